This is an optimization exercise on Yosys and OpenROAD, whose aim is small area, a short achievable clock period and few clock cycles, not a production implementation.
At most, simulation tests tie the RTL to the original design; equivalence was not proved.
Order is by start time. A run may have started before the one above it ended, and the first run may already hold edits.
Not every run is shown, and edits may drop behaviour that the tests do not exercise.
Only the layout flow was run in run 2; the RTL was not checked for function there.
Power figures rest on the tool's default switching activity, not on a simulated workload.

[run.sh]
#!/bin/bash
# synth_recipe.tcl (not shown) runs the flow's synth.tcl, then flattens the netlist and writes it again
# the make line also repeats each setting of config.mk as NAME=value (left out here)
make -C /OpenROAD-flow-scripts/flow DESIGN_CONFIG=/design/flow/config.mk WORK_HOME=/design/flow/orfs CLKGATE_MAP_FILE= SYNTH_SCRIPT=/design/flow/synth_recipe.tcl finish
[config.mk]
export PLATFORM = sky130hd
export DESIGN_NAME = grd_sha256
export DESIGN_NICKNAME = grd_sha256
export VERILOG_FILES = /design/flow/design.v
export SDC_FILE = /design/flow/constraint.sdc
export NUM_CORES = 4
export LEC_CHECK = 0
export CAP_MARGIN = 20
export CORE_MARGIN = 2
export CORE_UTILIZATION = 40
export PLACE_DENSITY = 0.6
export SLEW_MARGIN = 20
[constraint.sdc]
create_clock -name core_clock -period 12.0 [get_ports {clk}]
set_input_delay 2.4000 -clock core_clock [delete_from_list [all_inputs] [get_ports {clk}]]
set_output_delay 2.4000 -clock core_clock [all_outputs]
set_load 0.01 [all_outputs]
[design.v]
module grd_sha256 (
    input  wire         clk,
    input  wire         rst,         
    input  wire         in_valid,
    output wire         in_ready,
    input  wire [31:0]  in_word,
    output reg          out_valid,
    output reg  [255:0] out_dig
);
    localparam ST_LOAD = 2'd0, ST_RUN = 2'd1, ST_FIN = 2'd2;
    reg  [1:0]  state;
    reg  [3:0]  wcnt;         
    reg  [5:0]  rnd;          
    reg         second;       
    reg  [31:0] w   [0:15];   
    reg  [31:0] h   [0:7];    
    reg  [31:0] a, b, c, d, e, f, g, hh;
    integer i;
    localparam [31:0] IV0 = 32'h6a09e667, IV1 = 32'hbb67ae85,
                      IV2 = 32'h3c6ef372, IV3 = 32'ha54ff53a,
                      IV4 = 32'h510e527f, IV5 = 32'h9b05688c,
                      IV6 = 32'h1f83d9ab, IV7 = 32'h5be0cd19;
    reg [31:0] kt;
    always @(*) begin
        case (rnd)
            6'd0:  kt = 32'h428a2f98; 6'd1:  kt = 32'h71374491;
            6'd2:  kt = 32'hb5c0fbcf; 6'd3:  kt = 32'he9b5dba5;
            6'd4:  kt = 32'h3956c25b; 6'd5:  kt = 32'h59f111f1;
            6'd6:  kt = 32'h923f82a4; 6'd7:  kt = 32'hab1c5ed5;
            6'd8:  kt = 32'hd807aa98; 6'd9:  kt = 32'h12835b01;
            6'd10: kt = 32'h243185be; 6'd11: kt = 32'h550c7dc3;
            6'd12: kt = 32'h72be5d74; 6'd13: kt = 32'h80deb1fe;
            6'd14: kt = 32'h9bdc06a7; 6'd15: kt = 32'hc19bf174;
            6'd16: kt = 32'he49b69c1; 6'd17: kt = 32'hefbe4786;
            6'd18: kt = 32'h0fc19dc6; 6'd19: kt = 32'h240ca1cc;
            6'd20: kt = 32'h2de92c6f; 6'd21: kt = 32'h4a7484aa;
            6'd22: kt = 32'h5cb0a9dc; 6'd23: kt = 32'h76f988da;
            6'd24: kt = 32'h983e5152; 6'd25: kt = 32'ha831c66d;
            6'd26: kt = 32'hb00327c8; 6'd27: kt = 32'hbf597fc7;
            6'd28: kt = 32'hc6e00bf3; 6'd29: kt = 32'hd5a79147;
            6'd30: kt = 32'h06ca6351; 6'd31: kt = 32'h14292967;
            6'd32: kt = 32'h27b70a85; 6'd33: kt = 32'h2e1b2138;
            6'd34: kt = 32'h4d2c6dfc; 6'd35: kt = 32'h53380d13;
            6'd36: kt = 32'h650a7354; 6'd37: kt = 32'h766a0abb;
            6'd38: kt = 32'h81c2c92e; 6'd39: kt = 32'h92722c85;
            6'd40: kt = 32'ha2bfe8a1; 6'd41: kt = 32'ha81a664b;
            6'd42: kt = 32'hc24b8b70; 6'd43: kt = 32'hc76c51a3;
            6'd44: kt = 32'hd192e819; 6'd45: kt = 32'hd6990624;
            6'd46: kt = 32'hf40e3585; 6'd47: kt = 32'h106aa070;
            6'd48: kt = 32'h19a4c116; 6'd49: kt = 32'h1e376c08;
            6'd50: kt = 32'h2748774c; 6'd51: kt = 32'h34b0bcb5;
            6'd52: kt = 32'h391c0cb3; 6'd53: kt = 32'h4ed8aa4a;
            6'd54: kt = 32'h5b9cca4f; 6'd55: kt = 32'h682e6ff3;
            6'd56: kt = 32'h748f82ee; 6'd57: kt = 32'h78a5636f;
            6'd58: kt = 32'h84c87814; 6'd59: kt = 32'h8cc70208;
            6'd60: kt = 32'h90befffa; 6'd61: kt = 32'ha4506ceb;
            6'd62: kt = 32'hbef9a3f7; default: kt = 32'hc67178f2;
        endcase
    end
    wire [31:0] s1   = {e[5:0], e[31:6]} ^ {e[10:0], e[31:11]} ^ {e[24:0], e[31:25]};
    wire [31:0] ch   = (e & f) ^ (~e & g);
    wire [31:0] t1   = hh + s1 + ch + kt + w[0];
    wire [31:0] s0   = {a[1:0], a[31:2]} ^ {a[12:0], a[31:13]} ^ {a[21:0], a[31:22]};
    wire [31:0] maj  = (a & b) ^ (a & c) ^ (b & c);
    wire [31:0] t2   = s0 + maj;
    wire [31:0] ss0  = {w[1][6:0], w[1][31:7]} ^ {w[1][17:0], w[1][31:18]} ^ (w[1] >> 3);
    wire [31:0] ss1  = {w[14][16:0], w[14][31:17]} ^ {w[14][18:0], w[14][31:19]} ^ (w[14] >> 10);
    wire [31:0] wnew = ss1 + w[9] + ss0 + w[0];
    wire [31:0] hn0 = h[0] + a;
    wire [31:0] hn1 = h[1] + b;
    wire [31:0] hn2 = h[2] + c;
    wire [31:0] hn3 = h[3] + d;
    wire [31:0] hn4 = h[4] + e;
    wire [31:0] hn5 = h[5] + f;
    wire [31:0] hn6 = h[6] + g;
    wire [31:0] hn7 = h[7] + hh;
    assign in_ready = (state == ST_LOAD);
    always @(posedge clk) begin
        if (rst) begin
            state     <= ST_LOAD;
            wcnt      <= 4'd0;
            out_valid <= 1'b0;
        end else begin
            out_valid <= 1'b0;
            case (state)
                ST_LOAD: begin
                    if (in_valid) begin
                        for (i = 0; i < 15; i = i + 1)
                            w[i] <= w[i + 1];
                        w[15] <= {in_word[7:0], in_word[15:8], in_word[23:16], in_word[31:24]};
                        wcnt  <= wcnt + 4'd1;
                        if (wcnt == 4'd15) begin
                            state  <= ST_RUN;
                            rnd    <= 6'd0;
                            second <= 1'b0;
                            h[0] <= IV0; h[1] <= IV1; h[2] <= IV2; h[3] <= IV3;
                            h[4] <= IV4; h[5] <= IV5; h[6] <= IV6; h[7] <= IV7;
                            a <= IV0; b <= IV1;
                            c <= IV2; d <= IV3;
                            e <= IV4; f <= IV5;
                            g <= IV6; hh <= IV7;
                        end
                    end
                end
                ST_RUN: begin
                    hh <= g;
                    g  <= f;
                    f  <= e;
                    e  <= d + t1;
                    d  <= c;
                    c  <= b;
                    b  <= a;
                    a  <= t1 + t2;
                    for (i = 0; i < 15; i = i + 1)
                        w[i] <= w[i + 1];
                    w[15] <= wnew;
                    rnd <= rnd + 6'd1;
                    if (rnd == 6'd63)
                        state <= ST_FIN;
                end
                default: begin  
                    if (!second) begin
                        h[0] <= hn0; h[1] <= hn1; h[2] <= hn2; h[3] <= hn3;
                        h[4] <= hn4; h[5] <= hn5; h[6] <= hn6; h[7] <= hn7;
                        a <= hn0; b <= hn1; c <= hn2; d <= hn3;
                        e <= hn4; f <= hn5; g <= hn6; hh <= hn7;
                        w[0] <= 32'h80000000;
                        for (i = 1; i < 15; i = i + 1)
                            w[i] <= 32'd0;
                        w[15] <= 32'h00000200;
                        second <= 1'b1;
                        rnd    <= 6'd0;
                        state  <= ST_RUN;
                    end else begin
                        out_dig <= {{hn7[7:0], hn7[15:8], hn7[23:16], hn7[31:24]}, {hn6[7:0], hn6[15:8], hn6[23:16], hn6[31:24]}, {hn5[7:0], hn5[15:8], hn5[23:16], hn5[31:24]}, {hn4[7:0], hn4[15:8], hn4[23:16], hn4[31:24]},
                                    {hn3[7:0], hn3[15:8], hn3[23:16], hn3[31:24]}, {hn2[7:0], hn2[15:8], hn2[23:16], hn2[31:24]}, {hn1[7:0], hn1[15:8], hn1[23:16], hn1[31:24]}, {hn0[7:0], hn0[15:8], hn0[23:16], hn0[31:24]}};
                        out_valid <= 1'b1;
                        state     <= ST_LOAD;
                    end
                end
            endcase
        end
    end
endmodule
==> results of run 1 <==
==> critical path, delay by kind of cell, from the launching register on <==
family | cells | cell delay (ns)
compound gates | 17 | 3.47
xor+xnor | 4 | 0.85
fa+ha+maj | 6 | 2.57
buf+inv | 5 | 0.29
flops | 1 | 0.53
simple gates | 2 | 0.22
==> placed cells by master (no fill, tap or decap), drive strengths merged, types with 208 or more instances in the layout <==
| master | netlist | routed |
|---|---|---|
| a21oi | 472 | 472 |
| nor2b | 521 | 521 |
| clkdlybuf4s50 | 0 | 292 |
| nor2 | 389 | 389 |
| inv | 557 | 566 |
| ha | 390 | 390 |
| xor2 | 209 | 209 |
| edfxtp | 1287 | 1287 |
| nand2 | 381 | 381 |
| a21o | 208 | 208 |
| o21ai | 284 | 284 |
| xnor2 | 383 | 383 |
==> cell type report <==
type                            instances  area, µm²
Tap cell                             2511       3142
Multi-Input combinational cell       4503      33510
Clock buffer                          183       3994
Antenna cell                            4      10.01
Fill cell                           17430     102900
Sequential cell                      1326      39430
Timing Repair Buffer                  339       3326
Clock inverter                         97       1142
Inverter                              558       2095
==> worst max path at each step <==
| stage | start | end | slack (ns) | cells after the start |
|---|---|---|---|---|
| finish | e[27] | a[29] | 3.77 | 34 |
| floorplan | rst | h[0][0] | 1.77 | 5 |
| CTS | e[27] | a[29] | 3.79 | 34 |
| global route | e[27] | a[28] | 3.19 | 34 |
| global placement | e[27] | a[29] | 3.92 | 34 |
| detailed placement | e[27] | a[29] | 3.80 | 34 |
==> metal layers <==
metal	share of wire, %	wire [µm]
met1	44	106400
met2	46	112100
met3	6.7	16180
met4	3.4	8341
met5	0.0053	13
==> power by group through the flow <==
stage | clock (mW) | combinational, mW | sequential, mW
floorplan | 0 | 6.78 | 5.53
global placement | 0 | 9.85 | 5.59
detailed placement | 0 | 9.88 | 5.59
CTS | 4.88 | 9.97 | 5.50
global route | 5.06 | 11.1 | 5.51
finish | 4.79 | 10.2 | 5.50
==> cell families after synthesis <==
| group | Yosys count | share of synthesized area, % |
|---|---|---|
| AO/OA/AOI/OAI | 1509 | 12.90 |
| XOR/XNOR | 593 | 6.845 |
| buffers and inverters | 847 | 4.230 |
| multiplexers | 66 | 0.9408 |
| flip-flops | 1326 | 51.83 |
| adder cells (fa/ha/maj) | 589 | 11.60 |
| AND/OR/NAND/NOR | 1746 | 11.66 |
==> results_dict.tcl, run 1 <==
set metrics [dict create \
    via_per_inst 5.583 \
    fin_area_um2 86650 \
    hold_buffers 0 \
    power_switching_mw 8.671 \
    cts_sinks 1326 \
    grt_max_degree 181 \
    r2r_slack_ns 3.77 \
    r2r-end "a[29]" \
    io_pins 293 \
    setup_tns_ns 0 \
    timing.final.ws_setup_ns 3.774 \
    rsz0062_at_grt "no" \
    first_iter_violations 5936 \
    grt_pass1_wl_mm 349.9 \
    synth.most_common_cell "edfxtp_1" \
    arrival_ns 8.78 \
    r2r-start "e[27]" \
    synth_area_um2 76080 \
    grt_pass1_vias 50590 \
    ys_seq_area_share_pct 51.83 \
    final_cells 9521 \
    drc_errors 0 \
    grt_usage_pct 24.72 \
    run_status "finished clean" \
    path_class "reg -> reg" \
    ys.flop_type "edfxtp_1" \
    p_leak_nw 32.11 \
    min_path_type "reg -> reg" \
    yosysTopAreaCellShare_pct 50.80 \
    cp_common_cell "a21o_1" \
    place_area_um2 81500 \
    use_met2_pct 38.92 \
    syn_avg_cell_area_um2 11.40 \
    grt_overflow 0 \
    synth_commonest_cells "1287 x edfxtp_1, 555 x inv_1, 521 x nor2b_1, 470 x a21oi_1, 390 x ha_1" \
    largest_register_ffs 512 \
    h-tree-depth 4 \
    drtPass1Iterations 8 \
    worst_hold_slack_ns 0.4892 \
    ys_types 91 \
    avgRoutedWirePerCell_um 25.53 \
    synth-edff-count 1287 \
    die_y_um 440.1 \
    slowest_delay_ns 0.53 \
    dp_hpwl_mm 179.3 \
    hold_start "wcnt[3]" \
    ys_top_cells_by_area "edfxtp_1 51%, ha_1 6.4%, fa_1 5.1%, xnor2_1 4.4%, nor2b_1 4.3%" \
    cp-start-kind "flop" \
    path_clk_slew_ns 0.07 \
    setup_viol 0 \
    rows 160 \
    grt_antenna_before_repair 5 \
    period_needed_ns 8.226 \
    seqPwrFrac_pct 26.9 \
    total_power_mw 20.46 \
    async_reset_ff_share_pct 0 \
    cts_resized 0 \
    finalClockSkew_ns 0.05150 \
    combPwrFrac_pct 49.7 \
    detail-route-antenna-nets 0 \
    tritoncts "done" \
    wl_mm 243.0 \
    crit_path_end_kind "flop" \
    fin_util_pct 45.71 \
    reg_top3 "w: 512 flops, h: 256 flops, out_dig: 256 flops" \
    slew_viol_final 0 \
    yosysWarningCount 3 \
    dieArea_um2 193700 \
    slew-limit-headroom_pct 26.33 \
    port-buffer-count 292 \
    switching_share_pct 42.37 \
    worst_pin_slew_ns 1.105 \
    ir_worst_vdd_mv 0.3213 \
    cts_setup_buffers 0 \
    syn_nets 7296 \
    critPathMaxFanout 6 \
    min_path_cells 2 \
    cts_max_path_buffers 3 \
    top_usage_layer "met2" \
    ys_seq_elements 1326 \
    fmax_mhz 121.6 \
    pwr-share-clk_pct 23.4 \
    dp_cells 9237 \
    min_period_over_period_pct 68.55 \
    yosysTopAreaCell "edfxtp_1" \
    finalHoldViolCount 0 \
    coreArea_um2 189600 \
    min_to "wcnt[3]" \
    regMostFlops "w" \
    cts_root_buffer "clkbuf_16" \
    layout-drive-gt1-share_pct 5.153 \
    use_met3_pct 3.667 \
    use_met1_pct 34.96 \
    globalplace.congestion 0.9900 \
    critPathSlowestCell "edfxtp_1" \
    die-width_um 440.1 \
    power.density_nw_per_um2 236.2 \
    numCtsBuffers 153 \
    start_util_pct 40.13 \
    synthCells 6676 \
    drv_cap 0 \
    p_int_mw 11.79 \
    area.growth.synth_to_final_pct 13.90 \
    cp.required_ns 12.56 \
    place_ws_ns 3.799 \
    reg2regPathDepth 34 \
    worstSkewPairLatency_ns 0.85 \
    fin_nets 7501 \
    route.vias.total 53150 \
]
Testbench counts, summed over its fixed seeds: cycles 87,606.
==> run 2: changes to the inputs <==
==> design.v (replaced) <==
module grd_sha256 (
    input  wire         clk,
    input  wire         rst,         
    input  wire         in_valid,
    output wire         in_ready,
    input  wire [31:0]  in_word,
    output reg          out_valid,
    output wire [255:0] out_dig
);
    localparam [31:0] IV0 = 32'h6a09e667, IV1 = 32'hbb67ae85,
                      IV2 = 32'h3c6ef372, IV3 = 32'ha54ff53a,
                      IV4 = 32'h510e527f, IV5 = 32'h9b05688c,
                      IV6 = 32'h1f83d9ab, IV7 = 32'h5be0cd19;
    reg  [7:0]  n;
    reg  [31:0] a, b, c, d, e, f, g, h;
    reg  [511:0] wq;      
    wire [31:0] w [0:15];
    genvar gi;
    generate for (gi = 0; gi < 16; gi = gi + 1) begin : g_w
        assign w[gi] = wq[32*gi +: 32];
    end endgenerate
    reg  [31:0] hkw;      
    reg  [31:0] dhkw;     
    wire load   = (n < 8'd16);
    wire stall  = load & ~in_valid;
    wire init   = (n < 8'd2);                         
    wire ffa    = (n >= 8'd66) & (n <= 8'd69);
    wire ffb    = (n >= 8'd134);
    wire ff     = ffa | ffb;
    wire rundb  = (n >= 8'd70) & (n <= 8'd133);       
    wire wsched = (n <= 8'd63);
    assign in_ready = load;
    reg [31:0] rom_k, rom_kw;
    always @(*) begin
        case (n[5:0])
            6'd1: rom_k = 32'h428a2f98;
            6'd2: rom_k = 32'h71374491;
            6'd3: rom_k = 32'hb5c0fbcf;
            6'd4: rom_k = 32'he9b5dba5;
            6'd5: rom_k = 32'h3956c25b;
            6'd6: rom_k = 32'h59f111f1;
            6'd7: rom_k = 32'h923f82a4;
            6'd8: rom_k = 32'hab1c5ed5;
            6'd9: rom_k = 32'hd807aa98;
            6'd10: rom_k = 32'h12835b01;
            6'd11: rom_k = 32'h243185be;
            6'd12: rom_k = 32'h550c7dc3;
            6'd13: rom_k = 32'h72be5d74;
            6'd14: rom_k = 32'h80deb1fe;
            6'd15: rom_k = 32'h9bdc06a7;
            6'd16: rom_k = 32'hc19bf174;
            6'd17: rom_k = 32'he49b69c1;
            6'd18: rom_k = 32'hefbe4786;
            6'd19: rom_k = 32'h0fc19dc6;
            6'd20: rom_k = 32'h240ca1cc;
            6'd21: rom_k = 32'h2de92c6f;
            6'd22: rom_k = 32'h4a7484aa;
            6'd23: rom_k = 32'h5cb0a9dc;
            6'd24: rom_k = 32'h76f988da;
            6'd25: rom_k = 32'h983e5152;
            6'd26: rom_k = 32'ha831c66d;
            6'd27: rom_k = 32'hb00327c8;
            6'd28: rom_k = 32'hbf597fc7;
            6'd29: rom_k = 32'hc6e00bf3;
            6'd30: rom_k = 32'hd5a79147;
            6'd31: rom_k = 32'h06ca6351;
            6'd32: rom_k = 32'h14292967;
            6'd33: rom_k = 32'h27b70a85;
            6'd34: rom_k = 32'h2e1b2138;
            6'd35: rom_k = 32'h4d2c6dfc;
            6'd36: rom_k = 32'h53380d13;
            6'd37: rom_k = 32'h650a7354;
            6'd38: rom_k = 32'h766a0abb;
            6'd39: rom_k = 32'h81c2c92e;
            6'd40: rom_k = 32'h92722c85;
            6'd41: rom_k = 32'ha2bfe8a1;
            6'd42: rom_k = 32'ha81a664b;
            6'd43: rom_k = 32'hc24b8b70;
            6'd44: rom_k = 32'hc76c51a3;
            6'd45: rom_k = 32'hd192e819;
            6'd46: rom_k = 32'hd6990624;
            6'd47: rom_k = 32'hf40e3585;
            6'd48: rom_k = 32'h106aa070;
            6'd49: rom_k = 32'h19a4c116;
            6'd50: rom_k = 32'h1e376c08;
            6'd51: rom_k = 32'h2748774c;
            6'd52: rom_k = 32'h34b0bcb5;
            6'd53: rom_k = 32'h391c0cb3;
            6'd54: rom_k = 32'h4ed8aa4a;
            6'd55: rom_k = 32'h5b9cca4f;
            6'd56: rom_k = 32'h682e6ff3;
            6'd57: rom_k = 32'h748f82ee;
            6'd58: rom_k = 32'h78a5636f;
            6'd59: rom_k = 32'h84c87814;
            6'd60: rom_k = 32'h8cc70208;
            6'd61: rom_k = 32'h90befffa;
            6'd62: rom_k = 32'ha4506ceb;
            6'd63: rom_k = 32'hbef9a3f7;
            6'd0: rom_k = 32'hc67178f2;
        endcase
    end
    always @(*) begin
        case (n[5:0])
            6'd5: rom_kw = 32'hc28a2f98;
            6'd6: rom_kw = 32'h71374491;
            6'd7: rom_kw = 32'hb5c0fbcf;
            6'd8: rom_kw = 32'he9b5dba5;
            6'd9: rom_kw = 32'h3956c25b;
            6'd10: rom_kw = 32'h59f111f1;
            6'd11: rom_kw = 32'h923f82a4;
            6'd12: rom_kw = 32'hab1c5ed5;
            6'd13: rom_kw = 32'hd807aa98;
            6'd14: rom_kw = 32'h12835b01;
            6'd15: rom_kw = 32'h243185be;
            6'd16: rom_kw = 32'h550c7dc3;
            6'd17: rom_kw = 32'h72be5d74;
            6'd18: rom_kw = 32'h80deb1fe;
            6'd19: rom_kw = 32'h9bdc06a7;
            6'd20: rom_kw = 32'hc19bf374;
            6'd21: rom_kw = 32'h649b69c1;
            6'd22: rom_kw = 32'hf0fe4786;
            6'd23: rom_kw = 32'h0fe1edc6;
            6'd24: rom_kw = 32'h240cf254;
            6'd25: rom_kw = 32'h4fe9346f;
            6'd26: rom_kw = 32'h6cc984be;
            6'd27: rom_kw = 32'h61b9411e;
            6'd28: rom_kw = 32'h16f988fa;
            6'd29: rom_kw = 32'hf2c65152;
            6'd30: rom_kw = 32'ha88e5a6d;
            6'd31: rom_kw = 32'hb019fc65;
            6'd32: rom_kw = 32'hb9d99ec7;
            6'd33: rom_kw = 32'h9a1231c3;
            6'd34: rom_kw = 32'he70eeaa0;
            6'd35: rom_kw = 32'hfdb1232b;
            6'd36: rom_kw = 32'hc7353eb0;
            6'd37: rom_kw = 32'h3069bad5;
            6'd38: rom_kw = 32'hcb976d5f;
            6'd39: rom_kw = 32'h5a0f118f;
            6'd40: rom_kw = 32'hdc1eeefd;
            6'd41: rom_kw = 32'h0a35b689;
            6'd42: rom_kw = 32'hde0b7a04;
            6'd43: rom_kw = 32'h58f4ca9d;
            6'd44: rom_kw = 32'he15d5b16;
            6'd45: rom_kw = 32'h007f3e86;
            6'd46: rom_kw = 32'h37088980;
            6'd47: rom_kw = 32'ha507ea32;
            6'd48: rom_kw = 32'h6fab9537;
            6'd49: rom_kw = 32'h17406110;
            6'd50: rom_kw = 32'h0d8cd6f1;
            6'd51: rom_kw = 32'hcdaa3b6d;
            6'd52: rom_kw = 32'hc0bbbe37;
            6'd53: rom_kw = 32'h83613bda;
            6'd54: rom_kw = 32'hdb48a363;
            6'd55: rom_kw = 32'h0b02e931;
            6'd56: rom_kw = 32'h6fd15ca7;
            6'd57: rom_kw = 32'h521afaca;
            6'd58: rom_kw = 32'h31338431;
            6'd59: rom_kw = 32'h6ed41a95;
            6'd60: rom_kw = 32'h6d437890;
            6'd61: rom_kw = 32'hc39c91f2;
            6'd62: rom_kw = 32'h9eccabbd;
            6'd63: rom_kw = 32'hb5c9a0e6;
            6'd0: rom_kw = 32'h532fb63c;
            6'd1: rom_kw = 32'hd2c741c6;
            6'd2: rom_kw = 32'h07237ea3;
            6'd3: rom_kw = 32'ha4954b68;
            6'd4: rom_kw = 32'h4c191d76;
        endcase
    end
    wire [31:0] rom = n[7] | (n[6] & |n[5:0]) ? rom_kw : rom_k;
    reg [31:0] ivx, ivy;  
    always @(*) begin
        case (n[1:0])
            2'd2:    begin ivx = IV3; ivy = IV7; end
            2'd3:    begin ivx = IV2; ivy = IV6; end
            2'd0:    begin ivx = IV1; ivy = IV5; end
            default: begin ivx = IV0; ivy = IV4; end
        endcase
    end
    wire [31:0] win  = {in_word[7:0], in_word[15:8], in_word[23:16], in_word[31:24]};
    wire [31:0] ss0  = {w[1][6:0], w[1][31:7]} ^ {w[1][17:0], w[1][31:18]} ^ (w[1] >> 3);
    wire [31:0] ss1  = {w[14][16:0], w[14][31:17]} ^ {w[14][18:0], w[14][31:19]} ^ (w[14] >> 10);
    wire [31:0] wnew = ss1 + w[9] + ss0 + w[0];
    wire [31:0] ffx   = ffb ? w[12] : ivx;
    wire [31:0] ffy   = ffb ? w[4]  : ivy;
    wire [31:0] sum_a = ffx + d;
    wire [31:0] sum_e = ffy + h;
    wire [31:0] nh   = init ? h : g;
    wire [31:0] nd   = init ? d : c;
    wire [31:0] wop  = (n <= 8'd64) ? w[15] : 32'd0;
    wire [31:0] hkw_n  = nh + rom + wop;
    wire [31:0] dhkw_n = nd + nh + rom + wop;
    wire [31:0] s1   = {e[5:0], e[31:6]} ^ {e[10:0], e[31:11]} ^ {e[24:0], e[31:25]};
    wire [31:0] ch   = (e & f) ^ (~e & g);
    wire [31:0] s0   = {a[1:0], a[31:2]} ^ {a[12:0], a[31:13]} ^ {a[21:0], a[31:22]};
    wire [31:0] maj  = (a & b) ^ (a & c) ^ (b & c);
    wire [31:0] e_new = s1 + ch + dhkw;
    wire [31:0] a_new = s1 + ch + s0 + maj + hkw;
    always @(posedge clk) begin
        if (rst) begin
            n         <= 8'd0;
            out_valid <= 1'b0;
        end else begin
            out_valid <= (n == 8'd137);
            if (!stall)
                n <= (n == 8'd137) ? 8'd0 : n + 8'd1;
        end
    end
    always @(posedge clk) begin
        if (init) begin
            a <= IV0; b <= IV1; c <= IV2; d <= IV3;
            e <= IV4; f <= IV5; g <= IV6; h <= IV7;
        end else if (!stall) begin
            a <= ff ? sum_a : a_new;
            b <= a; c <= b; d <= c;
            e <= ff ? sum_e : e_new;
            f <= e; g <= f; h <= g;
        end
    end
    always @(posedge clk) begin
        if (!stall) begin
            hkw  <= hkw_n;
            dhkw <= dhkw_n;
        end
    end
    always @(posedge clk) begin
        if (!stall && !rundb) begin
            wq[223:0]   <= wq[255:32];
            wq[255:224] <= ff ? sum_e : w[8];
            wq[479:256] <= wq[511:288];
            wq[511:480] <= load ? win : wsched ? wnew : sum_a;
        end
    end
    function [31:0] bswap(input [31:0] x);
        bswap = {x[7:0], x[15:8], x[23:16], x[31:24]};
    endfunction
    assign out_dig = {bswap(h), bswap(g), bswap(f), bswap(e),
                      bswap(d), bswap(c), bswap(b), bswap(a)};
endmodule
==> results_dict.tcl, run 2 <==
set metrics [dict create \
    seq_area_um2 23880 \
    critPathSlowestCell "or4_4" \
    grt_pass1_vias 44210 \
    via_per_inst 5.937 \
    syn_avg_cell_area_um2 9.580 \
    yosysWarningCount 1 \
    multi_input_area_um2 29710 \
    min_period_over_period_pct 63.76 \
    muxShareOfSynthArea_pct 1.544 \
    final_cell_mix "964 x nand2_1, 576 x edfxtp_1, 447 x a21oi_1" \
    synth-edff-count 576 \
    cp-endpoint "dhkw[31]" \
    nFillCells 13240 \
    numCtsBuffers 102 \
    path_clk_slew_ns 0.06 \
    die_y_um 378.7 \
    wl_mm 251.1 \
    run_status "finished clean" \
    synth_area_um2 56160 \
    drc_errors 0 \
    rows 137 \
    dieArea_um2 143400 \
    crit_buf_inv 3 \
    grt_antenna_before_repair 4 \
    synthAdderAreaFrac_pct 14.59 \
    io_pins 293 \
    slew_viol_final 0 \
    slowest_delay_ns 0.86 \
    synth_comb_area_leader "compound AO/OA/AOI/OAI gates" \
    reg2regPathDepth 20 \
    layout-drive-gt1-share_pct 5.889 \
    finalClockSkew_ns 0.06552 \
    crit_chain "or4_1 > or4_4 > buf_4 > nand2_1 > nand2_1 > inv_1 > fa_1 > inv_1 > fa_1 > ha_1 > a21o_1 > a31oi_1 > o21ai_0 > a221oi_1 > a21oi_1 > o41ai_2 > o211a_1 > o21bai_1 > a21oi_1 > xnor2_1" \
    yosysTopAreaCell "edfxtp_1" \
    synth_compound_area_share_pct 15.70 \
    r2r_slack_ns 4.35 \
    synth-simple-area-share_pct 13.36 \
    setup_viol 0 \
    drv_cap 0 \
    final_common_cell "nand2_1" \
    globalplace.congestion 1.058 \
    timing.final.ws_setup_ns 4.349 \
    start_util_pct 40.30 \
    cts_root_buffer "clkbuf_16" \
    top_usage_layer "met2" \
    grt_max_degree 193 \
    use_met3_pct 8.219 \
    ys.flop_type "edfxtp_1" \
    port-buffer-count 292 \
    yosysTopAreaCellShare_pct 30.80 \
    h-tree-depth 3 \
    async_reset_ff_share_pct 0 \
    place_ws_ns 4.529 \
    ys_seq_area_share_pct 42.53 \
    synthXorXnorAreaFrac_pct 7.452 \
    arrival_ns 8.12 \
    ys_seq_elements 905 \
    finalHoldViolCount 0 \
    cts_sinks 905 \
    cts_setup_buffers 0 \
    crit_family "compound AO/OA/AOI/OAI gates" \
    r2r-end "dhkw[31]" \
    grt_pass1_wl_mm 348.1 \
    dp_hpwl_mm 191.7 \
    cp-start-kind "flop" \
    fin_nets 6540 \
    worst-path-stages 20 \
    use_met1_pct 47.86 \
    syn_nets 6394 \
    grt_usage_pct 34.55 \
    ys_top_cells_by_area "edfxtp_1 31%, dfxtp_1 12%, fa_1 7.9%, nand2_1 6.5%, ha_1 6.1%" \
    ys_types 95 \
    worstSkewPairLatency_ns 0.77 \
    detail-route-antenna-nets 0 \
    critPathLaunch "n[6]" \
    avgRoutedWirePerCell_um 31.48 \
    min_path_type "reg -> reg" \
    grt_overflow 0 \
    use_met2_pct 51.14 \
    tritoncts "done" \
    synthCells 5862 \
    synth.most_common_cell "nand2_1" \
    area.growth.synth_to_final_pct 14.83 \
    cts_max_path_buffers 3 \
    cp.required_ns 12.47 \
    crit_path_end_kind "flop" \
    slew-limit-headroom_pct 11.77 \
    path_class "reg -> reg" \
    rsz0062_at_grt "no" \
    fmax_mhz 130.7 \
    period_needed_ns 7.651 \
    synth_commonest_cells "966 x nand2_1, 576 x edfxtp_1, 448 x a21oi_1, 367 x inv_1, 350 x xnor2_1" \
    regMostFlops "wq" \
    coreArea_um2 139400 \
    critPathMaxFanout 71 \
    first_iter_violations 5955 \
    die-width_um 378.7 \
    route.vias.total 47360 \
    cts_resized 0 \
    worst_pin_slew_ns 1.314 \
    hold_buffers 0 \
    drtPass1Iterations 6 \
    largest_register_ffs 512 \
    r2r-start "n[6]" \
]
[run 2: cell count changes after synthesis, sizes merged, moves of 115 or more]
| cell | previous run | this run |
|---|---|---|
| nand2 | 381 | 967 |
| dfxtp | 39 | 329 |
| nor2b | 521 | 17 |
| inv | 557 | 368 |
| ha | 390 | 275 |
| edfxtp | 1287 | 576 |
[run 2: area by class of cell]
| type | count | share of cell area, % |
|---|---|---|
| multi-input cells | 4251 | 46.08 |
| repair buffers | 380 | 5.685 |
| inverters | 368 | 2.159 |
| diodes | 5 | 0.01940 |
| clock inverters | 60 | 1.071 |
| well taps | 1876 | 3.640 |
| clock buffers | 132 | 4.313 |
| flip-flops and latches | 905 | 37.03 |
[run 2: kinds of logic after synthesis]
group	count (synthesis)
AO/OA/AOI/OAI	1399
XOR/XNOR	477
adder cells (fa/ha/maj)	528
buffers and inverters	706
flip-flops	905
multiplexers	80
AND/OR/NAND/NOR	1767
[run 2: per-stage QoR]
stage	util, %	setup TNS [ns]	cells	area [µm²]	hold WS [ns]
5_1_grt	46.27	0	7972	64480	0.3694
4_1_cts	46.22	0	7971	64410	0.3621
6_report	46.27	0	7977	64490	0.3703
3_5_place_dp	43.72	0	7779	60930	0.4045
2_1_floorplan	-	-2423.01	5862	56210	0.4003
3_3_place_gp	43.72	0	7779	60930	0.4003
[run 2: routing by layer]
layer / routed length, µm / vias to the layer above
li1: - / 20760
met1: 105800 / 23390
met2: 107900 / 2666
met3: 23960 / 539
met4: 13360 / 2
met5: 13 / -
[run 2: worst register-to-register path, cell delays in order, from the launching register on]
cell	delay (ns)
dfxtp_1	0.67
or4_1	0.57
or4_4	0.87
buf_4	0.89
nand2_1	0.20
nand2_1	0.41
inv_1	0.13
fa_1	0.55
inv_1	0.06
fa_1	0.43
ha_1	0.40
a21o_1	0.23
a31oi_1	0.15
o21ai_0	0.10
a221oi_1	0.51
a21oi_1	0.19
o41ai_2	0.43
o211a_1	0.26
o21bai_1	0.08
a21oi_1	0.19
xnor2_1	0.08
[run 2: worst min path at each step]
stage | start | to | cells past startpoint
3_5_place_dp | wq[173] | wq[141] | 0
4_1_cts | wq[418] | wq[386] | 0
6_report | wq[418] | wq[386] | 0
3_3_place_gp | wq[441] | wq[409] | 0
2_1_floorplan | wq[160] | wq[128] | 0
5_1_grt | wq[418] | wq[386] | 0
Power of run 2 is not shown: the default activity estimate is doubtful for this run.
==> run 3: changes to the inputs <==
--- a/design.v
+++ b/design.v
@@ -12,7 +12,11 @@
                       IV4 = 32'h510e527f, IV5 = 32'h9b05688c,
                       IV6 = 32'h1f83d9ab, IV7 = 32'h5be0cd19;
-    reg  [7:0]  n;
-    reg  [31:0] a, b, c, d, e, f, g, h;
+    reg  [7:0]   n;
+    reg  [31:0]  a, b, c, d, e, f, g, h;
     reg  [511:0] wq;      
+    reg  [31:0]  hkw;     
+    reg  [31:0]  kreg;    
+    reg  [31:0]  wr;      
+    reg          vr;      
     wire [31:0] w [0:15];
     genvar gi;
@@ -20,18 +24,48 @@
         assign w[gi] = wq[32*gi +: 32];
     end endgenerate
-    reg  [31:0] hkw;      
-    reg  [31:0] dhkw;     
-    wire load   = (n < 8'd16);
-    wire stall  = load & ~in_valid;
-    wire init   = (n < 8'd2);                         
-    wire ffa    = (n >= 8'd66) & (n <= 8'd69);
-    wire ffb    = (n >= 8'd134);
-    wire ff     = ffa | ffb;
-    wire rundb  = (n >= 8'd70) & (n <= 8'd133);       
-    wire wsched = (n <= 8'd63);
-    assign in_ready = load;
+    reg f_load, f_init, f_ffa, f_ffb, f_rundb, f_wsched, f_wop;
+    reg  f_lt15, f_eq15, f_last;
+    wire f_rdy = f_lt15 | f_last | (f_eq15 & ~vr);
+    wire stall = f_load & ~vr;
+    wire ff    = f_ffa | f_ffb;
+    wire [7:0] n1 = (n == 8'd137) ? 8'd0 : n + 8'd1;
+    assign in_ready = f_rdy;
+    wire acc = in_valid & f_rdy;
+    always @(posedge clk) begin
+        if (rst) begin
+            n         <= 8'd0;
+            out_valid <= 1'b0;
+            vr        <= 1'b0;
+            f_lt15    <= 1'b1;
+            f_eq15    <= 1'b0;
+            f_last    <= 1'b0;
+            f_load    <= 1'b1;
+            f_init    <= 1'b1;
+            f_ffa     <= 1'b0;
+            f_ffb     <= 1'b0;
+            f_rundb   <= 1'b0;
+            f_wsched  <= 1'b1;
+            f_wop     <= 1'b1;
+        end else begin
+            out_valid <= f_last;
+            vr        <= acc;
+            if (!stall) begin
+                n        <= n1;
+                f_load   <= (n1 < 8'd16);
+                f_lt15   <= (n1 < 8'd15);
+                f_eq15   <= (n1 == 8'd15);
+                f_last   <= (n1 == 8'd137);
+                f_init   <= (n1 < 8'd2);
+                f_ffa    <= (n1 >= 8'd66) & (n1 <= 8'd69);
+                f_ffb    <= (n1 >= 8'd134);
+                f_rundb  <= (n1 >= 8'd70) & (n1 <= 8'd133);
+                f_wsched <= (n1 <= 8'd63);
+                f_wop    <= (n1 <= 8'd64);
+            end
+        end
+    end
     reg [31:0] rom_k, rom_kw;
     always @(*) begin
-        case (n[5:0])
+        case (n1[5:0])
             6'd1: rom_k = 32'h428a2f98;
             6'd2: rom_k = 32'h71374491;
@@ -101,5 +135,5 @@
     end
     always @(*) begin
-        case (n[5:0])
+        case (n1[5:0])
             6'd5: rom_kw = 32'hc28a2f98;
             6'd6: rom_kw = 32'h71374491;
@@ -168,5 +202,7 @@
         endcase
     end
-    wire [31:0] rom = n[7] | (n[6] & |n[5:0]) ? rom_kw : rom_k;
+    always @(posedge clk)
+        if (!stall)
+            kreg <= (n1 > 8'd64) ? rom_kw : rom_k;
     reg [31:0] ivx, ivy;  
     always @(*) begin
@@ -178,35 +214,40 @@
         endcase
     end
-    wire [31:0] win  = {in_word[7:0], in_word[15:8], in_word[23:16], in_word[31:24]};
+    function [63:0] csa(input [31:0] x, input [31:0] y, input [31:0] z);
+        reg [31:0] s, cy;
+        begin
+            s  = x ^ y ^ z;
+            cy = ((x & y) | (x & z) | (y & z)) << 1;
+            csa = {cy, s};
+        end
+    endfunction
+    always @(posedge clk)
+        wr <= {in_word[7:0], in_word[15:8], in_word[23:16], in_word[31:24]};
     wire [31:0] ss0  = {w[1][6:0], w[1][31:7]} ^ {w[1][17:0], w[1][31:18]} ^ (w[1] >> 3);
     wire [31:0] ss1  = {w[14][16:0], w[14][31:17]} ^ {w[14][18:0], w[14][31:19]} ^ (w[14] >> 10);
-    wire [31:0] wnew = ss1 + w[9] + ss0 + w[0];
-    wire [31:0] ffx   = ffb ? w[12] : ivx;
-    wire [31:0] ffy   = ffb ? w[4]  : ivy;
+    wire [63:0] ws1  = csa(w[0], w[9], ss0);
+    wire [63:0] ws2  = csa(ws1[31:0], ws1[63:32], ss1);
+    wire [31:0] wnew = ws2[31:0] + ws2[63:32];
+    wire [31:0] ffx   = f_ffb ? w[12] : ivx;
+    wire [31:0] ffy   = f_ffb ? w[4]  : ivy;
     wire [31:0] sum_a = ffx + d;
     wire [31:0] sum_e = ffy + h;
-    wire [31:0] nh   = init ? h : g;
-    wire [31:0] nd   = init ? d : c;
-    wire [31:0] wop  = (n <= 8'd64) ? w[15] : 32'd0;
-    wire [31:0] hkw_n  = nh + rom + wop;
-    wire [31:0] dhkw_n = nd + nh + rom + wop;
+    wire [31:0] nh   = f_init ? h : g;
+    wire [31:0] wop  = f_wop ? w[15] : 32'd0;
+    wire [63:0] hs1  = csa(nh, kreg, wop);
+    wire [31:0] hkw_n = hs1[31:0] + hs1[63:32];
     wire [31:0] s1   = {e[5:0], e[31:6]} ^ {e[10:0], e[31:11]} ^ {e[24:0], e[31:25]};
     wire [31:0] ch   = (e & f) ^ (~e & g);
     wire [31:0] s0   = {a[1:0], a[31:2]} ^ {a[12:0], a[31:13]} ^ {a[21:0], a[31:22]};
     wire [31:0] maj  = (a & b) ^ (a & c) ^ (b & c);
-    wire [31:0] e_new = s1 + ch + dhkw;
-    wire [31:0] a_new = s1 + ch + s0 + maj + hkw;
+    wire [63:0] es1  = csa(hkw, d, ch);
+    wire [63:0] es2  = csa(es1[31:0], es1[63:32], s1);
+    wire [31:0] e_new = es2[31:0] + es2[63:32];
+    wire [63:0] as1  = csa(hkw, ch, maj);
+    wire [63:0] as2  = csa(as1[31:0], as1[63:32], s0);
+    wire [63:0] as3  = csa(as2[31:0], as2[63:32], s1);
+    wire [31:0] a_new = as3[31:0] + as3[63:32];
     always @(posedge clk) begin
-        if (rst) begin
-            n         <= 8'd0;
-            out_valid <= 1'b0;
-        end else begin
-            out_valid <= (n == 8'd137);
-            if (!stall)
-                n <= (n == 8'd137) ? 8'd0 : n + 8'd1;
-        end
-    end
-    always @(posedge clk) begin
-        if (init) begin
+        if (f_init) begin
             a <= IV0; b <= IV1; c <= IV2; d <= IV3;
             e <= IV4; f <= IV5; g <= IV6; h <= IV7;
@@ -218,16 +259,13 @@
         end
     end
+    always @(posedge clk)
+        if (!stall)
+            hkw <= hkw_n;
     always @(posedge clk) begin
-        if (!stall) begin
-            hkw  <= hkw_n;
-            dhkw <= dhkw_n;
-        end
-    end
-    always @(posedge clk) begin
-        if (!stall && !rundb) begin
+        if (!stall && !f_rundb) begin
             wq[223:0]   <= wq[255:32];
             wq[255:224] <= ff ? sum_e : w[8];
             wq[479:256] <= wq[511:288];
-            wq[511:480] <= load ? win : wsched ? wnew : sum_a;
+            wq[511:480] <= f_load ? wr : f_wsched ? wnew : sum_a;
         end
     end
==> results_dict.tcl, run 3 <==
set metrics [dict create \
    rsz0062_at_grt "no" \
    cts_resized 0 \
    ys_types 87 \
    run_status "finished clean" \
    hold_buffers 0 \
    grt_pass1_wl_mm 348.9 \
    layout-drive-gt1-share_pct 6.200 \
    crit_family "compound AO/OA/AOI/OAI gates" \
    drtPass1Iterations 6 \
    cts_setup_buffers 0 \
    area.growth.synth_to_final_pct 15.67 \
    synth_area_um2 53420 \
    place_area_um2 58350 \
    period_needed_ns 6.372 \
    fin_area_um2 61790 \
    p_leak_nw 23.87 \
    ir_worst_vdd_mv 0.1229 \
    drc_errors 0 \
    seqPwrFrac_pct 32.5 \
    worstSkewPairLatency_ns 0.76 \
    largest_register_ffs 512 \
    synthCells 5398 \
    use_met3_pct 11.32 \
    regMostFlops "wq" \
    grt_max_degree 175 \
    syn_nets 5888 \
    finalClockSkew_ns 0.06501 \
    async_reset_ff_share_pct 0 \
    path_class "reg -> reg" \
    cts_root_buffer "clkbuf_16" \
    ys_seq_elements 884 \
    arrival_ns 6.93 \
    detail-route-antenna-nets 0 \
    critPathMaxFanout 43 \
    synth_commonest_cells "782 x nand2_1, 576 x edfxtp_1, 424 x a21oi_1, 315 x inv_1, 308 x dfxtp_1" \
    min_period_over_period_pct 53.10 \
    cp-start-kind "flop" \
    globalplace.congestion 1.044 \
    h-tree-depth 3 \
    crit_path_end_kind "flop" \
    ys_top_cells_by_area "edfxtp_1 32%, dfxtp_1 12%, fa_1 9.4%, nand2_1 5.5%, xnor2_1 5.0%" \
    use_met1_pct 51.42 \
    path_clk_slew_ns 0.07 \
    rows 134 \
    setup_viol 0 \
    dp_hpwl_mm 197.8 \
    numCtsBuffers 101 \
    syn_avg_cell_area_um2 9.896 \
    drv_cap 0 \
    start_util_pct 40.18 \
    crit_buf_inv 3 \
    slowest_delay_ns 0.66 \
    first_iter_violations 7572 \
    cp.required_ns 12.56 \
    cts_max_path_buffers 3 \
    top_usage_layer "met2" \
    ys.flop_type "edfxtp_1" \
    power.density_nw_per_um2 178.3 \
    yosysTopAreaCell "edfxtp_1" \
    yosysTopAreaCellShare_pct 32.38 \
    final_common_cell "nand2_1" \
    slew-limit-headroom_pct 22.97 \
    min_path_type "reg -> reg" \
    hold_start "wq[444]" \
    die_y_um 369.4 \
    route.vias.total 45860 \
    dieArea_um2 136500 \
    r2r-start "n[0]" \
    setup_tns_ns 0 \
    fin_nets 6064 \
    final_cell_mix "782 x nand2_1, 576 x edfxtp_1, 424 x a21oi_1" \
    grt_pass1_vias 42290 \
    pwr-share-clk_pct 29.3 \
    wl_mm 257.0 \
    ys_seq_area_share_pct 43.92 \
    grt_usage_pct 36.87 \
    slew_viol_final 0 \
    via_per_inst 6.170 \
    grt_overflow 0 \
    critPathSlowestCell "nor4_1" \
    power_switching_mw 4.213 \
    use_met2_pct 51.61 \
    crit_chain "buf_4 > inv_1 > ha_1 > buf_4 > nor2_1 > a21o_1 > fa_1 > a211oi_1 > nor4_1 > o21ai_0 > a31oi_1 > a221oi_1 > o31ai_1 > nor2_1 > xnor2_1 > a2111oi_0 > a21oi_1" \
    port-buffer-count 292 \
    io_pins 293 \
    avgRoutedWirePerCell_um 34.58 \
    switching_share_pct 38.24 \
    synth.most_common_cell "nand2_1" \
    grt_antenna_before_repair 10 \
    critPathLaunch "n[0]" \
    combPwrFrac_pct 38.3 \
    nFillCells 12570 \
    tritoncts "done" \
    p_int_mw 6.805 \
    cts_sinks 884 \
    yosysWarningCount 1 \
    coreArea_um2 133000 \
    worst_pin_slew_ns 1.148 \
    fmax_mhz 156.9 \
    synth-edff-count 576 \
    finalHoldViolCount 0 \
    die-width_um 369.4 \
    total_power_mw 11.02 \
]
[run 3: cell count changes in the layout (fill, tap and decap cells not counted), moves of 25 or more]
cell,delta
ha_1,-68
buf_4,+34
o211ai_1,+29
and2_1,+25
fa_1,+28
mux2i_1,+27
nor2_1,-63
o21ai_0,-35
xnor2_1,-47
nand2_1,-182
a311oi_1,+25
maj3_1,-28
inv_1,-49
dfxtp_1,-25
[run 3: worst paths after layout]
path	depth (start not counted)	slack, ns	to
hold / removal	0	0.38	wq[412]
setup reg to reg	17	5.63	wq[508]
setup / recovery	17	5.63	wq[508]
hold reg to reg	0	0.38	wq[412]
[run 3: metal layers]
layer / up-vias / wire, µm
li1: 19380 / -
met1: 22840 / 106200
met2: 3038 / 105000
met3: 598 / 30750
met4: 4 / 15070
met5: - / 23
[run 3: cell type report]
cell class | count | area, µm² | area share, %
Antenna cell | 3 | 7.507 | 0.01215
Clock buffer | 126 | 2705 | 4.378
Clock inverter | 64 | 720.7 | 1.166
Inverter | 318 | 1205 | 1.950
Multi-Input combinational cell | 3856 | 27580 | 44.63
Sequential cell | 884 | 23470 | 37.98
Tap cell | 1768 | 2212 | 3.580
Timing Repair Buffer | 413 | 3894 | 6.301
[run 3: worst reg2reg max path: stages (launching register included)]
cell	delay (ns)
dfxtp_1	0.32
buf_4	0.47
inv_1	0.52
ha_1	0.41
buf_4	0.24
nor2_1	0.41
a21o_1	0.18
fa_1	0.24
a211oi_1	0.14
nor4_1	0.66
o21ai_0	0.34
a31oi_1	0.41
a221oi_1	0.23
o31ai_1	0.46
nor2_1	0.10
xnor2_1	0.66
a2111oi_0	0.25
a21oi_1	0.16
[run 3: cells by family after synthesis]
group / Yosys count / share of synthesized area, %
adder cells (fa/ha/maj): 458 / 14.23
AO/OA/AOI/OAI: 1368 / 16.23
XOR/XNOR: 418 / 6.853
AND/OR/NAND/NOR: 1523 / 12.33
buffers and inverters: 658 / 4.684
multiplexers: 89 / 1.750
flip-flops: 884 / 43.92
[run 3: stage by stage]
step | setup WS, ns | cells | hold slack [ns] | util [%]
after floorplan | 2.898 | 5398 | 0.4003 | -
after global placement | 5.795 | 7238 | 0.4005 | 43.87
after detailed placement | 5.905 | 7239 | 0.4045 | 43.89
after CTS | 5.876 | 7429 | 0.3618 | 46.46
after global routing | 5.395 | 7429 | 0.3833 | 46.47
final | 5.628 | 7432 | 0.3850 | 46.48
[run 3: power by group through the flow]
stage                     combinational [mW]  clock [mW]  sequential, mW
after floorplan                         2.75           0            3.57
after global placement                  4.06           0            3.63
after detailed placement                4.03           0            3.63
after CTS                               4.06        3.27            3.57
after global routing                    4.49        3.37            3.58
final                                   4.21        3.23            3.58
Testbench counts for the RTL of run 3, summed over its fixed seeds: cycles 82,812.
==> run 4: changes to the inputs <==
--- a/design.v
+++ b/design.v
@@ -43,4 +43,5 @@
             f_init    <= 1'b1;
             f_ffa     <= 1'b0;
+            f_ffs     <= 4'd0;
             f_ffb     <= 1'b0;
             f_rundb   <= 1'b0;
@@ -58,4 +59,5 @@
                 f_init   <= (n1 < 8'd2);
                 f_ffa    <= (n1 >= 8'd66) & (n1 <= 8'd69);
+                f_ffs    <= {n1 == 8'd69, n1 == 8'd68, n1 == 8'd67, n1 == 8'd66};
                 f_ffb    <= (n1 >= 8'd134);
                 f_rundb  <= (n1 >= 8'd70) & (n1 <= 8'd133);
@@ -205,13 +207,9 @@
         if (!stall)
             kreg <= (n1 > 8'd64) ? rom_kw : rom_k;
-    reg [31:0] ivx, ivy;  
-    always @(*) begin
-        case (n[1:0])
-            2'd2:    begin ivx = IV3; ivy = IV7; end
-            2'd3:    begin ivx = IV2; ivy = IV6; end
-            2'd0:    begin ivx = IV1; ivy = IV5; end
-            default: begin ivx = IV0; ivy = IV4; end
-        endcase
-    end
+    reg  [3:0]  f_ffs;    
+    wire [31:0] ivx = ({32{f_ffs[0]}} & IV3) | ({32{f_ffs[1]}} & IV2) |
+                      ({32{f_ffs[2]}} & IV1) | ({32{f_ffs[3]}} & IV0);
+    wire [31:0] ivy = ({32{f_ffs[0]}} & IV7) | ({32{f_ffs[1]}} & IV6) |
+                      ({32{f_ffs[2]}} & IV5) | ({32{f_ffs[3]}} & IV4);
     function [63:0] csa(input [31:0] x, input [31:0] y, input [31:0] z);
         reg [31:0] s, cy;
==> flow/run.sh (new file) <==
#!/bin/bash
# Layout flow: the standard flow (standard.sh, unchanged synthesis and
# steps), with the timing repair aiming at a larger setup margin so that the
# layout runs at a shorter period than the 12 ns constraint requires.
set -euo pipefail
bash standard.sh SETUP_SLACK_MARGIN=7.5 finish > standard_flow.log 2>&1
==> standard.sh (new file) <==
#!/bin/bash
# synth_recipe.tcl (not shown) runs the flow's synth.tcl, then flattens the netlist and writes it again
# the make line also repeats each setting of config.mk as NAME=value (left out here)
make -C /OpenROAD-flow-scripts/flow DESIGN_CONFIG=/design/flow/config.mk WORK_HOME=/design/flow/orfs CLKGATE_MAP_FILE= SYNTH_SCRIPT=/design/flow/synth_recipe.tcl "${@:-finish}"
removed: run.sh
==> results_dict.tcl, run 4 <==
set metrics [dict create \
    run_status "finished clean" \
    worst_pin_slew_ns 1.234 \
    fin_area_um2 65390 \
    grt_pass1_wl_mm 349.1 \
    wl_met3_mm 30.90 \
    slowest_delay_ns 0.52 \
    min_period_over_period_pct 40.34 \
    seq_area_um2 23790 \
    coreArea_um2 133600 \
    cp.required_ns 12.57 \
    ys_types 86 \
    final_cells 7587 \
    detail-route-antenna-nets 0 \
    slew_viol_final 0 \
    highest_layer "met5" \
    dieArea_um2 137800 \
    synth_commonest_cells "760 x nand2_1, 576 x edfxtp_1, 472 x a21oi_1, 340 x inv_1, 312 x dfxtp_1" \
    grt_usage_pct 36.55 \
    ys_seq_area_share_pct 43.63 \
    path_clk_slew_ns 0.06 \
    grt_overflow 0 \
    die_y_um 371.3 \
    grt_max_degree 159 \
    first_iter_violations 6066 \
    r2r-start "a[20]" \
    globalplace.congestion 1.054 \
    layout-drive-gt1-share_pct 14.94 \
    regMostFlops "wq" \
    yosysTopAreaCell "edfxtp_1" \
    setup_viol 0 \
    io_pins 293 \
    start_util_pct 40.38 \
    tritoncts "done" \
    crit_chain "buf_4 > xor2_1 > xnor2_1 > fa_1 > fa_1 > inv_1 > ha_2 > a211oi_2 > o21ai_0 > o211ai_1 > buf_4 > a21oi_4 > a221o_1 > a21oi_2 > o21bai_1 > mux2i_1 > o31ai_1 > a211oi_1" \
    yosysTopAreaCellShare_pct 32.06 \
    h-tree-depth 3 \
    critPathSlowestCell "fa_1" \
    slew-limit-headroom_pct 17.46 \
    cts_sinks 888 \
    synth-edff-count 576 \
    drtPass1Iterations 6 \
    worstSkewPairLatency_ns 0.75 \
    nFillCells 12290 \
    area.growth.synth_to_final_pct 21.20 \
    critPathLaunch "a[20]" \
    final_common_cell "nand2_1" \
    hold_buffers 0 \
    synth.most_common_cell "nand2_1" \
    wl_met2_mm 107.4 \
    period_needed_ns 4.841 \
    min_path_type "reg -> reg" \
    rsz0062_at_grt "yes" \
    fmax_mhz 206.6 \
    async_reset_ff_share_pct 0 \
    ys_seq_elements 888 \
    syn_nets 5938 \
    critPathMaxFanout 6 \
    drc_errors 0 \
    multi_input_area_um2 29790 \
    syn_avg_cell_area_um2 9.902 \
    hold_start "wq[382]" \
    finalHoldViolCount 0 \
    cp-start-kind "flop" \
    via_per_inst 6.109 \
    rows 134 \
    wl_met1_mm 102.9 \
    grt_pass1_vias 43380 \
    power.density_nw_per_um2 199.5 \
    ir_worst_vdd_mv 0.1492 \
    synthCells 5449 \
    ys_top_cells_by_area "edfxtp_1 32%, dfxtp_1 12%, fa_1 9.3%, nand2_1 5.3%, xnor2_1 4.9%" \
    crit_path_end_kind "flop" \
    setup_tns_ns 0 \
    yosysWarningCount 1 \
    largest_register_ffs 512 \
    cts_root_buffer "clkbuf_16" \
    p_leak_nw 25.33 \
    path_class "reg -> reg" \
    wl_mm 257.4 \
    route.vias.total 46350 \
    avgRoutedWirePerCell_um 33.93 \
    die-width_um 371.3 \
    place_ws_ns 6.116 \
    dp_cells 7273 \
    timing.final.ws_setup_ns 7.159 \
    dp_hpwl_mm 192.7 \
    fin_nets 6214 \
    drv_cap 0 \
    final_cell_mix "747 x nand2_1, 576 x edfxtp_1, 440 x a21oi_1" \
    arrival_ns 5.41 \
    place_area_um2 58770 \
    numCtsBuffers 99 \
    finalClockSkew_ns 0.05179 \
    ys.flop_type "edfxtp_1" \
    port-buffer-count 292 \
    cts_max_path_buffers 3 \
    synth_area_um2 53960 \
    grt_antenna_before_repair 11 \
]
-- run 4: final cells by class --
type	count	share of cell area, %
Antenna cell	10	0.03827
Clock buffer	116	3.949
Tap cell	1768	3.383
Sequential cell	888	36.38
Multi-Input combinational cell	3877	45.56
Clock inverter	69	1.198
Inverter	343	2.003
Timing Repair Buffer	516	7.493
-- run 4: routing by layer --
metal | up-vias | GRT usage [%]
li1 | 19780 | -
met1 | 23050 | 49.14
met2 | 2891 | 52.54
met3 | 612 | 11.76
met4 | 8 | 18.62
met5 | - | 0
-- run 4: path summary, 6_finish.rpt --
path         cells after the start  endpoint  slack [ns]
max                             18     a[28]        7.16
min                              0   wq[350]        0.38
max reg2reg                     18     a[28]        7.16
min reg2reg                      0   wq[350]        0.38
-- run 4: logic make-up (layout without fill, tap and decap cells) --
| kind of cell | count (synthesis) | in the layout | synth area share, % |
|---|---|---|---|
| compound gates | 1386 | 1387 | 15.98 |
| xor+xnor | 422 | 422 | 6.850 |
| fa+ha+maj | 457 | 457 | 14.06 |
| buf+inv | 686 | 1044 | 4.854 |
| flops | 888 | 888 | 43.63 |
| mux | 87 | 87 | 1.748 |
| other cells | 0 | 10 | 0 |
| simple gates | 1523 | 1524 | 12.88 |
-- run 4: through the flow --
| step | utilization (%) | power, mW | hold WS (ns) |
|---|---|---|---|
| finish | 48.94 | 13.05 | 0.3843 |
| global route | 48.92 | 13.64 | 0.3910 |
| global placement | 43.97 | 8.673 | 0.4004 |
| detailed placement | 43.98 | 8.639 | 0.4045 |
| floorplan | - | 7.153 | 0.4003 |
| CTS | 47.88 | 12.34 | 0.3775 |
-- run 4: report_power, final --
part	leakage [nW]	total, mW	switching, mW	internal (mW)
clock	1.62	3.20	1.40	1.80
sequential	7.91	3.66	0.210	3.45
combinational	15.8	6.19	3.61	2.58
-- run 4: timing repair --
item / CTS / global route
pin swaps: 75 / 134
gates cloned: 2 / 1
setup buffers: 61 / 55
setup endpoints to repair: 178 / 103
resized for setup: 387 / 231
-- run 4: worst max-delay path, delay by kind of cell (launching register included) --
| kind | cells | cell delay, ns |
|---|---|---|
| xor gates and xnor gates | 2 | 0.52 |
| buffers and inverters | 3 | 0.49 |
| muxes | 1 | 0.13 |
| AOI/OAI and AO/OA | 9 | 1.72 |
| DFF | 1 | 0.44 |
| adders and majority gates | 3 | 1.35 |
Testbench counts for the RTL of run 4, summed over its fixed seeds: cycles 82,812.
==> run 5: changes to the inputs <==
--- a/design.v
+++ b/design.v
@@ -13,4 +13,5 @@
                       IV6 = 32'h1f83d9ab, IV7 = 32'h5be0cd19;
     reg  [7:0]   n;
+    reg  [3:0]   sc;      
     reg  [31:0]  a, b, c, d, e, f, g, h;
     reg  [511:0] wq;      
@@ -24,50 +25,74 @@
         assign w[gi] = wq[32*gi +: 32];
     end endgenerate
-    reg f_load, f_init, f_ffa, f_ffb, f_rundb, f_wsched, f_wop;
-    reg  f_lt15, f_eq15, f_last;
-    wire f_rdy = f_lt15 | f_last | (f_eq15 & ~vr);
-    wire stall = f_load & ~vr;
+    reg  f_load, f_ffa, f_ffb, f_rot, f_wh, f_wsched, f_wop;
+    reg  f_lt15, f_last, f_n0, f_n1;
+    reg  [3:0] f_ffs;     
+    reg  sz;              
+    reg  stall, hold, pass;
+    wire take  = f_load & vr & sz;              
     wire ff    = f_ffa | f_ffb;
-    wire [7:0] n1 = (n == 8'd137) ? 8'd0 : n + 8'd1;
-    assign in_ready = f_rdy;
-    wire acc = in_valid & f_rdy;
+    assign in_ready = f_last | (f_load & ~vr) | (f_lt15 & take);
+    wire acc = in_valid & in_ready;
+    wire [7:0] n1   = (n == 8'd137) ? 8'd0 : n + 8'd1;
+    wire [7:0] nn   = stall ? n : n1;           
+    wire       vr_n = acc | (vr & ~take);
+    wire [3:0] sc_n = (stall & ~f_n0) ? sc + 4'd1 : sc;    
+    wire       load_n  = (nn < 8'd16);
+    wire       n0_n    = (nn == 8'd0);
+    wire       n1_n    = (nn == 8'd1);
+    wire       ffa_n   = (nn >= 8'd66) & (nn <= 8'd69);
+    wire       ffb_n   = (nn >= 8'd134);
+    wire       stall_n = load_n & ~(vr_n & (sc_n == 4'd0));
     always @(posedge clk) begin
         if (rst) begin
             n         <= 8'd0;
+            sc        <= 4'd0;
+            sz        <= 1'b1;
             out_valid <= 1'b0;
             vr        <= 1'b0;
+            stall     <= 1'b1;
+            hold      <= 1'b1;
+            pass      <= 1'b1;
             f_lt15    <= 1'b1;
-            f_eq15    <= 1'b0;
             f_last    <= 1'b0;
+            f_n0      <= 1'b1;
+            f_n1      <= 1'b0;
             f_load    <= 1'b1;
-            f_init    <= 1'b1;
             f_ffa     <= 1'b0;
             f_ffs     <= 4'd0;
             f_ffb     <= 1'b0;
-            f_rundb   <= 1'b0;
+            f_rot     <= 1'b0;
+            f_wh      <= 1'b0;
             f_wsched  <= 1'b1;
             f_wop     <= 1'b1;
         end else begin
             out_valid <= f_last;
-            vr        <= acc;
-            if (!stall) begin
-                n        <= n1;
-                f_load   <= (n1 < 8'd16);
-                f_lt15   <= (n1 < 8'd15);
-                f_eq15   <= (n1 == 8'd15);
-                f_last   <= (n1 == 8'd137);
-                f_init   <= (n1 < 8'd2);
-                f_ffa    <= (n1 >= 8'd66) & (n1 <= 8'd69);
-                f_ffs    <= {n1 == 8'd69, n1 == 8'd68, n1 == 8'd67, n1 == 8'd66};
-                f_ffb    <= (n1 >= 8'd134);
-                f_rundb  <= (n1 >= 8'd70) & (n1 <= 8'd133);
-                f_wsched <= (n1 <= 8'd63);
-                f_wop    <= (n1 <= 8'd64);
-            end
+            vr        <= vr_n;
+            sc        <= sc_n;
+            sz        <= (sc_n == 4'd0);
+            stall     <= stall_n;
+            hold      <= stall_n | n1_n;
+            pass      <= stall_n | n1_n | n0_n | ffa_n | ffb_n;
+            n         <= nn;
+            f_load    <= load_n;
+            f_lt15    <= (nn < 8'd15);
+            f_last    <= (nn == 8'd137);
+            f_n0      <= n0_n;
+            f_n1      <= n1_n;
+            f_ffa     <= ffa_n;
+            f_ffs     <= {nn == 8'd69, nn == 8'd68, nn == 8'd67, nn == 8'd66};
+            f_ffb     <= ffb_n;
+            f_rot     <= (nn >= 8'd71);
+            f_wh      <= (nn >= 8'd67) & (nn <= 8'd70);
+            f_wsched  <= (nn <= 8'd63);
+            f_wop     <= (nn <= 8'd64);
         end
     end
+    always @(posedge clk)
+        if (in_ready)
+            wr <= {in_word[7:0], in_word[15:8], in_word[23:16], in_word[31:24]};
     reg [31:0] rom_k, rom_kw;
     always @(*) begin
-        case (n1[5:0])
+        case (nn[5:0])
             6'd1: rom_k = 32'h428a2f98;
             6'd2: rom_k = 32'h71374491;
@@ -137,5 +162,5 @@
     end
     always @(*) begin
-        case (n1[5:0])
+        case (nn[5:0])
             6'd5: rom_kw = 32'hc28a2f98;
             6'd6: rom_kw = 32'h71374491;
@@ -205,7 +230,5 @@
     end
     always @(posedge clk)
-        if (!stall)
-            kreg <= (n1 > 8'd64) ? rom_kw : rom_k;
-    reg  [3:0]  f_ffs;    
+        kreg <= (nn > 8'd64) ? rom_kw : rom_k;
     wire [31:0] ivx = ({32{f_ffs[0]}} & IV3) | ({32{f_ffs[1]}} & IV2) |
                       ({32{f_ffs[2]}} & IV1) | ({32{f_ffs[3]}} & IV0);
@@ -220,19 +243,31 @@
         end
     endfunction
-    always @(posedge clk)
-        wr <= {in_word[7:0], in_word[15:8], in_word[23:16], in_word[31:24]};
+    function [31:0] add(input [31:0] x, input [31:0] y);
+        reg [31:0] g, p, gn, pn;
+        integer k, i, j;
+        begin
+            g = x & y;
+            p = x ^ y;
+            for (k = 0; k < 5; k = k + 1) begin
+                gn = g; pn = p;
+                for (i = 0; i < 32; i = i + 1)
+                    if ((i >> k) & 1) begin
+                        j = ((i >> k) << k) - 1;
+                        gn[i] = g[i] | (p[i] & g[j]);
+                        pn[i] = p[i] & p[j];
+                    end
+                g = gn; p = pn;
+            end
+            add = x ^ y ^ {g[30:0], 1'b0};
+        end
+    endfunction
     wire [31:0] ss0  = {w[1][6:0], w[1][31:7]} ^ {w[1][17:0], w[1][31:18]} ^ (w[1] >> 3);
     wire [31:0] ss1  = {w[14][16:0], w[14][31:17]} ^ {w[14][18:0], w[14][31:19]} ^ (w[14] >> 10);
     wire [63:0] ws1  = csa(w[0], w[9], ss0);
     wire [63:0] ws2  = csa(ws1[31:0], ws1[63:32], ss1);
-    wire [31:0] wnew = ws2[31:0] + ws2[63:32];
-    wire [31:0] ffx   = f_ffb ? w[12] : ivx;
-    wire [31:0] ffy   = f_ffb ? w[4]  : ivy;
-    wire [31:0] sum_a = ffx + d;
-    wire [31:0] sum_e = ffy + h;
-    wire [31:0] nh   = f_init ? h : g;
+    wire [31:0] wnew = add(ws2[31:0], ws2[63:32]);
     wire [31:0] wop  = f_wop ? w[15] : 32'd0;
-    wire [63:0] hs1  = csa(nh, kreg, wop);
-    wire [31:0] hkw_n = hs1[31:0] + hs1[63:32];
+    wire [63:0] hs1  = csa(g, kreg, wop);
+    wire [31:0] hkw_n = add(hs1[31:0], hs1[63:32]);
     wire [31:0] s1   = {e[5:0], e[31:6]} ^ {e[10:0], e[31:11]} ^ {e[24:0], e[31:25]};
     wire [31:0] ch   = (e & f) ^ (~e & g);
@@ -241,17 +276,25 @@
     wire [63:0] es1  = csa(hkw, d, ch);
     wire [63:0] es2  = csa(es1[31:0], es1[63:32], s1);
-    wire [31:0] e_new = es2[31:0] + es2[63:32];
     wire [63:0] as1  = csa(hkw, ch, maj);
     wire [63:0] as2  = csa(as1[31:0], as1[63:32], s0);
     wire [63:0] as3  = csa(as2[31:0], as2[63:32], s1);
-    wire [31:0] a_new = as3[31:0] + as3[63:32];
+    wire [31:0] ffx  = f_ffb ? w[13] : ivx;
+    wire [31:0] ffy  = f_ffb ? w[5]  : ivy;
+    wire [31:0] xa   = f_n0 ? IV0 : hold ? a : ffx;
+    wire [31:0] ya   = (f_n0 | hold) ? 32'd0 : d;
+    wire [31:0] xe   = f_n0 ? IV4 : hold ? e : ffy;
+    wire [31:0] ye   = (f_n0 | hold) ? 32'd0 : h;
+    wire [31:0] e_new = add(pass ? xe : es2[31:0], pass ? ye : es2[63:32]);
+    wire [31:0] a_new = add(pass ? xa : as3[31:0], pass ? ya : as3[63:32]);
     always @(posedge clk) begin
-        if (f_init) begin
-            a <= IV0; b <= IV1; c <= IV2; d <= IV3;
-            e <= IV4; f <= IV5; g <= IV6; h <= IV7;
+        a <= a_new;
+        e <= e_new;
+        if (f_n0) begin
+            b <= IV1; c <= IV2; d <= IV3;
+            f <= IV5; g <= IV7; h <= IV7;
+        end else if (f_n1) begin
+            if (!stall) g <= IV6;
         end else if (!stall) begin
-            a <= ff ? sum_a : a_new;
             b <= a; c <= b; d <= c;
-            e <= ff ? sum_e : e_new;
             f <= e; g <= f; h <= g;
         end
@@ -261,10 +304,9 @@
             hkw <= hkw_n;
     always @(posedge clk) begin
-        if (!stall && !f_rundb) begin
-            wq[223:0]   <= wq[255:32];
-            wq[255:224] <= ff ? sum_e : w[8];
-            wq[479:256] <= wq[511:288];
-            wq[511:480] <= f_load ? wr : f_wsched ? wnew : sum_a;
-        end
+        wq[223:0]   <= wq[255:32];
+        wq[255:224] <= f_wh ? e : w[8];
+        wq[479:256] <= wq[511:288];
+        wq[511:480] <= ((f_load & ~take) | f_rot) ? w[0] :
+                       f_load ? wr : f_wsched ? wnew : a;
     end
     function [31:0] bswap(input [31:0] x);
==> flow/run.sh (replaced) <==
#!/bin/bash
# Layout flow: the standard flow (standard.sh: the standard synthesis and
# steps), with two changes to how the layout is made:
#  - the timing repair aims at a larger setup margin, so that the layout runs
#    at a shorter period than the 12 ns constraint requires;
#  - the port buffers that global placement inserts are buf_4 cells.
# The full make output goes to standard_flow.log; ORFS keeps each step's log
# under orfs/logs.
set -euo pipefail
bash standard.sh SETUP_SLACK_MARGIN=8 "BUFFER_PORTS_ARGS=-buffer_cell sky130_fd_sc_hd__buf_4" finish > standard_flow.log 2>&1
==> results_dict.tcl, run 5 <==
set metrics [dict create \
    cp.required_ns 12.57 \
    slew-limit-headroom_pct 24.14 \
    worst_pin_slew_ns 1.134 \
    ys_seq_elements 896 \
    drtPass1Iterations 8 \
    syn_nets 5177 \
    h-tree-depth 3 \
    synth_area_um2 45030 \
    syn_avg_cell_area_um2 9.515 \
    min_to "wq[209]" \
    regMostFlops "wq" \
    grt_pass1_wl_mm 318.4 \
    crit_family "adder cells" \
    drc_errors 0 \
    place_area_um2 49050 \
    ys_seq_area_share_pct 41.25 \
    die_y_um 339.5 \
    globalplace.congestion 1.037 \
    tritoncts "done" \
    slowest_delay_ns 0.60 \
    synth_commonest_cells "832 x dfxtp_1, 561 x nand2_1, 345 x a21oi_1, 325 x inv_1, 262 x fa_1" \
    slew_viol_final 0 \
    ys_types 88 \
    cp_common_cell "fa_1" \
    grt_max_degree 119 \
    largest_register_ffs 512 \
    ys_top_cells_by_area "dfxtp_1 37%, fa_1 12%, nand2_1 4.7%, xnor2_1 4.4%, edfxtp_1 4.3%" \
    fin_nets 5497 \
    run_status "finished clean" \
    route.vias.total 40490 \
    wl_mm 235.2 \
    setup_tns_ns 0 \
    hold_buffers 0 \
    coreArea_um2 112000 \
    finalClockSkew_ns 0.05308 \
    rsz0062_at_grt "yes" \
    r2r-start "a[10]" \
    cp-start-kind "flop" \
    layout-drive-gt1-share_pct 23.14 \
    dieArea_um2 115300 \
    reg2regPathDepth 18 \
    min_path_cells 0 \
    finalHoldViolCount 0 \
    grt_pass1_vias 37740 \
    setup_viol 0 \
    yosysTopAreaCell "dfxtp_1" \
    via_per_inst 6.096 \
    arrival_ns 5.41 \
    worstSkewPairLatency_ns 0.72 \
    numCtsBuffers 93 \
    worst_hold_slack_ns 0.2737 \
    min_period_over_period_pct 40.34 \
    yosysWarningCount 1 \
    crit_buf_inv 2 \
    rows 123 \
    period_needed_ns 4.841 \
    start_util_pct 40.19 \
    grt_usage_pct 39.71 \
    cts_sinks 896 \
    synth-edff-count 64 \
    fmax_mhz 206.6 \
    drv_cap 0 \
    r2r_slack_ns 7.16 \
    cts_max_path_buffers 3 \
    io_pins 293 \
    synth.most_common_cell "dfxtp_1" \
    path_class "reg -> reg" \
    r2r-end "a[29]" \
    yosysTopAreaCellShare_pct 36.99 \
    async_reset_ff_share_pct 0 \
    cts_root_buffer "clkbuf_16" \
    critPathMaxFanout 4 \
    final_common_cell "dfxtp_1" \
    hold_start "wq[241]" \
    die-width_um 339.5 \
    detail-route-antenna-nets 0 \
    avgRoutedWirePerCell_um 35.41 \
    synthCells 4733 \
    critPathSlowestCell "fa_1" \
    min_path_type "reg -> reg" \
    fin_area_um2 55800 \
    crit_path_end_kind "flop" \
    area.growth.synth_to_final_pct 23.92 \
    dp_hpwl_mm 175.1 \
    first_iter_violations 5587 \
    grt_overflow 0 \
    path_clk_slew_ns 0.07 \
    grt_antenna_before_repair 14 \
    crit_chain "a21o_1 > o21ai_1 > fa_1 > fa_1 > fa_1 > a22oi_1 > ha_2 > buf_6 > nand3_2 > a21boi_2 > o311ai_4 > a21oi_4 > o31a_1 > o2111ai_2 > buf_4 > nand2_4 > a211oi_2 > nor2_1" \
    ys.flop_type "dfxtp_1" \
    final_cell_mix "695 x dfxtp_1, 545 x nand2_1, 467 x buf_4" \
    port-buffer-count 292 \
]
-- run 5: what timing repair did --
item,in CTS,in global routing
pin swaps,106,63
cloned,2,0
setup endpoints to repair,171,100
setup buffers,110,28
gates resized for setup,478,178
-- run 5: metal layers --
metal	global-route usage, %	wire length, µm	part of all wire (%)
met4	17.95	12650	5.4
met5	0	230	0.098
met2	56.10	96200	41
met3	12.68	30080	13
met1	55.10	96020	41
-- run 5: worst max-delay path by stage --
stage                     startpoint     to  cells after the start
final                          a[10]  a[29]                     18
after global routing           a[10]  a[29]                     18
after CTS                      e[12]  a[31]                     16
after detailed placement       e[13]  a[31]                     15
after global placement         a[16]  a[31]                     15
after floorplan                e[12]  a[31]                     17
-- run 5: cells by family after synthesis --
kind of cell | after synthesis | synth area share [%]
and+or+nand+nor | 1207 | 12.41
xor gates and xnor gates | 366 | 7.152
AOI/OAI and AO/OA | 1128 | 15.91
adders and majority gates | 411 | 15.78
DFF | 896 | 41.25
muxes | 80 | 1.981
buffers and inverters | 645 | 5.518
-- run 5: stage by stage --
step / worst slack [ns] / instances / utilization (%)
floorplan: 7.543 / 4733 / -
global placement: 6.216 / 6318 / 43.78
detailed placement: 6.262 / 6318 / 43.78
CTS: 7.261 / 6601 / 48.94
global route: 7.077 / 6629 / 49.78
finish: 7.159 / 6642 / 49.81
-- run 5: final cells by class --
class                           count  area, µm²
Antenna cell                       13      32.53
Clock buffer                      133       2704
Clock inverter                     38      551.8
Fill cell                       10590      56230
Inverter                          329       1244
Multi-Input combinational cell   3192      25930
Sequential cell                   896      18920
Tap cell                         1500       1877
Timing Repair Buffer              541       4546
-- run 5: worst register-to-register path: cells and delay by family (launching register included) --
kind / cells / cell delay [ns]
flip-flops: 1 / 0.43
AO/OA/AOI/OAI: 9 / 1.86
AND/OR/NAND/NOR: 3 / 0.17
buffers and inverters: 2 / 0.31
adder cells (fa/ha/maj): 4 / 1.94
Testbench counts for the RTL of run 5, summed over its fixed seeds: cycles 82,812.
Power of run 5 is not shown: the default activity estimate is doubtful for this run.
==> run 6: changes to the inputs <==
--- a/design.v
+++ b/design.v
@@ -17,4 +17,5 @@
     reg  [511:0] wq;      
     reg  [31:0]  hkw;     
+    reg  [31:0]  ps, pc;  
     reg  [31:0]  kreg;    
     reg  [31:0]  wr;      
@@ -29,5 +30,5 @@
     reg  [3:0] f_ffs;     
     reg  sz;              
-    reg  stall, hold, pass;
+    reg  stall, rot, pass;
     wire take  = f_load & vr & sz;              
     wire ff    = f_ffa | f_ffb;
@@ -52,5 +53,5 @@
             vr        <= 1'b0;
             stall     <= 1'b1;
-            hold      <= 1'b1;
+            rot       <= 1'b1;
             pass      <= 1'b1;
             f_lt15    <= 1'b1;
@@ -72,5 +73,5 @@
             sz        <= (sc_n == 4'd0);
             stall     <= stall_n;
-            hold      <= stall_n | n1_n;
+            rot       <= stall_n | n1_n;
             pass      <= stall_n | n1_n | n0_n | ffa_n | ffb_n;
             n         <= nn;
@@ -262,38 +263,42 @@
         end
     endfunction
-    wire [31:0] ss0  = {w[1][6:0], w[1][31:7]} ^ {w[1][17:0], w[1][31:18]} ^ (w[1] >> 3);
-    wire [31:0] ss1  = {w[14][16:0], w[14][31:17]} ^ {w[14][18:0], w[14][31:19]} ^ (w[14] >> 10);
-    wire [63:0] ws1  = csa(w[0], w[9], ss0);
+    reg  [31:0] wnew;
+    wire [31:0] ss0  = {w[2][6:0], w[2][31:7]} ^ {w[2][17:0], w[2][31:18]} ^ (w[2] >> 3);
+    wire [31:0] ss1  = {w[15][16:0], w[15][31:17]} ^ {w[15][18:0], w[15][31:19]} ^ (w[15] >> 10);
+    wire [63:0] ws1  = csa(w[1], w[10], ss0);
     wire [63:0] ws2  = csa(ws1[31:0], ws1[63:32], ss1);
-    wire [31:0] wnew = add(ws2[31:0], ws2[63:32]);
+    always @(posedge clk)
+        wnew <= add(ws2[31:0], ws2[63:32]);
     wire [31:0] wop  = f_wop ? w[15] : 32'd0;
     wire [63:0] hs1  = csa(g, kreg, wop);
     wire [31:0] hkw_n = add(hs1[31:0], hs1[63:32]);
-    wire [31:0] s1   = {e[5:0], e[31:6]} ^ {e[10:0], e[31:11]} ^ {e[24:0], e[31:25]};
-    wire [31:0] ch   = (e & f) ^ (~e & g);
     wire [31:0] s0   = {a[1:0], a[31:2]} ^ {a[12:0], a[31:13]} ^ {a[21:0], a[31:22]};
     wire [31:0] maj  = (a & b) ^ (a & c) ^ (b & c);
-    wire [63:0] es1  = csa(hkw, d, ch);
-    wire [63:0] es2  = csa(es1[31:0], es1[63:32], s1);
-    wire [63:0] as1  = csa(hkw, ch, maj);
-    wire [63:0] as2  = csa(as1[31:0], as1[63:32], s0);
-    wire [63:0] as3  = csa(as2[31:0], as2[63:32], s1);
+    wire [63:0] es2  = csa(ps, pc, d);
+    wire [63:0] as2  = csa(ps, pc, maj);
+    wire [63:0] as3  = csa(as2[31:0], as2[63:32], s0);
     wire [31:0] ffx  = f_ffb ? w[13] : ivx;
     wire [31:0] ffy  = f_ffb ? w[5]  : ivy;
-    wire [31:0] xa   = f_n0 ? IV0 : hold ? a : ffx;
-    wire [31:0] ya   = (f_n0 | hold) ? 32'd0 : d;
-    wire [31:0] xe   = f_n0 ? IV4 : hold ? e : ffy;
-    wire [31:0] ye   = (f_n0 | hold) ? 32'd0 : h;
-    wire [31:0] e_new = add(pass ? xe : es2[31:0], pass ? ye : es2[63:32]);
+    wire [31:0] xa   = f_n0 ? IV1 : rot ? 32'd0 : ffx;
+    wire [31:0] ya   = f_n0 ? 32'd0 : d;
+    wire [31:0] xe   = f_n0 ? IV5 : rot ? 32'd0 : ffy;
+    wire [31:0] ye   = f_n0 ? 32'd0 : h;
+    wire [31:0] e_new = pass ? add(xe, ye) : add(es2[31:0], es2[63:32]);
     wire [31:0] a_new = add(pass ? xa : as3[31:0], pass ? ya : as3[63:32]);
+    wire [31:0] hkw_nx = stall ? hkw : hkw_n;
+    wire [31:0] s1_nx  = {e_new[5:0], e_new[31:6]} ^ {e_new[10:0], e_new[31:11]} ^ {e_new[24:0], e_new[31:25]};
+    wire [31:0] ch_nx  = (e_new & e) ^ (~e_new & f);
+    wire [63:0] p_nx   = csa(hkw_nx, s1_nx, ch_nx);
+    always @(posedge clk) begin
+        ps <= p_nx[31:0];
+        pc <= p_nx[63:32];
+    end
     always @(posedge clk) begin
         a <= a_new;
         e <= e_new;
         if (f_n0) begin
-            b <= IV1; c <= IV2; d <= IV3;
-            f <= IV5; g <= IV7; h <= IV7;
-        end else if (f_n1) begin
-            if (!stall) g <= IV6;
-        end else if (!stall) begin
+            b <= IV2; c <= IV3; d <= IV0;
+            f <= IV6; g <= IV7; h <= IV4;
+        end else begin
             b <= a; c <= b; d <= c;
             f <= e; g <= f; h <= g;
@@ -301,6 +306,5 @@
     end
     always @(posedge clk)
-        if (!stall)
-            hkw <= hkw_n;
+        hkw <= hkw_nx;
     always @(posedge clk) begin
         wq[223:0]   <= wq[255:32];
==> results_dict.tcl, run 6 <==
set metrics [dict create \
    synth_commonest_cells "958 x dfxtp_1, 309 x inv_1, 305 x nand2_1, 272 x o21ai_0, 259 x xnor2_1" \
    slew-limit-headroom_pct 17.77 \
    final_cells 6550 \
    slowest_delay_ns 0.47 \
    grt_pass1_wl_mm 270.5 \
    cp.required_ns 12.57 \
    detail-route-antenna-nets 0 \
    area.growth.synth_to_final_pct 27.95 \
    ys_top_cells_by_area "dfxtp_1 42%, fa_1 10%, xnor2_1 5.0%, ha_1 4.8%, o21ai_0 3.0%" \
    route.vias.total 37340 \
    rsz0062_at_grt "yes" \
    async_reset_ff_share_pct 0 \
    fin_nets 5396 \
    ir_worst_vdd_mv 0.2030 \
    worst_pin_slew_ns 1.221 \
    regMostFlops "wq" \
    critPathSlowestCell "fa_2" \
    min_path_type "reg -> reg" \
    worst_hold_slack_ns 0.3059 \
    io_pins 293 \
    yosysTopAreaCell "dfxtp_1" \
    place_area_um2 49620 \
    grt_overflow 0 \
    path_clk_slew_ns 0.07 \
    wl_mm 198.8 \
    port-buffer-count 292 \
    cts_sinks 990 \
    crit_family "adder cells" \
    fmax_mhz 228.6 \
    numCtsBuffers 99 \
    synth-edff-count 32 \
    finalClockSkew_ns 0.03513 \
    h-tree-depth 3 \
    via_per_inst 5.701 \
    coreArea_um2 113900 \
    r2r_slack_ns 7.63 \
    synthCells 4541 \
    final_cell_mix "812 x dfxtp_1, 468 x buf_4, 297 x inv_1" \
    setup_tns_ns 0 \
    dp_cells 6179 \
    power.density_nw_per_um2 333.4 \
    globalplace.congestion 1.082 \
    cts_root_buffer "clkbuf_16" \
    worstSkewPairLatency_ns 0.70 \
    start_util_pct 40.17 \
    die_y_um 342.2 \
    dieArea_um2 117100 \
    ys_types 100 \
    fin_area_um2 58530 \
    grt_usage_pct 32.67 \
    cts_max_path_buffers 3 \
    rows 124 \
    drv_cap 0 \
    synth.most_common_cell "dfxtp_1" \
    first_iter_violations 4660 \
    yosysWarningCount 1 \
    synth_area_um2 45740 \
    crit_path_end_kind "flop" \
    syn_avg_cell_area_um2 10.07 \
    path_class "reg -> reg" \
    cp-start-kind "flop" \
    grt_max_degree 68 \
    ys_seq_area_share_pct 44.03 \
    critPathMaxFanout 4 \
    drc_errors 0 \
    largest_register_ffs 512 \
    arrival_ns 4.94 \
    p_leak_nw 24.38 \
    finalHoldViolCount 0 \
    crit_buf_inv 3 \
    total_power_mw 19.51 \
    crit_chain "fa_1 > ha_1 > and4_2 > nand4_1 > or3_4 > nand2_4 > buf_4 > a211oi_2 > o21bai_1 > xor2_2 > mux2i_4 > buf_4 > buf_6 > xnor2_2 > xnor2_2 > fa_2" \
    tritoncts "done" \
    ys.flop_type "dfxtp_1" \
    grt_antenna_before_repair 19 \
    run_status "finished clean" \
    grt_pass1_vias 35340 \
    drtPass1Iterations 7 \
    ys_seq_elements 990 \
    slew_viol_final 0 \
    final_common_cell "dfxtp_1" \
    min_period_over_period_pct 36.45 \
    dp_hpwl_mm 147.6 \
    setup_viol 0 \
    layout-drive-gt1-share_pct 29.85 \
    avgRoutedWirePerCell_um 30.36 \
    yosysTopAreaCellShare_pct 41.93 \
    period_needed_ns 4.374 \
    syn_nets 4988 \
    die-width_um 342.2 \
]
[run 6: changes by cell type in the layout (fill, tap and decap cells not counted), sizes merged, moves of 28 or more]
cell	change
a21oi	-90
dfxtp	+126
edfxtp	-32
ha	+30
mux2	+33
nand2	-253
nand3b	-84
nor2b	+131
o21ai	+28
or2	+99
xnor2	+32
[run 6: power by group]
group / leakage (nW) / switching [mW] / internal, mW
registers: 8.31 / 1.01 / 4.29
logic: 14.4 / 5.98 / 4.94
clock network: 1.71 / 1.39 / 1.90
[run 6: kinds of logic (layout without fill, tap and decap cells)]
group                    count (synthesis)  after routing  synth area share [%]
AO/OA/AOI/OAI                          982            982                 13.64
multiplexers                           125            125                 3.088
flip-flops                             990            990                 44.03
adder cells (fa/ha/maj)                420            420                 15.30
XOR/XNOR                               393            393                 7.541
other                                    0              7                     0
AND/OR/NAND/NOR                       1075           1075                 11.62
buffers and inverters                  556           1046                 4.784
[run 6: layout make-up]
class / instances / area, µm²
diodes: 7 / 17.52
clock buffers: 134 / 2843
clock inverters: 49 / 669.4
fillers: 10170 / 55350
inverters: 313 / 1200
multi-input cells: 2995 / 26640
flip-flops and latches: 990 / 20440
well taps: 1512 / 1892
repair buffers: 550 / 4827
[run 6: what timing repair did]
action                                  CTS  global route
hold buffers                              0             0
endpoints found under the setup margin  214           129
resized for setup                       590           275
gates cloned                              5             2
setup buffers                           110            64
pin swaps                               149           134
[run 6: routing by layer]
layer | global-route usage [%] | vias up | wire length (µm)
met5 | 0 | - | 126
met4 | 18.88 | 18 | 14850
met3 | 6.552 | 619 | 19040
met2 | 50.16 | 2205 | 85730
met1 | 42.79 | 18330 | 79110
li1 | - | 16170 | -
[run 6: final timing paths]
path | start | to | depth (start not counted)
setup / recovery | ps[13] | ps[22] | 16
hold / removal | wq[472] | wq[440] | 0
setup reg to reg | ps[13] | ps[22] | 16
hold reg to reg | wq[472] | wq[440] | 0
[run 6: per-stage QoR]
stage / worst slack (ns) / utilization [%]
floorplan: 7.942 / -
global placement: 6.657 / 43.57
detailed placement: 6.603 / 43.57
CTS: 7.623 / 49.67
global route: 7.520 / 51.38
finish: 7.626 / 51.39
Testbench counts for the RTL of run 6, summed over its fixed seeds: cycles 82,812.
==> run 7: changes to the inputs <==
==> design.v (replaced) <==
module grd_sha256 (
    input  wire         clk,
    input  wire         rst,         
    input  wire         in_valid,
    output wire         in_ready,
    input  wire [31:0]  in_word,
    output reg          out_valid,
    output wire [255:0] out_dig
);
    localparam [31:0] IV0 = 32'h6a09e667, IV1 = 32'hbb67ae85,
                      IV2 = 32'h3c6ef372, IV3 = 32'ha54ff53a,
                      IV4 = 32'h510e527f, IV5 = 32'h9b05688c,
                      IV6 = 32'h1f83d9ab, IV7 = 32'h5be0cd19;
    reg  [7:0]   n;
    reg  [3:0]   sc;      
    reg  [31:0]  a, b, c, d, e, f, g, h;
    reg  [511:0] wq;      
    reg  [31:0]  hkw;     
    reg  [31:0]  ps, pc;  
    reg  [31:0]  kreg;    
    reg  [31:0]  wnew;    
    reg  [31:0]  wr;      
    reg          vr;      
    wire [31:0] w [0:15];
    genvar gi;
    generate for (gi = 0; gi < 16; gi = gi + 1) begin : g_w
        assign w[gi] = wq[32*gi +: 32];
    end endgenerate
    reg  f_load, f_ffa, f_ffb, f_rot, f_wh, f_wsched;
    reg  f_lt15, f_last, f_n0;
    reg  [3:0] f_ffs;     
    reg  sz;              
    reg  stall, pass;
    wire take  = f_load & vr & sz;              
    wire ff    = f_ffa | f_ffb;
    assign in_ready = f_last | (f_load & ~vr) | (f_lt15 & take);
    wire acc = in_valid & in_ready;
    wire [7:0] n1   = (n == 8'd136) ? 8'd0 : n + 8'd1;
    wire [7:0] nn   = stall ? n : n1;           
    wire       vr_n = acc | (vr & ~take);
    wire [3:0] sc_n = (stall & ~f_n0) ? sc + 4'd1 : sc;    
    wire       load_n  = (nn < 8'd16);
    wire       n0_n    = (nn == 8'd0);
    wire       ffa_n   = (nn >= 8'd65) & (nn <= 8'd68);
    wire       ffb_n   = (nn >= 8'd133);
    wire       stall_n = load_n & ~(vr_n & (sc_n == 4'd0));
    always @(posedge clk) begin
        if (rst) begin
            n         <= 8'd0;
            sc        <= 4'd0;
            sz        <= 1'b1;
            out_valid <= 1'b0;
            vr        <= 1'b0;
            stall     <= 1'b1;
            pass      <= 1'b1;
            f_lt15    <= 1'b1;
            f_last    <= 1'b0;
            f_n0      <= 1'b1;
            f_load    <= 1'b1;
            f_ffa     <= 1'b0;
            f_ffs     <= 4'd0;
            f_ffb     <= 1'b0;
            f_rot     <= 1'b0;
            f_wh      <= 1'b0;
            f_wsched  <= 1'b1;
        end else begin
            out_valid <= f_last;
            vr        <= vr_n;
            sc        <= sc_n;
            sz        <= (sc_n == 4'd0);
            stall     <= stall_n;
            pass      <= stall_n | n0_n | ffa_n | ffb_n;
            n         <= nn;
            f_load    <= load_n;
            f_lt15    <= (nn < 8'd15);
            f_last    <= (nn == 8'd136);
            f_n0      <= n0_n;
            f_ffa     <= ffa_n;
            f_ffs     <= {nn == 8'd68, nn == 8'd67, nn == 8'd66, nn == 8'd65};
            f_ffb     <= ffb_n;
            f_rot     <= (nn >= 8'd70);
            f_wh      <= (nn >= 8'd66) & (nn <= 8'd69);
            f_wsched  <= (nn <= 8'd63);
        end
    end
    always @(posedge clk)
        if (in_ready)
            wr <= {in_word[7:0], in_word[15:8], in_word[23:16], in_word[31:24]};
    reg [31:0] rom_k, rom_kw;
    always @(*) begin
        case (nn[5:0])
            6'd0: rom_k = 32'h9e6afcb1;
            6'd1: rom_k = 32'h71374491;
            6'd2: rom_k = 32'hb5c0fbcf;
            6'd3: rom_k = 32'he9b5dba5;
            6'd4: rom_k = 32'h3956c25b;
            6'd5: rom_k = 32'h59f111f1;
            6'd6: rom_k = 32'h923f82a4;
            6'd7: rom_k = 32'hab1c5ed5;
            6'd8: rom_k = 32'hd807aa98;
            6'd9: rom_k = 32'h12835b01;
            6'd10: rom_k = 32'h243185be;
            6'd11: rom_k = 32'h550c7dc3;
            6'd12: rom_k = 32'h72be5d74;
            6'd13: rom_k = 32'h80deb1fe;
            6'd14: rom_k = 32'h9bdc06a7;
            6'd15: rom_k = 32'hc19bf174;
            6'd16: rom_k = 32'he49b69c1;
            6'd17: rom_k = 32'hefbe4786;
            6'd18: rom_k = 32'h0fc19dc6;
            6'd19: rom_k = 32'h240ca1cc;
            6'd20: rom_k = 32'h2de92c6f;
            6'd21: rom_k = 32'h4a7484aa;
            6'd22: rom_k = 32'h5cb0a9dc;
            6'd23: rom_k = 32'h76f988da;
            6'd24: rom_k = 32'h983e5152;
            6'd25: rom_k = 32'ha831c66d;
            6'd26: rom_k = 32'hb00327c8;
            6'd27: rom_k = 32'hbf597fc7;
            6'd28: rom_k = 32'hc6e00bf3;
            6'd29: rom_k = 32'hd5a79147;
            6'd30: rom_k = 32'h06ca6351;
            6'd31: rom_k = 32'h14292967;
            6'd32: rom_k = 32'h27b70a85;
            6'd33: rom_k = 32'h2e1b2138;
            6'd34: rom_k = 32'h4d2c6dfc;
            6'd35: rom_k = 32'h53380d13;
            6'd36: rom_k = 32'h650a7354;
            6'd37: rom_k = 32'h766a0abb;
            6'd38: rom_k = 32'h81c2c92e;
            6'd39: rom_k = 32'h92722c85;
            6'd40: rom_k = 32'ha2bfe8a1;
            6'd41: rom_k = 32'ha81a664b;
            6'd42: rom_k = 32'hc24b8b70;
            6'd43: rom_k = 32'hc76c51a3;
            6'd44: rom_k = 32'hd192e819;
            6'd45: rom_k = 32'hd6990624;
            6'd46: rom_k = 32'hf40e3585;
            6'd47: rom_k = 32'h106aa070;
            6'd48: rom_k = 32'h19a4c116;
            6'd49: rom_k = 32'h1e376c08;
            6'd50: rom_k = 32'h2748774c;
            6'd51: rom_k = 32'h34b0bcb5;
            6'd52: rom_k = 32'h391c0cb3;
            6'd53: rom_k = 32'h4ed8aa4a;
            6'd54: rom_k = 32'h5b9cca4f;
            6'd55: rom_k = 32'h682e6ff3;
            6'd56: rom_k = 32'h748f82ee;
            6'd57: rom_k = 32'h78a5636f;
            6'd58: rom_k = 32'h84c87814;
            6'd59: rom_k = 32'h8cc70208;
            6'd60: rom_k = 32'h90befffa;
            6'd61: rom_k = 32'ha4506ceb;
            6'd62: rom_k = 32'hbef9a3f7;
            6'd63: rom_k = 32'hc67178f2;
        endcase
    end
    always @(*) begin
        case (nn[5:0])
            6'd4: rom_kw = 32'hc28a2f98;
            6'd5: rom_kw = 32'h71374491;
            6'd6: rom_kw = 32'hb5c0fbcf;
            6'd7: rom_kw = 32'he9b5dba5;
            6'd8: rom_kw = 32'h3956c25b;
            6'd9: rom_kw = 32'h59f111f1;
            6'd10: rom_kw = 32'h923f82a4;
            6'd11: rom_kw = 32'hab1c5ed5;
            6'd12: rom_kw = 32'hd807aa98;
            6'd13: rom_kw = 32'h12835b01;
            6'd14: rom_kw = 32'h243185be;
            6'd15: rom_kw = 32'h550c7dc3;
            6'd16: rom_kw = 32'h72be5d74;
            6'd17: rom_kw = 32'h80deb1fe;
            6'd18: rom_kw = 32'h9bdc06a7;
            6'd19: rom_kw = 32'hc19bf374;
            6'd20: rom_kw = 32'h649b69c1;
            6'd21: rom_kw = 32'hf0fe4786;
            6'd22: rom_kw = 32'h0fe1edc6;
            6'd23: rom_kw = 32'h240cf254;
            6'd24: rom_kw = 32'h4fe9346f;
            6'd25: rom_kw = 32'h6cc984be;
            6'd26: rom_kw = 32'h61b9411e;
            6'd27: rom_kw = 32'h16f988fa;
            6'd28: rom_kw = 32'hf2c65152;
            6'd29: rom_kw = 32'ha88e5a6d;
            6'd30: rom_kw = 32'hb019fc65;
            6'd31: rom_kw = 32'hb9d99ec7;
            6'd32: rom_kw = 32'h9a1231c3;
            6'd33: rom_kw = 32'he70eeaa0;
            6'd34: rom_kw = 32'hfdb1232b;
            6'd35: rom_kw = 32'hc7353eb0;
            6'd36: rom_kw = 32'h3069bad5;
            6'd37: rom_kw = 32'hcb976d5f;
            6'd38: rom_kw = 32'h5a0f118f;
            6'd39: rom_kw = 32'hdc1eeefd;
            6'd40: rom_kw = 32'h0a35b689;
            6'd41: rom_kw = 32'hde0b7a04;
            6'd42: rom_kw = 32'h58f4ca9d;
            6'd43: rom_kw = 32'he15d5b16;
            6'd44: rom_kw = 32'h007f3e86;
            6'd45: rom_kw = 32'h37088980;
            6'd46: rom_kw = 32'ha507ea32;
            6'd47: rom_kw = 32'h6fab9537;
            6'd48: rom_kw = 32'h17406110;
            6'd49: rom_kw = 32'h0d8cd6f1;
            6'd50: rom_kw = 32'hcdaa3b6d;
            6'd51: rom_kw = 32'hc0bbbe37;
            6'd52: rom_kw = 32'h83613bda;
            6'd53: rom_kw = 32'hdb48a363;
            6'd54: rom_kw = 32'h0b02e931;
            6'd55: rom_kw = 32'h6fd15ca7;
            6'd56: rom_kw = 32'h521afaca;
            6'd57: rom_kw = 32'h31338431;
            6'd58: rom_kw = 32'h6ed41a95;
            6'd59: rom_kw = 32'h6d437890;
            6'd60: rom_kw = 32'hc39c91f2;
            6'd61: rom_kw = 32'h9eccabbd;
            6'd62: rom_kw = 32'hb5c9a0e6;
            6'd63: rom_kw = 32'h532fb63c;
            6'd0: rom_kw = 32'hd2c741c6;
            6'd1: rom_kw = 32'h07237ea3;
            6'd2: rom_kw = 32'ha4954b68;
            6'd3: rom_kw = 32'h4c191d76;
        endcase
    end
    always @(posedge clk)
        kreg <= (nn >= 8'd64) ? rom_kw : rom_k;
    wire [31:0] ivx = ({32{f_ffs[0]}} & IV3) | ({32{f_ffs[1]}} & IV2) |
                      ({32{f_ffs[2]}} & IV1) | ({32{f_ffs[3]}} & IV0);
    wire [31:0] ivy = ({32{f_ffs[0]}} & IV7) | ({32{f_ffs[1]}} & IV6) |
                      ({32{f_ffs[2]}} & IV5) | ({32{f_ffs[3]}} & IV4);
    function [63:0] csa(input [31:0] x, input [31:0] y, input [31:0] z);
        reg [31:0] s, cy;
        begin
            s  = x ^ y ^ z;
            cy = ((x & y) | (x & z) | (y & z)) << 1;
            csa = {cy, s};
        end
    endfunction
    function [31:0] add(input [31:0] x, input [31:0] y);
        reg [31:0] g, p, gn, pn;
        integer k, i, j;
        begin
            g = x & y;
            p = x ^ y;
            for (k = 0; k < 5; k = k + 1) begin
                gn = g; pn = p;
                for (i = 0; i < 32; i = i + 1)
                    if ((i >> k) & 1) begin
                        j = ((i >> k) << k) - 1;
                        gn[i] = g[i] | (p[i] & g[j]);
                        pn[i] = p[i] & p[j];
                    end
                g = gn; p = pn;
            end
            add = x ^ y ^ {g[30:0], 1'b0};
        end
    endfunction
    wire [31:0] ss0  = {w[2][6:0], w[2][31:7]} ^ {w[2][17:0], w[2][31:18]} ^ (w[2] >> 3);
    wire [31:0] ss1  = {w[15][16:0], w[15][31:17]} ^ {w[15][18:0], w[15][31:19]} ^ (w[15] >> 10);
    wire [63:0] ws1  = csa(w[1], w[10], ss0);
    wire [63:0] ws2  = csa(ws1[31:0], ws1[63:32], ss1);
    always @(posedge clk)
        wnew <= add(ws2[31:0], ws2[63:32]);
    wire [31:0] hh   = f_n0 ? 32'd0 : g;
    wire [31:0] wop  = f_load ? wr : f_wsched ? wnew : 32'd0;
    wire [63:0] hs1  = csa(hh, kreg, wop);
    wire [31:0] hkw_n = add(hs1[31:0], hs1[63:32]);
    wire [31:0] s0   = {a[1:0], a[31:2]} ^ {a[12:0], a[31:13]} ^ {a[21:0], a[31:22]};
    wire [31:0] maj  = (a & b) ^ (a & c) ^ (b & c);
    wire [63:0] es2  = csa(ps, pc, d);
    wire [63:0] as2  = csa(ps, pc, maj);
    wire [63:0] as3  = csa(as2[31:0], as2[63:32], s0);
    wire [31:0] ffx  = f_ffb ? w[13] : ivx;
    wire [31:0] ffy  = f_ffb ? w[5]  : ivy;
    wire [31:0] xa   = f_n0 ? IV0 : stall ? 32'd0 : ffx;
    wire [31:0] ya   = f_n0 ? 32'd0 : d;
    wire [31:0] xe   = f_n0 ? IV4 : stall ? 32'd0 : ffy;
    wire [31:0] ye   = f_n0 ? 32'd0 : h;
    wire [31:0] e_new = pass ? add(xe, ye) : add(es2[31:0], es2[63:32]);
    wire [31:0] a_new = add(pass ? xa : as3[31:0], pass ? ya : as3[63:32]);
    wire [31:0] hkw_nx = stall ? hkw : hkw_n;
    wire [31:0] f_nx   = f_n0 ? IV5 : e;
    wire [31:0] g_nx   = f_n0 ? IV6 : f;
    wire [31:0] s1_nx  = {e_new[5:0], e_new[31:6]} ^ {e_new[10:0], e_new[31:11]} ^ {e_new[24:0], e_new[31:25]};
    wire [31:0] ch_nx  = (e_new & f_nx) ^ (~e_new & g_nx);
    wire [63:0] p_nx   = csa(hkw_nx, s1_nx, ch_nx);
    always @(posedge clk) begin
        ps <= p_nx[31:0];
        pc <= p_nx[63:32];
    end
    always @(posedge clk) begin
        a <= a_new;
        e <= e_new;
        if (f_n0) begin
            b <= IV1; c <= IV2; d <= IV3;
            f <= IV5; g <= IV6; h <= IV7;
        end else begin
            b <= a; c <= b; d <= c;
            f <= e; g <= f; h <= g;
        end
    end
    always @(posedge clk)
        hkw <= hkw_nx;
    always @(posedge clk) begin
        wq[223:0]   <= wq[255:32];
        wq[255:224] <= f_wh ? e : w[8];
        wq[479:256] <= wq[511:288];
        wq[511:480] <= ((f_load & ~take) | f_rot) ? w[0] :
                       f_load ? wr : f_wsched ? wnew : a;
    end
    function [31:0] bswap(input [31:0] x);
        bswap = {x[7:0], x[15:8], x[23:16], x[31:24]};
    endfunction
    assign out_dig = {bswap(h), bswap(g), bswap(f), bswap(e),
                      bswap(d), bswap(c), bswap(b), bswap(a)};
endmodule
==> results_dict.tcl, run 7 <==
set metrics [dict create \
    min_path_type "reg -> reg" \
    finalClockSkew_ns 0.08460 \
    cts_root_buffer "clkbuf_16" \
    final_cell_mix "890 x dfxtp_1, 471 x buf_4, 334 x inv_1" \
    setup_viol 0 \
    path_clk_slew_ns 0.07 \
    path_class "reg -> reg" \
    r2r-end "ps[27]" \
    synth.most_common_cell "dfxtp_1" \
    slew_viol_final 0 \
    worstSkewPairLatency_ns 0.73 \
    ys_types 90 \
    grt_usage_pct 34.31 \
    worst_pin_slew_ns 1.126 \
    wl_met2_mm 90.38 \
    min_to "wq[184]" \
    ys_top_cells_by_area "dfxtp_1 42%, fa_1 10%, xnor2_1 5.0%, ha_1 4.9%, inv_1 2.9%" \
    r2r_slack_ns 7.53 \
    reg2regPathDepth 20 \
    grt_overflow 0 \
    io_pins 293 \
    grt_antenna_before_repair 19 \
    hold_start "wq[216]" \
    cts_sinks 988 \
    arrival_ns 5.07 \
    ys_seq_area_share_pct 44.46 \
    ys.flop_type "dfxtp_1" \
    globalplace.congestion 1.056 \
    largest_register_ffs 512 \
    syn_avg_cell_area_um2 10.01 \
    setup_tns_ns 0 \
    cp.required_ns 12.59 \
    die-width_um 340.2 \
    rsz0062_at_grt "yes" \
    period_needed_ns 4.474 \
    async_reset_ff_share_pct 0 \
    yosysTopAreaCell "dfxtp_1" \
    drv_cap 0 \
    fmax_mhz 223.5 \
    tritoncts "done" \
    first_iter_violations 4696 \
    yosysWarningCount 1 \
    nFillCells 9981 \
    area.growth.synth_to_final_pct 29.34 \
    drtPass1Iterations 9 \
    synth_area_um2 45210 \
    finalHoldViolCount 0 \
    multi_input_area_um2 26080 \
    min_path_cells 0 \
    fin_nets 5408 \
    die_y_um 340.2 \
    r2r-start "f_n0" \
    synth-edff-count 32 \
    regMostFlops "wq" \
    syn_nets 4963 \
    avgRoutedWirePerCell_um 31.29 \
    highest_layer "met5" \
    final_common_cell "dfxtp_1" \
    cts_max_path_buffers 3 \
    seq_area_um2 20260 \
    detail-route-antenna-nets 0 \
    rows 123 \
    via_per_inst 5.727 \
    wl_met3_mm 20.37 \
    crit_path_end_kind "flop" \
    hold_buffers 0 \
    numCtsBuffers 100 \
    port-buffer-count 292 \
    dieArea_um2 115700 \
    run_status "finished clean" \
    critPathMaxFanout 10 \
    synth_commonest_cells "956 x dfxtp_1, 346 x inv_1, 302 x nand2_1, 256 x xnor2_1, 253 x o21ai_0" \
    start_util_pct 40.24 \
    min_period_over_period_pct 37.29 \
    yosysTopAreaCellShare_pct 42.33 \
    h-tree-depth 3 \
    grt_max_degree 110 \
    wl_mm 204.9 \
    grt_pass1_vias 35610 \
    cp-start-kind "flop" \
    route.vias.total 37500 \
    slew-limit-headroom_pct 24.17 \
    grt_pass1_wl_mm 279.5 \
    coreArea_um2 112300 \
    ys_seq_elements 988 \
    dp_hpwl_mm 151.7 \
    layout-drive-gt1-share_pct 29.21 \
    synthCells 4515 \
    wl_met1_mm 79.52 \
    drc_errors 0 \
]
[run 7: what timing repair did]
item,4_1_cts,5_1_grt
gates resized for setup,509,274
setup buffers,139,57
pin swaps,138,168
setup endpoints to repair,198,113
gates cloned,11,0
[run 7: how the worst max path moves through the flow]
stage	from	endpoint	slack, ns	depth (start not counted)
after floorplan	f_n0	ps[23]	7.95	19
after CTS	f_ffb	ps[23]	7.57	20
final	f_n0	ps[27]	7.53	20
after global placement	f_n0	ps[25]	6.56	16
after detailed placement	f_n0	ps[20]	6.61	16
after global routing	f_n0	ps[30]	7.43	17
[run 7: logic make-up (layout without fill, tap and decap cells)]
family	after synthesis	count (layout)	share of synthesized area [%]
and+or+nand+nor	1034	1036	11.14
AOI/OAI and AO/OA	1003	1003	14.08
DFF	988	988	44.46
buffers and inverters	594	1123	5.034
adders and majority gates	421	421	15.51
xor gates and xnor gates	386	386	7.478
muxes	89	89	2.302
other	0	3	0
[run 7: cell type report]
| type | count | share of cell area (%) |
|---|---|---|
| Antenna cell | 3 | 0.01284 |
| Clock buffer | 131 | 4.776 |
| Sequential cell | 988 | 34.64 |
| Tap cell | 1500 | 3.209 |
| Multi-Input combinational cell | 2935 | 44.60 |
| Inverter | 348 | 2.251 |
| Clock inverter | 57 | 1.397 |
| Timing Repair Buffer | 587 | 9.112 |
[run 7: critical path, stage by stage (launching register included)]
cell,delay (ns)
dfxtp_4,0.42
buf_16,0.19
or2_4,0.29
buf_4,0.15
a21oi_4,0.13
ha_2,0.34
a21o_1,0.21
a21o_1,0.22
a21oi_4,0.21
o21ai_4,0.09
a31oi_4,0.24
buf_4,0.16
buf_6,0.08
buf_6,0.09
buf_6,0.09
o31ai_4,0.07
xnor2_2,0.19
mux2i_4,0.20
buf_12,0.15
mux2_4,0.30
fa_2,0.52
[run 7: through the flow]
stage / std cells / hold WS (ns) / area (µm²) / setup slack (ns) / utilization (%)
floorplan: 4515 / 0.3096 / 45470 / 7.954 / -
global placement: 6150 / 0.3096 / 49280 / 6.564 / 43.86
detailed placement: 6151 / 0.3121 / 49290 / 6.606 / 43.87
CTS: 6489 / 0.2684 / 56690 / 7.570 / 50.46
global route: 6546 / 0.2775 / 58470 / 7.434 / 52.05
finish: 6549 / 0.2791 / 58480 / 7.526 / 52.05
[run 7: metal layers]
layer	GRT usage [%]	up-vias
met5	0	-
met4	19.73	6
li1	-	16080
met2	53.19	2309
met1	44.24	18540
met3	7.507	566
Testbench counts for the RTL of run 7, summed over its fixed seeds: cycles 82,212.
Power of run 7 is not shown: the default activity estimate is doubtful for this run.
==> run 8: changes to the inputs <==
==> flow/run.sh (replaced) <==
#!/bin/bash
# Layout flow: the standard flow (standard.sh: ORFS's synthesis and
# steps), with these changes to how the layout is made:
#  - the timing repair aims at a larger setup margin (8 ns), for the 5% worst
#    endpoints, so that the layout runs at a shorter period than the 12 ns
#    constraint requires;
#  - ABC maps with its area script;
#  - the port buffers that global placement inserts are buf_2 cells;
#  - a denser floorplan (55% core utilisation, placement density 0.7).
# The full make output goes to standard_flow.log; ORFS keeps each step's log
# under orfs/logs.
set -euo pipefail
bash standard.sh SETUP_SLACK_MARGIN=8 TNS_END_PERCENT=5 ABC_AREA=1 \
  CORE_UTILIZATION=55 PLACE_DENSITY=0.7 \
  "BUFFER_PORTS_ARGS=-buffer_cell sky130_fd_sc_hd__buf_2" \
  finish > standard_flow.log 2>&1
==> results_dict.tcl, run 8 <==
set metrics [dict create \
    critPathMaxFanout 13 \
    first_iter_violations 7389 \
    synth_commonest_cells "1192 x nand2_1, 956 x dfxtp_1, 771 x inv_1, 402 x nand3_1, 385 x nor2_1" \
    fmax_mhz 236.2 \
    ys_types 54 \
    run_status "finished clean" \
    min_path_type "reg -> reg" \
    synth-edff-count 32 \
    final_cell_mix "1136 x nand2_1, 917 x dfxtp_1, 755 x inv_1" \
    start_util_pct 55.58 \
    largest_register_ffs 512 \
    path_clk_slew_ns 0.07 \
    layout-drive-gt1-share_pct 15.57 \
    async_reset_ff_share_pct 0 \
    finalHoldViolCount 0 \
    rsz0062_at_grt "yes" \
    yosysTopAreaCell "dfxtp_1" \
    setup_viol 0 \
    coreArea_um2 82240 \
    globalplace.congestion 1.158 \
    final_common_cell "nand2_1" \
    synth.most_common_cell "nand2_1" \
    numCtsBuffers 95 \
    dieArea_um2 85430 \
    drtPass1Iterations 10 \
    die_y_um 292.3 \
    path_class "reg -> reg" \
    h-tree-depth 3 \
    period_needed_ns 4.234 \
    fin_nets 6199 \
    cp.required_ns 12.54 \
    wl_mm 227.7 \
    synthCells 5418 \
    yosysWarningCount 1 \
    syn_nets 5866 \
    cp-start-kind "flop" \
    detail-route-antenna-nets 0 \
    port-buffer-count 292 \
    arrival_ns 4.77 \
    rows 105 \
    finalClockSkew_ns 0.08062 \
    avgRoutedWirePerCell_um 32.94 \
    grt_usage_pct 51.18 \
    synthAdderAreaFrac_pct 15.17 \
    die-width_um 292.3 \
    ys_seq_elements 988 \
    cts_max_path_buffers 3 \
    grt_overflow 0 \
    synth_compound_area_share_pct 8.237 \
    slew-limit-headroom_pct 16.81 \
    drc_errors 0 \
    grt_pass1_wl_mm 303.0 \
    tritoncts "done" \
    yosysTopAreaCellShare_pct 41.87 \
    grt_pass1_vias 40150 \
    area.growth.synth_to_final_pct 18.16 \
    muxShareOfSynthArea_pct 0.2190 \
    route.vias.total 43220 \
    synth_area_um2 45710 \
    dp_hpwl_mm 169.5 \
    synthXorXnorAreaFrac_pct 5.308 \
    hold_buffers 0 \
    synth-simple-area-share_pct 18.83 \
    synth_comb_area_leader "simple AND/OR/NAND/NOR gates" \
    drv_cap 0 \
    crit_path_end_kind "flop" \
    via_per_inst 6.251 \
    min_period_over_period_pct 35.28 \
    ys_seq_area_share_pct 43.97 \
    syn_avg_cell_area_um2 8.436 \
    cts_sinks 988 \
    cts_root_buffer "clkbuf_16" \
    grt_max_degree 65 \
    io_pins 293 \
    ys.flop_type "dfxtp_1" \
    ys_top_cells_by_area "dfxtp_1 42%, fa_1 10%, nand2_1 9.8%, inv_1 6.3%, ha_1 4.9%" \
    setup_tns_ns 0 \
    worst_pin_slew_ns 1.235 \
    worstSkewPairLatency_ns 0.73 \
    slew_viol_final 0 \
    regMostFlops "wq" \
    grt_antenna_before_repair 31 \
]
==> run 8: cell count changes in the layout (fill, tap and decap cells not counted), moves of 133 or more <==
cell / before / now
nor2_1: 200 / 366
nand2_1: 282 / 1136
nand3_1: 72 / 392
nor2b_1: 133 / 0
buf_4: 471 / 97
buf_2: 0 / 292
inv_1: 334 / 755
==> run 8: worst paths after layout <==
kind / from / end / slack (ns) / cells past startpoint
worst max-delay path: n[1] / kreg[14] / 7.77 / 15
worst min-delay path: wq[390] / wq[358] / 0.28 / 0
worst max register to register: n[1] / kreg[14] / 7.77 / 15
worst min register to register: wq[390] / wq[358] / 0.28 / 0
==> run 8: repair_timing <==
action	in CTS	in global routing
setup endpoints to repair	194	140
setup buffers	31	47
cloned	6	4
resized for setup	220	157
pin swaps	39	47
==> run 8: per-layer routing <==
metal,vias to the layer above,wire length (µm),track usage (%)
li1,17710,-,-
met1,20520,81780,65.35
met2,3959,86030,67.23
met3,999,42830,28.65
met4,36,16800,28.92
met5,-,295,0.9075
==> run 8: worst max-delay path, cell delays in order, from the launching register on <==
cell and delay (ns):
dfxtp_1 0.38, inv_1 0.09, ha_1 0.31, o21ai_4 0.54, inv_1 0.15, ha_1 0.31
inv_1 0.12, nand2_1 0.46, nand2_2 0.49, inv_2 0.14, nand2_1 0.13, nand2_1 0.08
a32oi_1 0.58, nand2_1 0.11, nand2_1 0.10, nand2_1 0.12
==> run 8: cell families after synthesis <==
group                      after synthesis
AOI/OAI and AO/OA                      666
xor gates and xnor gates               277
adders and majority gates              413
buffers and inverters                  983
DFF                                    988
muxes                                    9
and+or+nand+nor                       2082
==> run 8: per-stage QoR <==
stage	util [%]	std cells	hold slack, ns	cell area (µm²)	worst slack [ns]
global placement	58.53	6635	0.3095	48140	6.561
global route	65.64	6904	0.2821	53980	7.744
floorplan	-	5418	0.3096	45740	7.948
finish	65.67	6914	0.2822	54010	7.766
CTS	64.36	6851	0.2719	52930	7.872
detailed placement	58.54	6636	0.3121	48150	6.555
==> run 8: layout make-up <==
class                           instances  area, µm²
Antenna cell                           12      30.03
Clock buffer                          119       2629
Clock inverter                         59      900.9
Fill cell                            6367      28230
Inverter                              792       3048
Multi-Input combinational cell       3447      22950
Sequential cell                       988      20190
Tap cell                             1070       1339
Timing Repair Buffer                  426       2912
Timing Repair inverter                  1      11.26
Power of run 8 is not shown: default switching activity piles up to over one toggle a cycle in this logic, so the estimate is an artifact.
==> run 9: changes to the inputs <==
--- a/design.v
+++ b/design.v
@@ -16,5 +16,4 @@
     reg  [31:0]  a, b, c, d, e, f, g, h;
     reg  [511:0] wq;      
-    reg  [31:0]  hkw;     
     reg  [31:0]  ps, pc;  
     reg  [31:0]  kreg;    
@@ -28,15 +27,16 @@
     end endgenerate
     reg  f_load, f_ffa, f_ffb, f_rot, f_wh, f_wsched;
-    reg  f_lt15, f_last, f_n0;
+    reg  f_last, f_n0;
     reg  [3:0] f_ffs;     
     reg  sz;              
     reg  stall, pass;
+    reg  rdy;             
     wire take  = f_load & vr & sz;              
     wire ff    = f_ffa | f_ffb;
-    assign in_ready = f_last | (f_load & ~vr) | (f_lt15 & take);
-    wire acc = in_valid & in_ready;
+    assign in_ready = rdy;
+    wire acc = in_valid & rdy;
     wire [7:0] n1   = (n == 8'd136) ? 8'd0 : n + 8'd1;
     wire [7:0] nn   = stall ? n : n1;           
-    wire       vr_n = acc | (vr & ~take);
+    wire       vr_n = acc;                   
     wire [3:0] sc_n = (stall & ~f_n0) ? sc + 4'd1 : sc;    
     wire       load_n  = (nn < 8'd16);
@@ -45,4 +45,6 @@
     wire       ffb_n   = (nn >= 8'd133);
     wire       stall_n = load_n & ~(vr_n & (sc_n == 4'd0));
+    wire [7:0] nn2  = stall_n ? nn : (nn == 8'd136) ? 8'd0 : nn + 8'd1;
+    wire [3:0] sc2  = (stall_n & ~n0_n) ? sc_n + 4'd1 : sc_n;
     always @(posedge clk) begin
         if (rst) begin
@@ -54,5 +56,5 @@
             stall     <= 1'b1;
             pass      <= 1'b1;
-            f_lt15    <= 1'b1;
+            rdy       <= 1'b1;
             f_last    <= 1'b0;
             f_n0      <= 1'b1;
@@ -71,7 +73,7 @@
             stall     <= stall_n;
             pass      <= stall_n | n0_n | ffa_n | ffb_n;
+            rdy       <= (nn2 < 8'd16) & (sc2 == 4'd0);
             n         <= nn;
             f_load    <= load_n;
-            f_lt15    <= (nn < 8'd15);
             f_last    <= (nn == 8'd136);
             f_n0      <= n0_n;
@@ -85,6 +87,5 @@
     end
     always @(posedge clk)
-        if (in_ready)
-            wr <= {in_word[7:0], in_word[15:8], in_word[23:16], in_word[31:24]};
+        wr <= {in_word[7:0], in_word[15:8], in_word[23:16], in_word[31:24]};
     reg [31:0] rom_k, rom_kw;
     always @(*) begin
@@ -280,14 +281,14 @@
     wire [31:0] e_new = pass ? add(xe, ye) : add(es2[31:0], es2[63:32]);
     wire [31:0] a_new = add(pass ? xa : as3[31:0], pass ? ya : as3[63:32]);
-    wire [31:0] hkw_nx = stall ? hkw : hkw_n;
     wire [31:0] f_nx   = f_n0 ? IV5 : e;
     wire [31:0] g_nx   = f_n0 ? IV6 : f;
     wire [31:0] s1_nx  = {e_new[5:0], e_new[31:6]} ^ {e_new[10:0], e_new[31:11]} ^ {e_new[24:0], e_new[31:25]};
     wire [31:0] ch_nx  = (e_new & f_nx) ^ (~e_new & g_nx);
-    wire [63:0] p_nx   = csa(hkw_nx, s1_nx, ch_nx);
-    always @(posedge clk) begin
-        ps <= p_nx[31:0];
-        pc <= p_nx[63:32];
-    end
+    wire [63:0] p_nx   = csa(hkw_n, s1_nx, ch_nx);
+    always @(posedge clk)
+        if (!stall) begin
+            ps <= p_nx[31:0];
+            pc <= p_nx[63:32];
+        end
     always @(posedge clk) begin
         a <= a_new;
@@ -301,6 +302,4 @@
         end
     end
-    always @(posedge clk)
-        hkw <= hkw_nx;
     always @(posedge clk) begin
         wq[223:0]   <= wq[255:32];
==> results_dict.tcl, run 9 <==
set metrics [dict create \
    run_status "finished clean" \
    tritoncts "done" \
    slew_viol_final 0 \
    cp-start-kind "flop" \
    layout-drive-gt1-share_pct 15.92 \
    ys_seq_area_share_pct 43.82 \
    yosysTopAreaCellShare_pct 39.62 \
    min_period_over_period_pct 35.95 \
    min_path_type "reg -> reg" \
    cts_max_path_buffers 3 \
    ys_seq_elements 956 \
    grt_antenna_before_repair 31 \
    critPathMaxFanout 4 \
    arrival_ns 4.84 \
    drv_cap 0 \
    grt_max_degree 81 \
    grt_overflow 0 \
    globalplace.congestion 1.202 \
    worstSkewPairLatency_ns 0.69 \
    io_pins 293 \
    synth-edff-count 63 \
    final_cell_mix "956 x nand2_1, 851 x dfxtp_1, 723 x inv_1" \
    crit_chain "xnor2_1 > xor2_1 > fa_1 > fa_1 > inv_1 > ha_1 > a21oi_2 > a21oi_2 > nor2_2 > inv_2 > a21oi_4 > inv_1 > nand2_2 > nand2_4 > nand2_1 > nand2_1 > xor2_1" \
    rows 105 \
    setup_tns_ns 0 \
    crit_path_end_kind "flop" \
    drc_errors 0 \
    grt_pass1_vias 40200 \
    path_clk_slew_ns 0.07 \
    place_ws_ns 6.432 \
    ys_top_cells_by_area "dfxtp_1 40%, fa_1 10%, nand2_1 8.4%, inv_1 6.1%, ha_1 5.0%" \
    finalClockSkew_ns 0.03699 \
    yosysWarningCount 1 \
    dp_hpwl_mm 166.2 \
    finalHoldViolCount 0 \
    syn_nets 5679 \
    area.growth.synth_to_final_pct 17.11 \
    rsz0062_at_grt "yes" \
    regMostFlops "wq" \
    coreArea_um2 81580 \
    final_common_cell "nand2_1" \
    synth.most_common_cell "nand2_1" \
    numCtsBuffers 91 \
    dp_cells 6456 \
    hold_buffers 0 \
    timing.final.ws_setup_ns 7.686 \
    slowest_delay_ns 0.51 \
    dieArea_um2 84340 \
    wl_mm 228.0 \
    period_needed_ns 4.314 \
    final_cells 6723 \
    path_class "reg -> reg" \
    ys.flop_type "dfxtp_1" \
    synth_area_um2 45120 \
    slew-limit-headroom_pct 16.16 \
    nFillCells 6174 \
    die-width_um 290.4 \
    detail-route-antenna-nets 0 \
    grt_usage_pct 52.08 \
    fmax_mhz 231.8 \
    cts_root_buffer "clkbuf_16" \
    synth_commonest_cells "1006 x nand2_1, 893 x dfxtp_1, 738 x inv_1, 441 x nor2_1, 284 x nand3_1" \
    syn_avg_cell_area_um2 8.628 \
    route.vias.total 42610 \
    fin_nets 6010 \
    avgRoutedWirePerCell_um 33.92 \
    cts_sinks 956 \
    start_util_pct 55.30 \
    grt_pass1_wl_mm 307.1 \
    die_y_um 290.4 \
    first_iter_violations 6675 \
    cp.required_ns 12.52 \
    ys_types 54 \
    largest_register_ffs 512 \
    setup_viol 0 \
    h-tree-depth 3 \
    via_per_inst 6.337 \
    port-buffer-count 292 \
    synthCells 5229 \
    worst_pin_slew_ns 1.258 \
    yosysTopAreaCell "dfxtp_1" \
    critPathSlowestCell "fa_1" \
    async_reset_ff_share_pct 0 \
    drtPass1Iterations 10 \
]
## run 9: cell families after synthesis
kind of cell / count (synthesis) / synth area share, %
DFF: 956 / 43.82
xor gates and xnor gates: 315 / 6.165
and+or+nand+nor: 1839 / 16.79
AOI/OAI and AO/OA: 752 / 9.457
buffers and inverters: 942 / 8.098
muxes: 10 / 0.2496
adders and majority gates: 415 / 15.42
## run 9: path summary, 6_finish.rpt
kind / start / end / slack [ns] / cells past startpoint
worst max-delay path: wq[76] / wnew[19] / 7.69 / 17
worst min-delay path: wq[222] / wq[190] / 0.31 / 0
worst max register to register: wq[76] / wnew[19] / 7.69 / 17
worst min register to register: wq[222] / wq[190] / 0.31 / 0
## run 9: stage by stage
stage | instance area (µm²) | hold slack, ns | utilization [%]
after floorplan | 45210 | 0.3096 | -
after global placement | 47540 | 0.3096 | 58.28
after detailed placement | 47550 | 0.3121 | 58.29
after CTS | 51970 | 0.3069 | 63.70
after global routing | 52790 | 0.3142 | 64.71
final | 52830 | 0.3148 | 64.76
## run 9: timing repair
item | CTS | global route
setup buffers | 46 | 27
gates resized for setup | 187 | 154
pin swaps | 36 | 40
setup endpoints to repair | 166 | 138
endpoints found under the hold margin | 0 | 0
gates cloned | 5 | 2
## run 9: per-layer routing
layer,global-route usage [%],wire length (µm)
met1,59.43,72680
met2,75.77,94350
met3,18.28,32860
met4,49.77,27980
met5,0,162
## run 9: cell type report
class	count	area (µm²)	share of cell area (%)
antenna	18	45.04	0.08525
clock buffer	117	2557	4.841
clock inverter	51	629.4	1.191
inverter	761	2900	5.489
multi-input combinational	3331	22730	43.02
sequential	956	19870	37.60
tap	1070	1339	2.534
timing repair buffer	417	2756	5.217
timing repair inverter	2	10.01	0.01895
## run 9: critical path, delay by kind of cell (launching register included)
| kind | cells | cell delay, ns |
|---|---|---|
| buffers and inverters | 3 | 0.23 |
| and+or+nand+nor | 5 | 0.51 |
| adders and majority gates | 3 | 1.42 |
| DFF | 1 | 0.37 |
| xor gates and xnor gates | 3 | 1.05 |
| AOI/OAI and AO/OA | 3 | 0.57 |
Testbench counts for the RTL of run 9, summed over its fixed seeds: cycles 82,212.
Power of run 9 is left out for the same reason.
==> run 10: changes to the inputs <==
--- a/design.v
+++ b/design.v
@@ -13,18 +13,17 @@
                       IV6 = 32'h1f83d9ab, IV7 = 32'h5be0cd19;
     reg  [7:0]   n;
-    reg  [3:0]   sc;      
+    reg  [5:0]   sc;      
     reg  [31:0]  a, b, c, d, e, f, g, h;
-    reg  [511:0] wq;      
+    reg  [479:0] wq;      
     reg  [31:0]  ps, pc;  
     reg  [31:0]  kreg;    
     reg  [31:0]  wnew;    
-    reg  [31:0]  wr;      
     reg          vr;      
-    wire [31:0] w [0:15];
+    wire [31:0] w [1:15];
     genvar gi;
-    generate for (gi = 0; gi < 16; gi = gi + 1) begin : g_w
-        assign w[gi] = wq[32*gi +: 32];
+    generate for (gi = 1; gi < 16; gi = gi + 1) begin : g_w
+        assign w[gi] = wq[32*(gi-1) +: 32];
     end endgenerate
-    reg  f_load, f_ffa, f_ffb, f_rot, f_wh, f_wsched;
+    reg  f_load, f_ffa, f_ffb, f_rot, f_wh, f_wsched, f_wins;
     reg  f_last, f_n0;
     reg  [3:0] f_ffs;     
@@ -39,16 +38,19 @@
     wire [7:0] nn   = stall ? n : n1;           
     wire       vr_n = acc;                   
-    wire [3:0] sc_n = (stall & ~f_n0) ? sc + 4'd1 : sc;    
+    function [5:0] inc60(input [5:0] x);
+        inc60 = (x == 6'd59) ? 6'd0 : x + 6'd1;
+    endfunction
+    wire [5:0] sc_n = (stall & ~f_n0) ? inc60(sc) : sc;    
     wire       load_n  = (nn < 8'd16);
     wire       n0_n    = (nn == 8'd0);
     wire       ffa_n   = (nn >= 8'd65) & (nn <= 8'd68);
     wire       ffb_n   = (nn >= 8'd133);
-    wire       stall_n = load_n & ~(vr_n & (sc_n == 4'd0));
+    wire       stall_n = load_n & ~(vr_n & (sc_n == 6'd0));
     wire [7:0] nn2  = stall_n ? nn : (nn == 8'd136) ? 8'd0 : nn + 8'd1;
-    wire [3:0] sc2  = (stall_n & ~n0_n) ? sc_n + 4'd1 : sc_n;
+    wire [5:0] sc2  = (stall_n & ~n0_n) ? inc60(sc_n) : sc_n;
     always @(posedge clk) begin
         if (rst) begin
             n         <= 8'd0;
-            sc        <= 4'd0;
+            sc        <= 6'd0;
             sz        <= 1'b1;
             out_valid <= 1'b0;
@@ -66,12 +68,13 @@
             f_wh      <= 1'b0;
             f_wsched  <= 1'b1;
+            f_wins    <= 1'b0;
         end else begin
             out_valid <= f_last;
             vr        <= vr_n;
             sc        <= sc_n;
-            sz        <= (sc_n == 4'd0);
+            sz        <= (sc_n == 6'd0);
             stall     <= stall_n;
             pass      <= stall_n | n0_n | ffa_n | ffb_n;
-            rdy       <= (nn2 < 8'd16) & (sc2 == 4'd0);
+            rdy       <= (nn2 < 8'd16) & (sc2 == 6'd0);
             n         <= nn;
             f_load    <= load_n;
@@ -84,8 +87,7 @@
             f_wh      <= (nn >= 8'd66) & (nn <= 8'd69);
             f_wsched  <= (nn <= 8'd63);
+            f_wins    <= (nn >= 8'd15) & (nn <= 8'd62);
         end
     end
-    always @(posedge clk)
-        wr <= {in_word[7:0], in_word[15:8], in_word[23:16], in_word[31:24]};
     reg [31:0] rom_k, rom_kw;
     always @(*) begin
@@ -265,5 +267,5 @@
         wnew <= add(ws2[31:0], ws2[63:32]);
     wire [31:0] hh   = f_n0 ? 32'd0 : g;
-    wire [31:0] wop  = f_load ? wr : f_wsched ? wnew : 32'd0;
+    wire [31:0] wop  = f_wsched ? w[15] : 32'd0;
     wire [63:0] hs1  = csa(hh, kreg, wop);
     wire [31:0] hkw_n = add(hs1[31:0], hs1[63:32]);
@@ -273,6 +275,6 @@
     wire [63:0] as2  = csa(ps, pc, maj);
     wire [63:0] as3  = csa(as2[31:0], as2[63:32], s0);
-    wire [31:0] ffx  = f_ffb ? w[13] : ivx;
-    wire [31:0] ffy  = f_ffb ? w[5]  : ivy;
+    wire [31:0] ffx  = f_ffb ? w[9] : ivx;
+    wire [31:0] ffy  = f_ffb ? w[1] : ivy;
     wire [31:0] xa   = f_n0 ? IV0 : stall ? 32'd0 : ffx;
     wire [31:0] ya   = f_n0 ? 32'd0 : d;
@@ -303,9 +305,9 @@
     end
     always @(posedge clk) begin
-        wq[223:0]   <= wq[255:32];
-        wq[255:224] <= f_wh ? e : w[8];
-        wq[479:256] <= wq[511:288];
-        wq[511:480] <= ((f_load & ~take) | f_rot) ? w[0] :
-                       f_load ? wr : f_wsched ? wnew : a;
+        wq[191:0]   <= wq[223:32];
+        wq[223:192] <= f_wh ? e : w[8];
+        wq[447:224] <= wq[479:256];
+        wq[479:448] <= acc ? {in_word[7:0], in_word[15:8], in_word[23:16], in_word[31:24]} :
+                       (f_rot | load_n) ? w[1] : f_wins ? wnew : a;
     end
     function [31:0] bswap(input [31:0] x);
==> results_dict.tcl, run 10 <==
set metrics [dict create \
    io_pins 293 \
    grt_overflow 0 \
    grt_max_degree 65 \
    tritoncts "done" \
    yosysTopAreaCellShare_pct 37.61 \
    area.growth.synth_to_final_pct 17.31 \
    async_reset_ff_share_pct 0 \
    slew_viol_final 0 \
    h-tree-depth 3 \
    path_class "reg -> reg" \
    grt_antenna_before_repair 27 \
    synth.most_common_cell "nand2_1" \
    synth-edff-count 63 \
    grt_pass1_wl_mm 299.7 \
    critPathLaunch "stall" \
    rsz0062_at_grt "yes" \
    worst_pin_slew_ns 1.244 \
    regMostFlops "wq" \
    finalClockSkew_ns 0.07383 \
    detail-route-antenna-nets 0 \
    port-buffer-count 292 \
    min_period_over_period_pct 36.25 \
    hold_start "wq[410]" \
    worst_hold_slack_ns 0.2906 \
    ys_top_cells_by_area "dfxtp_1 38%, fa_1 11%, nand2_1 9.3%, inv_1 6.5%, ha_1 5.1%" \
    final_common_cell "nand2_1" \
    first_iter_violations 5945 \
    cp.required_ns 12.49 \
    die-width_um 287.2 \
    coreArea_um2 79260 \
    critPathMaxFanout 43 \
    setup_viol 0 \
    dieArea_um2 82510 \
    layout-drive-gt1-share_pct 15.49 \
    ys.flop_type "dfxtp_1" \
    grt_usage_pct 52.48 \
    synth_commonest_cells "1088 x nand2_1, 829 x dfxtp_1, 762 x inv_1, 398 x nor2_1, 276 x nand3_1" \
    hold_buffers 0 \
    yosysWarningCount 1 \
    grt_pass1_vias 40200 \
    run_status "finished clean" \
    setup_tns_ns 0 \
    die_y_um 287.2 \
    drv_cap 0 \
    drc_errors 0 \
    drtPass1Iterations 9 \
    largest_register_ffs 480 \
    globalplace.congestion 1.148 \
    ys_seq_elements 892 \
    syn_nets 5688 \
    fmax_mhz 229.9 \
    via_per_inst 6.240 \
    r2r-start "stall" \
    fin_nets 6043 \
    route.vias.total 42010 \
    cts_root_buffer "clkbuf_16" \
    wl_mm 222.2 \
    synth_area_um2 44130 \
    ys_types 56 \
    rows 103 \
    dp_hpwl_mm 168.2 \
    fin_util_pct 65.31 \
    timing.final.ws_setup_ns 7.650 \
    period_needed_ns 4.350 \
    min_path_type "reg -> reg" \
    final_cell_mix "1055 x nand2_1, 778 x dfxtp_1, 740 x inv_1" \
    numCtsBuffers 86 \
    cp-start-kind "flop" \
    avgRoutedWirePerCell_um 33.01 \
    syn_avg_cell_area_um2 8.424 \
    arrival_ns 4.84 \
    yosysTopAreaCell "dfxtp_1" \
    synthCells 5238 \
    slew-limit-headroom_pct 16.17 \
    worstSkewPairLatency_ns 0.70 \
    cts_sinks 892 \
    start_util_pct 55.67 \
    cts_max_path_buffers 3 \
    ys_seq_area_share_pct 41.90 \
    crit_path_end_kind "flop" \
    finalHoldViolCount 0 \
    place_ws_ns 6.603 \
    path_clk_slew_ns 0.06 \
]
-- run 10: cell count changes in the layout (fill, tap and decap cells not counted), sizes merged, moves of 8 or more --
cell / change
nor3: +14
nor2: -49
a31oi: -34
o22ai: +8
a22oi: -10
o211ai: +57
dfxtp: -64
nand2: +76
inv: +18
a211oi: +8
nand4: +17
xnor2: -11
-- run 10: final cells by class --
cell class | count | area [µm²]
timing repair inverter | 2 | 16.27
clock buffer | 120 | 2545
fill | 6170 | 27500
inverter | 795 | 3070
clock inverter | 37 | 508.0
sequential | 892 | 18590
tap | 1050 | 1314
multi-input combinational | 3395 | 22960
antenna | 21 | 52.55
timing repair buffer | 421 | 2703
-- run 10: critical path, stage by stage, from the launching register on --
cell and delay [ns]:
dfxtp_2 0.34, inv_2 0.24, buf_4 0.36, nand3_1 0.19, nand2_1 0.13, inv_2 0.04
nand2_1 0.16, buf_6 0.43, nand2_1 0.10, buf_4 0.22, nand2_1 0.50, nor2_1 0.26
a21oi_1 0.59, o21ai_1 0.20, nand2_1 0.13, nand2_1 0.06, nand2_1 0.06, nand2_1 0.16
-- run 10: cell families (layout without fill, tap and decap cells) --
kind of cell    after synthesis  in the layout  share of synthesized area [%]
buf+inv                     951           1375                          8.263
mux                           6              6                         0.1531
compound gates              775            775                          10.09
xor+xnor                    310            310                          6.170
simple gates               1889           1889                          17.66
other cells                   0             21                              0
flops                       892            892                          41.90
fa+ha+maj                   415            415                          15.77
-- run 10: timing repair --
item                       in CTS  in global routing
setup endpoints to repair     164                155
gates resized for setup       183                155
setup buffers                  45                 33
gates cloned                    4                  1
pin swaps                      33                 30
-- run 10: metrics by stage --
step	cells	instance area (µm²)
global route	6716	51720
CTS	6678	50800
floorplan	5238	44170
detailed placement	6472	46640
global placement	6472	46640
finish	6733	51760
-- run 10: routing by layer --
metal,track usage [%],wire length (µm)
met1,59.30,73100
met2,76.45,91830
met3,18.40,29470
met4,51.13,27640
met5,0,193
-- run 10: path summary, 6_finish.rpt --
kind / end / slack (ns) / cells after the start
setup / recovery: kreg[18] / 7.65 / 17
hold / removal: wq[378] / 0.29 / 0
setup reg to reg: kreg[18] / 7.65 / 17
hold reg to reg: wq[378] / 0.29 / 0
Testbench counts for the RTL of run 10, summed over its fixed seeds: cycles 82,212.
Power of run 10 is not shown: the default activity estimate is doubtful for this run.
==> run 11: changes to the inputs <==
--- a/design.v
+++ b/design.v
@@ -281,5 +281,5 @@
     wire [31:0] xe   = f_n0 ? IV4 : stall ? 32'd0 : ffy;
     wire [31:0] ye   = f_n0 ? 32'd0 : h;
-    wire [31:0] e_new = pass ? add(xe, ye) : add(es2[31:0], es2[63:32]);
+    wire [31:0] e_new = add(pass ? xe : es2[31:0], pass ? ye : es2[63:32]);
     wire [31:0] a_new = add(pass ? xa : as3[31:0], pass ? ya : as3[63:32]);
     wire [31:0] f_nx   = f_n0 ? IV5 : e;
==> results_dict.tcl, run 11 <==
set metrics [dict create \
    hold_buffers 0 \
    async_reset_ff_share_pct 0 \
    drtPass1Iterations 7 \
    final_common_cell "nand2_1" \
    crit_family "buffers and inverters" \
    fmax_mhz 226.0 \
    critPathSlowestCell "inv_1" \
    yosysTopAreaCell "dfxtp_1" \
    min_path_type "reg -> reg" \
    grt_antenna_before_repair 30 \
    rsz0062_at_grt "yes" \
    worstSkewPairLatency_ns 0.71 \
    avgRoutedWirePerCell_um 31.87 \
    tritoncts "done" \
    critPathMaxFanout 36 \
    dieArea_um2 80270 \
    globalplace.congestion 1.148 \
    cp-start-kind "flop" \
    first_iter_violations 5966 \
    period_needed_ns 4.425 \
    synth_compound_area_share_pct 9.867 \
    run_status "finished clean" \
    nFillCells 6304 \
    setup_tns_ns 0 \
    cp_common_cell "buf_4" \
    die_y_um 283.3 \
    cts_sinks 892 \
    synthCells 5005 \
    wl_mm 207.1 \
    final_cell_mix "998 x nand2_1, 812 x dfxtp_1, 683 x inv_1" \
    port-buffer-count 292 \
    die-width_um 283.3 \
    coreArea_um2 77340 \
    grt_pass1_vias 37350 \
    crit_buf_inv 7 \
    slew_viol_final 0 \
    ys_seq_elements 892 \
    crit_path_end_kind "flop" \
    setup_viol 0 \
    grt_usage_pct 50.91 \
    via_per_inst 6.076 \
    muxShareOfSynthArea_pct 0.3411 \
    ys_top_cells_by_area "dfxtp_1 39%, fa_1 11%, nand2_1 9.1%, inv_1 6.1%, edfxtp_1 4.4%" \
    regMostFlops "wq" \
    fin_nets 5784 \
    numCtsBuffers 86 \
    grt_max_degree 67 \
    yosysWarningCount 1 \
    cts_max_path_buffers 3 \
    synth_comb_area_leader "simple AND/OR/NAND/NOR gates" \
    h-tree-depth 3 \
    synth_commonest_cells "1043 x nand2_1, 829 x dfxtp_1, 693 x inv_1, 356 x nor2_1, 285 x nand3_1" \
    synth-simple-area-share_pct 17.23 \
    slowest_delay_ns 0.65 \
    path_class "reg -> reg" \
    cp.required_ns 12.53 \
    syn_avg_cell_area_um2 8.574 \
    synthAdderAreaFrac_pct 15.18 \
    finalHoldViolCount 0 \
    syn_nets 5422 \
    arrival_ns 4.96 \
    area.growth.synth_to_final_pct 17.47 \
    crit_chain "buf_12 > inv_6 > buf_12 > buf_4 > nand3_1 > nor2_2 > xor2_4 > buf_4 > nor2_4 > buf_4 > inv_1 > o21ai_1 > nor3_1 > nor2_1" \
    grt_overflow 0 \
    detail-route-antenna-nets 0 \
    start_util_pct 55.48 \
    drv_cap 0 \
    slew-limit-headroom_pct 18.38 \
    ys_seq_area_share_pct 43.08 \
    synth_area_um2 42910 \
    yosysTopAreaCellShare_pct 38.68 \
    cts_root_buffer "clkbuf_16" \
    min_period_over_period_pct 36.88 \
    ys_types 54 \
    worst_pin_slew_ns 1.211 \
    synthXorXnorAreaFrac_pct 6.342 \
    rows 102 \
    dp_hpwl_mm 155.8 \
    finalClockSkew_ns 0.05640 \
    largest_register_ffs 480 \
    route.vias.total 39480 \
    synth.most_common_cell "nand2_1" \
    synth-edff-count 63 \
    ys.flop_type "dfxtp_1" \
    layout-drive-gt1-share_pct 15.28 \
    drc_errors 0 \
    io_pins 293 \
    path_clk_slew_ns 0.07 \
    grt_pass1_wl_mm 285.2 \
]
run 11: through the flow:
step | util, % | hold slack, ns | std cells | cell area (µm²) | setup WS [ns]
floorplan | - | 0.3096 | 5005 | 42960 | 7.918
global route | 65.12 | 0.3131 | 6480 | 50370 | 7.577
finish | 65.18 | 0.3082 | 6497 | 50410 | 7.575
CTS | 64.29 | 0.3052 | 6453 | 49720 | 7.751
detailed placement | 58.74 | 0.3121 | 6223 | 45430 | 5.497
global placement | 58.74 | 0.3096 | 6223 | 45430 | 5.583
run 11: layer usage:
metal  track usage (%)  share of wire, %  wire [µm]
met5                 0             0.047         98
met4             48.16                12      24970
met3             19.12                13      27070
met2             74.33                42      86630
met1             57.13                33      68320
run 11: cell type report:
type | instances | area (µm²) | area share [%]
well taps | 1040 | 1301 | 2.581
clock buffers | 119 | 2447 | 4.855
clock inverters | 40 | 495.5 | 0.9829
flip-flops and latches | 892 | 18520 | 36.74
diodes | 19 | 47.55 | 0.09432
multi-input cells | 3231 | 21850 | 43.34
repair buffers | 435 | 3018 | 5.987
inverters | 721 | 2733 | 5.421
run 11: kinds of logic after synthesis:
kind of cell / after synthesis
compound gates: 729
mux: 13
xor+xnor: 309
fa+ha+maj: 382
simple gates: 1795
flops: 892
buf+inv: 885
run 11: final timing paths:
kind                            slack, ns  depth (start not counted)    start       end
worst max-delay path                 7.57                         14    stall  kreg[13]
worst min-delay path                 0.31                          0  wq[177]   wq[145]
worst max register to register       7.57                         14    stall  kreg[13]
worst min register to register       0.31                          0  wq[177]   wq[145]
run 11: timing repair:
| item | 4_1_cts | 5_1_grt |
|---|---|---|
| gates resized for setup | 145 | 108 |
| endpoints found under the setup margin | 187 | 151 |
| gates cloned | 14 | 0 |
| pin swaps | 39 | 24 |
| setup buffers | 57 | 25 |
Testbench counts for the RTL of run 11, summed over its fixed seeds: cycles 82,212.
Power of run 11 is not shown: the default activity estimate is doubtful for this run.
==> run 12: changes to the inputs <==
--- a/flow/run.sh
+++ b/flow/run.sh
@@ -7,10 +7,10 @@
 #  - ABC maps with its area script;
 #  - the port buffers that global placement inserts are buf_2 cells;
-#  - a denser floorplan (55% core utilisation, placement density 0.7).
+#  - a denser floorplan (50% core utilisation, placement density 0.65).
 # The full make output goes to standard_flow.log; ORFS keeps each step's log
 # under orfs/logs.
 set -euo pipefail
 bash standard.sh SETUP_SLACK_MARGIN=8 TNS_END_PERCENT=5 ABC_AREA=1 \
-  CORE_UTILIZATION=55 PLACE_DENSITY=0.7 \
+  CORE_UTILIZATION=50 PLACE_DENSITY=0.65 \
   "BUFFER_PORTS_ARGS=-buffer_cell sky130_fd_sc_hd__buf_2" \
   finish > standard_flow.log 2>&1
==> results_dict.tcl, run 12 <==
set metrics [dict create \
    wl_mm 214.2 \
    slew-limit-headroom_pct 22.68 \
    setup_viol 0 \
    run_status "finished clean" \
    cts_max_path_buffers 3 \
    fin_nets 5789 \
    wl_met1_mm 72.36 \
    ys_top_cells_by_area "dfxtp_1 39%, fa_1 11%, nand2_1 9.1%, inv_1 6.1%, edfxtp_1 4.4%" \
    dp_hpwl_mm 165.9 \
    wl_met3_mm 22.76 \
    yosysWarningCount 1 \
    largest_register_ffs 480 \
    globalplace.congestion 1.118 \
    hold_buffers 0 \
    hold_start "wq[350]" \
    die-width_um 297.0 \
    fmax_mhz 232.2 \
    period_needed_ns 4.307 \
    setup_tns_ns 0 \
    drv_cap 0 \
    path_class "reg -> reg" \
    highest_layer "met5" \
    crit_path_end_kind "flop" \
    rsz0062_at_grt "yes" \
    cts_root_buffer "clkbuf_16" \
    syn_nets 5422 \
    avgRoutedWirePerCell_um 32.53 \
    drtPass1Iterations 8 \
    nFillCells 7333 \
    drc_errors 0 \
    yosysTopAreaCell "dfxtp_1" \
    die_y_um 297.0 \
    synthCells 5005 \
    cp-start-kind "flop" \
    worstSkewPairLatency_ns 0.68 \
    first_iter_violations 5729 \
    synth_commonest_cells "1043 x nand2_1, 829 x dfxtp_1, 693 x inv_1, 356 x nor2_1, 285 x nand3_1" \
    worst_pin_slew_ns 1.156 \
    synth.most_common_cell "nand2_1" \
    cp_common_cell "buf_4" \
    io_pins 293 \
    final_common_cell "nand2_1" \
    grt_pass1_vias 37380 \
    grt_pass1_wl_mm 290.7 \
    critPathSlowestCell "buf_4" \
    cp.required_ns 12.55 \
    cts_sinks 892 \
    grt_overflow 0 \
    synth_area_um2 42910 \
    finalClockSkew_ns 0.05164 \
    finalHoldViolCount 0 \
    grt_max_degree 65 \
    synth-edff-count 63 \
    grt_antenna_before_repair 16 \
    final_cell_mix "1009 x nand2_1, 804 x dfxtp_1, 679 x inv_1" \
    r2r-start "stall" \
    ys_seq_area_share_pct 43.08 \
    h-tree-depth 3 \
    route.vias.total 38990 \
    detail-route-antenna-nets 0 \
    async_reset_ff_share_pct 0 \
    port-buffer-count 292 \
    regMostFlops "wq" \
    min_path_type "reg -> reg" \
    syn_avg_cell_area_um2 8.574 \
    via_per_inst 5.921 \
    crit_chain "inv_4 > buf_16 > nand3_1 > nor2_2 > xnor2_4 > buf_4 > buf_4 > nand2_2 > inv_2 > buf_4 > o21ai_0 > nand3_1 > a21oi_1 > nor2_1" \
    min_period_over_period_pct 35.89 \
    arrival_ns 4.86 \
    yosysTopAreaCellShare_pct 38.68 \
    critPathLaunch "stall" \
    ys.flop_type "dfxtp_1" \
    ys_seq_elements 892 \
    start_util_pct 50.40 \
    critPathMaxFanout 36 \
    slew_viol_final 0 \
    path_clk_slew_ns 0.06 \
    wl_met2_mm 92.04 \
    area.growth.synth_to_final_pct 17.50 \
    ys_types 54 \
    slowest_delay_ns 0.53 \
    numCtsBuffers 83 \
    tritoncts "done" \
    dieArea_um2 88180 \
    layout-drive-gt1-share_pct 15.25 \
    coreArea_um2 85150 \
    rows 107 \
    grt_usage_pct 47.39 \
]
-- run 12: layout make-up --
cell class	instances	area, µm²	area share [%]
Clock buffer	110	2332	4.626
Inverter	721	2729	5.412
Clock inverter	38	544.3	1.079
Timing Repair Buffer	445	3082	6.112
Sequential cell	892	18530	36.75
Tap cell	1144	1431	2.839
Multi-Input combinational cell	3229	21760	43.15
Antenna cell	6	15.01	0.02978
-- run 12: cells by family (layout without fill, tap and decap cells) --
kind of cell | Yosys count | after routing | synth area share [%]
other | 0 | 6 | 0
adders and majority gates | 382 | 382 | 15.18
xor gates and xnor gates | 309 | 309 | 6.342
AOI/OAI and AO/OA | 729 | 729 | 9.867
muxes | 13 | 13 | 0.3411
buffers and inverters | 885 | 1314 | 7.957
DFF | 892 | 892 | 43.08
and+or+nand+nor | 1795 | 1796 | 17.23
-- run 12: worst paths after layout --
kind / slack [ns] / end / cells after the start
setup reg to reg: 7.69 / kreg[9] / 14
hold reg to reg: 0.31 / wq[318] / 0
setup / recovery: 7.69 / kreg[9] / 14
hold / removal: 0.31 / wq[318] / 0
-- run 12: critical path: cells and delay by family (launching register included) --
kind,cells,cell delay (ns)
buf+inv,6,1.79
simple gates,5,1.52
flops,1,0.35
xor+xnor,1,0.16
compound gates,2,0.31
-- run 12: timing repair --
action	CTS	global route
setup endpoints to repair	204	129
cloned	12	0
pin swaps	29	38
setup buffers	59	29
gates resized for setup	157	93
hold endpoints to repair	0	0
-- run 12: metrics by stage --
| step | worst slack, ns | utilization (%) | instances | area (µm²) | hold slack (ns) |
|---|---|---|---|---|---|
| floorplan | 7.918 | - | 5005 | 42960 | 0.3096 |
| global placement | 6.012 | 53.52 | 6331 | 45570 | 0.3096 |
| detailed placement | 5.824 | 53.52 | 6331 | 45570 | 0.3121 |
| CTS | 7.879 | 58.58 | 6550 | 49880 | 0.3079 |
| global route | 7.763 | 59.20 | 6579 | 50410 | 0.3145 |
| finish | 7.693 | 59.22 | 6585 | 50420 | 0.3072 |
-- run 12: layer usage --
layer	vias up	GRT usage (%)
met2	2872	71.51
met5	-	0
met4	8	48.51
met1	18690	54.14
met3	823	10.96
li1	16590	-
Power of run 12 is not shown: the default activity estimate is doubtful for this run.
==> run 13: changes to the inputs <==
--- a/flow/run.sh
+++ b/flow/run.sh
@@ -7,10 +7,10 @@
 #  - ABC maps with its area script;
 #  - the port buffers that global placement inserts are buf_2 cells;
-#  - a denser floorplan (50% core utilisation, placement density 0.65).
+#  - a floorplan at 45% core utilisation, placement density 0.6.
 # The full make output goes to standard_flow.log; ORFS keeps each step's log
 # under orfs/logs.
 set -euo pipefail
 bash standard.sh SETUP_SLACK_MARGIN=8 TNS_END_PERCENT=5 ABC_AREA=1 \
-  CORE_UTILIZATION=50 PLACE_DENSITY=0.65 \
+  CORE_UTILIZATION=45 PLACE_DENSITY=0.6 \
   "BUFFER_PORTS_ARGS=-buffer_cell sky130_fd_sc_hd__buf_2" \
   finish > standard_flow.log 2>&1
==> results_dict.tcl, run 13 <==
set metrics [dict create \
    syn_avg_cell_area_um2 8.574 \
    r2r-end "kreg[17]" \
    nFillCells 8809 \
    h-tree-depth 3 \
    rows 113 \
    layout-drive-gt1-share_pct 15.47 \
    synth.most_common_cell "nand2_1" \
    grt_pass1_vias 36320 \
    grt_overflow 0 \
    arrival_ns 4.76 \
    first_iter_violations 4615 \
    setup_viol 0 \
    yosysWarningCount 1 \
    port-buffer-count 292 \
    die_y_um 312.8 \
    regMostFlops "wq" \
    yosysTopAreaCell "dfxtp_1" \
    path_clk_slew_ns 0.07 \
    period_needed_ns 4.222 \
    start_util_pct 45.30 \
    detail-route-antenna-nets 0 \
    min_path_cells 0 \
    dp_hpwl_mm 171.6 \
    ys.flop_type "dfxtp_1" \
    ys_top_cells_by_area "dfxtp_1 39%, fa_1 11%, nand2_1 9.1%, inv_1 6.1%, edfxtp_1 4.4%" \
    largest_register_ffs 480 \
    reg2regPathDepth 15 \
    yosysTopAreaCellShare_pct 38.68 \
    via_per_inst 5.660 \
    syn_nets 5422 \
    min_path_type "reg -> reg" \
    die-width_um 312.8 \
    critPathMaxFanout 53 \
    slew_viol_final 0 \
    cts_sinks 892 \
    synth-edff-count 63 \
    final_cell_mix "1005 x nand2_1, 800 x dfxtp_1, 679 x inv_1" \
    synth_area_um2 42910 \
    r2r_slack_ns 7.78 \
    worstSkewPairLatency_ns 0.71 \
    cts_root_buffer "clkbuf_16" \
    place_area_um2 45700 \
    cp.required_ns 12.54 \
    dp_cells 6446 \
    fin_util_pct 53.53 \
    synthCells 5005 \
    ys_seq_area_share_pct 43.08 \
    min_period_over_period_pct 35.18 \
    hold_buffers 0 \
    drv_cap 0 \
    worst_pin_slew_ns 1.221 \
    ys_types 54 \
    area.growth.synth_to_final_pct 18.18 \
    cp-start-kind "flop" \
    drc_errors 0 \
    grt_usage_pct 44.14 \
    hold_start "wq[440]" \
    io_pins 293 \
    globalplace.congestion 1.086 \
    avgRoutedWirePerCell_um 32.62 \
    fmax_mhz 236.9 \
    cts_max_path_buffers 3 \
    cp-endpoint "kreg[17]" \
    path_class "reg -> reg" \
    critPathLaunch "n[0]" \
    async_reset_ff_share_pct 0 \
    tritoncts "done" \
    slew-limit-headroom_pct 17.71 \
    grt_pass1_wl_mm 295.0 \
    run_status "finished clean" \
    numCtsBuffers 91 \
    final_cells 6705 \
    dieArea_um2 97840 \
    setup_tns_ns 0 \
    coreArea_um2 94730 \
    finalClockSkew_ns 0.04427 \
    drtPass1Iterations 6 \
    r2r-start "n[0]" \
    grt_antenna_before_repair 24 \
    final_common_cell "nand2_1" \
    grt_max_degree 73 \
    synth_commonest_cells "1043 x nand2_1, 829 x dfxtp_1, 693 x inv_1, 356 x nor2_1, 285 x nand3_1" \
    fin_nets 5776 \
    wl_mm 218.7 \
    crit_path_end_kind "flop" \
    fin_area_um2 50710 \
    ys_seq_elements 892 \
    route.vias.total 37950 \
    finalHoldViolCount 0 \
    rsz0062_at_grt "yes" \
]
## run 13: cell counts after synthesis
No cell type changed its count.
## run 13: critical path, cell delays in order, from the launching register on
cell and delay (ns):
dfxtp_1 0.33, inv_1 0.11, ha_1 0.17, nand2_1 0.06, nor2_1 0.18, nand3_2 0.28
nand3_2 0.19, buf_6 0.46, buf_4 0.52, nor2_1 0.13, nor2_1 0.62, nand3_1 0.23
nand2_1 0.11, nand2_1 0.08, nor2_2 0.40, nor2_1 0.12
## run 13: metrics by stage
stage / worst slack, ns / hold slack (ns)
finish: 7.778 / 0.3012
floorplan: 7.918 / 0.3096
detailed placement: 5.965 / 0.3121
CTS: 7.867 / 0.2968
global route: 7.841 / 0.3053
global placement: 6.040 / 0.3095
## run 13: how the worst min path moves through the flow
| stage | endpoint |
|---|---|
| floorplan | wq[100] |
| global placement | wq[107] |
| detailed placement | wq[129] |
| CTS | wq[408] |
| global route | wq[62] |
| finish | wq[408] |
## run 13: cell type report
class	instances	area, µm²	area share [%]
antenna	11	27.53	0.05428
clock buffer	124	2552	5.033
clock inverter	39	521.8	1.029
inverter	721	2746	5.416
multi-input combinational	3229	21910	43.20
sequential	892	18550	36.58
tap	1265	1583	3.121
timing repair buffer	423	2820	5.561
timing repair inverter	1	5.005	0.009869
## run 13: per-layer routing
layer	up-vias	wire (µm)	track usage, %
met3	731	20710	10.81
met5	-	41	0
li1	16630	-	-
met4	6	24410	40.05
met2	2363	94670	67.06
met1	18220	78870	51.68
## run 13: logic make-up after synthesis
family	after synthesis	synth area share (%)
multiplexers	13	0.3411
AO/OA/AOI/OAI	729	9.867
buffers and inverters	885	7.957
XOR/XNOR	309	6.342
adder cells (fa/ha/maj)	382	15.18
flip-flops	892	43.08
AND/OR/NAND/NOR	1795	17.23
## run 13: what timing repair did
action	4_1_cts	5_1_grt
gates resized for setup	167	114
setup buffers	56	20
gates cloned	9	0
pin swaps	31	31
setup endpoints to repair	194	126
Power of run 13 is not shown: the default activity estimate is doubtful for this run.
==> run 14: changes to the inputs <==
--- a/flow/run.sh
+++ b/flow/run.sh
@@ -7,10 +7,10 @@
 #  - ABC maps with its area script;
 #  - the port buffers that global placement inserts are buf_2 cells;
-#  - a floorplan at 45% core utilisation, placement density 0.6.
+#  - a floorplan at 40% core utilisation, placement density 0.55.
 # The full make output goes to standard_flow.log; ORFS keeps each step's log
 # under orfs/logs.
 set -euo pipefail
 bash standard.sh SETUP_SLACK_MARGIN=8 TNS_END_PERCENT=5 ABC_AREA=1 \
-  CORE_UTILIZATION=45 PLACE_DENSITY=0.6 \
+  CORE_UTILIZATION=40 PLACE_DENSITY=0.55 \
   "BUFFER_PORTS_ARGS=-buffer_cell sky130_fd_sc_hd__buf_2" \
   finish > standard_flow.log 2>&1
==> results_dict.tcl, run 14 <==
set metrics [dict create \
    grt_pass1_wl_mm 290.3 \
    cp-start-kind "flop" \
    syn_avg_cell_area_um2 8.574 \
    wl_mm 215.1 \
    start_util_pct 40.20 \
    finalClockSkew_ns 0.05383 \
    cp_common_cell "nand2_1" \
    yosysTopAreaCell "dfxtp_1" \
    numCtsBuffers 92 \
    cts_root_buffer "clkbuf_16" \
    cts_max_path_buffers 3 \
    crit_chain "clkinv_4 > nand2_2 > nand2_1 > inv_1 > nand2_4 > inv_1 > buf_4 > ha_2 > inv_1 > nor2_2 > inv_2 > nand2_1 > inv_2 > nand2_1 > o21ai_1 > nand2_1 > nand3_1 > nand2_1 > nand2_1" \
    fmax_mhz 235.6 \
    grt_overflow 0 \
    via_per_inst 5.465 \
    dieArea_um2 109900 \
    area.growth.synth_to_final_pct 19.71 \
    yosysTopAreaCellShare_pct 38.68 \
    coreArea_um2 106800 \
    synth_commonest_cells "1043 x nand2_1, 829 x dfxtp_1, 693 x inv_1, 356 x nor2_1, 285 x nand3_1" \
    slew_viol_final 0 \
    route.vias.total 37490 \
    setup_viol 0 \
    die-width_um 331.5 \
    final_cells 6859 \
    path_class "reg -> reg" \
    synth-edff-count 63 \
    final_common_cell "nand2_1" \
    cts_sinks 892 \
    io_pins 293 \
    yosysWarningCount 1 \
    min_path_type "reg -> reg" \
    fin_area_um2 51370 \
    drc_errors 0 \
    largest_register_ffs 480 \
    dp_hpwl_mm 169.1 \
    final_cell_mix "999 x nand2_1, 799 x dfxtp_1, 673 x inv_1" \
    r2r_slack_ns 7.76 \
    setup_tns_ns 0 \
    dp_cells 6582 \
    ys_seq_area_share_pct 43.08 \
    synth.most_common_cell "nand2_1" \
    drtPass1Iterations 8 \
    nFillCells 10340 \
    ys.flop_type "dfxtp_1" \
    fin_nets 5789 \
    layout-drive-gt1-share_pct 16.24 \
    ys_top_cells_by_area "dfxtp_1 39%, fa_1 11%, nand2_1 9.1%, inv_1 6.1%, edfxtp_1 4.4%" \
    rows 120 \
    synthCells 5005 \
    hold_buffers 0 \
    cp.required_ns 12.61 \
    regMostFlops "wq" \
    hold_start "wq[370]" \
    run_status "finished clean" \
    ys_seq_elements 892 \
    r2r-start "stall" \
    grt_antenna_before_repair 23 \
    async_reset_ff_share_pct 0 \
    crit_path_end_kind "flop" \
    critPathSlowestCell "dfxtp_4" \
    slew-limit-headroom_pct 20.14 \
    path_clk_slew_ns 0.07 \
    grt_pass1_vias 35200 \
    worst_pin_slew_ns 1.185 \
    reg2regPathDepth 19 \
    slowest_delay_ns 0.45 \
    drv_cap 0 \
    rsz0062_at_grt "yes" \
    syn_nets 5422 \
    place_ws_ns 6.059 \
    arrival_ns 4.86 \
    finalHoldViolCount 0 \
    grt_max_degree 65 \
    place_area_um2 45850 \
    first_iter_violations 4220 \
    period_needed_ns 4.245 \
    timing.final.ws_setup_ns 7.755 \
    min_path_cells 0 \
    min_period_over_period_pct 35.37 \
    avgRoutedWirePerCell_um 31.36 \
    detail-route-antenna-nets 0 \
    grt_usage_pct 38.25 \
    die_y_um 331.5 \
    h-tree-depth 3 \
    synth_area_um2 42910 \
    min_to "wq[338]" \
    critPathMaxFanout 17 \
    r2r-end "kreg[11]" \
    tritoncts "done" \
    port-buffer-count 292 \
    ys_types 54 \
    worstSkewPairLatency_ns 0.72 \
    globalplace.congestion 1.053 \
]
run 14: how the worst max path moves through the flow:
stage / from / end / slack, ns / cells after the start
2_1_floorplan: pass / ps[11] / 7.92 / 21
5_1_grt: pc[9] / ps[11] / 7.81 / 15
4_1_cts: stall / kreg[11] / 7.91 / 19
3_3_place_gp: pass / ps[11] / 6.12 / 16
3_5_place_dp: pass / ps[11] / 6.06 / 18
6_report: stall / kreg[11] / 7.76 / 19
run 14: area by class of cell:
cell class,instances,area (µm²),share of cell area [%]
Clock buffer,115,2601,5.064
Multi-Input combinational cell,3229,21860,42.55
Timing Repair Buffer,434,2963,5.768
Inverter,721,2768,5.388
Tap cell,1403,1755,3.417
Antenna cell,8,20.02,0.03897
Sequential cell,892,18550,36.11
Timing Repair inverter,2,12.51,0.02436
Clock inverter,55,840.8,1.637
run 14: layer usage:
| layer | global-route usage (%) | vias to the layer above | routed length (µm) |
|---|---|---|---|
| li1 | - | 16610 | - |
| met1 | 48.02 | 18120 | 83710 |
| met2 | 57.66 | 2162 | 92880 |
| met3 | 8.343 | 590 | 18890 |
| met4 | 28.83 | 8 | 19560 |
| met5 | 0 | - | 47 |
run 14: repair_timing:
item / 4_1_cts / 5_1_grt
pin swaps: 20 / 40
endpoints found under the setup margin: 209 / 125
cloned: 13 / 0
resized for setup: 156 / 137
setup buffers: 50 / 36
run 14: cell families after synthesis:
kind of cell	share of synthesized area (%)
AOI/OAI and AO/OA	9.867
xor gates and xnor gates	6.342
and+or+nand+nor	17.23
buffers and inverters	7.957
muxes	0.3411
adders and majority gates	15.18
DFF	43.08
run 14: through the flow:
stage	utilization, %	hold WS, ns
global placement	42.95	0.3096
finish	48.12	0.3135
floorplan	-	0.3096
detailed placement	42.95	0.3121
CTS	47.37	0.3178
global route	48.10	0.3262
run 14: critical path: cells and delay by family (launching register included):
| family | cells | cell delay, ns |
|---|---|---|
| and+or+nand+nor | 10 | 1.68 |
| adders and majority gates | 1 | 0.40 |
| buffers and inverters | 7 | 1.26 |
| AOI/OAI and AO/OA | 1 | 0.31 |
| DFF | 1 | 0.45 |
Power of run 14 is not shown: the default activity estimate is doubtful for this run.

afterwards: timing with drivers on the ports:
In the flow no input, the clock included, has a driving cell. The finished layouts below were timed again as built, in two steps. Step 1 assumes that a clkbuf_16 drives the clock port and a buf_2 every other input. Step 2 times the ports against the registers' clock, not the clock port: input delays grow and output delays shrink by t, the midpoint of the rising clock arrivals with the driver on. Slacks: no drivers / after step 1 / after step 2; pairs: no drivers / after step 1.
| run | t (ns) | slack for setup (ns) | worst setup path after step 2 | cell pins on the clock port's net |
|---|---|---|---|---|
| run 1 | 0.909 | 3.774 / 3.774 / 3.774 | register to register | 1 |
| run 2 | 0.825 | 4.349 / 4.349 / 4.349 | register to register | 1 |
| run 3 | 0.809 | 5.628 / 5.628 / 5.628 | register to register | 1 |
| run 4 | 0.798 | 7.159 / 7.159 / 7.159 | register to register | 1 |
| run 5 | 0.770 | 7.159 / 7.159 / 7.159 | register to register | 1 |
| run 6 | 0.760 | 7.626 / 7.626 / 7.626 | register to register | 1 |
| run 7 | 0.760 | 7.526 / 7.526 / 7.526 | register to register | 1 |
| run 8 | 0.768 | 7.766 / 7.766 / 7.766 | register to register | 1 |
| run 9 | 0.738 | 7.686 / 7.673 / 7.686 | register to register | 1 |
| run 10 | 0.732 | 7.650 / 7.650 / 7.272 | input to register | 1 |
| run 11 | 0.756 | 7.575 / 7.575 / 7.303 | input to register | 1 |
| run 12 | 0.731 | 7.693 / 7.693 / 7.574 | input to register | 1 |
| run 13 | 0.763 | 7.778 / 7.778 / 7.294 | input to register | 1 |
| run 14 | 0.767 | 7.755 / 7.755 / 7.402 | input to register | 1 |
After both steps setup and hold are still met in every run listed. The setup slack of run 13, which loses most, moves by 0.000 ns with the drivers and by -0.484 ns with both steps.
